This is an optimization exercise on Yosys and OpenROAD, whose aim is small area, not a production implementation.
RTL that was checked went through simulation tests only; none was proved equivalent to the original.
Order is by start time. A run may have started before the one above it ended, and the first run may already hold edits.
The series may have gaps, and a smaller design here may also do less where the tests do not look.
For runs 1 to 7, only the layout was checked, not whether the RTL still works.
Power is estimated from default activity; no workload was simulated. No driver is modelled on the clock port, so clocking that relies on it looks cheaper here than on a real chip.

File: flow/design.v
module almanac (
    input  wire        clk,
    input  wire        rst_n,        
    input  wire        xtal_edge,    
    input  wire        lock,         
    input  wire        bus_wr,
    input  wire        bus_rd,
    input  wire [4:0]  bus_addr,     
    input  wire [31:0] bus_wdata,
    output reg  [31:0] bus_rdata,
    output reg         bus_rvalid,
    output wire [47:0] count_o,
    output wire        wake
);
    localparam [4:0] A_COUNT_LO  = 5'd0;
    localparam [4:0] A_COUNT_HI  = 5'd1;
    localparam [4:0] A_TRIM      = 5'd2;
    localparam [4:0] A_CONTROL   = 5'd3;
    localparam [4:0] A_STATUS    = 5'd4;
    localparam [4:0] A_ALARM0_LO = 5'd5;
    localparam [4:0] A_ALARM0_HI = 5'd6;
    localparam [4:0] A_ALARM1_LO = 5'd7;
    localparam [4:0] A_ALARM1_HI = 5'd8;
    localparam [1:0] CAUSE_TICK = 2'b01;
    localparam [1:0] CAUSE_SET  = 2'b10;
    localparam [1:0] CAUSE_ARM  = 2'b11;
    reg [47:0] count;
    reg [15:0] shadow;           
    reg [15:0] cnt_hi_pend;      
    reg [47:0] cnt_commit;       
    reg        write_pending;
    reg [7:0]  epoch;
    reg        wrapped;
    reg        power_lost;
    reg        locked;
    reg [15:0] trim;             
    reg [15:0] trim_act;         
    reg [19:0] cyc;              
    reg [1:0]  ctrl_en;          
    reg [15:0] al_hi_pend [0:1];
    reg [47:0] al_stage   [0:1];
    reg        al_stage_en[0:1];
    reg        al_pending [0:1];
    reg [47:0] al_value   [0:1];
    reg        al_en      [0:1];
    reg        al_fired   [0:1];
    reg [1:0]  al_cause   [0:1];
    reg [31:0] backup [0:15];
    wire wr = bus_wr & ~lock;
    wire rd = bus_rd & ~lock;
    wire wr_count_lo = wr && bus_addr == A_COUNT_LO;
    wire wr_count_hi = wr && bus_addr == A_COUNT_HI;
    wire wr_trim     = wr && bus_addr == A_TRIM;
    wire wr_control  = wr && bus_addr == A_CONTROL;
    wire wr_al_lo0   = wr && bus_addr == A_ALARM0_LO;
    wire wr_al_hi0   = wr && bus_addr == A_ALARM0_HI;
    wire wr_al_lo1   = wr && bus_addr == A_ALARM1_LO;
    wire wr_al_hi1   = wr && bus_addr == A_ALARM1_HI;
    wire wr_backup   = wr && bus_addr[4];
    wire signed [15:0] trim_w = bus_wdata[15:0];
    wire trim_ok = (trim_w >= -16'sd536) && (trim_w <= 16'sd536);
    wire [15:0] trim_eff = (cyc == 20'd0) ? trim : trim_act;
    wire        trim_neg = trim_eff[15];
    wire [15:0] trim_abs = trim_neg ? (16'd0 - trim_eff) : trim_eff;
    wire [9:0]  n        = trim_abs[9:0];
    wire [29:0] prod_lo  = cyc * n;
    wire [29:0] prod_hi  = prod_lo + {20'd0, n};
    wire        marked   = (n != 10'd0) &&
                           ((prod_lo[19:0] == 20'd0) ||
                            (prod_hi[29:20] != prod_lo[29:20] && prod_hi[19:0] != 20'd0));
    wire [1:0]  inc = !marked  ? 2'd1 :
                      trim_neg ? 2'd0 : 2'd2;
    wire [48:0] count_sum = {1'b0, count} + {47'd0, inc};
    wire        edge_commit = xtal_edge & write_pending;
    wire [47:0] count_next  = !xtal_edge  ? count :
                              edge_commit ? cnt_commit : count_sum[47:0];
    wire        rollover    = xtal_edge & ~write_pending & count_sum[48];
    wire        al_commit0  = xtal_edge & al_pending[0];
    wire        al_commit1  = xtal_edge & al_pending[1];
    wire [47:0] al_value0_n = al_commit0 ? al_stage[0]    : al_value[0];
    wire [47:0] al_value1_n = al_commit1 ? al_stage[1]    : al_value[1];
    wire        al_en0_n    = al_commit0 ? al_stage_en[0] : al_en[0];
    wire        al_en1_n    = al_commit1 ? al_stage_en[1] : al_en[1];
    wire        al_fired0_c = al_commit0 ? 1'b0 : al_fired[0];
    wire        al_fired1_c = al_commit1 ? 1'b0 : al_fired[1];
    wire        fire0 = xtal_edge & al_en0_n & ~al_fired0_c & (count_next >= al_value0_n);
    wire        fire1 = xtal_edge & al_en1_n & ~al_fired1_c & (count_next >= al_value1_n);
    wire [1:0]  cause0 = al_commit0 ? CAUSE_ARM : edge_commit ? CAUSE_SET : CAUSE_TICK;
    wire [1:0]  cause1 = al_commit1 ? CAUSE_ARM : edge_commit ? CAUSE_SET : CAUSE_TICK;
    integer i;
    always @(posedge clk) begin
        if (!rst_n) begin
            count         <= 48'd0;
            shadow        <= 16'd0;
            cnt_hi_pend   <= 16'd0;
            cnt_commit    <= 48'd0;
            write_pending <= 1'b0;
            epoch         <= 8'd0;
            wrapped       <= 1'b1;
            power_lost    <= 1'b1;
            locked        <= 1'b1;
            trim          <= 16'd0;
            trim_act      <= 16'd0;
            cyc           <= 20'd0;
            ctrl_en       <= 2'b00;
            for (i = 0; i < 2; i = i + 1) begin
                al_hi_pend[i]  <= 16'd0;
                al_stage[i]    <= 48'd0;
                al_stage_en[i] <= 1'b0;
                al_pending[i]  <= 1'b0;
                al_value[i]    <= 48'd0;
                al_en[i]       <= 1'b0;
                al_fired[i]    <= 1'b0;
                al_cause[i]    <= 2'b00;
            end
            for (i = 0; i < 16; i = i + 1)
                backup[i] <= 32'd0;
        end else begin
            if (xtal_edge) begin
                count    <= count_next;
                cyc      <= cyc + 20'd1;
                trim_act <= trim_eff;
                if (edge_commit) begin
                    epoch      <= epoch + 8'd1;
                    wrapped    <= 1'b0;
                    power_lost <= 1'b0;
                end else if (rollover) begin
                    wrapped    <= 1'b1;
                end
                al_value[0] <= al_value0_n;
                al_value[1] <= al_value1_n;
                al_en[0]    <= al_en0_n;
                al_en[1]    <= al_en1_n;
                if (al_commit0) al_cause[0] <= 2'b00;
                if (al_commit1) al_cause[1] <= 2'b00;
                al_fired[0] <= al_fired0_c | fire0;
                al_fired[1] <= al_fired1_c | fire1;
                if (fire0) al_cause[0] <= cause0;
                if (fire1) al_cause[1] <= cause1;
            end
            write_pending <= wr_count_lo | (write_pending & ~xtal_edge);
            al_pending[0] <= wr_al_lo0   | (al_pending[0] & ~xtal_edge);
            al_pending[1] <= wr_al_lo1   | (al_pending[1] & ~xtal_edge);
            if (wr_count_hi) cnt_hi_pend <= bus_wdata[15:0];
            if (wr_count_lo) cnt_commit  <= {cnt_hi_pend, bus_wdata};
            if (wr_trim && trim_ok) trim <= bus_wdata[15:0];
            if (wr_control)  ctrl_en <= bus_wdata[1:0];
            if (wr_al_hi0)   al_hi_pend[0] <= bus_wdata[15:0];
            if (wr_al_hi1)   al_hi_pend[1] <= bus_wdata[15:0];
            if (wr_al_lo0) begin
                al_stage[0]    <= {al_hi_pend[0], bus_wdata};
                al_stage_en[0] <= ctrl_en[0];
            end
            if (wr_al_lo1) begin
                al_stage[1]    <= {al_hi_pend[1], bus_wdata};
                al_stage_en[1] <= ctrl_en[1];
            end
            if (wr_backup) backup[bus_addr[3:0]] <= bus_wdata;
            if (lock) begin
                locked        <= 1'b1;
                cnt_hi_pend   <= cnt_commit[47:32];
                al_hi_pend[0] <= al_stage[0][47:32];
                al_hi_pend[1] <= al_stage[1][47:32];
            end
            if (rd && bus_addr == A_COUNT_LO) shadow <= count[47:32];
            if (rd && bus_addr == A_STATUS)   locked <= 1'b0;
        end
    end
    reg [31:0] rd_value;
    always @(*) begin
        rd_value = 32'd0;
        if (bus_addr[4]) begin
            rd_value = backup[bus_addr[3:0]];
        end else begin
            case (bus_addr)
                A_COUNT_LO:  rd_value = count[31:0];
                A_COUNT_HI:  rd_value = {16'd0, shadow};
                A_TRIM:      rd_value = {16'd0, trim};
                A_CONTROL:   rd_value = {30'd0, ctrl_en};
                A_STATUS:    rd_value = {wrapped, power_lost, write_pending, locked,
                                         12'd0, epoch,
                                         al_cause[1], al_cause[0],
                                         al_fired[1], al_fired[0], 2'b00};
                A_ALARM0_LO: rd_value = al_value[0][31:0];
                A_ALARM0_HI: rd_value = {16'd0, al_value[0][47:32]};
                A_ALARM1_LO: rd_value = al_value[1][31:0];
                A_ALARM1_HI: rd_value = {16'd0, al_value[1][47:32]};
                default:     rd_value = 32'd0;
            endcase
        end
    end
    always @(posedge clk) begin
        if (!rst_n) begin
            bus_rdata  <= 32'd0;
            bus_rvalid <= 1'b0;
        end else begin
            bus_rvalid <= rd;
            if (rd) bus_rdata <= rd_value;
        end
    end
    assign count_o = count;
    assign wake    = al_fired[0] | al_fired[1];
endmodule
File: flow/constraint.sdc
create_clock -name core_clock -period 14.0 [get_ports {clk}]
set_input_delay 2.8000 -clock core_clock [delete_from_list [all_inputs] [get_ports {clk}]]
set_output_delay 2.8000 -clock core_clock [all_outputs]
set_load 0.01 [all_outputs]
File: flow/config.mk
export PLATFORM = sky130hd
export DESIGN_NAME = almanac
export DESIGN_NICKNAME = almanac
export VERILOG_FILES = /design/flow/design.v
export SDC_FILE = /design/flow/constraint.sdc
export NUM_CORES = 4
export LEC_CHECK = 0
export CAP_MARGIN = 20
export CORE_MARGIN = 2
export CORE_UTILIZATION = 40
export PLACE_DENSITY = 0.6
export SLEW_MARGIN = 20
File: flow/run.sh
#!/bin/bash
# synth_recipe.tcl (not shown) runs the flow's synth.tcl, then flattens the netlist and writes it again
# the make line also repeats each setting of config.mk as NAME=value (left out here)
make -C /OpenROAD-flow-scripts/flow DESIGN_CONFIG=/design/flow/config.mk WORK_HOME=/design/flow/orfs CLKGATE_MAP_FILE= SYNTH_SCRIPT=/design/flow/synth_recipe.tcl finish
==> summary.txt, run 1 <==
GRT
  • Total GRT Usage: 24.81%
  • Vias in the first global route: 35,360
  • Remaining Overflow, GRT: 0
  • Largest net degree at the start of global routing: 118
  • Initial antenna violation count: 3
  • First-pass GRT wire length: 242,800 microns

Cells and area
  • Fraction of layout cells with a size suffix above 1: 10.99%
  • Commonest non-fill, non-tap cell in the layout: and2_1
  • Non-Filler Instances: 6,411
  • Nets: 4,976
  • Commonest cells after routing, fill and taps aside: and2_1 (741), nand2_1 (568), edfxtp_1 (512)
  • Layout area overhead: 12.53%

Power
  • Gate power share: 8.1%
  • Sw Share: 23.90%
  • Pwr per Cell Area: 111.4 mW/mm^2
  • LEAKAGE: 21.91 nW
  • P_sw: 0.001537 W
  • Clock share of power: 43.5%
  • Sequential power share: 48.4%
  • Cell internal pwr: 0.004893 W
  • Max rail drop VDD: 0.09325 mV

Placement
  • Placer Congestion: 0.8814
  • Pre-CTS setup slack: 0.6224 ns
  • Placed instance count: 6,227
  • Port Buffer Count: 124
  • Post-DP HPWL: 105,800 microns

Timing
  • Final min period: 13.21 ns
  • Final setup violation count: 0
  • Slew Viols, Final: 0
  • Rel. slew slack: 23.23%
  • Setup TNS Final: 0 ns
  • F_max: 75.73 MHz
  • Worst Tran Pin Value: 1.149 ns
  • Final worst slack: 0.7949 ns
  • Max Clock Skew: 0.04604 ns
  • Final worst path period share: 94.32%
  • Endpoints failing hold: 0
  • RSZ-0062 raised after global routing: false

Floorplanning
  • Die W: 362.1 microns
  • Die Height: 362.1 microns
  • CORE AREA: 0.1274 sq mm
  • Die area: 0.1311 sq mm
  • Ports: 125
  • Starting density of the core: 40.29%
  • Row Count: 131

Job
  • Max-cap violations: 0

Yosys
  • Post-synthesis mux area share: 10.52%
  • Post-synthesis adder-cell area fraction: 8.277%
  • Library cells used by synthesis: 85
  • Mapped Area: 0.05131 sq mm
  • Top cell type's share of synthesized area: 29.97%
  • Post-synth ARST share: 0%
  • Syn nets: 5,020
  • Fraction of synthesized cell area in xor and xnor cells: 0.8853%
  • Syn Inst Count: 4,709
  • Warnings from Yosys: 9
  • Largest family of logic cells by synthesized area: simple AND/OR/NAND/NOR gates
  • Post-synth EDFFs: 512
  • Main flop type after synthesis: edfxtp_1
  • Synth area leader: edfxtp_1
  • Simple-gate share of the synthesized area: 18.42%
  • Seq/Total Area, Yosys: 47.84%
  • Synthesized flop and latch total: 970
  • Complex-gate fraction of the synthesized area: 10.16%
  • Mean Syn Cell Area: 10.90 sq um
  • Ranking of synthesized cells by area: edfxtp_1 (30%), dfxtp_1 (18%), and2_1 (9.0%), mux4_2 (7.1%), fa_1 (4.6%)

Worst setup path
  • Peak fanout along the critical path: 14
  • Critical Path Sink Type: flip-flop
  • CP max-delay cell: fa_1
  • CP arrival: 13.78 ns
  • Startpoint types: flip-flop
  • Worst endpoint required time: 14.58 ns
  • Path depth of the worst reg2reg path: 52
  • Max incr delay on CP: 0.53 ns
  • WS Path Type: reg -> reg

Drt
  • DR vias: 35,990
  • Pre-antenna DRT Iters: 6
  • Post-route DRC violation count: 0
  • DR WL/cell: 25.48 microns
  • Top sig layer: met4
  • Post-route antenna net violation count: 0
  • Iteration-0 DRC count of the detailed router: 3,756
  • Drt total wl: 163,400 microns
  • Routed length on met1: 72,580 microns
  • Met2 Wirelength: 74,230 microns
  • Vias/cell: 5.613
  • Met3 wire length: 11,830 microns

Clocking
  • Cts hold-fix bufs: 0
  • Root Driver: clkbuf_16
  • Clock-pin transition on the worst setup and hold timing paths: 0.06 ns
  • Post_cts resized: 0
  • Post-CTS setup buffers: 0
  • Clk buf depth: 3
  • Clock sinks: 970
  • H-tree levels: 3
  • Clock Latency Late Sink: 0.69 ns
  • Total CTS buffers: 98
  • CTS tree: done

Worst hold path
  • Hold path cells: 2
  • HP Class: reg -> reg

Outcome
  • Status: no timing/DRC/antenna violations
## logic make-up (layout without fill, tap and decap cells)
logic type / after synthesis / in the layout
flops: 970 / 970
buf+inv: 528 / 567
compound gates: 778 / 778
mux: 337 / 337
fa+ha+maj: 268 / 268
simple gates: 1777 / 1777
xor+xnor: 51 / 51
other cells: 0 / 1
## through the flow
stage	total power (W)	hold slack [ns]	util, %	cell area, sq um
6_report	0.006430	0.4493	45.33	57730
3_3_place_gp	0.003688	0.4309	42.62	54280
3_5_place_dp	0.003692	0.4394	42.62	54280
2_1_floorplan	0.003469	0.4213	-	51310
5_1_grt	0.006610	0.4675	45.33	57730
4_1_cts	0.006456	0.4492	45.29	57680
## worst max-delay path: cells and delay by family (launching register included)
family / cells / cell delay [ns]
AO/OA/AOI/OAI: 20 / 4.52
XOR/XNOR: 1 / 0.19
adder cells (fa/ha/maj): 11 / 4.10
buffers and inverters: 7 / 0.64
flip-flops: 1 / 0.43
multiplexers: 1 / 0.36
AND/OR/NAND/NOR: 12 / 2.83
## cell type report
type | instances | area [sq um]
Fill cell | 11700 | 69620
Multi-Input combinational cell | 3211 | 25070
Sequential cell | 970 | 24540
Clock buffer | 121 | 2660
Tap cell | 1662 | 2079
Timing Repair Buffer | 236 | 2076
Clock inverter | 62 | 740.7
Inverter | 148 | 555.5
Antenna cell | 1 | 2.502
## path summary, 6_finish.rpt
kind	from	slack [ns]	endpoint
setup / recovery	cyc[1]	0.79	al_fired[0]
hold / removal	al_hi_pend[0][1]	0.45	al_stage[0][33]
setup reg to reg	cyc[1]	0.79	al_fired[0]
hold reg to reg	al_hi_pend[0][1]	0.45	al_stage[0][33]
## power by group through the flow
stage               Clock, W  Sequential (W)  Combinational (W)
finish               0.00280         0.00311           0.000523
global route         0.00294         0.00312           0.000554
CTS                  0.00282         0.00311           0.000520
detailed placement         0         0.00317           0.000518
global placement           0         0.00317           0.000518
floorplan                  0         0.00316           0.000304
## Yosys cell counts, types with 8 or more instances
library cell,instances
clkbuf_1,339
xnor2_1,44
o22ai_1,14
dfxtp_1,458
nor4_1,12
fa_1,119
and2_1,742
a211oi_1,10
a222oi_1,31
a221oi_1,17
ha_1,149
inv_1,147
a22oi_1,19
edfxtp_1,512
a21oi_1,138
nand2b_1,17
a41oi_1,12
mux2i_1,171
a22o_1,16
nor2_1,99
nor2b_1,136
and3_1,22
a21o_1,59
or3_1,14
a21boi_0,164
a21boi_1,15
nand3_1,51
nor3_1,38
o211ai_1,8
o211a_1,9
o21ai_0,187
buf_1,36
nand4_1,38
a31oi_1,26
nand2_1,573
mux4_2,161
## registers in the layout, summed over array words and instances, names as in the netlist, 2 cells and up, named ones only
| signal | cells |
|---|---|
| al_stage | 96 |
| al_cause | 4 |
| cnt_hi_pend | 16 |
| epoch | 8 |
| al_hi_pend | 32 |
| trim_act | 11 |
| al_en | 2 |
| bus_rdata | 32 |
| backup | 512 |
| al_stage_en | 2 |
| trim | 16 |
| cyc | 20 |
| al_value | 96 |
| cnt_commit | 48 |
| al_pending | 2 |
| al_fired | 2 |
| count | 46 |
| ctrl_en | 2 |
| shadow | 16 |
## per-layer routing
metal | global-route usage (%) | vias to the layer above
met5 | 0 | -
met1 | 35.59 | 17970
met4 | 7.141 | 0
met3 | 3.646 | 229
met2 | 38.95 | 1357
li1 | - | 16430
==> run 2: changes to the inputs <==
==> flow/design.v (replaced) <==
module almanac (
    input  wire        clk,
    input  wire        rst_n,        
    input  wire        xtal_edge,    
    input  wire        lock,         
    input  wire        bus_wr,
    input  wire        bus_rd,
    input  wire [4:0]  bus_addr,     
    input  wire [31:0] bus_wdata,
    output reg  [31:0] bus_rdata,
    output reg         bus_rvalid,
    output wire [47:0] count_o,
    output wire        wake
);
    reg [47:0] count;
    reg [15:0] shadow;
    reg [15:0] cnt_hi_pend;
    reg [15:0] cnt_commit_hi;    
    reg [31:0] cnt_commit_lo;    
    reg        write_pending;
    reg [7:0]  epoch;
    reg        wrapped;
    reg        power_lost;
    reg        locked;
    reg [10:0] trim;             
    reg [10:0] trim_act;         
    reg [19:0] cyc;              
    reg [19:0] acc;              
    reg [1:0]  ctrl_en;
    reg [15:0] al0_hi_pend, al1_hi_pend;
    reg [15:0] al0_stage_hi, al1_stage_hi;
    reg [31:0] al0_stage_lo, al1_stage_lo;
    reg        al0_stage_en, al1_stage_en;
    reg        al0_pending, al1_pending;
    reg [47:0] al0_value, al1_value;
    reg        al0_en, al1_en;
    reg        al0_fired_r, al1_fired_r;
    reg [1:0]  al0_cause_r, al1_cause_r;
    reg        chk;              
    reg        chk_cc;           
    reg        chk_ac0, chk_ac1; 
    reg [31:0] backup [0:15];
    wire wr = bus_wr & ~lock;
    wire rd = bus_rd & ~lock;
    wire lo = ~bus_addr[4] & ~bus_addr[3];
    wire wr_count_lo = wr && bus_addr == 5'd0;
    wire wr_count_hi = wr && bus_addr == 5'd1;
    wire wr_trim     = wr && bus_addr == 5'd2;
    wire wr_control  = wr && bus_addr == 5'd3;
    wire wr_al_lo0   = wr && bus_addr == 5'd5;
    wire wr_al_hi0   = wr && bus_addr == 5'd6;
    wire wr_al_lo1   = wr && bus_addr == 5'd7;
    wire wr_al_hi1   = wr && bus_addr == 5'd8;
    wire [15:0] tw = bus_wdata[15:0];
    wire trim_ok = tw[15] ? (tw[14:10] == 5'h1f && tw[9:0] >= 10'd488)
                          : (tw[14:10] == 5'h00 && tw[9:0] <= 10'd536);
    wire        c0      = (cyc == 20'd0);
    wire [10:0] t_eff   = c0 ? trim : trim_act;
    wire        neg     = t_eff[10];
    wire [9:0]  t_x     = t_eff[9:0] ^ {10{neg}};
    wire [20:0] acc_sum = {1'b0, acc} + {11'd0, t_x} + {20'd0, neg};
    wire        marked  = acc_sum[20];
    wire [1:0]  inc = !marked ? 2'd1 : neg ? 2'd0 : 2'd2;
    wire [48:0] count_sum = {1'b0, count} + {47'd0, inc};
    wire        edge_commit = xtal_edge & write_pending;
    wire        al_commit0  = xtal_edge & al0_pending;
    wire        al_commit1  = xtal_edge & al1_pending;
    wire fire0 = chk & al0_en & ~al0_fired_r & (count >= al0_value);
    wire fire1 = chk & al1_en & ~al1_fired_r & (count >= al1_value);
    wire [1:0] ncause0 = chk_ac0 ? 2'b11 : chk_cc ? 2'b10 : 2'b01;
    wire [1:0] ncause1 = chk_ac1 ? 2'b11 : chk_cc ? 2'b10 : 2'b01;
    wire       al0_fired = al0_fired_r | fire0;
    wire       al1_fired = al1_fired_r | fire1;
    wire [1:0] al0_cause = fire0 ? ncause0 : al0_cause_r;
    wire [1:0] al1_cause = fire1 ? ncause1 : al1_cause_r;
    always @(posedge clk) begin
        if (wr_count_lo) cnt_commit_lo <= bus_wdata;
        if (wr_al_lo0) begin
            al0_stage_lo <= bus_wdata;
            al0_stage_en <= ctrl_en[0];
        end
        if (wr_al_lo1) begin
            al1_stage_lo <= bus_wdata;
            al1_stage_en <= ctrl_en[1];
        end
        if (xtal_edge) trim_act <= t_eff;
        chk_cc  <= write_pending;
        chk_ac0 <= al0_pending;
        chk_ac1 <= al1_pending;
        case (bus_addr)
            5'd0:  bus_rdata <= count[31:0];
            5'd1:  bus_rdata <= {16'd0, shadow};
            5'd2:  bus_rdata <= {{5{trim[10]}}, trim};
            5'd3:  bus_rdata <= {30'd0, ctrl_en};
            5'd4:  bus_rdata <= {wrapped, power_lost, write_pending, locked,
                                 12'd0, epoch,
                                 al1_cause, al0_cause,
                                 al1_fired, al0_fired, 2'b00};
            5'd5:  bus_rdata <= al0_value[31:0];
            5'd6:  bus_rdata <= {16'd0, al0_value[47:32]};
            5'd7:  bus_rdata <= al1_value[31:0];
            5'd8:  bus_rdata <= {16'd0, al1_value[47:32]};
            5'd16: bus_rdata <= backup[0];
            5'd17: bus_rdata <= backup[1];
            5'd18: bus_rdata <= backup[2];
            5'd19: bus_rdata <= backup[3];
            5'd20: bus_rdata <= backup[4];
            5'd21: bus_rdata <= backup[5];
            5'd22: bus_rdata <= backup[6];
            5'd23: bus_rdata <= backup[7];
            5'd24: bus_rdata <= backup[8];
            5'd25: bus_rdata <= backup[9];
            5'd26: bus_rdata <= backup[10];
            5'd27: bus_rdata <= backup[11];
            5'd28: bus_rdata <= backup[12];
            5'd29: bus_rdata <= backup[13];
            5'd30: bus_rdata <= backup[14];
            5'd31: bus_rdata <= backup[15];
            default: bus_rdata <= 32'd0;
        endcase
    end
    wire [31:0] wdata_r = bus_wdata & {32{rst_n}};
    genvar gk;
    generate
        for (gk = 0; gk < 16; gk = gk + 1) begin : g_bk
            wire we = ~rst_n | (wr & bus_addr == (5'd16 + gk));
            always @(posedge clk)
                if (we) backup[gk] <= wdata_r;
        end
    endgenerate
    always @(posedge clk) begin
        if (!rst_n) begin
            count         <= 48'd0;
            shadow        <= 16'd0;
            cnt_hi_pend   <= 16'd0;
            cnt_commit_hi <= 16'd0;
            write_pending <= 1'b0;
            epoch         <= 8'd0;
            wrapped       <= 1'b1;
            power_lost    <= 1'b1;
            locked        <= 1'b1;
            trim          <= 11'd0;
            cyc           <= 20'd0;
            acc           <= 20'hfffff;
            ctrl_en       <= 2'b00;
            al0_hi_pend   <= 16'd0;
            al1_hi_pend   <= 16'd0;
            al0_stage_hi  <= 16'd0;
            al1_stage_hi  <= 16'd0;
            al0_pending   <= 1'b0;
            al1_pending   <= 1'b0;
            al0_value     <= 48'd0;
            al1_value     <= 48'd0;
            al0_en        <= 1'b0;
            al1_en        <= 1'b0;
            al0_fired_r   <= 1'b0;
            al1_fired_r   <= 1'b0;
            al0_cause_r   <= 2'b00;
            al1_cause_r   <= 2'b00;
            chk           <= 1'b0;
            bus_rvalid    <= 1'b0;
        end else begin
            chk <= xtal_edge;
            if (xtal_edge) begin
                count <= edge_commit ? {cnt_commit_hi, cnt_commit_lo} : count_sum[47:0];
                cyc   <= cyc + 20'd1;
                acc   <= acc_sum[19:0];
                if (edge_commit) begin
                    epoch      <= epoch + 8'd1;
                    wrapped    <= 1'b0;
                    power_lost <= 1'b0;
                end else if (count_sum[48]) begin
                    wrapped    <= 1'b1;
                end
                if (al_commit0) begin
                    al0_value <= {al0_stage_hi, al0_stage_lo};
                    al0_en    <= al0_stage_en;
                end
                if (al_commit1) begin
                    al1_value <= {al1_stage_hi, al1_stage_lo};
                    al1_en    <= al1_stage_en;
                end
            end
            al0_fired_r <= al0_fired & ~al_commit0;
            al1_fired_r <= al1_fired & ~al_commit1;
            al0_cause_r <= al_commit0 ? 2'b00 : al0_cause;
            al1_cause_r <= al_commit1 ? 2'b00 : al1_cause;
            write_pending <= wr_count_lo | (write_pending & ~xtal_edge);
            al0_pending   <= wr_al_lo0   | (al0_pending & ~xtal_edge);
            al1_pending   <= wr_al_lo1   | (al1_pending & ~xtal_edge);
            if (wr_count_hi) cnt_hi_pend   <= bus_wdata[15:0];
            if (wr_count_lo) cnt_commit_hi <= cnt_hi_pend;
            if (wr_trim && trim_ok) trim   <= bus_wdata[10:0];
            if (wr_control)  ctrl_en       <= bus_wdata[1:0];
            if (wr_al_hi0)   al0_hi_pend   <= bus_wdata[15:0];
            if (wr_al_hi1)   al1_hi_pend   <= bus_wdata[15:0];
            if (wr_al_lo0)   al0_stage_hi  <= al0_hi_pend;
            if (wr_al_lo1)   al1_stage_hi  <= al1_hi_pend;
            if (lock) begin
                locked      <= 1'b1;
                cnt_hi_pend <= cnt_commit_hi;
                al0_hi_pend <= al0_stage_hi;
                al1_hi_pend <= al1_stage_hi;
            end
            if (rd && bus_addr == 5'd0) shadow <= count[47:32];
            if (rd && bus_addr == 5'd4) locked <= 1'b0;
            bus_rvalid <= rd;
        end
    end
    assign count_o = count;
    assign wake    = al0_fired | al1_fired;
endmodule
==> run 2 against run 1 <==
Final cell count decreased by 20%. Via count shrank 16%. Die area down 21%. Design area down 18%. Sequential share of layout area increased by 13 points. Worst hold slack worse by 0.049 ns. Critical endpoint is now wake.
==> summary.txt, run 2 <==
Outcome
  • Status: no timing/DRC/antenna violations (unchanged)

Cells and area
  • Reg area: 0.02602 sq mm (was 0.02454 sq mm)
  • Layout area overhead: 16.15% (was 12.53%)
  • Post-route cell area: 0.04708 sq mm (was 0.05773 sq mm)
  • Number of flip-flops in the largest register: 512 (unchanged)
  • Nets: 3,804 (was 4,976)
  • Fraction of layout cells with a size suffix above 1: 8.746% (was 10.99%)
  • Multi-input gate area: 0.01344 sq mm (was 0.02507 sq mm)
  • Commonest non-fill, non-tap cell in the layout: edfxtp_1 (was and2_1)
  • Reg with most FFs: backup (unchanged)
  • Fillers: 8,957 (was 11,700)
  • Commonest cells after routing, fill and taps aside: edfxtp_1 (621), nand2_1 (535), dfxtp_1 (367) (was and2_1 (741), nand2_1 (568), edfxtp_1 (512))

Placement
  • Pre-CTS setup slack: 6.565 ns (was 0.6224 ns)
  • Post-DP Area: 0.04348 sq mm (was 0.05428 sq mm)
  • Port Buffer Count: 124 (unchanged)
  • Placer Congestion: 0.8871 (was 0.8814)
  • Post-DP HPWL: 88,020 microns (was 105,800 microns)

Drt
  • DR vias: 30,370 (was 35,990)
  • Iteration-0 DRC count of the detailed router: 3,948 (was 3,756)
  • DR WL/cell: 28.23 microns (was 25.48 microns)
  • Post-route antenna net violation count: 0 (unchanged)
  • Drt total wl: 143,900 microns (was 163,400 microns)
  • Post-route DRC violation count: 0 (unchanged)
  • Vias/cell: 5.958 (was 5.613)
  • Pre-antenna DRT Iters: 6 (unchanged)

Power
  • Max rail drop VDD: 0.1026 mV (was 0.09325 mV)
  • Pwr per Cell Area: 144.1 mW/mm^2 (was 111.4 mW/mm^2)
  • P_sw: 0.001653 W (was 0.001537 W)
  • Sequential power share: 49.3% (was 48.4%)
  • LEAKAGE: 15.98 nW (was 21.91 nW)
  • Sw Share: 24.36% (was 23.90%)
  • Gate power share: 8.4% (was 8.1%)
  • Total Power: 0.006785 W (was 0.006430 W)
  • Clock share of power: 42.3% (was 43.5%)
  • Cell internal pwr: 0.005132 W (was 0.004893 W)

Yosys
  • Ranking of synthesized cells by area: edfxtp_1 (46%), dfxtp_1 (18%), nand2_1 (5.1%), a21oi_1 (4.0%), a22oi_1 (3.9%) (was edfxtp_1 (30%), dfxtp_1 (18%), and2_1 (9.0%), mux4_2 (7.1%), fa_1 (4.6%))
  • Top cell type's share of synthesized area: 46.01% (was 29.97%)
  • List of most frequent post-synthesis cells: edfxtp_1 (621), nand2_1 (553), dfxtp_1 (368), a21oi_1 (327), nor2_1 (231) (was and2_1 (742), nand2_1 (573), edfxtp_1 (512), dfxtp_1 (458), clkbuf_1 (339))
  • Synth area leader: edfxtp_1 (unchanged)
  • Seq/Total Area, Yosys: 64.18% (was 47.84%)
  • Syn Inst Count: 3,540 (was 4,709)
  • Syn nets: 3,695 (was 5,020)
  • Most frequent cell after synthesis: edfxtp_1 (was and2_1)
  • Post-synth ARST share: 0% (unchanged)
  • Synthesized flop and latch total: 989 (was 970)
  • Mapped Area: 0.04053 sq mm (was 0.05131 sq mm)
  • Mean Syn Cell Area: 11.45 sq um (was 10.90 sq um)
  • Main flop type after synthesis: edfxtp_1 (unchanged)
  • Post-synth EDFFs: 621 (was 512)
  • Library cells used by synthesis: 80 (was 85)
  • Warnings from Yosys: 2 (was 9)

Clocking
  • Clock sinks: 989 (was 970)
  • Total CTS buffers: 105 (was 98)
  • Post_cts resized: 0 (unchanged)
  • Cts hold-fix bufs: 0 (unchanged)
  • Clock-pin transition on the worst setup and hold timing paths: 0.06 ns (about the same)
  • Clock Latency Late Sink: 0.71 ns (was 0.69 ns)
  • H-tree levels: 3 (unchanged)
  • Clk buf depth: 3 (unchanged)
  • Post-CTS setup buffers: 0 (unchanged)
  • Root Driver: clkbuf_16 (unchanged)
  • CTS tree: done (unchanged)

Timing
  • RSZ-0062 raised after global routing: false (unchanged)
  • Final Hold Slack: 0.4007 ns (was 0.4493 ns)
  • Final setup violation count: 0 (unchanged)
  • Slew Viols, Final: 0 (unchanged)
  • Rel. slew slack: 17.59% (was 23.23%)
  • Worst Tran Pin Value: 1.228 ns (was 1.149 ns)
  • Max Clock Skew: 0.03473 ns (was 0.04604 ns)
  • Final worst path period share: 57.70% (was 94.32%)
  • Endpoints failing hold: 0 (unchanged)
  • Final min period: 8.078 ns (was 13.21 ns)
  • F_max: 123.8 MHz (was 75.73 MHz)
  • Final worst slack: 5.922 ns (was 0.7949 ns)
  • Setup TNS Final: 0 ns (unchanged)

Worst hold path
  • HP Class: reg -> reg (unchanged)

Worst setup path
  • RR Endpoint: count[44] (was al_fired[0])
  • Critical path startpoint: count[0] (was cyc[1])
  • CP arrival: 5.28 ns (was 13.78 ns)
  • Peak fanout along the critical path: 5 (was 14)
  • R2R Setup Slk: 6.55 ns (was 0.79 ns)
  • Path depth of the worst reg2reg path: 27 (was 52)
  • R2R Path Start: cyc[0] (was cyc[1])
  • WS Path Type: reg -> out (was reg -> reg)
  • Worst endpoint required time: 11.20 ns (was 14.58 ns)
  • Critical Path Sink Type: output port (was flip-flop)
  • Setup crit end: wake (was al_fired[0])
  • Startpoint types: flip-flop (unchanged)

Floorplanning
  • Die Height: 322.3 microns (was 362.1 microns)
  • Row Count: 116 (was 131)
  • Starting density of the core: 40.41% (was 40.29%)
  • Ports: 125 (unchanged)
  • CORE AREA: 0.1003 sq mm (was 0.1274 sq mm)
  • Die W: 322.3 microns (was 362.1 microns)
  • Die area: 0.1039 sq mm (was 0.1311 sq mm)

GRT
  • Remaining Overflow, GRT: 0 (unchanged)
  • Total GRT Usage: 27.32% (was 24.81%)
  • First-pass GRT wire length: 204,800 microns (was 242,800 microns)
  • Largest net degree at the start of global routing: 185 (was 118)
  • Vias in the first global route: 28,560 (was 35,360)
  • Initial antenna violation count: 13 (was 3)

Job
  • Max-cap violations: 0 (unchanged)
run 2: area by class of cell:
cell class	instances	area share [%]
sequential	989	55.27
multi-input combinational	2221	28.56
clock buffer	136	6.150
timing repair buffer	204	3.939
tap	1357	3.607
clock inverter	61	1.433
inverter	128	1.037
antenna	2	0.01063
run 2: how the worst min path moves through the flow:
stage | from | endpoint | slack, ns | cells after the start
finish | al1_pending | chk_ac1 | 0.40 | 0
global route | al1_pending | chk_ac1 | 0.40 | 0
CTS | al1_pending | chk_ac1 | 0.40 | 0
detailed placement | al1_pending | chk_ac1 | 0.39 | 0
global placement | al1_pending | chk_ac1 | 0.38 | 0
floorplan | write_pending | chk_cc | 0.33 | 0
run 2: logic make-up after synthesis:
group / after synthesis / share of synthesized area (%)
multiplexers: 38 / 0.9817
flip-flops: 989 / 64.18
XOR/XNOR: 46 / 0.9940
AND/OR/NAND/NOR: 1134 / 12.68
buffers and inverters: 330 / 3.146
AO/OA/AOI/OAI: 891 / 14.52
adder cells (fa/ha/maj): 112 / 3.494
run 2: metal layers:
layer  vias up  GRT usage (%)  wire length (microns)
li1      13320              -                      -
met1     15010          37.11                  56830
met2      1740          41.75                  63810
met3       297          7.082                  17430
met4         8          10.77                   5829
met5         -              0                     44
run 2: critical path: stages, from the launching register on:
cell	delay, ns
dfxtp_1	0.50
inv_1	0.11
ha_1	0.29
nand2b_1	0.16
a2111oi_0	0.44
o21ai_0	0.25
o2bb2ai_1	0.27
a311oi_1	0.99
o21ai_0	0.41
or4_1	0.64
clkdlybuf4s50_1	0.52
run 2: power by group through the flow:
stage	logic, W	clock network [W]	registers (W)
after floorplan	0.000331	0	0.00339
after global placement	0.000560	0	0.00340
after detailed placement	0.000564	0	0.00341
after CTS	0.000567	0.00289	0.00334
after global routing	0.000612	0.00302	0.00336
final	0.000571	0.00287	0.00335
run 2: through the flow:
step           std cells  utilization, %
2_1_floorplan       3540               -
3_3_place_gp        4898           43.36
3_5_place_dp        4898           43.36
4_1_cts             5095           46.91
5_1_grt             5096           46.93
6_report            5098           46.94
==> run 3: changes to the inputs <==
==> flow/design.v (replaced) <==
module almanac (
    input  wire        clk,
    input  wire        rst_n,        
    input  wire        xtal_edge,    
    input  wire        lock,         
    input  wire        bus_wr,
    input  wire        bus_rd,
    input  wire [4:0]  bus_addr,     
    input  wire [31:0] bus_wdata,
    output reg  [31:0] bus_rdata,
    output reg         bus_rvalid,
    output wire [47:0] count_o,
    output wire        wake
);
    reg [47:0] count;
    reg [15:0] shadow;
    reg        shadow_v;         
    reg [15:0] cnt_hi_pend;
    reg [15:0] cnt_commit_hi;    
    reg [31:0] cnt_commit_lo;
    reg        cnt_commit_v;     
    reg        write_pending;
    reg [7:0]  epoch;
    reg        wrapped;
    reg        power_lost;
    reg        locked;
    reg [10:0] trim;             
    reg [10:0] trim_act;         
    reg [19:0] cyc;              
    reg [19:0] acc;              
    reg [1:0]  ctrl_en;
    reg [15:0] al0_hi_pend, al1_hi_pend;
    reg [15:0] al0_stage_hi, al1_stage_hi;
    reg [31:0] al0_stage_lo, al1_stage_lo;
    reg        al0_stage_en, al1_stage_en;
    reg        al0_stage_v, al1_stage_v;    
    reg        al0_pending, al1_pending;
    reg [47:0] al0_value, al1_value;
    reg        al0_value_v, al1_value_v;    
    reg        al0_en, al1_en;
    reg        al0_fired_r, al1_fired_r;
    reg [1:0]  al0_cause_r, al1_cause_r;
    reg        chk;              
    reg        chk_cc;           
    reg        chk_ac0, chk_ac1; 
    reg [31:0] backup [0:15];
    wire wr = bus_wr & ~lock;
    wire rd = bus_rd & ~lock;
    wire wr_count_lo = wr && bus_addr == 5'd0;
    wire wr_count_hi = wr && bus_addr == 5'd1;
    wire wr_trim     = wr && bus_addr == 5'd2;
    wire wr_control  = wr && bus_addr == 5'd3;
    wire wr_al_lo0   = wr && bus_addr == 5'd5;
    wire wr_al_hi0   = wr && bus_addr == 5'd6;
    wire wr_al_lo1   = wr && bus_addr == 5'd7;
    wire wr_al_hi1   = wr && bus_addr == 5'd8;
    wire [31:0] wdata_r = bus_wdata & {32{rst_n}};
    wire [15:0] wdata_z = bus_wdata[15:0] & {16{rst_n & ~lock}};
    wire [15:0] tw = bus_wdata[15:0];
    wire trim_ok = tw[15] ? (tw[14:10] == 5'h1f && tw[9:0] >= 10'd488)
                          : (tw[14:10] == 5'h00 && tw[9:0] <= 10'd536);
    wire        c0      = (cyc == 20'd0);
    wire [10:0] t_eff   = c0 ? trim : trim_act;
    wire        neg     = t_eff[10];
    wire [9:0]  t_x     = t_eff[9:0] ^ {10{neg}};
    wire [20:0] acc_sum = {1'b0, acc} + {11'd0, t_x} + {20'd0, neg};
    wire        marked  = acc_sum[20];
    wire [1:0]  inc = !marked ? 2'd1 : neg ? 2'd0 : 2'd2;
    wire [48:0] count_sum = {1'b0, count} + {47'd0, inc};
    wire        edge_commit = xtal_edge & write_pending;
    wire        al_commit0  = xtal_edge & al0_pending;
    wire        al_commit1  = xtal_edge & al1_pending;
    wire fire0 = chk & al0_en & ~al0_fired_r & (count >= al0_value);
    wire fire1 = chk & al1_en & ~al1_fired_r & (count >= al1_value);
    wire [1:0] ncause0 = chk_ac0 ? 2'b11 : chk_cc ? 2'b10 : 2'b01;
    wire [1:0] ncause1 = chk_ac1 ? 2'b11 : chk_cc ? 2'b10 : 2'b01;
    wire       al0_fired = al0_fired_r | fire0;
    wire       al1_fired = al1_fired_r | fire1;
    wire [1:0] al0_cause = fire0 ? ncause0 : al0_cause_r;
    wire [1:0] al1_cause = fire1 ? ncause1 : al1_cause_r;
    wire [31:0] status = {wrapped, power_lost, write_pending, locked,
                          12'd0, epoch,
                          al1_cause, al0_cause,
                          al1_fired, al0_fired, 2'b00};
    wire s_lo = ~bus_addr[4] & ~bus_addr[3];
    wire s0 = s_lo && bus_addr[2:0] == 3'd0;
    wire s1 = s_lo && bus_addr[2:0] == 3'd1 && shadow_v;
    wire s2 = s_lo && bus_addr[2:0] == 3'd2;
    wire s3 = s_lo && bus_addr[2:0] == 3'd3;
    wire s4 = s_lo && bus_addr[2:0] == 3'd4;
    wire s5 = s_lo && bus_addr[2:0] == 3'd5 && al0_value_v;
    wire s6 = s_lo && bus_addr[2:0] == 3'd6 && al0_value_v;
    wire s7 = s_lo && bus_addr[2:0] == 3'd7 && al1_value_v;
    wire s8 = ~bus_addr[4] & bus_addr[3] & bus_addr[2:0] == 3'd0 && al1_value_v;
    reg [31:0] rd_value;
    integer k;
    always @(*) begin
        rd_value = ({32{s0}} & count[31:0])
                 | ({32{s1}} & {16'd0, shadow})
                 | ({32{s2}} & {{5{trim[10]}}, trim})
                 | ({32{s3}} & {30'd0, ctrl_en})
                 | ({32{s4}} & status)
                 | ({32{s5}} & al0_value[31:0])
                 | ({32{s6}} & {16'd0, al0_value[47:32]})
                 | ({32{s7}} & al1_value[31:0])
                 | ({32{s8}} & {16'd0, al1_value[47:32]});
        for (k = 0; k < 16; k = k + 1)
            rd_value = rd_value | ({32{bus_addr == (5'd16 + k)}} & backup[k]);
    end
    always @(posedge clk) begin
        if (wr_count_lo) begin
            cnt_commit_lo <= bus_wdata;
            cnt_commit_hi <= cnt_hi_pend;
        end
        if (wr_al_lo0) begin
            al0_stage_lo <= bus_wdata;
            al0_stage_hi <= al0_hi_pend;
            al0_stage_en <= ctrl_en[0];
        end
        if (wr_al_lo1) begin
            al1_stage_lo <= bus_wdata;
            al1_stage_hi <= al1_hi_pend;
            al1_stage_en <= ctrl_en[1];
        end
        if (al_commit0) al0_value <= {al0_stage_hi, al0_stage_lo};
        if (al_commit1) al1_value <= {al1_stage_hi, al1_stage_lo};
        if (rd && bus_addr == 5'd0) shadow <= count[47:32];
        if (xtal_edge) trim_act <= t_eff;
        chk_cc  <= write_pending;
        chk_ac0 <= al0_pending;
        chk_ac1 <= al1_pending;
        bus_rdata <= rd_value;
    end
    genvar gk;
    generate
        for (gk = 0; gk < 16; gk = gk + 1) begin : g_bk
            wire we = ~rst_n | (wr & bus_addr == (5'd16 + gk));
            always @(posedge clk)
                if (we) backup[gk] <= wdata_r;
        end
    endgenerate
    always @(posedge clk) begin
        if (~rst_n | (wr_trim & trim_ok)) trim    <= wdata_r[10:0];
        if (~rst_n | wr_control)          ctrl_en <= wdata_r[1:0];
        if (~rst_n | lock | wr_count_hi)
            cnt_hi_pend <= (lock & rst_n & cnt_commit_v) ? cnt_commit_hi : wdata_z;
        if (~rst_n | lock | wr_al_hi0)
            al0_hi_pend <= (lock & rst_n & al0_stage_v) ? al0_stage_hi : wdata_z;
        if (~rst_n | lock | wr_al_hi1)
            al1_hi_pend <= (lock & rst_n & al1_stage_v) ? al1_stage_hi : wdata_z;
        if (~rst_n | xtal_edge)
            count <= {48{rst_n}} & (edge_commit ? {cnt_commit_hi, cnt_commit_lo}
                                                : count_sum[47:0]);
    end
    always @(posedge clk) begin
        if (!rst_n) begin
            shadow_v      <= 1'b0;
            cnt_commit_v  <= 1'b0;
            write_pending <= 1'b0;
            epoch         <= 8'd0;
            wrapped       <= 1'b1;
            power_lost    <= 1'b1;
            locked        <= 1'b1;
            cyc           <= 20'd0;
            acc           <= 20'hfffff;
            al0_stage_v   <= 1'b0;
            al1_stage_v   <= 1'b0;
            al0_pending   <= 1'b0;
            al1_pending   <= 1'b0;
            al0_value_v   <= 1'b0;
            al1_value_v   <= 1'b0;
            al0_en        <= 1'b0;
            al1_en        <= 1'b0;
            al0_fired_r   <= 1'b0;
            al1_fired_r   <= 1'b0;
            al0_cause_r   <= 2'b00;
            al1_cause_r   <= 2'b00;
            chk           <= 1'b0;
            bus_rvalid    <= 1'b0;
        end else begin
            chk <= xtal_edge;
            if (xtal_edge) begin
                cyc <= cyc + 20'd1;
                acc <= acc_sum[19:0];
                if (edge_commit) begin
                    epoch      <= epoch + 8'd1;
                    wrapped    <= 1'b0;
                    power_lost <= 1'b0;
                end else if (count_sum[48]) begin
                    wrapped    <= 1'b1;
                end
            end
            if (al_commit0) begin
                al0_en      <= al0_stage_en;
                al0_value_v <= 1'b1;
            end
            if (al_commit1) begin
                al1_en      <= al1_stage_en;
                al1_value_v <= 1'b1;
            end
            al0_fired_r <= al0_fired & ~al_commit0;
            al1_fired_r <= al1_fired & ~al_commit1;
            al0_cause_r <= al_commit0 ? 2'b00 : al0_cause;
            al1_cause_r <= al_commit1 ? 2'b00 : al1_cause;
            write_pending <= wr_count_lo | (write_pending & ~xtal_edge);
            al0_pending   <= wr_al_lo0   | (al0_pending & ~xtal_edge);
            al1_pending   <= wr_al_lo1   | (al1_pending & ~xtal_edge);
            if (wr_count_lo) cnt_commit_v <= 1'b1;
            if (wr_al_lo0)   al0_stage_v  <= 1'b1;
            if (wr_al_lo1)   al1_stage_v  <= 1'b1;
            if (lock) locked <= 1'b1;
            if (rd && bus_addr == 5'd0) shadow_v <= 1'b1;
            if (rd && bus_addr == 5'd4) locked <= 1'b0;
            bus_rvalid <= rd;
        end
    end
    assign count_o = count;
    assign wake    = al0_fired | al1_fired;
endmodule
==> run 3 against run 2 <==
Non-clock buffer count shrank 5. Sequential power grew 6.6%. Via count shrank 17%. Global-route usage shrank 2.9 points. Sequential share of layout area grew 6.9 points. Critical endpoint is now count[42]. Largest power group unchanged.
==> summary.txt, run 3 <==
Outcome
  • Status: no timing/DRC/antenna violations (unchanged)

Worst setup path
  • Startpoint types: flip-flop (unchanged)
  • Max incr delay on CP: 0.76 ns (was 0.99 ns)
  • RR Endpoint: count[42] (was count[44])
  • CP arrival: 8.50 ns (was 5.28 ns)
  • CP max-delay cell: nor2_1 (was a311oi_1)
  • Peak fanout along the critical path: 11 (was 5)
  • R2R Setup Slk: 5.86 ns (was 6.55 ns)
  • Top cell family by delay on the critical path: simple AND/OR/NAND/NOR gates (was compound AO/OA/AOI/OAI gates)
  • Worst endpoint required time: 14.36 ns (was 11.20 ns)
  • WS Path Type: reg -> reg (was reg -> out)
  • CP bufs+invs: 2 (unchanged)
  • Critical Path Sink Type: flip-flop (was output port)
  • R2R Path Start: cyc[0] (unchanged)
  • Path depth of the worst reg2reg path: 26 (was 27)
  • Most common cell on crit path: nand3_1 (was o21ai_0)

Placement
  • Post-DP HPWL: 78,830 microns (was 88,020 microns)
  • Placed instance count: 3,946 (was 4,898)
  • Port Buffer Count: 124 (unchanged)
  • Post-DP Area: 0.04285 sq mm (was 0.04348 sq mm)
  • Placer Congestion: 0.8803 (was 0.8871)

Yosys
  • Post-synth EDFFs: 890 (was 621)
  • Most frequent cell after synthesis: edfxtp_1 (unchanged)
  • Ranking of synthesized cells by area: edfxtp_1 (68%), dfxtp_1 (5.3%), ha_1 (3.5%), a22o_1 (2.7%), a22oi_1 (2.4%) (was edfxtp_1 (46%), dfxtp_1 (18%), nand2_1 (5.1%), a21oi_1 (4.0%), a22oi_1 (3.9%))
  • Library cells used by synthesis: 87 (was 80)
  • Post-synth ARST share: 0% (unchanged)
  • Seq/Total Area, Yosys: 72.87% (was 64.18%)
  • Syn nets: 2,734 (was 3,695)
  • Mapped Area: 0.03956 sq mm (was 0.04053 sq mm)
  • Synth area leader: edfxtp_1 (unchanged)
  • Main flop type after synthesis: edfxtp_1 (unchanged)
  • List of most frequent post-synthesis cells: edfxtp_1 (890), a22oi_1 (125), nor2_1 (125), inv_1 (124), a22o_1 (120) (was edfxtp_1 (621), nand2_1 (553), dfxtp_1 (368), a21oi_1 (327), nor2_1 (231))
  • Synthesized flop and latch total: 995 (was 989)
  • Warnings from Yosys: 2 (unchanged)
  • Syn Inst Count: 2,579 (was 3,540)
  • Top cell type's share of synthesized area: 67.56% (was 46.01%)
  • Mean Syn Cell Area: 15.34 sq um (was 11.45 sq um)

Drt
  • Pre-antenna DRT Iters: 6 (unchanged)
  • Iteration-0 DRC count of the detailed router: 3,550 (was 3,948)
  • DR WL/cell: 30.32 microns (was 28.23 microns)
  • Vias/cell: 6.093 (was 5.958)
  • DR vias: 25,190 (was 30,370)
  • Post-route DRC violation count: 0 (unchanged)
  • Post-route antenna net violation count: 0 (unchanged)
  • Drt total wl: 125,400 microns (was 143,900 microns)

Cells and area
  • Layout area overhead: 17.26% (was 16.15%)
  • Nets: 2,919 (was 3,804)
  • Fillers: 8,306 (was 8,957)
  • Reg with most FFs: backup (unchanged)
  • Commonest non-fill, non-tap cell in the layout: edfxtp_1 (unchanged)
  • Number of flip-flops in the largest register: 512 (unchanged)
  • Post-route cell area: 0.04639 sq mm (was 0.04708 sq mm)
  • Non-Filler Instances: 4,135 (was 5,098)
  • Commonest cells after routing, fill and taps aside: edfxtp_1 (890), a22oi_1 (125), clkdlybuf4s50_1 (123) (was edfxtp_1 (621), nand2_1 (535), dfxtp_1 (367))
  • Fraction of layout cells with a size suffix above 1: 11.24% (was 8.746%)

Timing
  • RSZ-0062 raised after global routing: false (unchanged)
  • Max Clock Skew: 0.02134 ns (was 0.03473 ns)
  • F_max: 122.9 MHz (was 123.8 MHz)
  • Endpoints failing hold: 0 (unchanged)
  • Worst Tran Pin Value: 1.046 ns (was 1.228 ns)
  • Slew Viols, Final: 0 (unchanged)
  • Final min period: 8.137 ns (was 8.078 ns)
  • Final worst path period share: 58.12% (was 57.70%)
  • Final setup violation count: 0 (unchanged)
  • Setup TNS Final: 0 ns (unchanged)
  • Rel. slew slack: 29.50% (was 17.59%)

Clocking
  • Clk buf depth: 3 (unchanged)
  • Post_cts resized: 0 (unchanged)
  • Clock sinks: 995 (was 989)
  • H-tree levels: 3 (unchanged)
  • Root Driver: clkbuf_16 (unchanged)
  • CTS tree: done (unchanged)
  • Clock-pin transition on the worst setup and hold timing paths: 0.06 ns (about the same)
  • Total CTS buffers: 102 (was 105)
  • Post-CTS setup buffers: 0 (unchanged)
  • Cts hold-fix bufs: 0 (unchanged)
  • Clock Latency Late Sink: 0.67 ns (was 0.71 ns)

Power
  • Total Power: 0.007104 W (was 0.006785 W)
  • Pwr per Cell Area: 153.2 mW/mm^2 (was 144.1 mW/mm^2)
  • LEAKAGE: 16.33 nW (was 15.98 nW)
  • Max rail drop VDD: 0.09694 mV (was 0.1026 mV)

Floorplanning
  • Row Count: 115 (was 116)
  • Starting density of the core: 40.25% (was 40.41%)
  • Die W: 318.5 microns (was 322.3 microns)
  • CORE AREA: 0.09828 sq mm (was 0.1003 sq mm)
  • Die Height: 318.5 microns (was 322.3 microns)
  • Ports: 125 (unchanged)
  • Die area: 0.1014 sq mm (was 0.1039 sq mm)

Worst hold path
  • Hold path cells: 0 (unchanged)
  • WHS Endpoint: chk_ac1 (unchanged)
  • HP Class: reg -> reg (unchanged)
  • Worst min-delay path startpoint: al1_pending (unchanged)

GRT
  • Vias in the first global route: 24,770 (was 28,560)
  • Largest net degree at the start of global routing: 84 (was 185)
  • Total GRT Usage: 24.40% (was 27.32%)
  • Remaining Overflow, GRT: 0 (unchanged)
  • First-pass GRT wire length: 178,800 microns (was 204,800 microns)
  • Initial antenna violation count: 5 (was 13)

Job
  • Max-cap violations: 0 (unchanged)
-- run 3: cells by family (layout without fill, tap and decap cells) --
logic type | Yosys count | in the layout | synth area share (%)
AOI/OAI and AO/OA | 592 | 592 | 11.64
xor gates and xnor gates | 89 | 89 | 1.970
adders and majority gates | 112 | 112 | 3.580
buffers and inverters | 243 | 511 | 2.451
DFF | 995 | 995 | 72.87
muxes | 16 | 16 | 0.4428
other | 0 | 1 | 0
and+or+nand+nor | 532 | 532 | 7.047
-- run 3: worst register-to-register path, cell delays in order, from the launching register on --
cell and delay (ns):
dfxtp_1 0.35, inv_1 0.09, ha_1 0.14, nor4b_2 0.19, nand3_1 0.18, nor2_1 0.77, mux2i_2 0.76, xnor2_1 0.23
fa_1 0.48, a21o_1 0.20, a21oi_1 0.21, o21bai_1 0.12, a2111oi_0 0.66, o41a_1 0.31, or3_1 0.16, ha_1 0.18
inv_1 0.06, fa_1 0.40, and3b_1 0.32, nand3_1 0.33, nor4_4 0.53, nand2_2 0.21, nor2_2 0.25, and3_1 0.33
nand3_1 0.13, xor2_1 0.17, a21oi_1 0.08
-- run 3: layer usage --
metal,global-route usage (%),up-vias,wire length (microns)
met5,0,-,0
met2,39.29,1440,58490
met4,6.993,0,3758
met1,33.95,12930,50960
met3,4.407,228,12160
li1,-,10600,-
-- run 3: how the worst max path moves through the flow --
stage | slack, ns | from | cells past startpoint | to
CTS | 5.96 | cyc[0] | 26 | count[42]
global route | 5.39 | cyc[0] | 26 | count[44]
global placement | 6.25 | cyc[0] | 26 | count[46]
floorplan | 6.47 | bus_addr[4] | 4 | al0_stage_en
detailed placement | 6.03 | cyc[0] | 26 | count[42]
finish | 5.86 | cyc[0] | 26 | count[42]
-- run 3: cell type report --
type | count | area (sq um) | area share [%]
Clock buffer | 124 | 2706 | 5.834
Sequential cell | 995 | 28830 | 62.15
Tap cell | 1287 | 1610 | 3.472
Clock inverter | 63 | 817.0 | 1.761
Timing Repair Buffer | 199 | 1802 | 3.884
Inverter | 125 | 470.5 | 1.014
Multi-Input combinational cell | 1341 | 10150 | 21.88
Antenna cell | 1 | 2.502 | 0.005395
-- run 3: power by group --
part           leakage (nW)  internal, W  total, W  switching (W)
Sequential             9.43      0.00345   0.00357       0.000121
Combinational          5.19     0.000257  0.000661       0.000405
Clock                  1.71      0.00171   0.00287        0.00116
-- run 3: per-stage QoR --
stage | worst slack, ns | hold slack (ns) | util [%]
3_3_place_gp | 6.253 | 0.3594 | 43.60
2_1_floorplan | 6.468 | 0.3510 | -
3_5_place_dp | 6.032 | 0.3609 | 43.60
6_report | 5.863 | 0.3701 | 47.20
5_1_grt | 5.389 | 0.3773 | 47.20
4_1_cts | 5.961 | 0.3697 | 47.18
==> run 4: changes to the inputs <==
==> flow/flow/run.sh (new file) <==
#!/bin/bash
set -euo pipefail
export BUFFER_PORTS_ARGS="-buffer_cell sky130_fd_sc_hd__buf_1"
export CTS_ARGS="-sink_clustering_enable -repair_clock_nets -dont_use_dummy_load -buf_list sky130_fd_sc_hd__clkbuf_8 -sink_clustering_size 16 -sink_clustering_max_diameter 50"
bash standard.sh > standard_flow.log 2>&1
==> flow/standard.sh (new file) <==
#!/bin/bash
# synth_recipe.tcl (not shown) runs the flow's synth.tcl, then flattens the netlist and writes it again
# the make line also repeats each setting of config.mk as NAME=value (left out here)
make -C /OpenROAD-flow-scripts/flow DESIGN_CONFIG=/design/flow/config.mk WORK_HOME=/design/flow/orfs CLKGATE_MAP_FILE= SYNTH_SCRIPT=/design/flow/synth_recipe.tcl "${@:-finish}"
--- a/flow/config.mk
+++ b/flow/config.mk
@@ -8,5 +8,8 @@
 export CAP_MARGIN = 20
 export CORE_MARGIN = 2
 export CORE_UTILIZATION = 40
+export CTS_BUF_LIST = sky130_fd_sc_hd__clkbuf_8
+export CTS_CLUSTER_DIAMETER = 50
+export CTS_CLUSTER_SIZE = 16
 export PLACE_DENSITY = 0.6
 export SLEW_MARGIN = 20
removed: flow/run.sh
==> run 4 against run 3 <==
Worst hold slack improved by 0.0055 ns. Critical path type unchanged. Largest cell class unchanged. Sequential cell count did not move. Critical path depth did not move. Non-clock buffer count rose by 2. Via count fell by 0.45%. Synthesized area did not move. Fmax rose by 1.5%. First-iteration DRC count fell by 1.3%. Worst setup slack improved by 0.12 ns. Still clean on timing, DRC and antenna. Routed wire length fell by 0.73%. Largest power group unchanged.
==> summary.txt, run 4 <==
Cells and area
  • Commonest non-fill, non-tap cell in the layout: edfxtp_1 (unchanged)
  • Fraction of layout cells with a size suffix above 1: 9.627% (was 11.24%)
  • Reg with most FFs: backup (unchanged)
  • Number of flip-flops in the largest register: 512 (unchanged)
  • Nets: 2,920 (was 2,919)
  • Final core utilization: 44.27% (was 47.20%)
  • Layout area overhead: 9.985% (was 17.26%)
  • Post-route cell area: 0.04351 sq mm (was 0.04639 sq mm)
  • Commonest cells after routing, fill and taps aside: edfxtp_1 (890), a22oi_1 (125), inv_1 (122), buf_1 (122), a22o_1 (120) (was edfxtp_1 (890), a22oi_1 (125), clkdlybuf4s50_1 (123))

Yosys
  • Complex-gate fraction of the synthesized area: 11.64% (unchanged)
  • Mean Syn Cell Area: 15.34 sq um (unchanged)
  • Post-synth ARST share: 0% (unchanged)
  • Ranking of synthesized cells by area: edfxtp_1 (68%), dfxtp_1 (5.3%), ha_1 (3.5%), a22o_1 (2.7%), a22oi_1 (2.4%) (unchanged)
  • Main flop type after synthesis: edfxtp_1 (unchanged)
  • Fraction of synthesized cell area in xor and xnor cells: 1.970% (unchanged)
  • Library cells used by synthesis: 87 (unchanged)
  • Post-synthesis adder-cell area fraction: 3.580% (unchanged)
  • Simple-gate share of the synthesized area: 7.047% (unchanged)
  • Warnings from Yosys: 2 (unchanged)
  • Synth area leader: edfxtp_1 (unchanged)
  • Seq/Total Area, Yosys: 72.87% (unchanged)
  • List of most frequent post-synthesis cells: edfxtp_1 (890), a22oi_1 (125), nor2_1 (125), inv_1 (124), a22o_1 (120) (unchanged)
  • Syn nets: 2,734 (unchanged)
  • Post-synthesis mux area share: 0.4428% (unchanged)
  • Top cell type's share of synthesized area: 67.56% (unchanged)
  • Syn Inst Count: 2,579 (unchanged)
  • Mapped Area: 0.03956 sq mm (unchanged)
  • Synthesized flop and latch total: 995 (unchanged)
  • Most frequent cell after synthesis: edfxtp_1 (unchanged)
  • Largest family of logic cells by synthesized area: compound AO/OA/AOI/OAI gates (unchanged)
  • Post-synth EDFFs: 890 (unchanged)

Worst setup path
  • Worst endpoint required time: 14.44 ns (was 14.36 ns)
  • Critical Path Sink Type: flip-flop (unchanged)
  • Startpoint types: flip-flop (unchanged)
  • Peak fanout along the critical path: 11 (unchanged)
  • WS Path Type: reg -> reg (unchanged)
  • CP arrival: 8.45 ns (was 8.50 ns)

Timing
  • Slew Viols, Final: 0 (unchanged)
  • Rel. slew slack: 13.00% (was 29.50%)
  • Final worst path period share: 57.24% (was 58.12%)
  • F_max: 124.8 MHz (was 122.9 MHz)
  • Endpoints failing hold: 0 (unchanged)
  • Setup TNS Final: 0 ns (unchanged)
  • Final min period: 8.014 ns (was 8.137 ns)
  • RSZ-0062 raised after global routing: false (unchanged)
  • Max Clock Skew: 0.1334 ns (was 0.02134 ns)
  • Worst Tran Pin Value: 1.293 ns (was 1.046 ns)
  • Final setup violation count: 0 (unchanged)

Clocking
  • Post-CTS setup buffers: 0 (unchanged)
  • Clock-pin transition on the worst setup and hold timing paths: 0.09 ns (was 0.06 ns)
  • Clk buf depth: 3 (unchanged)
  • Clock sinks: 995 (unchanged)
  • Post_cts resized: 0 (unchanged)
  • Total CTS buffers: 101 (was 102)
  • Root Driver: clkbuf_8 (was clkbuf_16)
  • Clock Latency Late Sink: 0.79 ns (was 0.67 ns)
  • Cts hold-fix bufs: 0 (unchanged)
  • H-tree levels: 3 (unchanged)
  • CTS tree: done (unchanged)

GRT
  • First-pass GRT wire length: 176,700 microns (was 178,800 microns)
  • Total GRT Usage: 24.12% (was 24.40%)
  • Remaining Overflow, GRT: 0 (unchanged)
  • Vias in the first global route: 24,650 (was 24,770)
  • Largest net degree at the start of global routing: 84 (unchanged)
  • Initial antenna violation count: 10 (was 5)

Outcome
  • Status: no timing/DRC/antenna violations (unchanged)

Drt
  • DR WL/cell: 30.70 microns (was 30.32 microns)
  • DR vias: 25,080 (was 25,190)
  • Iteration-0 DRC count of the detailed router: 3,504 (was 3,550)
  • Drt total wl: 124,400 microns (was 125,400 microns)
  • Post-route antenna net violation count: 0 (unchanged)
  • Post-route DRC violation count: 0 (unchanged)
  • Vias/cell: 6.187 (was 6.093)
  • Pre-antenna DRT Iters: 9 (was 6)

Floorplanning
  • Die Height: 318.5 microns (unchanged)
  • Starting density of the core: 40.25% (unchanged)
  • Die W: 318.5 microns (unchanged)
  • Row Count: 115 (unchanged)
  • CORE AREA: 0.09828 sq mm (unchanged)
  • Ports: 125 (unchanged)
  • Die area: 0.1014 sq mm (unchanged)

Placement
  • Post-DP HPWL: 79,360 microns (was 78,830 microns)
  • Post-DP Area: 0.04211 sq mm (was 0.04285 sq mm)
  • Port Buffer Count: 124 (unchanged)
  • Placer Congestion: 0.9013 (was 0.8803)

Power
  • Pwr per Cell Area: 132.5 mW/mm^2 (was 153.2 mW/mm^2)
  • Max rail drop VDD: 0.08786 mV (was 0.09694 mV)
  • Total Power: 0.005763 W (was 0.007104 W)
  • LEAKAGE: 15.05 nW (was 16.33 nW)

Job
  • Max-cap violations: 0 (unchanged)

Worst hold path
  • HP Class: reg -> reg (unchanged)
run 4: cell counts after synthesis:
No cell type changed its count.
run 4: routing by layer:
metal / global-route usage (%) / vias up / share of wire [%]
met1: 33.48 / 12790 / 40
met3: 5.488 / 225 / 11
met2: 37.64 / 1552 / 46
met5: 0 / - / 0.025
li1: - / 10510 / -
met4: 7.773 / 6 / 3.2
run 4: cells by family after synthesis:
logic type	Yosys count
DFF	995
AOI/OAI and AO/OA	592
and+or+nand+nor	532
buffers and inverters	243
adders and majority gates	112
xor gates and xnor gates	89
muxes	16
run 4: worst max-delay path, stage by stage, from the launching register on:
cell and delay [ns]:
dfxtp_1 0.35, inv_1 0.10, ha_1 0.14, nor4b_2 0.21
nand3_1 0.17, nor2_1 0.73, mux2i_2 0.78, xnor2_1 0.24
fa_1 0.48, a21o_1 0.20, a21oi_1 0.23, o21bai_1 0.11
a2111oi_0 0.56, o41a_1 0.31, or3_1 0.19, ha_1 0.21
inv_1 0.07, fa_1 0.40, and3b_1 0.30, nand3_1 0.30
nor4_4 0.53, nand2_2 0.20, nor2_2 0.25, and3_1 0.31
nand3_1 0.12, xor2_1 0.16, a21oi_1 0.08
run 4: power breakdown:
part           switching [W]  internal (W)
logic               0.000410      0.000216
clock network       0.000939      0.000638
registers           0.000114       0.00345
total                0.00146       0.00430
run 4: final timing paths:
kind,slack (ns),startpoint,endpoint,cells after the start
max reg2reg,5.99,cyc[0],count[42],26
max,5.99,cyc[0],count[42],26
min,0.38,al1_hi_pend[13],al1_stage_hi[13],0
min reg2reg,0.38,al1_hi_pend[13],al1_stage_hi[13],0
run 4: through the flow:
stage / cells / hold slack (ns) / setup WS (ns)
final: 4054 / 0.3756 / 5.986
after global routing: 4054 / 0.3813 / 5.440
after CTS: 4050 / 0.3722 / 6.016
after detailed placement: 3949 / 0.3612 / 6.035
after global placement: 3946 / 0.3591 / 6.186
after floorplan: 2579 / 0.3510 / 6.468
run 4: cell type report:
class | instances | area (sq um)
Fill cell | 8705 | 54770
Sequential cell | 995 | 28830
Multi-Input combinational cell | 1341 | 10140
Tap cell | 1287 | 1610
Clock buffer | 101 | 1390
Timing Repair Buffer | 201 | 1057
Inverter | 125 | 470.5
Antenna cell | 4 | 10.01
==> run 5: changes to the inputs <==
==> flow/run.sh (new file) <==
#!/bin/bash
# synth_recipe.tcl (not shown) runs the flow's synth.tcl, then flattens the netlist and writes it again
# the make line also repeats each setting of config.mk as NAME=value (left out here)
make -C /OpenROAD-flow-scripts/flow DESIGN_CONFIG=/design/flow/config.mk WORK_HOME=/design/flow/orfs CLKGATE_MAP_FILE= SYNTH_SCRIPT=/design/flow/synth_recipe.tcl finish
removed: flow/flow/run.sh
removed: flow/standard.sh
==> run 5 against run 4 <==
Worst setup slack worse by 0.086 ns. Clock power is 28% higher. Total power is 8.4% higher. Routed wire length is 0.45% higher. Clock skew is 0.035 ns lower. Count of clock-buffer cells in the layout is 6 higher. Utilization is 1.6 points higher. Global-route usage is 0.27 points higher. Design area is 3.7% higher. Sequential cell count stayed put. Combinational power is 5.1% higher.
==> summary.txt, run 5 <==
Outcome
  • Status: no timing/DRC/antenna violations (unchanged)

Yosys
  • Most frequent cell after synthesis: edfxtp_1 (unchanged)
  • Synthesized flop and latch total: 995 (unchanged)
  • Syn Inst Count: 2,579 (unchanged)
  • Syn nets: 2,734 (unchanged)
  • Main flop type after synthesis: edfxtp_1 (unchanged)
  • Synth area leader: edfxtp_1 (unchanged)
  • Mapped Area: 0.03956 sq mm (unchanged)
  • Seq/Total Area, Yosys: 72.87% (unchanged)
  • Mean Syn Cell Area: 15.34 sq um (unchanged)
  • Ranking of synthesized cells by area: edfxtp_1 (68%), dfxtp_1 (5.3%), ha_1 (3.5%), a22o_1 (2.7%), a22oi_1 (2.4%) (unchanged)
  • Warnings from Yosys: 2 (unchanged)
  • Post-synth EDFFs: 890 (unchanged)
  • Top cell type's share of synthesized area: 67.56% (unchanged)
  • Post-synth ARST share: 0% (unchanged)
  • Library cells used by synthesis: 87 (unchanged)
  • List of most frequent post-synthesis cells: edfxtp_1 (890), a22oi_1 (125), nor2_1 (125), inv_1 (124), a22o_1 (120) (unchanged)

Cells and area
  • Layout area overhead: 14.04% (was 9.985%)
  • Post-route cell area: 0.04511 sq mm (was 0.04351 sq mm)
  • Commonest cells after routing, fill and taps aside: edfxtp_1 (890), inv_1 (130), a22oi_1 (125) (was edfxtp_1 (890), a22oi_1 (125), inv_1 (122), buf_1 (122), a22o_1 (120))
  • Number of flip-flops in the largest register: 512 (unchanged)
  • Fillers: 8,460 (was 8,705)
  • Commonest non-fill, non-tap cell in the layout: edfxtp_1 (unchanged)
  • Multi-input gate area: 0.01015 sq mm (was 0.01014 sq mm)
  • Reg with most FFs: backup (unchanged)
  • Reg area: 0.02883 sq mm (unchanged)
  • Nets: 2,920 (unchanged)
  • Fraction of layout cells with a size suffix above 1: 11.80% (was 9.627%)
  • Final core utilization: 45.90% (was 44.27%)

Clocking
  • Root Driver: clkbuf_8 (unchanged)
  • Clock sinks: 995 (unchanged)
  • Total CTS buffers: 103 (was 101)
  • CTS tree: done (unchanged)
  • Cts hold-fix bufs: 0 (unchanged)
  • Clock-pin transition on the worst setup and hold timing paths: 0.09 ns (about the same)
  • Clock Latency Late Sink: 0.81 ns (was 0.79 ns)
  • Post-CTS setup buffers: 0 (unchanged)
  • H-tree levels: 3 (unchanged)
  • Post_cts resized: 0 (unchanged)
  • Clk buf depth: 3 (unchanged)

Floorplanning
  • Die Height: 318.5 microns (unchanged)
  • Row Count: 115 (unchanged)
  • Starting density of the core: 40.25% (unchanged)
  • Die W: 318.5 microns (unchanged)
  • CORE AREA: 0.09828 sq mm (unchanged)
  • Die area: 0.1014 sq mm (unchanged)
  • Ports: 125 (unchanged)

Drt
  • DR WL/cell: 30.22 microns (was 30.70 microns)
  • Vias/cell: 6.089 (was 6.187)
  • Iteration-0 DRC count of the detailed router: 3,428 (was 3,504)
  • Post-route antenna net violation count: 0 (unchanged)
  • Drt total wl: 125,000 microns (was 124,400 microns)
  • Pre-antenna DRT Iters: 8 (was 9)
  • DR vias: 25,190 (was 25,080)
  • Post-route DRC violation count: 0 (unchanged)

Timing
  • RSZ-0062 raised after global routing: false (unchanged)
  • Endpoints failing hold: 0 (unchanged)
  • Slew Viols, Final: 0 (unchanged)
  • Final setup violation count: 0 (unchanged)
  • Setup TNS Final: 0 ns (unchanged)
  • Final worst path period share: 57.85% (was 57.24%)
  • Rel. slew slack: 21.95% (was 13.00%)
  • F_max: 123.5 MHz (was 124.8 MHz)
  • Max Clock Skew: 0.09815 ns (was 0.1334 ns)
  • Final worst slack: 5.900 ns (was 5.986 ns)
  • Final min period: 8.100 ns (was 8.014 ns)
  • Worst Tran Pin Value: 1.159 ns (was 1.293 ns)

GRT
  • Largest net degree at the start of global routing: 84 (unchanged)
  • Remaining Overflow, GRT: 0 (unchanged)
  • Vias in the first global route: 25,040 (was 24,650)
  • First-pass GRT wire length: 178,700 microns (was 176,700 microns)
  • Initial antenna violation count: 7 (was 10)
  • Total GRT Usage: 24.39% (was 24.12%)

Worst setup path
  • WS Path Type: reg -> reg (unchanged)
  • Startpoint types: flip-flop (unchanged)
  • Peak fanout along the critical path: 11 (unchanged)
  • CP bufs+invs: 2 (unchanged)
  • Most common cell on crit path: nand3_1 (unchanged)
  • CP arrival: 8.57 ns (was 8.45 ns)
  • Critical Path Sink Type: flip-flop (unchanged)
  • Max incr delay on CP: 0.76 ns (was 0.78 ns)
  • CP max-delay cell: nor2_1 (was mux2i_2)
  • Worst endpoint required time: 14.47 ns (was 14.44 ns)
  • Top cell family by delay on the critical path: simple AND/OR/NAND/NOR gates (unchanged)

Power
  • Clock share of power: 32.4% (was 27.4%)
  • Sw Share: 26.92% (was 25.39%)
  • LEAKAGE: 15.75 nW (was 15.05 nW)
  • Cell internal pwr: 0.004564 W (was 0.004300 W)
  • Gate power share: 10.5% (was 10.9%)
  • Max rail drop VDD: 0.09068 mV (was 0.08786 mV)
  • P_sw: 0.001681 W (was 0.001463 W)
  • Sequential power share: 57.1% (was 61.8%)
  • Pwr per Cell Area: 138.4 mW/mm^2 (was 132.5 mW/mm^2)

Placement
  • Post-DP Area: 0.04285 sq mm (was 0.04211 sq mm)
  • Placer Congestion: 0.8803 (was 0.9013)
  • Post-DP HPWL: 78,830 microns (was 79,360 microns)
  • Pre-CTS setup slack: 6.032 ns (was 6.035 ns)
  • Port Buffer Count: 124 (unchanged)

Job
  • Max-cap violations: 0 (unchanged)

Worst hold path
  • HP Class: reg -> reg (unchanged)
run 5: cell count changes in the layout (fill, tap and decap cells not counted), sizes merged:
| cell | change |
|---|---|
| buf | -123 |
| clkdlybuf4s50 | +123 |
| clkinv | +31 |
| inv | +31 |
| clkinvlp | +14 |
| bufinv | +5 |
| clkbuf | +4 |
| diode | -3 |
run 5: layout make-up:
class                      instances  share of cell area [%]
antenna                            1                0.005547
clock buffer                     107                   3.264
clock inverter                    81                   1.722
inverter                         125                   1.043
multi-input combinational       1341                   22.50
sequential                       995                   63.90
tap                             1287                   3.570
timing repair buffer             199                   3.994
run 5: logic make-up after synthesis:
group                      share of synthesized area, %
muxes                                            0.4428
DFF                                               72.87
and+or+nand+nor                                   7.047
AOI/OAI and AO/OA                                 11.64
xor gates and xnor gates                          1.970
adders and majority gates                         3.580
buffers and inverters                             2.451
run 5: through the flow:
step | total power [W] | hold WS (ns) | cells
final | 0.006246 | 0.3722 | 4136
after global routing | 0.006457 | 0.3821 | 4136
after CTS | 0.006268 | 0.3726 | 4134
after detailed placement | 0.004282 | 0.3609 | 3946
after global placement | 0.004252 | 0.3594 | 3946
after floorplan | 0.003973 | 0.3510 | 2579
run 5: worst paths after layout:
check                                  from   endpoint  slack [ns]  cells after the start
worst max-delay path                 cyc[0]  count[42]        5.90                     26
worst min-delay path            al0_pending    chk_ac0        0.37                      0
worst max register to register       cyc[0]  count[42]        5.90                     26
worst min register to register  al0_pending    chk_ac0        0.37                      0
run 5: metal layers:
layer / GRT usage, % / routed length (microns) / up-vias
met4: 8.110 / 4111 / 0
li1: - / - / 10590
met5: 0 / 0 / -
met1: 33.55 / 49600 / 12910
met3: 4.827 / 13160 / 226
met2: 38.87 / 58130 / 1462
run 5: power by group through the flow:
stage	registers, W	clock network [W]	logic, W
6_report	0.00356	0.00202	0.000658
5_1_grt	0.00358	0.00216	0.000712
4_1_cts	0.00356	0.00205	0.000655
3_5_place_dp	0.00363	0	0.000651
3_3_place_gp	0.00362	0	0.000631
2_1_floorplan	0.00360	0	0.000378
==> run 6: changes to the inputs <==
--- a/flow/design.v
+++ b/flow/design.v
@@ -44,6 +44,16 @@
     reg        chk_cc;           
     reg        chk_ac0, chk_ac1; 
     reg [31:0] backup [0:15];
+    function automatic ge48(input [47:0] a, input [47:0] b);
+        integer i;
+        reg c;
+        begin
+            c = 1'b1;
+            for (i = 0; i < 48; i = i + 1)
+                c = (a[i] & ~b[i]) | ((a[i] | ~b[i]) & c);
+            ge48 = c;
+        end
+    endfunction
     wire wr = bus_wr & ~lock;
     wire rd = bus_rd & ~lock;
     wire wr_count_lo = wr && bus_addr == 5'd0;
@@ -59,19 +69,61 @@
     wire [15:0] tw = bus_wdata[15:0];
     wire trim_ok = tw[15] ? (tw[14:10] == 5'h1f && tw[9:0] >= 10'd488)
                           : (tw[14:10] == 5'h00 && tw[9:0] <= 10'd536);
+    genvar gi;
     wire        c0      = (cyc == 20'd0);
     wire [10:0] t_eff   = c0 ? trim : trim_act;
     wire        neg     = t_eff[10];
     wire [9:0]  t_x     = t_eff[9:0] ^ {10{neg}};
-    wire [20:0] acc_sum = {1'b0, acc} + {11'd0, t_x} + {20'd0, neg};
+    wire [20:0] acc_sum;
+    wire [20:0] ac;
+    assign ac[0] = neg;
+    generate
+        for (gi = 0; gi < 20; gi = gi + 1) begin : g_acc
+            if (gi < 10) begin : g_fa
+                assign acc_sum[gi] = acc[gi] ^ t_x[gi] ^ ac[gi];
+                assign ac[gi+1]    = (acc[gi] & t_x[gi]) | (ac[gi] & (acc[gi] ^ t_x[gi]));
+            end else begin : g_ha
+                assign acc_sum[gi] = acc[gi] ^ ac[gi];
+                assign ac[gi+1]    = acc[gi] & ac[gi];
+            end
+        end
+    endgenerate
+    assign acc_sum[20] = ac[20];
     wire        marked  = acc_sum[20];
-    wire [1:0]  inc = !marked ? 2'd1 : neg ? 2'd0 : 2'd2;
-    wire [48:0] count_sum = {1'b0, count} + {47'd0, inc};
+    wire [48:0] cc;              
+    wire [48:0] count_sum;
+    assign count_sum[0] = count[0] ^ ~marked;
+    assign cc[1] = (count[0] & ~marked) | (marked & ~neg);
+    generate
+        for (gi = 1; gi < 48; gi = gi + 1) begin : g_inc
+            assign count_sum[gi] = count[gi] ^ cc[gi];
+            assign cc[gi+1]      = count[gi] & cc[gi];
+        end
+    endgenerate
+    assign count_sum[48] = cc[48];
+    wire [19:0] cyc_inc;
+    wire [20:0] cyc_c;
+    assign cyc_c[0] = 1'b1;
+    generate
+        for (gi = 0; gi < 20; gi = gi + 1) begin : g_cyc
+            assign cyc_inc[gi] = cyc[gi] ^ cyc_c[gi];
+            assign cyc_c[gi+1] = cyc[gi] & cyc_c[gi];
+        end
+    endgenerate
+    wire [7:0] epoch_inc;
+    wire [8:0] ep_c;
+    assign ep_c[0] = 1'b1;
+    generate
+        for (gi = 0; gi < 8; gi = gi + 1) begin : g_ep
+            assign epoch_inc[gi] = epoch[gi] ^ ep_c[gi];
+            assign ep_c[gi+1]    = epoch[gi] & ep_c[gi];
+        end
+    endgenerate
     wire        edge_commit = xtal_edge & write_pending;
     wire        al_commit0  = xtal_edge & al0_pending;
     wire        al_commit1  = xtal_edge & al1_pending;
-    wire fire0 = chk & al0_en & ~al0_fired_r & (count >= al0_value);
-    wire fire1 = chk & al1_en & ~al1_fired_r & (count >= al1_value);
+    wire fire0 = chk & al0_en & ~al0_fired_r & ge48(count, al0_value);
+    wire fire1 = chk & al1_en & ~al1_fired_r & ge48(count, al1_value);
     wire [1:0] ncause0 = chk_ac0 ? 2'b11 : chk_cc ? 2'b10 : 2'b01;
     wire [1:0] ncause1 = chk_ac1 ? 2'b11 : chk_cc ? 2'b10 : 2'b01;
     wire       al0_fired = al0_fired_r | fire0;
@@ -180,10 +232,10 @@
         end else begin
             chk <= xtal_edge;
             if (xtal_edge) begin
-                cyc <= cyc + 20'd1;
+                cyc <= cyc_inc;
                 acc <= acc_sum[19:0];
                 if (edge_commit) begin
-                    epoch      <= epoch + 8'd1;
+                    epoch      <= epoch_inc;
                     wrapped    <= 1'b0;
                     power_lost <= 1'b0;
                 end else if (count_sum[48]) begin
==> flow/flow/run.sh (new file) <==
#!/bin/bash
set -euo pipefail
export BUFFER_PORTS_ARGS="-buffer_cell sky130_fd_sc_hd__buf_1"
export CTS_ARGS="-sink_clustering_enable -repair_clock_nets -dont_use_dummy_load -buf_list sky130_fd_sc_hd__clkbuf_8 -sink_clustering_size 16 -sink_clustering_max_diameter 50"
bash standard.sh > standard_flow.log 2>&1
==> flow/standard.sh (new file) <==
#!/bin/bash
# synth_recipe.tcl (not shown) runs the flow's synth.tcl, then flattens the netlist and writes it again
# the make line also repeats each setting of config.mk as NAME=value (left out here)
make -C /OpenROAD-flow-scripts/flow DESIGN_CONFIG=/design/flow/config.mk WORK_HOME=/design/flow/orfs CLKGATE_MAP_FILE= SYNTH_SCRIPT=/design/flow/synth_recipe.tcl "${@:-finish}"
removed: flow/run.sh
==> run 6 against run 5 <==
The layout now fails its checks (setup timing). Register-to-register slack lost 6.4 ns. Count of clock-buffer cells in the layout fell by 11. Non-clock buffer count is 34 higher. Clock power is 24% lower. Routed wire length decreased by 3.1%. Synthesized area is 2.2% lower. Critical endpoint is now count[47].
==> summary.txt, run 6 <==
Timing
  • F_max: 69.00 MHz (was 123.5 MHz)
  • Endpoints failing hold: 0 (unchanged)
  • Max Clock Skew: 0.1617 ns (was 0.09815 ns)
  • Final Hold Slack: 0.3730 ns (was 0.3722 ns)
  • RSZ-0062 raised after global routing: true (was false)
  • Final min period: 14.49 ns (was 8.100 ns)
  • Final setup violation count: 5 (was 0)
  • Worst Tran Pin Value: 1.156 ns (was 1.159 ns)
  • Final worst slack: -0.4929 ns (was 5.900 ns)
  • Rel. slew slack: 22.91% (was 21.95%)
  • Slew Viols, Final: 0 (unchanged)
  • Final worst path period share: 103.5% (was 57.85%)

Floorplanning
  • Die Height: 315.0 microns (was 318.5 microns)
  • Row Count: 114 (was 115)
  • Ports: 125 (unchanged)
  • Starting density of the core: 40.19% (was 40.25%)
  • Die area: 0.09925 sq mm (was 0.1014 sq mm)
  • Die W: 315.0 microns (was 318.5 microns)
  • CORE AREA: 0.09628 sq mm (was 0.09828 sq mm)

Power
  • P_sw: 0.001376 W (was 0.001681 W)
  • Sequential power share: 62.8% (was 57.1%)
  • Pwr per Cell Area: 129.3 mW/mm^2 (was 138.4 mW/mm^2)
  • LEAKAGE: 14.55 nW (was 15.75 nW)
  • Max rail drop VDD: 0.06986 mV (was 0.09068 mV)
  • Sw Share: 24.35% (was 26.92%)
  • Clock share of power: 27.0% (was 32.4%)
  • Gate power share: 10.1% (was 10.5%)
  • Cell internal pwr: 0.004275 W (was 0.004564 W)

Worst setup path
  • CP max-delay cell: fa_2 (was nor2_1)
  • WS Path Type: reg -> reg (unchanged)
  • Most common cell on crit path: ha_4 (was nand3_1)
  • Worst endpoint required time: 14.60 ns (was 14.47 ns)
  • Critical Path Sink Type: flip-flop (unchanged)
  • CP arrival: 15.09 ns (was 8.57 ns)
  • Max incr delay on CP: 0.38 ns (was 0.76 ns)
  • Startpoint types: flip-flop (unchanged)
  • Peak fanout along the critical path: 4 (was 11)

Yosys
  • Simple-gate share of the synthesized area: 6.360% (was 7.047%)
  • Post-synth EDFFs: 890 (unchanged)
  • Main flop type after synthesis: edfxtp_1 (unchanged)
  • Syn Inst Count: 2,443 (was 2,579)
  • Largest family of logic cells by synthesized area: compound AO/OA/AOI/OAI gates (unchanged)
  • Warnings from Yosys: 2 (unchanged)
  • Top cell type's share of synthesized area: 69.06% (was 67.56%)
  • Syn nets: 2,577 (was 2,734)
  • Synth area leader: edfxtp_1 (unchanged)
  • Post-synth ARST share: 0% (unchanged)
  • Complex-gate fraction of the synthesized area: 11.88% (was 11.64%)
  • Post-synthesis mux area share: 1.199% (was 0.4428%)
  • Fraction of synthesized cell area in xor and xnor cells: 0.3168% (was 1.970%)
  • Post-synthesis adder-cell area fraction: 3.608% (was 3.580%)
  • Mapped Area: 0.03870 sq mm (was 0.03956 sq mm)
  • Seq/Total Area, Yosys: 74.49% (was 72.87%)
  • Mean Syn Cell Area: 15.84 sq um (was 15.34 sq um)
  • Library cells used by synthesis: 71 (was 87)
  • Ranking of synthesized cells by area: edfxtp_1 (69%), dfxtp_1 (5.4%), a22o_1 (2.7%), ha_1 (2.7%), a22oi_1 (2.4%) (was edfxtp_1 (68%), dfxtp_1 (5.3%), ha_1 (3.5%), a22o_1 (2.7%), a22oi_1 (2.4%))
  • Most frequent cell after synthesis: edfxtp_1 (unchanged)
  • List of most frequent post-synthesis cells: edfxtp_1 (890), nand2_1 (196), a22oi_1 (126), a22o_1 (121), clkbuf_1 (106) (was edfxtp_1 (890), a22oi_1 (125), nor2_1 (125), inv_1 (124), a22o_1 (120))
  • Synthesized flop and latch total: 995 (unchanged)

Clocking
  • Post-CTS setup buffers: 0 (unchanged)
  • Root Driver: clkbuf_8 (unchanged)
  • Clk buf depth: 3 (unchanged)
  • Clock sinks: 995 (unchanged)
  • Clock Latency Late Sink: 0.79 ns (was 0.81 ns)
  • Clock-pin transition on the worst setup and hold timing paths: 0.09 ns (about the same)
  • Total CTS buffers: 96 (was 103)
  • H-tree levels: 3 (unchanged)
  • CTS tree: done (unchanged)

Outcome
  • Status: failed layout checks (was no timing/DRC/antenna violations)
  • Fail Reasons: setup timing

GRT
  • Total GRT Usage: 24.24% (was 24.39%)
  • Initial antenna violation count: 10 (was 7)
  • Largest net degree at the start of global routing: 68 (was 84)
  • Vias in the first global route: 23,770 (was 25,040)
  • Remaining Overflow, GRT: 0 (unchanged)
  • First-pass GRT wire length: 171,800 microns (was 178,700 microns)

Cells and area
  • Post-route cell area: 0.04371 sq mm (was 0.04511 sq mm)
  • Number of flip-flops in the largest register: 512 (unchanged)
  • Fillers: 8,249 (was 8,460)
  • Fraction of layout cells with a size suffix above 1: 13.66% (was 11.80%)
  • Commonest non-fill, non-tap cell in the layout: edfxtp_1 (unchanged)
  • Layout area overhead: 12.94% (was 14.04%)
  • Reg with most FFs: backup (unchanged)
  • Nets: 2,786 (was 2,920)
  • Commonest cells after routing, fill and taps aside: edfxtp_1 (890), nand2_1 (194), a22oi_1 (126) (was edfxtp_1 (890), inv_1 (130), a22oi_1 (125))

Drt
  • DR WL/cell: 30.80 microns (was 30.22 microns)
  • Vias/cell: 6.099 (was 6.089)
  • Post-route DRC violation count: 0 (unchanged)
  • Post-route antenna net violation count: 0 (unchanged)
  • DR vias: 23,980 (was 25,190)
  • Pre-antenna DRT Iters: 7 (was 8)
  • Drt total wl: 121,100 microns (was 125,000 microns)
  • Iteration-0 DRC count of the detailed router: 3,786 (was 3,428)

Placement
  • Post-DP HPWL: 76,610 microns (was 78,830 microns)
  • Port Buffer Count: 124 (unchanged)
  • Post-DP Area: 0.04230 sq mm (was 0.04285 sq mm)
  • Placer Congestion: 0.8901 (was 0.8803)

Job
  • Max-cap violations: 0 (unchanged)

Worst hold path
  • HP Class: reg -> reg (unchanged)
run 6: changes by cell type after synthesis, sizes merged, moves of 28 or more:
cell / before / now
a211oi: 41 / 3
a21boi: 0 / 58
a21o: 38 / 2
a21oi: 54 / 10
ha: 110 / 82
inv: 125 / 96
nand2: 105 / 196
nand4: 76 / 45
nor2: 126 / 38
nor2b: 4 / 43
xor2: 57 / 9
run 6: logic make-up after synthesis:
group           count (synthesis)
fa+ha+maj                     110
simple gates                  490
flops                         995
mux                            45
compound gates                571
buf+inv                       218
xor+xnor                       14
run 6: final cells by class:
class	count	area [sq um]	area share [%]
flip-flops and latches	995	28830	65.96
multi-input cells	1230	10270	23.50
well taps	1276	1597	3.653
clock buffers	96	1321	3.023
repair buffers	233	1311	3.000
inverters	96	361.6	0.8273
diodes	6	15.01	0.03435
run 6: final timing paths:
| path | startpoint | endpoint | slack [ns] | depth (start not counted) |
|---|---|---|---|---|
| hold / removal | al0_stage_hi[0] | al0_value[32] | 0.37 | 0 |
| setup reg to reg | cyc[1] | count[47] | -0.49 | 80 |
| hold reg to reg | al0_stage_hi[0] | al0_value[32] | 0.37 | 0 |
| setup / recovery | cyc[1] | count[47] | -0.49 | 80 |
run 6: repair_timing:
item | CTS | global route
setup endpoints to repair | 7 | 7
hold endpoints to repair | 0 | 0
resized for setup | 14 | 7
pin swaps | 5 | 3
hold buffers | 0 | 0
run 6: power groups by stage:
stage / registers [W] / logic [W] / clock network [W]
after floorplan: 0.00359 / 0.000338 / 0
after global placement: 0.00361 / 0.000549 / 0
after detailed placement: 0.00362 / 0.000566 / 0
after CTS: 0.00355 / 0.000574 / 0.00155
after global routing: 0.00357 / 0.000634 / 0.00165
final: 0.00355 / 0.000573 / 0.00153
run 6: through the flow:
| step | setup WS [ns] | utilization, % | setup TNS, ns | total power, W | instances |
|---|---|---|---|---|---|
| global placement | -0.7661 | 43.90 | -2.882 | 0.004156 | 3827 |
| finish | -0.4929 | 45.39 | -1.417 | 0.005651 | 3932 |
| detailed placement | -0.9362 | 43.93 | -3.873 | 0.004183 | 3829 |
| global route | -0.9387 | 45.38 | -4.034 | 0.005853 | 3928 |
| CTS | -0.5867 | 45.36 | -1.929 | 0.005678 | 3925 |
| floorplan | -0.1648 | - | -0.1842 | 0.003933 | 2443 |
run 6: worst max-delay path, delay by kind of cell (launching register included):
kind	cells	cell delay [ns]
and+or+nand+nor	5	0.70
xor gates and xnor gates	1	0.15
muxes	2	0.63
AOI/OAI and AO/OA	1	0.15
DFF	1	0.33
adders and majority gates	67	12.13
buffers and inverters	4	0.29
run 6: per-layer routing:
metal  up-vias  share of wire, %  global-route usage (%)
li1      10070                 -                       -
met1     12250                39                   32.68
met2      1406                47                   38.92
met3       246                11                   5.006
met4        10               3.4                   8.755
met5         -             0.050                       0
==> run 7: changes to the inputs <==
==> flow/flow/run.sh (replaced) <==
#!/bin/bash
set -euo pipefail
export BUFFER_PORTS_ARGS="-buffer_cell sky130_fd_sc_hd__buf_1"
export CTS_ARGS="-sink_clustering_enable -repair_clock_nets -dont_use_dummy_load -buf_list sky130_fd_sc_hd__clkbuf_16 -sink_clustering_size 32 -sink_clustering_max_diameter 80"
bash standard.sh > standard_flow.log 2>&1
==> run 7 against run 6 <==
The layout still fails its checks (setup timing). Critical endpoint unchanged. Routed wire length fell by 0.45%. Sequential cell count is the same. Sequential share of layout area is 0.34 points higher. Combinational power about the same. Largest cell class unchanged. Critical path depth stayed put. Register-to-register slack lost 0.02 ns. Count of clock-buffer cells in the layout decreased by 52. Design area decreased by 0.51%.
==> summary.txt, run 7 <==
Timing
  • Final setup violation count: 5 (unchanged)
  • Endpoints failing hold: 0 (unchanged)
  • Final worst slack: -0.5143 ns (was -0.4929 ns)
  • Rel. slew slack: 22.52% (was 22.91%)
  • Final Hold Slack: 0.3791 ns (was 0.3730 ns)
  • Final min period: 14.51 ns (was 14.49 ns)
  • Max Clock Skew: 0.07890 ns (was 0.1617 ns)
  • Slew Viols, Final: 0 (unchanged)
  • RSZ-0062 raised after global routing: true (unchanged)
  • Final worst path period share: 103.7% (was 103.5%)
  • Worst Tran Pin Value: 1.162 ns (was 1.156 ns)
  • F_max: 68.90 MHz (was 69.00 MHz)

Clocking
  • H-tree levels: 2 (was 3)
  • CTS tree: done (unchanged)
  • Clock Latency Late Sink: 0.64 ns (was 0.79 ns)
  • Clock sinks: 995 (unchanged)
  • Clk buf depth: 3 (unchanged)
  • Total CTS buffers: 44 (was 96)
  • Clock-pin transition on the worst setup and hold timing paths: 0.12 ns (was 0.09 ns)
  • Cts hold-fix bufs: 0 (unchanged)
  • Root Driver: clkbuf_16 (was clkbuf_8)

Cells and area
  • Commonest cells after routing, fill and taps aside: edfxtp_1 (890), nand2_1 (194), a22oi_1 (126) (unchanged)
  • Reg with most FFs: backup (unchanged)
  • Fraction of layout cells with a size suffix above 1: 11.97% (was 13.66%)
  • Commonest non-fill, non-tap cell in the layout: edfxtp_1 (unchanged)
  • Non-Filler Instances: 3,876 (was 3,932)
  • Number of flip-flops in the largest register: 512 (unchanged)
  • Final core utilization: 45.16% (was 45.39%)
  • Nets: 2,734 (was 2,786)
  • Post-route cell area: 0.04348 sq mm (was 0.04371 sq mm)
  • Layout area overhead: 12.36% (was 12.94%)

Floorplanning
  • CORE AREA: 0.09628 sq mm (unchanged)
  • Starting density of the core: 40.19% (unchanged)
  • Row Count: 114 (unchanged)
  • Die area: 0.09925 sq mm (unchanged)
  • Die W: 315.0 microns (unchanged)
  • Ports: 125 (unchanged)
  • Die Height: 315.0 microns (unchanged)

Worst setup path
  • Startpoint types: flip-flop (unchanged)
  • Worst endpoint required time: 14.48 ns (was 14.60 ns)
  • Peak fanout along the critical path: 4 (unchanged)
  • WS Path Type: reg -> reg (unchanged)
  • Most common cell on crit path: ha_4 (unchanged)
  • CP max-delay cell: fa_2 (unchanged)
  • Max incr delay on CP: 0.38 ns (about the same)
  • Critical Path Sink Type: flip-flop (unchanged)
  • CP arrival: 15.00 ns (was 15.09 ns)
  • Top cell family by delay on the critical path: adder cells (unchanged)
  • CP bufs+invs: 4 (unchanged)
  • R2R Setup Slk: -0.51 ns (was -0.49 ns)

GRT
  • Remaining Overflow, GRT: 0 (unchanged)
  • First-pass GRT wire length: 170,700 microns (was 171,800 microns)
  • Total GRT Usage: 23.99% (was 24.24%)
  • Initial antenna violation count: 9 (was 10)
  • Vias in the first global route: 23,440 (was 23,770)
  • Largest net degree at the start of global routing: 68 (unchanged)

Placement
  • Placer Congestion: 0.8901 (unchanged)
  • Post-DP HPWL: 76,610 microns (unchanged)
  • Port Buffer Count: 124 (unchanged)
  • Placed instance count: 3,829 (unchanged)
  • Post-DP Area: 0.04230 sq mm (unchanged)

Yosys
  • Most frequent cell after synthesis: edfxtp_1 (unchanged)
  • Top cell type's share of synthesized area: 69.06% (unchanged)
  • Syn nets: 2,577 (unchanged)
  • Ranking of synthesized cells by area: edfxtp_1 (69%), dfxtp_1 (5.4%), a22o_1 (2.7%), ha_1 (2.7%), a22oi_1 (2.4%) (unchanged)
  • List of most frequent post-synthesis cells: edfxtp_1 (890), nand2_1 (196), a22oi_1 (126), a22o_1 (121), clkbuf_1 (106) (unchanged)
  • Main flop type after synthesis: edfxtp_1 (unchanged)
  • Mean Syn Cell Area: 15.84 sq um (unchanged)
  • Seq/Total Area, Yosys: 74.49% (unchanged)
  • Mapped Area: 0.03870 sq mm (unchanged)
  • Synthesized flop and latch total: 995 (unchanged)
  • Synth area leader: edfxtp_1 (unchanged)
  • Syn Inst Count: 2,443 (unchanged)
  • Warnings from Yosys: 2 (unchanged)
  • Post-synth ARST share: 0% (unchanged)
  • Post-synth EDFFs: 890 (unchanged)
  • Library cells used by synthesis: 71 (unchanged)

Power
  • Max rail drop VDD: 0.09864 mV (was 0.06986 mV)
  • Total Power: 0.005563 W (was 0.005651 W)
  • LEAKAGE: 14.40 nW (was 14.55 nW)
  • Pwr per Cell Area: 127.9 mW/mm^2 (was 129.3 mW/mm^2)

Drt
  • Drt total wl: 120,600 microns (was 121,100 microns)
  • DR WL/cell: 31.11 microns (was 30.80 microns)
  • Pre-antenna DRT Iters: 9 (was 7)
  • Post-route antenna net violation count: 0 (unchanged)
  • Vias/cell: 6.179 (was 6.099)
  • Post-route DRC violation count: 0 (unchanged)
  • Iteration-0 DRC count of the detailed router: 3,462 (was 3,786)
  • DR vias: 23,950 (was 23,980)

Job
  • Max-cap violations: 0 (unchanged)

Worst hold path
  • HP Class: reg -> reg (unchanged)

Outcome
  • Status: failed layout checks (unchanged)
  • Fail Reasons: setup timing (unchanged)
run 7: metrics by stage:
step | TNS [ns] | worst slack [ns]
2_1_floorplan | -0.1842 | -0.1648
3_3_place_gp | -2.882 | -0.7661
3_5_place_dp | -3.873 | -0.9362
4_1_cts | -2.147 | -0.6350
5_1_grt | -4.348 | -0.9740
6_report | -1.549 | -0.5143
run 7: final timing paths:
kind / from / cells after the start / end
max reg2reg: cyc[1] / 80 / count[47]
min reg2reg: al0_hi_pend[14] / 0 / al0_stage_hi[14]
max: cyc[1] / 80 / count[47]
min: al0_hi_pend[14] / 0 / al0_stage_hi[14]
run 7: repair_timing:
| action | in CTS | in global routing |
|---|---|---|
| resized for setup | 16 | 6 |
| pin swaps | 7 | 3 |
| endpoints found under the setup margin | 7 | 8 |
| setup buffers | 0 | 0 |
run 7: final cells by class:
class,count,area [sq um]
inverter,96,361.6
timing repair buffer,233,1311
fill,8264,52800
sequential,995,28830
tap,1276,1597
antenna,2,5.005
multi-input combinational,1230,10280
clock buffer,44,1101
run 7: kinds of logic after synthesis:
logic type,Yosys count,share of synthesized area (%)
AOI/OAI and AO/OA,571,11.88
DFF,995,74.49
adders and majority gates,110,3.608
xor gates and xnor gates,14,0.3169
muxes,45,1.199
buffers and inverters,218,2.144
and+or+nand+nor,490,6.360
run 7: power breakdown:
group | switching, W | internal [W] | leakage [nW]
Clock | 0.000874 | 0.000566 | 0.542
Combinational | 0.000350 | 0.000224 | 4.43
Sequential | 0.000107 | 0.00344 | 9.44
Total | 0.00133 | 0.00423 | 14.4
run 7: worst reg2reg max path, delay by kind of cell, from the launching register on:
kind / cells / cell delay (ns)
AND/OR/NAND/NOR: 5 / 0.71
flip-flops: 1 / 0.32
XOR/XNOR: 1 / 0.15
adder cells (fa/ha/maj): 67 / 12.18
multiplexers: 2 / 0.63
AO/OA/AOI/OAI: 1 / 0.15
buffers and inverters: 4 / 0.29
run 7: layer usage:
| layer | part of all wire (%) | wire [microns] | up-vias | global-route usage, % |
|---|---|---|---|---|
| li1 | - | - | 9968 | - |
| met4 | 3.4 | 4097 | 12 | 7.706 |
| met3 | 9.8 | 11770 | 245 | 4.749 |
| met5 | 0.059 | 71 | - | 0 |
| met2 | 47 | 56840 | 1360 | 38.90 |
| met1 | 40 | 47800 | 12360 | 32.51 |
==> run 8: changes to the inputs <==
--- a/flow/design.v
+++ b/flow/design.v
@@ -19,6 +19,7 @@
     reg [15:0] cnt_commit_hi;    
     reg [31:0] cnt_commit_lo;
     reg        cnt_commit_v;     
+    reg        cnt_hi_dirty;     
     reg        write_pending;
     reg [7:0]  epoch;
     reg        wrapped;
@@ -34,6 +35,7 @@
     reg [31:0] al0_stage_lo, al1_stage_lo;
     reg        al0_stage_en, al1_stage_en;
     reg        al0_stage_v, al1_stage_v;    
+    reg        al0_hi_dirty, al1_hi_dirty;  
     reg        al0_pending, al1_pending;
     reg [47:0] al0_value, al1_value;
     reg        al0_value_v, al1_value_v;    
@@ -70,7 +72,8 @@
     wire trim_ok = tw[15] ? (tw[14:10] == 5'h1f && tw[9:0] >= 10'd488)
                           : (tw[14:10] == 5'h00 && tw[9:0] <= 10'd536);
     genvar gi;
-    wire        c0      = (cyc == 20'd0);
+    wire        cyc_z19 = (cyc[18:0] == 19'd0);
+    wire        c0      = cyc_z19 & ~cyc[19];
     wire [10:0] t_eff   = c0 ? trim : trim_act;
     wire        neg     = t_eff[10];
     wire [9:0]  t_x     = t_eff[9:0] ^ {10{neg}};
@@ -90,26 +93,29 @@
     endgenerate
     assign acc_sum[20] = ac[20];
     wire        marked  = acc_sum[20];
-    wire [48:0] cc;              
     wire [48:0] count_sum;
+    wire        c1 = (count[0] & ~marked) | (marked & ~neg);
     assign count_sum[0] = count[0] ^ ~marked;
-    assign cc[1] = (count[0] & ~marked) | (marked & ~neg);
-    generate
+    wire [4:0]  ch_ones;         
+    wire [5:0]  ch_pre;          
+    wire [48:0] cc;
+    assign ch_pre[0] = 1'b1;
+    generate
+        for (gi = 0; gi < 5; gi = gi + 1) begin : g_ch
+            assign ch_ones[gi]  = &count[8*gi+8 : 8*gi+1];
+            assign ch_pre[gi+1] = ch_pre[gi] & ch_ones[gi];
+        end
         for (gi = 1; gi < 48; gi = gi + 1) begin : g_inc
+            if ((gi - 1) % 8 == 0) begin : g_first
+                assign cc[gi] = c1 & ch_pre[(gi - 1) / 8];
+            end else begin : g_next
+                assign cc[gi] = count[gi-1] & cc[gi-1];
+            end
             assign count_sum[gi] = count[gi] ^ cc[gi];
-            assign cc[gi+1]      = count[gi] & cc[gi];
-        end
-    endgenerate
-    assign count_sum[48] = cc[48];
-    wire [19:0] cyc_inc;
-    wire [20:0] cyc_c;
-    assign cyc_c[0] = 1'b1;
-    generate
-        for (gi = 0; gi < 20; gi = gi + 1) begin : g_cyc
-            assign cyc_inc[gi] = cyc[gi] ^ cyc_c[gi];
-            assign cyc_c[gi+1] = cyc[gi] & cyc_c[gi];
-        end
-    endgenerate
+        end
+    endgenerate
+    assign count_sum[48] = count[47] & cc[47];
+    wire [19:0] cyc_inc = {cyc[18:0], cyc[19] ^ cyc[16] ^ cyc_z19};
     wire [7:0] epoch_inc;
     wire [8:0] ep_c;
     assign ep_c[0] = 1'b1;
@@ -160,20 +166,18 @@
             rd_value = rd_value | ({32{bus_addr == (5'd16 + k)}} & backup[k]);
     end
     always @(posedge clk) begin
-        if (wr_count_lo) begin
-            cnt_commit_lo <= bus_wdata;
-            cnt_commit_hi <= cnt_hi_pend;
-        end
+        if (wr_count_lo) cnt_commit_lo <= bus_wdata;
+        if (wr_count_lo & cnt_hi_dirty) cnt_commit_hi <= cnt_hi_pend;
         if (wr_al_lo0) begin
             al0_stage_lo <= bus_wdata;
-            al0_stage_hi <= al0_hi_pend;
             al0_stage_en <= ctrl_en[0];
         end
+        if (wr_al_lo0 & al0_hi_dirty) al0_stage_hi <= al0_hi_pend;
         if (wr_al_lo1) begin
             al1_stage_lo <= bus_wdata;
-            al1_stage_hi <= al1_hi_pend;
             al1_stage_en <= ctrl_en[1];
         end
+        if (wr_al_lo1 & al1_hi_dirty) al1_stage_hi <= al1_hi_pend;
         if (al_commit0) al0_value <= {al0_stage_hi, al0_stage_lo};
         if (al_commit1) al1_value <= {al1_stage_hi, al1_stage_lo};
         if (rd && bus_addr == 5'd0) shadow <= count[47:32];
@@ -194,12 +198,9 @@
     always @(posedge clk) begin
         if (~rst_n | (wr_trim & trim_ok)) trim    <= wdata_r[10:0];
         if (~rst_n | wr_control)          ctrl_en <= wdata_r[1:0];
-        if (~rst_n | lock | wr_count_hi)
-            cnt_hi_pend <= (lock & rst_n & cnt_commit_v) ? cnt_commit_hi : wdata_z;
-        if (~rst_n | lock | wr_al_hi0)
-            al0_hi_pend <= (lock & rst_n & al0_stage_v) ? al0_stage_hi : wdata_z;
-        if (~rst_n | lock | wr_al_hi1)
-            al1_hi_pend <= (lock & rst_n & al1_stage_v) ? al1_stage_hi : wdata_z;
+        if (~rst_n | lock | wr_count_hi) cnt_hi_pend <= wdata_z;
+        if (~rst_n | lock | wr_al_hi0)   al0_hi_pend <= wdata_z;
+        if (~rst_n | lock | wr_al_hi1)   al1_hi_pend <= wdata_z;
         if (~rst_n | xtal_edge)
             count <= {48{rst_n}} & (edge_commit ? {cnt_commit_hi, cnt_commit_lo}
                                                 : count_sum[47:0]);
@@ -207,6 +208,9 @@
     always @(posedge clk) begin
         if (!rst_n) begin
             shadow_v      <= 1'b0;
+            cnt_hi_dirty  <= 1'b1;
+            al0_hi_dirty  <= 1'b1;
+            al1_hi_dirty  <= 1'b1;
             cnt_commit_v  <= 1'b0;
             write_pending <= 1'b0;
             epoch         <= 8'd0;
@@ -260,6 +264,12 @@
             if (wr_count_lo) cnt_commit_v <= 1'b1;
             if (wr_al_lo0)   al0_stage_v  <= 1'b1;
             if (wr_al_lo1)   al1_stage_v  <= 1'b1;
+            if (wr_count_hi) cnt_hi_dirty <= 1'b1;
+            else if (lock & cnt_commit_v) cnt_hi_dirty <= 1'b0;
+            if (wr_al_hi0) al0_hi_dirty <= 1'b1;
+            else if (lock & al0_stage_v) al0_hi_dirty <= 1'b0;
+            if (wr_al_hi1) al1_hi_dirty <= 1'b1;
+            else if (lock & al1_stage_v) al1_hi_dirty <= 1'b0;
             if (lock) locked <= 1'b1;
             if (rd && bus_addr == 5'd0) shadow_v <= 1'b1;
             if (rd && bus_addr == 5'd4) locked <= 1'b0;
==> flow/flow/run.sh (replaced) <==
#!/bin/bash
set -euo pipefail
export BUFFER_PORTS_ARGS="-buffer_cell sky130_fd_sc_hd__buf_1"
export CTS_ARGS="-sink_clustering_enable -repair_clock_nets -dont_use_dummy_load -buf_list sky130_fd_sc_hd__clkbuf_8 -sink_clustering_size 16 -sink_clustering_max_diameter 50"
bash standard.sh > standard_flow.log 2>&1
==> run 8 against run 7 <==
The run now finishes clean. Clock skew up 0.014 ns. Total power fell by 0.83%. Register-to-register slack gained 4.2 ns. Die area is 0.77% lower. Utilization shrank 1.1 points. Worst setup slack improved by 4.2 ns. Design area shrank 3.6%. Critical path depth fell by 40. Routed wire length is 2.6% lower. Clock power hardly changed. Critical path type unchanged. Highest routed layer unchanged.
==> summary.txt, run 8 <==
Outcome
  • Status: no timing/DRC/antenna violations (was failed layout checks)

Timing
  • Endpoints failing hold: 0 (unchanged)
  • Rel. slew slack: 25.80% (was 22.52%)
  • Worst Tran Pin Value: 1.113 ns (was 1.162 ns)
  • Setup TNS Final: 0 ns (was -1.549 ns)
  • Slew Viols, Final: 0 (unchanged)
  • F_max: 97.36 MHz (was 68.90 MHz)
  • Final worst path period share: 73.37% (was 103.7%)
  • Final setup violation count: 0 (was 5)
  • RSZ-0062 raised after global routing: false (was true)
  • Final min period: 10.27 ns (was 14.51 ns)
  • Max Clock Skew: 0.09250 ns (was 0.07890 ns)
  • Final worst slack: 3.729 ns (was -0.5143 ns)

Worst hold path
  • HP Class: reg -> reg (unchanged)

GRT
  • First-pass GRT wire length: 165,500 microns (was 170,700 microns)
  • Remaining Overflow, GRT: 0 (unchanged)
  • Total GRT Usage: 23.55% (was 23.99%)
  • Initial antenna violation count: 5 (was 9)
  • Vias in the first global route: 22,440 (was 23,440)
  • Largest net degree at the start of global routing: 84 (was 68)

Worst setup path
  • RR Endpoint: count[47] (unchanged)
  • Setup crit end: count[47] (unchanged)
  • Startpoint types: flip-flop (unchanged)
  • Critical path startpoint: cyc[3] (was cyc[1])
  • Path depth of the worst reg2reg path: 40 (was 80)
  • R2R Setup Slk: 3.73 ns (was -0.51 ns)
  • Top cell family by delay on the critical path: adder cells (unchanged)
  • CP max-delay cell: mux2i_1 (was fa_2)
  • Most common cell on crit path: ha_1 (was ha_4)
  • CP arrival: 10.80 ns (was 15.00 ns)
  • WS Path Type: reg -> reg (unchanged)
  • Worst endpoint required time: 14.53 ns (was 14.48 ns)
  • CP bufs+invs: 4 (unchanged)
  • Peak fanout along the critical path: 12 (was 4)
  • Max incr delay on CP: 0.74 ns (was 0.38 ns)
  • R2R Path Start: cyc[3] (was cyc[1])
  • Critical Path Sink Type: flip-flop (unchanged)
  • Stages on worst setup path: 40 (was 80)

Floorplanning
  • Die area: 0.09849 sq mm (was 0.09925 sq mm)
  • Die W: 313.8 microns (was 315.0 microns)
  • Die Height: 313.8 microns (was 315.0 microns)
  • CORE AREA: 0.09501 sq mm (was 0.09628 sq mm)
  • Row Count: 113 (was 114)
  • Ports: 125 (unchanged)
  • Starting density of the core: 40.42% (was 40.19%)

Cells and area
  • Commonest non-fill, non-tap cell in the layout: edfxtp_1 (unchanged)
  • Layout area overhead: 9.111% (was 12.36%)
  • Reg with most FFs: backup (unchanged)
  • Nets: 2,687 (was 2,734)
  • Fillers: 8,461 (was 8,264)
  • Commonest cells after routing, fill and taps aside: edfxtp_1 (890), nand2_1 (204), a22oi_1 (123) (was edfxtp_1 (890), nand2_1 (194), a22oi_1 (126))
  • Number of flip-flops in the largest register: 512 (unchanged)
  • Post-route cell area: 0.04190 sq mm (was 0.04348 sq mm)
  • Fraction of layout cells with a size suffix above 1: 8.660% (was 11.97%)

Job
  • Max-cap violations: 0 (unchanged)

Yosys
  • Ranking of synthesized cells by area: edfxtp_1 (70%), dfxtp_1 (5.6%), a22oi_1 (2.4%), nand2_1 (2.2%), ha_1 (1.9%) (was edfxtp_1 (69%), dfxtp_1 (5.4%), a22o_1 (2.7%), ha_1 (2.7%), a22oi_1 (2.4%))
  • Top cell type's share of synthesized area: 69.60% (was 69.06%)
  • Post-synth EDFFs: 890 (unchanged)
  • Syn Inst Count: 2,412 (was 2,443)
  • Syn nets: 2,522 (was 2,577)
  • Main flop type after synthesis: edfxtp_1 (unchanged)
  • Mean Syn Cell Area: 15.92 sq um (was 15.84 sq um)
  • Synth area leader: edfxtp_1 (unchanged)
  • Seq/Total Area, Yosys: 75.23% (was 74.49%)
  • Warnings from Yosys: 2 (unchanged)
  • Post-synth ARST share: 0% (unchanged)
  • Most frequent cell after synthesis: edfxtp_1 (unchanged)
  • List of most frequent post-synthesis cells: edfxtp_1 (890), nand2_1 (221), a22oi_1 (123), dfxtp_1 (108), a221oi_1 (80) (was edfxtp_1 (890), nand2_1 (196), a22oi_1 (126), a22o_1 (121), clkbuf_1 (106))
  • Library cells used by synthesis: 75 (was 71)
  • Synthesized flop and latch total: 998 (was 995)
  • Mapped Area: 0.03840 sq mm (was 0.03870 sq mm)

Clocking
  • Post_cts resized: 0 (was 16)
  • Clock sinks: 998 (was 995)
  • Post-CTS setup buffers: 0 (unchanged)
  • Total CTS buffers: 87 (was 44)
  • Cts hold-fix bufs: 0 (unchanged)
  • Clock Latency Late Sink: 0.76 ns (was 0.64 ns)
  • Clk buf depth: 3 (unchanged)
  • Root Driver: clkbuf_8 (was clkbuf_16)
  • CTS tree: done (unchanged)
  • H-tree levels: 3 (was 2)
  • Clock-pin transition on the worst setup and hold timing paths: 0.10 ns (was 0.12 ns)

Power
  • Pwr per Cell Area: 131.7 mW/mm^2 (was 127.9 mW/mm^2)
  • Total Power: 0.005517 W (was 0.005563 W)
  • LEAKAGE: 14.00 nW (was 14.40 nW)
  • Max rail drop VDD: 0.08061 mV (was 0.09864 mV)

Drt
  • Iteration-0 DRC count of the detailed router: 3,152 (was 3,462)
  • DR vias: 23,280 (was 23,950)
  • Post-route antenna net violation count: 0 (unchanged)
  • Pre-antenna DRT Iters: 8 (was 9)
  • Post-route DRC violation count: 0 (unchanged)
  • DR WL/cell: 30.55 microns (was 31.11 microns)
  • Vias/cell: 6.060 (was 6.179)
  • Drt total wl: 117,400 microns (was 120,600 microns)

Placement
  • Pre-CTS setup slack: 3.670 ns (was -0.9362 ns)
  • Port Buffer Count: 124 (unchanged)
  • Placer Congestion: 0.8667 (was 0.8901)
  • Post-DP Area: 0.04068 sq mm (was 0.04230 sq mm)
  • Post-DP HPWL: 73,890 microns (was 76,610 microns)
-- run 8: cell types whose count changed in the layout (fill, tap and decap cells not counted), sizes merged, moves of 17 or more --
| cell | delta |
|---|---|
| a22o | -48 |
| and2 | +17 |
| buf | -48 |
| clkbuf | +44 |
| ha | -24 |
| inv | -19 |
| nand2 | +25 |
-- run 8: kinds of logic after synthesis --
kind of cell	synth area share [%]
AO/OA/AOI/OAI	10.78
XOR/XNOR	0.4106
adder cells (fa/ha/maj)	2.812
buffers and inverters	1.919
flip-flops	75.23
multiplexers	1.202
AND/OR/NAND/NOR	7.647
-- run 8: metal layers --
metal / part of all wire (%) / track usage (%)
met1: 40 / 32.30
met5: 0.014 / 0
met4: 4.1 / 9.993
met2: 46 / 36.82
met3: 10 / 4.499
-- run 8: final cells by class --
class | count | area (sq um) | area share (%)
Tap cell | 1265 | 1583 | 3.778
Inverter | 76 | 285.3 | 0.6809
Antenna cell | 2 | 5.005 | 0.01195
Multi-Input combinational cell | 1228 | 8989 | 21.45
Timing Repair Buffer | 186 | 950.9 | 2.270
Sequential cell | 998 | 28890 | 68.95
Clock buffer | 87 | 1197 | 2.858
-- run 8: through the flow --
| stage | instances | hold slack [ns] | utilization [%] |
|---|---|---|---|
| after floorplan | 2412 | 0.3441 | - |
| after global placement | 3752 | 0.3564 | 42.81 |
| after detailed placement | 3752 | 0.3552 | 42.81 |
| after CTS | 3839 | 0.3678 | 44.07 |
| after global routing | 3841 | 0.3656 | 44.10 |
| final | 3842 | 0.3622 | 44.10 |
-- run 8: worst min-delay path by stage --
stage	to	slack (ns)	cells after the start	from
6_report	al1_stage_hi[1]	0.36	0	al1_hi_pend[1]
5_1_grt	al1_stage_hi[1]	0.37	0	al1_hi_pend[1]
4_1_cts	chk_ac1	0.37	0	al1_pending
3_5_place_dp	chk_ac0	0.36	0	al0_pending
3_3_place_gp	chk_ac0	0.36	0	al0_pending
2_1_floorplan	chk_ac0	0.34	0	al0_pending
-- run 8: where the power goes --
group / switching (W) / total (W) / internal (W)
registers: 0.000112 / 0.00357 / 0.00345
logic: 0.000328 / 0.000488 / 0.000160
clock network: 0.000907 / 0.00146 / 0.000555
total: 0.00135 / 0.00552 / 0.00417
-- run 8: worst reg2reg max path, delay by kind of cell (launching register included) --
family | cells | cell delay (ns)
AND/OR/NAND/NOR | 6 | 1.46
AO/OA/AOI/OAI | 1 | 0.20
multiplexers | 2 | 0.95
buffers and inverters | 4 | 0.60
adder cells (fa/ha/maj) | 26 | 6.40
XOR/XNOR | 1 | 0.16
flip-flops | 1 | 0.33
==> run 9: changes to the inputs <==
==> flow/flow/run.sh (replaced) <==
#!/bin/bash
set -euo pipefail
export BUFFER_PORTS_ARGS="-buffer_cell sky130_fd_sc_hd__buf_1"
export CTS_ARGS="-sink_clustering_enable -repair_clock_nets -dont_use_dummy_load -buf_list sky130_fd_sc_hd__clkbuf_16 -sink_clustering_size 32 -sink_clustering_max_diameter 80"
bash standard.sh > standard_flow.log 2>&1
==> run 9 against run 8 <==
Synthesized area did not move. Largest cell class unchanged. Synthesized cell count did not move. Total power fell by 1.3%. Highest routed layer unchanged.
==> summary.txt, run 9 <==
Outcome
  • Status: no timing/DRC/antenna violations (unchanged)

Yosys
  • Ranking of synthesized cells by area: edfxtp_1 (70%), dfxtp_1 (5.6%), a22oi_1 (2.4%), nand2_1 (2.2%), ha_1 (1.9%) (unchanged)
  • Complex-gate fraction of the synthesized area: 10.78% (unchanged)
  • Syn Inst Count: 2,412 (unchanged)
  • Post-synth ARST share: 0% (unchanged)
  • Post-synth EDFFs: 890 (unchanged)
  • Syn nets: 2,522 (unchanged)
  • Library cells used by synthesis: 75 (unchanged)
  • Seq/Total Area, Yosys: 75.23% (unchanged)
  • Main flop type after synthesis: edfxtp_1 (unchanged)
  • Warnings from Yosys: 2 (unchanged)
  • Largest family of logic cells by synthesized area: compound AO/OA/AOI/OAI gates (unchanged)
  • Mean Syn Cell Area: 15.92 sq um (unchanged)
  • Top cell type's share of synthesized area: 69.60% (unchanged)
  • List of most frequent post-synthesis cells: edfxtp_1 (890), nand2_1 (221), a22oi_1 (123), dfxtp_1 (108), a221oi_1 (80) (unchanged)
  • Fraction of synthesized cell area in xor and xnor cells: 0.4106% (unchanged)
  • Post-synthesis mux area share: 1.202% (unchanged)
  • Mapped Area: 0.03840 sq mm (unchanged)
  • Post-synthesis adder-cell area fraction: 2.812% (unchanged)
  • Synth area leader: edfxtp_1 (unchanged)
  • Synthesized flop and latch total: 998 (unchanged)
  • Most frequent cell after synthesis: edfxtp_1 (unchanged)
  • Simple-gate share of the synthesized area: 7.647% (unchanged)

Cells and area
  • Number of flip-flops in the largest register: 512 (unchanged)
  • Reg with most FFs: backup (unchanged)
  • Nets: 2,641 (was 2,687)
  • Commonest non-fill, non-tap cell in the layout: edfxtp_1 (unchanged)
  • Fraction of layout cells with a size suffix above 1: 6.999% (was 8.660%)
  • Layout area overhead: 8.658% (was 9.111%)
  • Fillers: 8,445 (was 8,461)
  • Commonest cells after routing, fill and taps aside: edfxtp_1 (890), nand2_1 (204), a22oi_1 (123) (unchanged)

Clocking
  • CTS tree: done (unchanged)
  • Post_cts resized: 0 (unchanged)
  • Clk buf depth: 3 (unchanged)
  • Clock Latency Late Sink: 0.66 ns (was 0.76 ns)
  • Cts hold-fix bufs: 0 (unchanged)
  • Root Driver: clkbuf_16 (was clkbuf_8)
  • H-tree levels: 2 (was 3)
  • Total CTS buffers: 41 (was 87)
  • Post-CTS setup buffers: 0 (unchanged)
  • Clock-pin transition on the worst setup and hold timing paths: 0.12 ns (was 0.10 ns)
  • Clock sinks: 998 (unchanged)

GRT
  • Largest net degree at the start of global routing: 84 (unchanged)
  • Total GRT Usage: 23.32% (was 23.55%)
  • First-pass GRT wire length: 164,500 microns (was 165,500 microns)
  • Remaining Overflow, GRT: 0 (unchanged)
  • Vias in the first global route: 22,000 (was 22,440)
  • Initial antenna violation count: 7 (was 5)

Power
  • Gate power share: 9.0% (was 8.9%)
  • Pwr per Cell Area: 130.5 mW/mm^2 (was 131.7 mW/mm^2)
  • Sw Share: 23.89% (was 24.42%)
  • LEAKAGE: 13.88 nW (was 14.00 nW)
  • Clock share of power: 25.5% (was 26.5%)
  • P_sw: 0.001301 W (was 0.001347 W)
  • Max rail drop VDD: 0.08240 mV (was 0.08061 mV)
  • Sequential power share: 65.5% (was 64.7%)
  • Cell internal pwr: 0.004144 W (was 0.004169 W)

Floorplanning
  • Die Height: 313.8 microns (unchanged)
  • Ports: 125 (unchanged)
  • CORE AREA: 0.09501 sq mm (unchanged)
  • Die W: 313.8 microns (unchanged)
  • Starting density of the core: 40.42% (unchanged)
  • Die area: 0.09849 sq mm (unchanged)
  • Row Count: 113 (unchanged)

Drt
  • Top sig layer: met5 (unchanged)
  • Post-route antenna net violation count: 0 (unchanged)
  • DR WL/cell: 30.67 microns (was 30.55 microns)
  • Met2 Wirelength: 54,020 microns (was 53,980 microns)
  • DR vias: 23,070 (was 23,280)
  • Routed length on met1: 46,440 microns (was 46,590 microns)
  • Drt total wl: 116,400 microns (was 117,400 microns)
  • Post-route DRC violation count: 0 (unchanged)
  • Iteration-0 DRC count of the detailed router: 3,273 (was 3,152)
  • Met3 wire length: 11,830 microns (was 12,050 microns)
  • Pre-antenna DRT Iters: 7 (was 8)
  • Vias/cell: 6.080 (was 6.060)

Timing
  • Final worst path period share: 73.59% (was 73.37%)
  • Final min period: 10.30 ns (was 10.27 ns)
  • Setup TNS Final: 0 ns (unchanged)
  • Endpoints failing hold: 0 (unchanged)
  • Max Clock Skew: 0.08245 ns (was 0.09250 ns)
  • F_max: 97.07 MHz (was 97.36 MHz)
  • Worst Tran Pin Value: 1.081 ns (was 1.113 ns)
  • Rel. slew slack: 27.95% (was 25.80%)
  • Slew Viols, Final: 0 (unchanged)
  • Final Hold Slack: 0.3559 ns (was 0.3622 ns)
  • Final setup violation count: 0 (unchanged)
  • RSZ-0062 raised after global routing: false (unchanged)

Placement
  • Placer Congestion: 0.8667 (unchanged)
  • Post-DP HPWL: 73,890 microns (unchanged)
  • Port Buffer Count: 124 (unchanged)

Worst setup path
  • Worst endpoint required time: 14.45 ns (was 14.53 ns)
  • CP arrival: 10.75 ns (was 10.80 ns)
  • Peak fanout along the critical path: 12 (unchanged)
  • CP max-delay cell: mux2i_1 (unchanged)
  • Max incr delay on CP: 0.73 ns (was 0.74 ns)
  • Top cell family by delay on the critical path: adder cells (unchanged)
  • Startpoint types: flip-flop (unchanged)
  • WS Path Type: reg -> reg (unchanged)
  • Most common cell on crit path: ha_1 (unchanged)
  • Critical Path Sink Type: flip-flop (unchanged)
  • CP bufs+invs: 4 (unchanged)

Worst hold path
  • HP Class: reg -> reg (unchanged)

Job
  • Max-cap violations: 0 (unchanged)
[run 9: cell counts after synthesis]
No cell type changed its count.
[run 9: logic make-up (layout without fill, tap and decap cells)]
kind of cell | count (synthesis) | after routing
DFF | 998 | 998
and+or+nand+nor | 574 | 574
AOI/OAI and AO/OA | 507 | 507
buffers and inverters | 186 | 303
adders and majority gates | 84 | 84
muxes | 45 | 45
xor gates and xnor gates | 18 | 18
other | 0 | 1
[run 9: power by group through the flow]
stage	clock (W)	combinational, W	sequential (W)
global placement	0	0.000474	0.00362
finish	0.00139	0.000489	0.00357
floorplan	0	0.000279	0.00359
CTS	0.00141	0.000491	0.00356
detailed placement	0	0.000488	0.00363
global route	0.00150	0.000538	0.00358
[run 9: path summary, 6_finish.rpt]
path | endpoint | slack [ns] | cells after the start | start
worst max register to register | count[47] | 3.70 | 40 | cyc[3]
worst min register to register | al0_value[3] | 0.36 | 0 | al0_stage_lo[3]
worst min-delay path | al0_value[3] | 0.36 | 0 | al0_stage_lo[3]
worst max-delay path | count[47] | 3.70 | 40 | cyc[3]
[run 9: final cells by class]
type / instances / area [sq um] / share of cell area (%)
sequential: 998 / 28890 / 69.24
multi-input combinational: 1228 / 8989 / 21.54
tap: 1265 / 1583 / 3.793
clock buffer: 41 / 1026 / 2.459
timing repair buffer: 186 / 950.9 / 2.279
inverter: 76 / 285.3 / 0.6837
antenna: 1 / 2.502 / 0.005998
[run 9: stage by stage]
stage / setup WS [ns] / utilization, % / std cells / power (W) / cell area (sq um)
global placement: 3.815 / 42.81 / 3752 / 0.004096 / 40680
detailed placement: 3.670 / 42.81 / 3752 / 0.004121 / 40680
finish: 3.698 / 43.91 / 3795 / 0.005446 / 41720
floorplan: 4.974 / - / 2412 / 0.003873 / 38400
CTS: 3.581 / 43.89 / 3793 / 0.005461 / 41700
global route: 3.143 / 43.91 / 3794 / 0.005624 / 41720
[run 9: layer usage]
layer	global-route usage (%)	vias to the layer above
met2	37.04	1310
met5	0	-
met1	32.47	11880
met3	4.321	179
li1	-	9705
met4	7.699	2
==> run 10: changes to the inputs <==
==> flow/flow/run.sh (replaced) <==
#!/bin/bash
# The standard layout (standard.sh) with these changes:
#  - ABC maps for area: a copy of ORFS's scripts folder whose abc_speed.script
#    is replaced by flow/abc_area.script (nothing else in the copy changes)
#  - port buffers start as the smallest buffer (repair_design resizes them)
#  - clock tree without dummy balancing loads, clkbuf_16 sink buffers
set -euo pipefail
cp -r "$FLOW_HOME/scripts" ./orfs_scripts
cp flow/abc_area.script ./orfs_scripts/abc_speed.script
export SCRIPTS_DIR="$PWD/orfs_scripts"
export BUFFER_PORTS_ARGS="-buffer_cell sky130_fd_sc_hd__buf_1"
export CTS_ARGS="-sink_clustering_enable -repair_clock_nets -dont_use_dummy_load -buf_list sky130_fd_sc_hd__clkbuf_16 -sink_clustering_size 28 -sink_clustering_max_diameter 60"
bash standard.sh > standard_flow.log 2>&1
==> flow/flow/abc_area.script (new file) <==
strash
dch -f
map -a
strash
dch -f
map -a
strash
dch -f
map -a
topo
stime -c
dnsize -c
==> flow/config.mk (replaced) <==
export PLATFORM = sky130hd
export DESIGN_NAME = almanac
export DESIGN_NICKNAME = almanac
export VERILOG_FILES = /design/flow/design.v
export SDC_FILE = /design/flow/constraint.sdc
export NUM_CORES = 4
export LEC_CHECK = 0
export CAP_MARGIN = 10
export CORE_MARGIN = 2
export CORE_UTILIZATION = 60
export PLACE_DENSITY = 0.75
export SLEW_MARGIN = 10
==> run 10 against run 9 <==
Utilization increased by 22 points. Largest power group unchanged. Largest cell class unchanged. Highest routed layer unchanged. Sequential cell count did not move. Fmax down 11%. Synthesized area decreased by 3.3%. Still clean on timing, DRC and antenna.
==> summary.txt, run 10 <==
Outcome
  • Status: no timing/DRC/antenna violations (unchanged)

Yosys
  • Post-synth ARST share: 0% (unchanged)
  • Warnings from Yosys: 2 (unchanged)
  • Mean Syn Cell Area: 15.26 sq um (was 15.92 sq um)
  • Mapped Area: 0.03712 sq mm (was 0.03840 sq mm)
  • Library cells used by synthesis: 40 (was 75)
  • Post-synth EDFFs: 890 (unchanged)
  • Synthesized flop and latch total: 998 (unchanged)
  • List of most frequent post-synthesis cells: edfxtp_1 (890), nand2_1 (299), a22oi_1 (209), clkinv_1 (201), nor2_1 (135) (was edfxtp_1 (890), nand2_1 (221), a22oi_1 (123), dfxtp_1 (108), a221oi_1 (80))
  • Top cell type's share of synthesized area: 71.99% (was 69.60%)
  • Syn nets: 2,542 (was 2,522)
  • Ranking of synthesized cells by area: edfxtp_1 (72%), dfxtp_1 (5.8%), a22oi_1 (4.2%), nand2_1 (3.0%), clkinv_1 (2.0%) (was edfxtp_1 (70%), dfxtp_1 (5.6%), a22oi_1 (2.4%), nand2_1 (2.2%), ha_1 (1.9%))
  • Most frequent cell after synthesis: edfxtp_1 (unchanged)
  • Main flop type after synthesis: edfxtp_1 (unchanged)
  • Seq/Total Area, Yosys: 77.82% (was 75.23%)
  • Syn Inst Count: 2,432 (was 2,412)
  • Synth area leader: edfxtp_1 (unchanged)

Clocking
  • Cts hold-fix bufs: 0 (unchanged)
  • Total CTS buffers: 51 (was 41)
  • Post-CTS setup buffers: 0 (unchanged)
  • Clk buf depth: 3 (unchanged)
  • H-tree levels: 2 (unchanged)
  • Post_cts resized: 0 (unchanged)
  • Clock Latency Late Sink: 0.67 ns (was 0.66 ns)
  • Clock sinks: 998 (unchanged)
  • Root Driver: clkbuf_16 (unchanged)
  • CTS tree: done (unchanged)
  • Clock-pin transition on the worst setup and hold timing paths: 0.10 ns (was 0.12 ns)

Cells and area
  • Fraction of layout cells with a size suffix above 1: 6.184% (was 6.999%)
  • Number of flip-flops in the largest register: 512 (unchanged)
  • Commonest non-fill, non-tap cell in the layout: edfxtp_1 (unchanged)
  • Layout area overhead: 9.313% (was 8.658%)
  • Post-route cell area: 0.04058 sq mm (was 0.04172 sq mm)
  • Reg with most FFs: backup (unchanged)
  • Commonest cells after routing, fill and taps aside: edfxtp_1 (890), nand2_1 (287), a22oi_1 (209) (was edfxtp_1 (890), nand2_1 (204), a22oi_1 (123))
  • Final core utilization: 66.00% (was 43.91%)
  • Nets: 2,780 (was 2,641)

Worst setup path
  • Worst endpoint required time: 14.34 ns (was 14.45 ns)
  • WS Path Type: reg -> reg (unchanged)
  • CP max-delay cell: nor2_1 (was mux2i_1)
  • CP arrival: 11.97 ns (was 10.75 ns)
  • Startpoint types: flip-flop (unchanged)
  • Most common cell on crit path: ha_1 (unchanged)
  • Peak fanout along the critical path: 17 (was 12)
  • Path depth of the worst reg2reg path: 46 (was 40)
  • R2R Path Start: cyc[10] (was cyc[3])
  • Critical path startpoint: cyc[10] (was cyc[3])
  • Max incr delay on CP: 0.84 ns (was 0.73 ns)
  • Critical Path Sink Type: flip-flop (unchanged)

GRT
  • Total GRT Usage: 34.08% (was 23.32%)
  • First-pass GRT wire length: 154,000 microns (was 164,500 microns)
  • Vias in the first global route: 22,990 (was 22,000)
  • Remaining Overflow, GRT: 0 (unchanged)
  • Initial antenna violation count: 8 (was 7)
  • Largest net degree at the start of global routing: 66 (was 84)

Drt
  • Iteration-0 DRC count of the detailed router: 3,748 (was 3,273)
  • DR WL/cell: 31.41 microns (was 30.67 microns)
  • DR vias: 23,800 (was 23,070)
  • Vias/cell: 6.876 (was 6.080)
  • Drt total wl: 108,700 microns (was 116,400 microns)
  • Met3 wire length: 14,800 microns (was 11,830 microns)
  • Routed length on met1: 38,520 microns (was 46,440 microns)
  • Top sig layer: met5 (unchanged)
  • Met2 Wirelength: 49,980 microns (was 54,020 microns)
  • Post-route antenna net violation count: 0 (unchanged)
  • Post-route DRC violation count: 0 (unchanged)
  • Pre-antenna DRT Iters: 6 (was 7)

Worst hold path
  • HP Class: reg -> reg (unchanged)
  • Worst min-delay path startpoint: write_pending (was al0_stage_lo[3])
  • Hold path cells: 0 (unchanged)

Timing
  • Slew Viols, Final: 0 (unchanged)
  • Max Clock Skew: 0.07859 ns (was 0.08245 ns)
  • F_max: 86.02 MHz (was 97.07 MHz)
  • Final min period: 11.62 ns (was 10.30 ns)
  • Endpoints failing hold: 0 (unchanged)
  • RSZ-0062 raised after global routing: false (unchanged)
  • Worst Tran Pin Value: 1.261 ns (was 1.081 ns)
  • Rel. slew slack: 15.63% (was 27.95%)
  • Final worst path period share: 83.03% (was 73.59%)
  • Final setup violation count: 0 (unchanged)
  • Setup TNS Final: 0 ns (unchanged)

Placement
  • Post-DP HPWL: 67,970 microns (was 73,890 microns)
  • Post-DP Area: 0.03929 sq mm (was 0.04068 sq mm)
  • Port Buffer Count: 124 (unchanged)
  • Placer Congestion: 0.9777 (was 0.8667)

Floorplanning
  • Row Count: 91 (was 113)
  • Die W: 252.7 microns (was 313.8 microns)
  • CORE AREA: 0.06148 sq mm (was 0.09501 sq mm)
  • Die Height: 252.7 microns (was 313.8 microns)
  • Ports: 125 (unchanged)
  • Die area: 0.06388 sq mm (was 0.09849 sq mm)
  • Starting density of the core: 60.38% (was 40.42%)

Power
  • LEAKAGE: 13.37 nW (was 13.88 nW)
  • Max rail drop VDD: 0.1321 mV (was 0.08240 mV)
  • Pwr per Cell Area: 137.0 mW/mm^2 (was 130.5 mW/mm^2)

Job
  • Max-cap violations: 0 (unchanged)
## run 10: changes by cell type in the layout (fill, tap and decap cells not counted), sizes merged, moves of 75 or more
cell,before,now
nand2,221,299
nor2,42,135
inv,76,1
a21oi,16,99
clkinv,0,200
a22oi,123,209
## run 10: per-stage QoR
stage	hold slack [ns]	setup WS (ns)	total power, W	cells
6_report	0.3481	2.375	0.005558	3461
5_1_grt	0.3608	1.651	0.005707	3458
4_1_cts	0.3527	2.441	0.005552	3458
3_5_place_dp	0.3462	2.470	0.004099	3407
3_3_place_gp	0.3421	2.789	0.004065	3407
2_1_floorplan	0.3380	4.422	0.003873	2432
## run 10: logic make-up after synthesis
logic type | count (synthesis) | synth area share (%)
flops | 998 | 77.82
simple gates | 560 | 6.326
compound gates | 590 | 11.00
xor+xnor | 15 | 0.3539
buf+inv | 201 | 2.032
fa+ha+maj | 68 | 2.467
## run 10: path summary, 6_finish.rpt
kind / endpoint / slack (ns)
max: count[47] / 2.38
min: chk_cc / 0.35
max reg2reg: count[47] / 2.38
min reg2reg: chk_cc / 0.35
## run 10: area by class of cell
type,instances,area (sq um)
Inverter,201,757.0
Fill cell,4224,20900
Multi-Input combinational cell,1233,7739
Timing Repair Buffer,185,924.6
Clock buffer,51,1276
Sequential cell,998,28890
Tap cell,790,988.4
Antenna cell,3,7.507
## run 10: layer usage
layer | vias to the layer above | GRT usage [%]
met5 | - | 0
met1 | 11630 | 45.76
met3 | 318 | 8.692
met4 | 12 | 14.96
met2 | 1910 | 53.30
li1 | 9926 | -
## run 10: critical path: cells and delay by family (launching register included)
family / cells / cell delay [ns]
fa+ha+maj: 26 / 6.22
flops: 1 / 0.30
xor+xnor: 1 / 0.27
compound gates: 2 / 0.28
simple gates: 13 / 3.61
buf+inv: 4 / 0.67
## run 10: power by group
part	internal [W]	total, W	switching [W]
registers	0.00346	0.00355	0.0000908
clock network	0.000648	0.00152	0.000871
logic	0.000154	0.000490	0.000335
==> run 11: changes to the inputs <==
--- a/flow/config.mk
+++ b/flow/config.mk
@@ -5,8 +5,8 @@
 export SDC_FILE = /design/flow/constraint.sdc
 export NUM_CORES = 4
 export LEC_CHECK = 0
-export CAP_MARGIN = 10
+export CAP_MARGIN = 20
 export CORE_MARGIN = 2
 export CORE_UTILIZATION = 60
 export PLACE_DENSITY = 0.75
-export SLEW_MARGIN = 10
+export SLEW_MARGIN = 20
==> run 11 against run 10 <==
Still clean. Fmax increased by 0.48%. Global-route usage unchanged. Synthesized cell count unchanged. Clock skew increased by 0.0013 ns. Count of clock-buffer cells in the layout unchanged. Sequential share of layout area about the same. Design area about the same. Worst setup slack improved by 0.056 ns. Worst hold slack about the same. Via count decreased by 0.72%. Sequential cell count unchanged. Critical path type unchanged. Critical endpoint unchanged. Highest routed layer unchanged.
==> summary.txt, run 11 <==
Floorplanning
  • Die W: 252.7 microns (unchanged)
  • Die Height: 252.7 microns (unchanged)
  • Ports: 125 (unchanged)
  • Row Count: 91 (unchanged)
  • Starting density of the core: 60.38% (unchanged)
  • CORE AREA: 0.06148 sq mm (unchanged)
  • Die area: 0.06388 sq mm (unchanged)

Worst setup path
  • Peak fanout along the critical path: 17 (unchanged)
  • Worst endpoint required time: 14.34 ns (about the same)
  • Most common cell on crit path: ha_1 (unchanged)
  • CP max-delay cell: nor2_1 (unchanged)
  • Stages on worst setup path: 46 (unchanged)
  • Critical Path Sink Type: flip-flop (unchanged)
  • CP bufs+invs: 4 (unchanged)
  • Startpoint types: flip-flop (unchanged)
  • Top cell family by delay on the critical path: adder cells (unchanged)
  • CP arrival: 11.91 ns (was 11.97 ns)
  • Path depth of the worst reg2reg path: 46 (unchanged)
  • WS Path Type: reg -> reg (unchanged)
  • Max incr delay on CP: 0.82 ns (was 0.84 ns)
  • R2R Setup Slk: 2.43 ns (was 2.38 ns)

Placement
  • Post-DP Area: 0.03929 sq mm (unchanged)
  • Placed instance count: 3,407 (unchanged)
  • Pre-CTS setup slack: 2.470 ns (unchanged)
  • Port Buffer Count: 124 (unchanged)
  • Post-DP HPWL: 67,970 microns (unchanged)
  • Placer Congestion: 0.9777 (unchanged)

Clocking
  • Total CTS buffers: 51 (unchanged)
  • Clock sinks: 998 (unchanged)
  • H-tree levels: 2 (unchanged)
  • CTS tree: done (unchanged)
  • Clock-pin transition on the worst setup and hold timing paths: 0.10 ns (about the same)
  • Clock Latency Late Sink: 0.67 ns (about the same)
  • Post-CTS setup buffers: 0 (unchanged)
  • Root Driver: clkbuf_16 (unchanged)
  • Clk buf depth: 3 (unchanged)
  • Cts hold-fix bufs: 0 (unchanged)
  • Post_cts resized: 0 (unchanged)

Timing
  • Final worst slack: 2.431 ns (was 2.375 ns)
  • Endpoints failing hold: 0 (unchanged)
  • Final min period: 11.57 ns (was 11.62 ns)
  • Final worst path period share: 82.63% (was 83.03%)
  • F_max: 86.44 MHz (was 86.02 MHz)
  • Setup TNS Final: 0 ns (unchanged)
  • RSZ-0062 raised after global routing: false (unchanged)
  • Slew Viols, Final: 0 (unchanged)
  • Worst Tran Pin Value: 1.163 ns (was 1.261 ns)
  • Rel. slew slack: 22.21% (was 15.63%)
  • Final setup violation count: 0 (unchanged)
  • Max Clock Skew: 0.07988 ns (was 0.07859 ns)

Yosys
  • Mapped Area: 0.03712 sq mm (unchanged)
  • List of most frequent post-synthesis cells: edfxtp_1 (890), nand2_1 (299), a22oi_1 (209), clkinv_1 (201), nor2_1 (135) (unchanged)
  • Synthesized flop and latch total: 998 (unchanged)
  • Main flop type after synthesis: edfxtp_1 (unchanged)
  • Top cell type's share of synthesized area: 71.99% (unchanged)
  • Library cells used by synthesis: 40 (unchanged)
  • Post-synth ARST share: 0% (unchanged)
  • Synth area leader: edfxtp_1 (unchanged)
  • Syn Inst Count: 2,432 (unchanged)
  • Warnings from Yosys: 2 (unchanged)
  • Most frequent cell after synthesis: edfxtp_1 (unchanged)
  • Ranking of synthesized cells by area: edfxtp_1 (72%), dfxtp_1 (5.8%), a22oi_1 (4.2%), nand2_1 (3.0%), clkinv_1 (2.0%) (unchanged)
  • Syn nets: 2,542 (unchanged)
  • Post-synth EDFFs: 890 (unchanged)
  • Seq/Total Area, Yosys: 77.82% (unchanged)
  • Mean Syn Cell Area: 15.26 sq um (unchanged)

Power
  • LEAKAGE: 13.38 nW (was 13.37 nW)
  • Pwr per Cell Area: 136.8 mW/mm^2 (was 137.0 mW/mm^2)
  • Max rail drop VDD: 0.1313 mV (was 0.1321 mV)

Cells and area
  • Layout area overhead: 9.363% (was 9.313%)
  • Number of flip-flops in the largest register: 512 (unchanged)
  • Nets: 2,782 (was 2,780)
  • Non-Filler Instances: 3,460 (was 3,461)
  • Commonest cells after routing, fill and taps aside: edfxtp_1 (890), nand2_1 (287), a22oi_1 (209) (unchanged)
  • Fraction of layout cells with a size suffix above 1: 6.404% (was 6.184%)
  • Commonest non-fill, non-tap cell in the layout: edfxtp_1 (unchanged)
  • Post-route cell area: 0.04060 sq mm (was 0.04058 sq mm)
  • Ant diodes: 0 (was 3)
  • Reg with most FFs: backup (unchanged)

GRT
  • First-pass GRT wire length: 154,000 microns (unchanged)
  • Total GRT Usage: 34.08% (unchanged)
  • Largest net degree at the start of global routing: 66 (unchanged)
  • Initial antenna violation count: 8 (unchanged)
  • Vias in the first global route: 22,990 (unchanged)
  • Remaining Overflow, GRT: 0 (unchanged)

Drt
  • Post-route DRC violation count: 0 (unchanged)
  • Pre-antenna DRT Iters: 6 (unchanged)
  • Iteration-0 DRC count of the detailed router: 3,645 (was 3,748)
  • Drt total wl: 108,500 microns (was 108,700 microns)
  • DR WL/cell: 31.36 microns (was 31.41 microns)
  • Vias/cell: 6.829 (was 6.876)
  • DR vias: 23,630 (was 23,800)
  • Post-route antenna net violation count: 0 (unchanged)

Worst hold path
  • HP Class: reg -> reg (unchanged)
  • Hold path cells: 0 (unchanged)

Outcome
  • Status: no timing/DRC/antenna violations (unchanged)

Job
  • Max-cap violations: 0 (unchanged)
run 11: cell counts after synthesis:
No cell type changed its count.
run 11: worst paths after layout:
kind	startpoint	endpoint
worst max-delay path	cyc[10]	count[47]
worst min-delay path	write_pending	chk_cc
worst max register to register	cyc[10]	count[47]
worst min register to register	write_pending	chk_cc
run 11: per-stage QoR:
step	hold slack, ns	util [%]	power [W]
after CTS	0.3527	65.98	0.005552
after global routing	0.3608	66.03	0.005708
after global placement	0.3421	63.91	0.004065
after floorplan	0.3380	-	0.003873
after detailed placement	0.3462	63.91	0.004099
final	0.3483	66.03	0.005556
run 11: cells by family after synthesis:
kind of cell / after synthesis / synth area share (%)
AOI/OAI and AO/OA: 590 / 11.00
xor gates and xnor gates: 15 / 0.3539
adders and majority gates: 68 / 2.467
buffers and inverters: 201 / 2.032
DFF: 998 / 77.82
and+or+nand+nor: 560 / 6.326
run 11: per-layer routing:
layer / vias to the layer above / share of wire, % / GRT usage [%] / wire, microns
li1: 9927 / - / - / -
met1: 11580 / 35 / 45.76 / 38400
met2: 1803 / 46 / 53.30 / 50170
met3: 307 / 13 / 8.692 / 14610
met4: 12 / 4.8 / 14.96 / 5252
met5: - / 0.072 / 0 / 78
run 11: final cells by class:
type	count	area (sq um)
multi-input combinational	1233	7750
fill	4228	20890
sequential	998	28890
inverter	201	757.0
tap	790	988.4
timing repair buffer	187	939.7
clock buffer	51	1276
run 11: report_power, final:
group	internal, W	switching [W]	total (W)
logic	0.000155	0.000335	0.000490
clock network	0.000648	0.000869	0.00152
registers	0.00346	0.0000905	0.00355
==> run 12: changes to the inputs <==
--- a/flow/flow/run.sh
+++ b/flow/flow/run.sh
@@ -9,5 +9,5 @@
 cp flow/abc_area.script ./orfs_scripts/abc_speed.script
 export SCRIPTS_DIR="$PWD/orfs_scripts"
 export BUFFER_PORTS_ARGS="-buffer_cell sky130_fd_sc_hd__buf_1"
-export CTS_ARGS="-sink_clustering_enable -repair_clock_nets -dont_use_dummy_load -buf_list sky130_fd_sc_hd__clkbuf_16 -sink_clustering_size 28 -sink_clustering_max_diameter 60"
+export CTS_ARGS="-sink_clustering_enable -repair_clock_nets -dont_use_dummy_load -buf_list sky130_fd_sc_hd__clkbuf_16 -sink_clustering_size 32 -sink_clustering_max_diameter 80"
 bash standard.sh > standard_flow.log 2>&1
==> run 12 against run 11 <==
Largest power group unchanged. Via count rose by 0.34%. Final cell count down 0.38%. Synthesized cell count did not move. Sequential power about the same.
==> summary.txt, run 12 <==
Outcome
  • Status: no timing/DRC/antenna violations (unchanged)

Yosys
  • Synthesized flop and latch total: 998 (unchanged)
  • Complex-gate fraction of the synthesized area: 11.00% (unchanged)
  • Fraction of synthesized cell area in xor and xnor cells: 0.3539% (unchanged)
  • Warnings from Yosys: 2 (unchanged)
  • List of most frequent post-synthesis cells: edfxtp_1 (890), nand2_1 (299), a22oi_1 (209), clkinv_1 (201), nor2_1 (135) (unchanged)
  • Simple-gate share of the synthesized area: 6.326% (unchanged)
  • Syn nets: 2,542 (unchanged)
  • Main flop type after synthesis: edfxtp_1 (unchanged)
  • Post-synthesis adder-cell area fraction: 2.467% (unchanged)
  • Post-synth EDFFs: 890 (unchanged)
  • Library cells used by synthesis: 40 (unchanged)
  • Post-synthesis mux area share: 0% (unchanged)
  • Synth area leader: edfxtp_1 (unchanged)
  • Mapped Area: 0.03712 sq mm (unchanged)
  • Largest family of logic cells by synthesized area: compound AO/OA/AOI/OAI gates (unchanged)
  • Mean Syn Cell Area: 15.26 sq um (unchanged)
  • Ranking of synthesized cells by area: edfxtp_1 (72%), dfxtp_1 (5.8%), a22oi_1 (4.2%), nand2_1 (3.0%), clkinv_1 (2.0%) (unchanged)
  • Top cell type's share of synthesized area: 71.99% (unchanged)
  • Seq/Total Area, Yosys: 77.82% (unchanged)
  • Syn Inst Count: 2,432 (unchanged)
  • Most frequent cell after synthesis: edfxtp_1 (unchanged)
  • Post-synth ARST share: 0% (unchanged)

Power
  • Total Power: 0.005375 W (was 0.005556 W)
  • LEAKAGE: 13.23 nW (was 13.38 nW)
  • Max rail drop VDD: 0.1173 mV (was 0.1313 mV)
  • Pwr per Cell Area: 133.4 mW/mm^2 (was 136.8 mW/mm^2)

GRT
  • Remaining Overflow, GRT: 0 (unchanged)
  • First-pass GRT wire length: 154,100 microns (was 154,000 microns)
  • Vias in the first global route: 22,860 (was 22,990)
  • Initial antenna violation count: 5 (was 8)
  • Total GRT Usage: 33.98% (was 34.08%)
  • Largest net degree at the start of global routing: 66 (unchanged)

Clocking
  • Clk buf depth: 3 (unchanged)
  • CTS tree: done (unchanged)
  • Total CTS buffers: 39 (was 51)
  • Root Driver: clkbuf_16 (unchanged)
  • Clock sinks: 998 (unchanged)
  • Clock-pin transition on the worst setup and hold timing paths: 0.12 ns (was 0.10 ns)
  • H-tree levels: 2 (unchanged)
  • Post_cts resized: 0 (unchanged)
  • Post-CTS setup buffers: 0 (unchanged)
  • Clock Latency Late Sink: 0.64 ns (was 0.67 ns)
  • Cts hold-fix bufs: 0 (unchanged)

Timing
  • RSZ-0062 raised after global routing: false (unchanged)
  • Rel. slew slack: 23.98% (was 22.21%)
  • Slew Viols, Final: 0 (unchanged)
  • Worst Tran Pin Value: 1.136 ns (was 1.163 ns)
  • Setup TNS Final: 0 ns (unchanged)
  • Endpoints failing hold: 0 (unchanged)
  • F_max: 86.35 MHz (was 86.44 MHz)
  • Final setup violation count: 0 (unchanged)
  • Final min period: 11.58 ns (was 11.57 ns)
  • Final worst path period share: 82.72% (was 82.63%)
  • Max Clock Skew: 0.09214 ns (was 0.07988 ns)

Cells and area
  • Commonest cells after routing, fill and taps aside: edfxtp_1 (890), nand2_1 (287), a22oi_1 (209) (unchanged)
  • Number of flip-flops in the largest register: 512 (unchanged)
  • Reg with most FFs: backup (unchanged)
  • Layout area overhead: 8.540% (was 9.363%)
  • Fraction of layout cells with a size suffix above 1: 5.984% (was 6.404%)
  • Nets: 2,769 (was 2,782)
  • Ant diodes: 0 (unchanged)
  • Commonest non-fill, non-tap cell in the layout: edfxtp_1 (unchanged)

Drt
  • Vias/cell: 6.878 (was 6.829)
  • Iteration-0 DRC count of the detailed router: 3,891 (was 3,645)
  • Pre-antenna DRT Iters: 8 (was 6)
  • Post-route antenna net violation count: 0 (unchanged)
  • Drt total wl: 108,100 microns (was 108,500 microns)
  • DR vias: 23,710 (was 23,630)
  • DR WL/cell: 31.35 microns (was 31.36 microns)
  • Post-route DRC violation count: 0 (unchanged)

Job
  • Max-cap violations: 0 (unchanged)

Worst hold path
  • Hold path cells: 0 (unchanged)
  • HP Class: reg -> reg (unchanged)

Placement
  • Placer Congestion: 0.9777 (unchanged)
  • Port Buffer Count: 124 (unchanged)
  • Post-DP HPWL: 67,970 microns (unchanged)

Worst setup path
  • Max incr delay on CP: 0.82 ns (about the same)
  • CP max-delay cell: nor2_1 (unchanged)
  • Critical Path Sink Type: flip-flop (unchanged)
  • Startpoint types: flip-flop (unchanged)
  • Most common cell on crit path: ha_1 (unchanged)
  • CP arrival: 11.94 ns (was 11.91 ns)
  • Peak fanout along the critical path: 17 (unchanged)
  • WS Path Type: reg -> reg (unchanged)
  • Path depth of the worst reg2reg path: 44 (was 46)
  • Worst endpoint required time: 14.36 ns (was 14.34 ns)

Floorplanning
  • Die area: 0.06388 sq mm (unchanged)
  • Ports: 125 (unchanged)
  • Starting density of the core: 60.38% (unchanged)
  • Row Count: 91 (unchanged)
  • Die Height: 252.7 microns (unchanged)
  • Die W: 252.7 microns (unchanged)
  • CORE AREA: 0.06148 sq mm (unchanged)
==> run 12: final cells by class <==
class,count,area (sq um)
clock buffer,39,975.9
timing repair buffer,186,932.1
tap,790,988.4
inverter,201,757.0
sequential,998,28890
multi-input combinational,1233,7752
fill,4269,21190
==> run 12: logic make-up (layout without fill, tap and decap cells) <==
logic type / after synthesis / count (layout)
flip-flops: 998 / 998
AND/OR/NAND/NOR: 560 / 560
adder cells (fa/ha/maj): 68 / 68
AO/OA/AOI/OAI: 590 / 590
buffers and inverters: 201 / 426
XOR/XNOR: 15 / 15
==> run 12: metrics by stage <==
stage	instances	hold slack, ns	instance area [sq um]	setup WS, ns	utilization, %
after floorplan	2432	0.3380	37120	4.422	-
after global placement	3407	0.3421	39290	2.789	63.91
after detailed placement	3407	0.3462	39290	2.470	63.91
after CTS	3446	0.3645	40270	2.483	65.49
after global routing	3447	0.3730	40290	1.627	65.54
final	3447	0.3659	40290	2.419	65.54
==> run 12: worst paths after layout <==
check / start / to / slack, ns
max: cyc[4] / count[47] / 2.42
min: write_pending / chk_cc / 0.37
max reg2reg: cyc[4] / count[47] / 2.42
min reg2reg: write_pending / chk_cc / 0.37
==> run 12: metal layers <==
layer	GRT usage [%]	up-vias	wire [microns]
met5	0	-	46
met4	14.22	8	5260
met3	6.910	309	14740
met2	53.43	1880	49810
met1	46.90	11620	38210
li1	-	9895	-
==> run 12: critical path, delay by kind of cell (launching register included) <==
kind                       cells  cell delay (ns)
DFF                            1             0.34
and+or+nand+nor               12             3.63
AOI/OAI and AO/OA              2             0.28
buffers and inverters          3             0.60
adders and majority gates     26             6.22
xor gates and xnor gates       1             0.27
==> run 12: power breakdown <==
group	internal [W]	switching, W
Sequential	0.00346	0.0000902
Clock	0.000506	0.000831
Combinational	0.000154	0.000336
==> run 13: changes to the inputs <==
--- a/flow/config.mk
+++ b/flow/config.mk
@@ -7,6 +7,6 @@
 export LEC_CHECK = 0
 export CAP_MARGIN = 20
 export CORE_MARGIN = 2
-export CORE_UTILIZATION = 60
-export PLACE_DENSITY = 0.75
+export CORE_UTILIZATION = 70
+export PLACE_DENSITY = 0.85
 export SLEW_MARGIN = 20
==> run 13 against run 12 <==
Largest cell class unchanged. Utilization rose by 11 points. Register-to-register slack got worse by 0.12 ns. Critical path type unchanged. First-iteration DRC count rose by 14%. Global-route usage rose by 5.8 points. Routed wire length rose by 0.29%. Design area fell by 0.58%. Combinational power barely moved.
==> summary.txt, run 13 <==
Yosys
  • Ranking of synthesized cells by area: edfxtp_1 (72%), dfxtp_1 (5.8%), a22oi_1 (4.2%), nand2_1 (3.0%), clkinv_1 (2.0%) (unchanged)
  • Mapped Area: 0.03712 sq mm (unchanged)
  • Library cells used by synthesis: 40 (unchanged)
  • Top cell type's share of synthesized area: 71.99% (unchanged)
  • Seq/Total Area, Yosys: 77.82% (unchanged)
  • List of most frequent post-synthesis cells: edfxtp_1 (890), nand2_1 (299), a22oi_1 (209), clkinv_1 (201), nor2_1 (135) (unchanged)
  • Warnings from Yosys: 2 (unchanged)
  • Post-synth EDFFs: 890 (unchanged)
  • Mean Syn Cell Area: 15.26 sq um (unchanged)
  • Syn Inst Count: 2,432 (unchanged)
  • Synth area leader: edfxtp_1 (unchanged)
  • Main flop type after synthesis: edfxtp_1 (unchanged)
  • Most frequent cell after synthesis: edfxtp_1 (unchanged)
  • Post-synth ARST share: 0% (unchanged)
  • Syn nets: 2,542 (unchanged)
  • Synthesized flop and latch total: 998 (unchanged)

Power
  • Cell internal pwr: 0.004107 W (was 0.004118 W)
  • Pwr per Cell Area: 133.9 mW/mm^2 (was 133.4 mW/mm^2)
  • Clock share of power: 24.6% (was 24.9%)
  • Gate power share: 9.2% (was 9.1%)
  • Max rail drop VDD: 0.1162 mV (was 0.1173 mV)
  • P_sw: 0.001258 W (was 0.001257 W)
  • Sequential power share: 66.2% (was 66.0%)
  • LEAKAGE: 13.19 nW (was 13.23 nW)
  • Total Power: 0.005365 W (was 0.005375 W)
  • Sw Share: 23.45% (was 23.39%)

GRT
  • Remaining Overflow, GRT: 0 (unchanged)
  • Largest net degree at the start of global routing: 66 (unchanged)
  • Vias in the first global route: 23,610 (was 22,860)
  • Initial antenna violation count: 3 (was 5)
  • First-pass GRT wire length: 153,300 microns (was 154,100 microns)
  • Total GRT Usage: 39.80% (was 33.98%)

Placement
  • Post-DP HPWL: 66,780 microns (was 67,970 microns)
  • Placer Congestion: 1.009 (was 0.9777)
  • Port Buffer Count: 124 (unchanged)
  • Post-DP Area: 0.03908 sq mm (was 0.03929 sq mm)

Cells and area
  • Nets: 2,762 (was 2,769)
  • Commonest cells after routing, fill and taps aside: edfxtp_1 (890), nand2_1 (291), a22oi_1 (209) (was edfxtp_1 (890), nand2_1 (287), a22oi_1 (209))
  • Layout area overhead: 7.910% (was 8.540%)
  • Post-route cell area: 0.04006 sq mm (was 0.04029 sq mm)
  • Reg with most FFs: backup (unchanged)
  • Commonest non-fill, non-tap cell in the layout: edfxtp_1 (unchanged)
  • Number of flip-flops in the largest register: 512 (unchanged)
  • Fraction of layout cells with a size suffix above 1: 5.547% (was 5.984%)

Timing
  • Endpoints failing hold: 0 (unchanged)
  • Worst Tran Pin Value: 1.220 ns (was 1.136 ns)
  • Final Hold Slack: 0.3656 ns (was 0.3659 ns)
  • Rel. slew slack: 18.35% (was 23.98%)
  • Slew Viols, Final: 0 (unchanged)
  • Final min period: 11.71 ns (was 11.58 ns)
  • Max Clock Skew: 0.06058 ns (was 0.09214 ns)
  • RSZ-0062 raised after global routing: false (unchanged)
  • Final setup violation count: 0 (unchanged)
  • Final worst path period share: 83.62% (was 82.72%)
  • F_max: 85.42 MHz (was 86.35 MHz)
  • Setup TNS Final: 0 ns (unchanged)

Drt
  • Iteration-0 DRC count of the detailed router: 4,453 (was 3,891)
  • DR vias: 24,250 (was 23,710)
  • Post-route antenna net violation count: 0 (unchanged)
  • Drt total wl: 108,400 microns (was 108,100 microns)
  • Post-route DRC violation count: 0 (unchanged)
  • DR WL/cell: 32.45 microns (was 31.35 microns)
  • Vias/cell: 7.260 (was 6.878)
  • Pre-antenna DRT Iters: 6 (was 8)

Clocking
  • Post_cts resized: 0 (unchanged)
  • CTS tree: done (unchanged)
  • Clock-pin transition on the worst setup and hold timing paths: 0.12 ns (about the same)
  • Clock sinks: 998 (unchanged)
  • H-tree levels: 2 (unchanged)
  • Post-CTS setup buffers: 0 (unchanged)
  • Root Driver: clkbuf_16 (unchanged)
  • Clk buf depth: 3 (unchanged)
  • Total CTS buffers: 38 (was 39)
  • Cts hold-fix bufs: 0 (unchanged)
  • Clock Latency Late Sink: 0.63 ns (was 0.64 ns)

Floorplanning
  • Die W: 234.3 microns (was 252.7 microns)
  • CORE AREA: 0.05245 sq mm (was 0.06148 sq mm)
  • Starting density of the core: 70.78% (was 60.38%)
  • Die area: 0.05489 sq mm (was 0.06388 sq mm)
  • Row Count: 84 (was 91)
  • Die Height: 234.3 microns (was 252.7 microns)
  • Ports: 125 (unchanged)

Worst setup path
  • Worst endpoint required time: 14.30 ns (was 14.36 ns)
  • Startpoint types: flip-flop (unchanged)
  • CP max-delay cell: nor2_1 (unchanged)
  • Peak fanout along the critical path: 17 (unchanged)
  • Critical Path Sink Type: flip-flop (unchanged)
  • Max incr delay on CP: 0.78 ns (was 0.82 ns)
  • Most common cell on crit path: ha_1 (unchanged)
  • WS Path Type: reg -> reg (unchanged)
  • CP arrival: 12.01 ns (was 11.94 ns)

Worst hold path
  • HP Class: reg -> reg (unchanged)

Job
  • Max-cap violations: 0 (unchanged)

Outcome
  • Status: no timing/DRC/antenna violations (unchanged)
run 13: cell families (layout without fill, tap and decap cells):
group / count (synthesis) / count (layout) / share of synthesized area [%]
other cells: 0 / 2 / 0
xor+xnor: 15 / 15 / 0.3539
simple gates: 560 / 560 / 6.326
fa+ha+maj: 68 / 68 / 2.467
buf+inv: 201 / 419 / 2.032
compound gates: 590 / 590 / 11.00
flops: 998 / 998 / 77.82
run 13: path summary, 6_finish.rpt:
path	end	slack, ns	depth (start not counted)	startpoint
max	count[47]	2.29	44	cyc[4]
max reg2reg	count[47]	2.29	44	cyc[4]
min	chk_cc	0.37	0	write_pending
min reg2reg	chk_cc	0.37	0	write_pending
run 13: layout make-up:
| type | instances | area (sq um) |
|---|---|---|
| sequential | 998 | 28890 |
| tap | 688 | 860.8 |
| inverter | 201 | 757.0 |
| antenna | 2 | 5.005 |
| fill | 2962 | 12390 |
| multi-input combinational | 1233 | 7711 |
| clock buffer | 38 | 950.9 |
| timing repair buffer | 180 | 887.1 |
run 13: critical path, delay by kind of cell (launching register included):
family	cells	cell delay, ns
AO/OA/AOI/OAI	2	0.27
XOR/XNOR	1	0.29
adder cells (fa/ha/maj)	26	6.25
buffers and inverters	3	0.58
flip-flops	1	0.33
AND/OR/NAND/NOR	12	3.66
run 13: power by group through the flow:
| stage | registers [W] | logic (W) | clock network (W) |
|---|---|---|---|
| finish | 0.00355 | 0.000491 | 0.00132 |
| CTS | 0.00355 | 0.000481 | 0.00131 |
| floorplan | 0.00360 | 0.000274 | 0 |
| detailed placement | 0.00362 | 0.000477 | 0 |
| global route | 0.00357 | 0.000535 | 0.00140 |
| global placement | 0.00360 | 0.000448 | 0 |
run 13: layer usage:
metal  track usage, %  up-vias  routed length [microns]
met5                0        -                       27
met4            23.15        4                     7574
met3            10.42      525                    17030
met2            61.47     2396                    49340
met1            51.83    11450                    34400
li1                 -     9871                        -
run 13: metrics by stage:
step                      std cells  utilization [%]  setup slack, ns
after floorplan                2432                -            4.422
after global placement         3300            74.52            3.052
after detailed placement       3300            74.52            2.612
after CTS                      3338            76.33            2.569
after global routing           3338            76.37            1.685
final                          3340            76.38            2.294
==> run 14: changes to the inputs <==
--- a/flow/flow/run.sh
+++ b/flow/flow/run.sh
@@ -9,5 +9,5 @@
 cp flow/abc_area.script ./orfs_scripts/abc_speed.script
 export SCRIPTS_DIR="$PWD/orfs_scripts"
 export BUFFER_PORTS_ARGS="-buffer_cell sky130_fd_sc_hd__buf_1"
-export CTS_ARGS="-sink_clustering_enable -repair_clock_nets -dont_use_dummy_load -buf_list sky130_fd_sc_hd__clkbuf_16 -sink_clustering_size 32 -sink_clustering_max_diameter 80"
+export CTS_ARGS="-sink_clustering_enable -repair_clock_nets -dont_use_dummy_load -buf_list sky130_fd_sc_hd__clkbuf_16 -sink_clustering_size 36 -sink_clustering_max_diameter 60"
 bash standard.sh > standard_flow.log 2>&1
==> run 14 against run 13 <==
Global-route usage is 0.32 points higher. Worst setup slack better by 0.43 ns. Worst hold slack worse by 0.0081 ns. Synthesized cell count stayed put. Utilization up 0.52 points. Sequential power about the same. Largest power group unchanged. Critical path type is now reg -> out. Sequential cell count unchanged. Design area grew 0.69%. Largest cell class unchanged. Still clean. Routed wire length increased by 0.14%.
==> summary.txt, run 14 <==
Outcome
  • Status: no timing/DRC/antenna violations (unchanged)

Worst hold path
  • Worst min-delay path startpoint: write_pending (unchanged)
  • HP Class: reg -> reg (unchanged)
  • WHS Endpoint: chk_cc (unchanged)
  • Hold path cells: 0 (unchanged)

Yosys
  • Post-synth EDFFs: 890 (unchanged)
  • Top cell type's share of synthesized area: 71.99% (unchanged)
  • Mean Syn Cell Area: 15.26 sq um (unchanged)
  • Warnings from Yosys: 2 (unchanged)
  • Post-synth ARST share: 0% (unchanged)
  • Ranking of synthesized cells by area: edfxtp_1 (72%), dfxtp_1 (5.8%), a22oi_1 (4.2%), nand2_1 (3.0%), clkinv_1 (2.0%) (unchanged)
  • Seq/Total Area, Yosys: 77.82% (unchanged)
  • List of most frequent post-synthesis cells: edfxtp_1 (890), nand2_1 (299), a22oi_1 (209), clkinv_1 (201), nor2_1 (135) (unchanged)
  • Syn nets: 2,542 (unchanged)
  • Synth area leader: edfxtp_1 (unchanged)
  • Library cells used by synthesis: 40 (unchanged)
  • Syn Inst Count: 2,432 (unchanged)
  • Mapped Area: 0.03712 sq mm (unchanged)
  • Main flop type after synthesis: edfxtp_1 (unchanged)
  • Most frequent cell after synthesis: edfxtp_1 (unchanged)
  • Synthesized flop and latch total: 998 (unchanged)

Floorplanning
  • Die W: 234.3 microns (unchanged)
  • Ports: 125 (unchanged)
  • Die area: 0.05489 sq mm (unchanged)
  • Row Count: 84 (unchanged)
  • CORE AREA: 0.05245 sq mm (unchanged)
  • Die Height: 234.3 microns (unchanged)
  • Starting density of the core: 70.78% (unchanged)

Timing
  • Final worst path period share: 80.57% (was 83.62%)
  • Max Clock Skew: 0.06898 ns (was 0.06058 ns)
  • Worst Tran Pin Value: 1.177 ns (was 1.220 ns)
  • Endpoints failing hold: 0 (unchanged)
  • F_max: 88.65 MHz (was 85.42 MHz)
  • Rel. slew slack: 21.27% (was 18.35%)
  • Final worst slack: 2.720 ns (was 2.294 ns)
  • Final min period: 11.28 ns (was 11.71 ns)
  • Slew Viols, Final: 0 (unchanged)
  • Final setup violation count: 0 (unchanged)
  • RSZ-0062 raised after global routing: false (unchanged)
  • Setup TNS Final: 0 ns (unchanged)

Drt
  • Drt total wl: 108,500 microns (was 108,400 microns)
  • Post-route DRC violation count: 0 (unchanged)
  • Iteration-0 DRC count of the detailed router: 4,523 (was 4,453)
  • DR vias: 24,310 (was 24,250)
  • DR WL/cell: 32.40 microns (was 32.45 microns)
  • Vias/cell: 7.255 (was 7.260)
  • Post-route antenna net violation count: 0 (unchanged)
  • Pre-antenna DRT Iters: 8 (was 6)

Placement
  • Placer Congestion: 1.009 (unchanged)
  • Post-DP HPWL: 66,780 microns (unchanged)
  • Pre-CTS setup slack: 2.612 ns (unchanged)
  • Port Buffer Count: 124 (unchanged)
  • Placed instance count: 3,300 (unchanged)

Worst setup path
  • CP max-delay cell: edfxtp_1 (was nor2_1)
  • Path depth of the worst reg2reg path: 46 (was 44)
  • Worst endpoint required time: 11.20 ns (was 14.30 ns)
  • CP arrival: 8.48 ns (was 12.01 ns)
  • Peak fanout along the critical path: 8 (was 17)
  • R2R Setup Slk: 2.77 ns (was 2.29 ns)
  • Critical Path Sink Type: output port (was flip-flop)
  • WS Path Type: reg -> out (was reg -> reg)
  • Max incr delay on CP: 0.56 ns (was 0.78 ns)
  • R2R Path Start: cyc[10] (was cyc[4])
  • RR Endpoint: count[47] (unchanged)
  • Most common cell on crit path: a21oi_1 (was ha_1)
  • Startpoint types: flip-flop (unchanged)

GRT
  • Total GRT Usage: 40.11% (was 39.80%)
  • Initial antenna violation count: 4 (was 3)
  • First-pass GRT wire length: 153,800 microns (was 153,300 microns)
  • Vias in the first global route: 23,830 (was 23,610)
  • Largest net degree at the start of global routing: 66 (unchanged)
  • Remaining Overflow, GRT: 0 (unchanged)

Clocking
  • Cts hold-fix bufs: 0 (unchanged)
  • CTS tree: done (unchanged)
  • Post_cts resized: 0 (unchanged)
  • Clk buf depth: 3 (unchanged)
  • H-tree levels: 2 (unchanged)
  • Root Driver: clkbuf_16 (unchanged)
  • Clock-pin transition on the worst setup and hold timing paths: 0.08 ns (was 0.12 ns)
  • Clock sinks: 998 (unchanged)
  • Total CTS buffers: 49 (was 38)
  • Clock Latency Late Sink: 0.65 ns (was 0.63 ns)
  • Post-CTS setup buffers: 0 (unchanged)

Cells and area
  • Commonest cells after routing, fill and taps aside: edfxtp_1 (890), nand2_1 (291), a22oi_1 (209) (unchanged)
  • Layout area overhead: 8.652% (was 7.910%)
  • Commonest non-fill, non-tap cell in the layout: edfxtp_1 (unchanged)
  • Fraction of layout cells with a size suffix above 1: 5.975% (was 5.547%)
  • Nets: 2,773 (was 2,762)
  • Number of flip-flops in the largest register: 512 (unchanged)
  • Reg with most FFs: backup (unchanged)
  • Non-Filler Instances: 3,350 (was 3,340)

Power
  • Max rail drop VDD: 0.1110 mV (was 0.1162 mV)
  • Pwr per Cell Area: 136.9 mW/mm^2 (was 133.9 mW/mm^2)
  • LEAKAGE: 13.32 nW (was 13.19 nW)

Job
  • Max-cap violations: 0 (unchanged)
-- run 14: worst max-delay path: cells and delay by family, from the launching register on --
kind | cells | cell delay, ns
AO/OA/AOI/OAI | 33 | 6.49
adder cells (fa/ha/maj) | 1 | 0.33
buffers and inverters | 1 | 0.18
flip-flops | 1 | 0.56
AND/OR/NAND/NOR | 2 | 0.30
-- run 14: logic make-up after synthesis --
group	count (synthesis)	share of synthesized area (%)
buffers and inverters	201	2.032
AO/OA/AOI/OAI	590	11.00
AND/OR/NAND/NOR	560	6.326
flip-flops	998	77.82
XOR/XNOR	15	0.3539
adder cells (fa/ha/maj)	68	2.467
-- run 14: through the flow --
stage	power (W)	cell area [sq um]	hold slack (ns)	util (%)
after CTS	0.005500	40310	0.3570	76.85
final	0.005523	40330	0.3575	76.91
after floorplan	0.003873	37120	0.3380	-
after detailed placement	0.004094	39080	0.3447	74.52
after global routing	0.005672	40330	0.3590	76.90
after global placement	0.004050	39080	0.3407	74.52
-- run 14: final cells by class --
type	instances	area, sq um
flip-flops and latches	998	28890
fillers	2930	12110
multi-input cells	1233	7714
clock buffers	49	1226
repair buffers	180	887.1
well taps	688	860.8
inverters	201	757.0
diodes	1	2.502
-- run 14: metal layers --
metal	wire, microns	track usage, %	vias up	share of wire (%)
met5	49	0	-	0.045
met4	7871	23.58	8	7.3
met3	16900	10.93	532	16
met2	49150	61.84	2372	45
met1	34560	51.95	11500	32
li1	-	-	9897	-
-- run 14: where the power goes --
group          switching, W  internal (W)
clock network      0.000852      0.000625
registers         0.0000955       0.00346
logic              0.000337      0.000155
total               0.00128       0.00424
-- run 14: worst max-delay path by stage --
stage | from | end | slack [ns] | cells past startpoint
floorplan | cyc[4] | count[47] | 4.42 | 44
global placement | cyc[10] | count[47] | 3.05 | 46
detailed placement | cyc[9] | count[47] | 2.61 | 46
CTS | cyc[14] | count[47] | 2.55 | 46
global route | cyc[4] | count[47] | 2.14 | 44
finish | count[2] | wake | 2.72 | 37
==> run 15: changes to the inputs <==
--- a/flow/flow/run.sh
+++ b/flow/flow/run.sh
@@ -9,5 +9,5 @@
 cp flow/abc_area.script ./orfs_scripts/abc_speed.script
 export SCRIPTS_DIR="$PWD/orfs_scripts"
 export BUFFER_PORTS_ARGS="-buffer_cell sky130_fd_sc_hd__buf_1"
-export CTS_ARGS="-sink_clustering_enable -repair_clock_nets -dont_use_dummy_load -buf_list sky130_fd_sc_hd__clkbuf_16 -sink_clustering_size 36 -sink_clustering_max_diameter 60"
+export CTS_ARGS="-sink_clustering_enable -repair_clock_nets -dont_use_dummy_load -buf_list sky130_fd_sc_hd__clkbuf_16 -sink_clustering_size 30 -sink_clustering_max_diameter 70"
 bash standard.sh > standard_flow.log 2>&1
==> run 15 against run 14 <==
Die area stayed put. Via count is 0.28% higher. Sequential power hardly changed. Global-route usage is 0.12 points lower. Design area is 0.37% lower. Worst hold slack worse by 0.029 ns. Routed wire length is 0.20% lower. Final cell count is 0.12% lower. Non-clock buffer count stayed put. Fmax is 2.9% lower. Count of clock-buffer cells in the layout is 6 lower. Synthesized area stayed put. Critical path type is now reg -> reg. Critical endpoint is now count[47].
==> summary.txt, run 15 <==
Outcome
  • Status: no timing/DRC/antenna violations (unchanged)

Worst setup path
  • CP bufs+invs: 4 (was 1)
  • WS Path Type: reg -> reg (was reg -> out)
  • Startpoint types: flip-flop (unchanged)
  • CP max-delay cell: nor2_1 (was edfxtp_1)
  • Worst endpoint required time: 14.33 ns (was 11.20 ns)
  • Top cell family by delay on the critical path: adder cells (was compound AO/OA/AOI/OAI gates)
  • CP arrival: 11.94 ns (was 8.48 ns)
  • Critical Path Sink Type: flip-flop (was output port)
  • Most common cell on crit path: ha_1 (was a21oi_1)
  • Peak fanout along the critical path: 17 (was 8)
  • Max incr delay on CP: 0.76 ns (was 0.56 ns)

Floorplanning
  • Ports: 125 (unchanged)
  • Die Height: 234.3 microns (unchanged)
  • Starting density of the core: 70.78% (unchanged)
  • CORE AREA: 0.05245 sq mm (unchanged)
  • Die W: 234.3 microns (unchanged)
  • Die area: 0.05489 sq mm (unchanged)
  • Row Count: 84 (unchanged)

Worst hold path
  • HP Class: reg -> reg (unchanged)

Clocking
  • Post-CTS setup buffers: 0 (unchanged)
  • Clk buf depth: 3 (unchanged)
  • CTS tree: done (unchanged)
  • Clock Latency Late Sink: 0.64 ns (was 0.65 ns)
  • Clock sinks: 998 (unchanged)
  • Clock-pin transition on the worst setup and hold timing paths: 0.11 ns (was 0.08 ns)
  • Cts hold-fix bufs: 0 (unchanged)
  • Root Driver: clkbuf_16 (unchanged)
  • Total CTS buffers: 43 (was 49)
  • H-tree levels: 2 (unchanged)
  • Post_cts resized: 0 (unchanged)

Drt
  • Drt total wl: 108,300 microns (was 108,500 microns)
  • DR vias: 24,370 (was 24,310)
  • Iteration-0 DRC count of the detailed router: 4,426 (was 4,523)
  • Pre-antenna DRT Iters: 6 (was 8)
  • Post-route DRC violation count: 0 (unchanged)
  • Vias/cell: 7.285 (was 7.255)
  • Post-route antenna net violation count: 0 (unchanged)
  • DR WL/cell: 32.37 microns (was 32.40 microns)

Yosys
  • Mapped Area: 0.03712 sq mm (unchanged)
  • Post-synth ARST share: 0% (unchanged)
  • Ranking of synthesized cells by area: edfxtp_1 (72%), dfxtp_1 (5.8%), a22oi_1 (4.2%), nand2_1 (3.0%), clkinv_1 (2.0%) (unchanged)
  • Seq/Total Area, Yosys: 77.82% (unchanged)
  • Synth area leader: edfxtp_1 (unchanged)
  • Library cells used by synthesis: 40 (unchanged)
  • Mean Syn Cell Area: 15.26 sq um (unchanged)
  • Syn nets: 2,542 (unchanged)
  • Syn Inst Count: 2,432 (unchanged)
  • Warnings from Yosys: 2 (unchanged)
  • Post-synth EDFFs: 890 (unchanged)
  • Main flop type after synthesis: edfxtp_1 (unchanged)
  • Top cell type's share of synthesized area: 71.99% (unchanged)
  • List of most frequent post-synthesis cells: edfxtp_1 (890), nand2_1 (299), a22oi_1 (209), clkinv_1 (201), nor2_1 (135) (unchanged)
  • Synthesized flop and latch total: 998 (unchanged)
  • Most frequent cell after synthesis: edfxtp_1 (unchanged)

Cells and area
  • Number of flip-flops in the largest register: 512 (unchanged)
  • Nets: 2,767 (was 2,773)
  • Non-Filler Instances: 3,346 (was 3,350)
  • Final core utilization: 76.63% (was 76.91%)
  • Fraction of layout cells with a size suffix above 1: 5.725% (was 5.975%)
  • Commonest non-fill, non-tap cell in the layout: edfxtp_1 (unchanged)
  • Commonest cells after routing, fill and taps aside: edfxtp_1 (890), nand2_1 (291), a22oi_1 (209) (unchanged)
  • Fillers: 2,923 (was 2,930)
  • Reg with most FFs: backup (unchanged)
  • Layout area overhead: 8.254% (was 8.652%)

Timing
  • Final worst slack: 2.388 ns (was 2.720 ns)
  • Worst Tran Pin Value: 1.211 ns (was 1.177 ns)
  • Max Clock Skew: 0.05539 ns (was 0.06898 ns)
  • Rel. slew slack: 18.94% (was 21.27%)
  • F_max: 86.12 MHz (was 88.65 MHz)
  • Setup TNS Final: 0 ns (unchanged)
  • Final worst path period share: 82.94% (was 80.57%)
  • RSZ-0062 raised after global routing: false (unchanged)
  • Slew Viols, Final: 0 (unchanged)
  • Final min period: 11.61 ns (was 11.28 ns)
  • Endpoints failing hold: 0 (unchanged)
  • Final setup violation count: 0 (unchanged)

GRT
  • Initial antenna violation count: 4 (unchanged)
  • Vias in the first global route: 23,790 (was 23,830)
  • Remaining Overflow, GRT: 0 (unchanged)
  • Total GRT Usage: 40.00% (was 40.11%)
  • First-pass GRT wire length: 153,500 microns (was 153,800 microns)
  • Largest net degree at the start of global routing: 66 (unchanged)

Job
  • Max-cap violations: 0 (unchanged)

Power
  • Max rail drop VDD: 0.1189 mV (was 0.1110 mV)
  • Total Power: 0.005438 W (was 0.005523 W)
  • LEAKAGE: 13.25 nW (was 13.32 nW)
  • Pwr per Cell Area: 135.3 mW/mm^2 (was 136.9 mW/mm^2)

Placement
  • Placer Congestion: 1.009 (unchanged)
  • Pre-CTS setup slack: 2.612 ns (unchanged)
  • Port Buffer Count: 124 (unchanged)
  • Placed instance count: 3,300 (unchanged)
  • Post-DP HPWL: 66,780 microns (unchanged)
==> run 15: cell counts after synthesis <==
Identical to the previous run, type by type.
==> run 15: kinds of logic (layout without fill, tap and decap cells) <==
logic type,Yosys count,in the layout,share of synthesized area (%)
AO/OA/AOI/OAI,590,590,11.00
AND/OR/NAND/NOR,560,560,6.326
adder cells (fa/ha/maj),68,68,2.467
other,0,3,0
buffers and inverters,201,424,2.032
flip-flops,998,998,77.82
XOR/XNOR,15,15,0.3539
==> run 15: path summary, 6_finish.rpt <==
kind / depth (start not counted) / slack (ns) / startpoint / endpoint
hold / removal: 0 / 0.33 / al0_pending / chk_ac0
hold reg to reg: 0 / 0.33 / al0_pending / chk_ac0
setup / recovery: 46 / 2.39 / cyc[10] / count[47]
setup reg to reg: 46 / 2.39 / cyc[10] / count[47]
==> run 15: metal layers <==
| layer | track usage (%) | wire (microns) |
|---|---|---|
| met4 | 24.10 | 7690 |
| met1 | 51.71 | 34210 |
| met5 | 0 | 58 |
| met3 | 11.77 | 17140 |
| met2 | 60.81 | 49210 |
==> run 15: area by class of cell <==
type	count	area (sq um)	share of cell area, %
multi-input cells	1233	7711	19.19
diodes	3	7.507	0.01868
inverters	201	757.0	1.884
flip-flops and latches	998	28890	71.88
clock buffers	43	1076	2.678
well taps	688	860.8	2.142
repair buffers	180	887.1	2.207
==> run 15: power breakdown <==
part	switching, W	internal, W	leakage [nW]
registers	0.0000953	0.00346	9.43
logic	0.000338	0.000156	3.28
clock network	0.000837	0.000553	0.530
total	0.00127	0.00417	13.2
==> run 15: per-stage QoR <==
step	hold WS, ns	cell area, sq um
final	0.3286	40190
after global routing	0.3410	40180
after CTS	0.3250	40160
after detailed placement	0.3447	39080
after global placement	0.3407	39080
after floorplan	0.3380	37120
==> run 15: worst register-to-register path, delay by kind of cell (launching register included) <==
kind	cells	cell delay, ns
AO/OA/AOI/OAI	2	0.27
flip-flops	1	0.30
AND/OR/NAND/NOR	13	3.60
adder cells (fa/ha/maj)	26	6.23
buffers and inverters	4	0.65
XOR/XNOR	1	0.28
==> run 16: changes to the inputs <==
--- a/flow/design.v
+++ b/flow/design.v
@@ -46,14 +46,14 @@
     reg        chk_cc;           
     reg        chk_ac0, chk_ac1; 
     reg [31:0] backup [0:15];
-    function automatic ge48(input [47:0] a, input [47:0] b);
+    function automatic ge48n(input [47:0] a, input [47:0] bn);
         integer i;
         reg c;
         begin
             c = 1'b1;
             for (i = 0; i < 48; i = i + 1)
-                c = (a[i] & ~b[i]) | ((a[i] | ~b[i]) & c);
-            ge48 = c;
+                c = (a[i] & bn[i]) | ((a[i] | bn[i]) & c);
+            ge48n = c;
         end
     endfunction
     wire wr = bus_wr & ~lock;
@@ -128,8 +128,8 @@
     wire        edge_commit = xtal_edge & write_pending;
     wire        al_commit0  = xtal_edge & al0_pending;
     wire        al_commit1  = xtal_edge & al1_pending;
-    wire fire0 = chk & al0_en & ~al0_fired_r & ge48(count, al0_value);
-    wire fire1 = chk & al1_en & ~al1_fired_r & ge48(count, al1_value);
+    wire fire0 = chk & al0_en & ~al0_fired_r & ge48n(count, al0_value);
+    wire fire1 = chk & al1_en & ~al1_fired_r & ge48n(count, al1_value);
     wire [1:0] ncause0 = chk_ac0 ? 2'b11 : chk_cc ? 2'b10 : 2'b01;
     wire [1:0] ncause1 = chk_ac1 ? 2'b11 : chk_cc ? 2'b10 : 2'b01;
     wire       al0_fired = al0_fired_r | fire0;
@@ -158,10 +158,10 @@
                  | ({32{s2}} & {{5{trim[10]}}, trim})
                  | ({32{s3}} & {30'd0, ctrl_en})
                  | ({32{s4}} & status)
-                 | ({32{s5}} & al0_value[31:0])
-                 | ({32{s6}} & {16'd0, al0_value[47:32]})
-                 | ({32{s7}} & al1_value[31:0])
-                 | ({32{s8}} & {16'd0, al1_value[47:32]});
+                 | ({32{s5}} & ~al0_value[31:0])
+                 | ({32{s6}} & {16'd0, ~al0_value[47:32]})
+                 | ({32{s7}} & ~al1_value[31:0])
+                 | ({32{s8}} & {16'd0, ~al1_value[47:32]});
         for (k = 0; k < 16; k = k + 1)
             rd_value = rd_value | ({32{bus_addr == (5'd16 + k)}} & backup[k]);
     end
@@ -169,12 +169,12 @@
         if (wr_count_lo) cnt_commit_lo <= bus_wdata;
         if (wr_count_lo & cnt_hi_dirty) cnt_commit_hi <= cnt_hi_pend;
         if (wr_al_lo0) begin
-            al0_stage_lo <= bus_wdata;
+            al0_stage_lo <= ~bus_wdata;
             al0_stage_en <= ctrl_en[0];
         end
         if (wr_al_lo0 & al0_hi_dirty) al0_stage_hi <= al0_hi_pend;
         if (wr_al_lo1) begin
-            al1_stage_lo <= bus_wdata;
+            al1_stage_lo <= ~bus_wdata;
             al1_stage_en <= ctrl_en[1];
         end
         if (wr_al_lo1 & al1_hi_dirty) al1_stage_hi <= al1_hi_pend;
@@ -199,8 +199,8 @@
         if (~rst_n | (wr_trim & trim_ok)) trim    <= wdata_r[10:0];
         if (~rst_n | wr_control)          ctrl_en <= wdata_r[1:0];
         if (~rst_n | lock | wr_count_hi) cnt_hi_pend <= wdata_z;
-        if (~rst_n | lock | wr_al_hi0)   al0_hi_pend <= wdata_z;
-        if (~rst_n | lock | wr_al_hi1)   al1_hi_pend <= wdata_z;
+        if (~rst_n | lock | wr_al_hi0)   al0_hi_pend <= ~wdata_z;
+        if (~rst_n | lock | wr_al_hi1)   al1_hi_pend <= ~wdata_z;
         if (~rst_n | xtal_edge)
             count <= {48{rst_n}} & (edge_commit ? {cnt_commit_hi, cnt_commit_lo}
                                                 : count_sum[47:0]);
==> run 16 against run 15 <==
Final cell count fell by 1.3%. Count of clock-buffer cells in the layout rose by 1. Clock skew increased by 0.0022 ns. Design area decreased by 0.32%. Sequential share of layout area up 0.23 points. Routed wire length is 3.7% lower. Sequential cell count did not move. Largest power group unchanged.
==> summary.txt, run 16 <==
Outcome
  • Status: no timing/DRC/antenna violations (unchanged)

Cells and area
  • Nets: 2,724 (was 2,767)
  • Non-Filler Instances: 3,301 (was 3,346)
  • Number of flip-flops in the largest register: 512 (unchanged)
  • Fraction of layout cells with a size suffix above 1: 5.934% (was 5.725%)
  • Reg with most FFs: backup (unchanged)
  • Post-route cell area: 0.04006 sq mm (was 0.04019 sq mm)
  • Layout area overhead: 8.371% (was 8.254%)
  • Commonest non-fill, non-tap cell in the layout: edfxtp_1 (unchanged)
  • Commonest cells after routing, fill and taps aside: edfxtp_1 (890), nand2_1 (262), a22oi_1 (176) (was edfxtp_1 (890), nand2_1 (291), a22oi_1 (209))

Worst setup path
  • WS Path Type: reg -> reg (unchanged)
  • CP arrival: 11.75 ns (was 11.94 ns)
  • CP max-delay cell: nor2_1 (unchanged)
  • R2R Setup Slk: 2.58 ns (was 2.39 ns)
  • Critical Path Sink Type: flip-flop (unchanged)
  • Top cell family by delay on the critical path: adder cells (unchanged)
  • Peak fanout along the critical path: 16 (was 17)
  • Worst endpoint required time: 14.33 ns (about the same)
  • Startpoint types: flip-flop (unchanged)
  • Max incr delay on CP: 0.73 ns (was 0.76 ns)
  • Most common cell on crit path: ha_1 (unchanged)
  • R2R Path Start: cyc[4] (was cyc[10])
  • RR Endpoint: count[47] (unchanged)
  • Path depth of the worst reg2reg path: 43 (was 46)
  • CP bufs+invs: 3 (was 4)

Yosys
  • Post-synth ARST share: 0% (unchanged)
  • List of most frequent post-synthesis cells: edfxtp_1 (890), nand2_1 (271), a22oi_1 (176), clkinv_1 (161), nor2_1 (161) (was edfxtp_1 (890), nand2_1 (299), a22oi_1 (209), clkinv_1 (201), nor2_1 (135))
  • Seq/Total Area, Yosys: 78.15% (was 77.82%)
  • Mean Syn Cell Area: 15.50 sq um (was 15.26 sq um)
  • Syn Inst Count: 2,385 (was 2,432)
  • Mapped Area: 0.03696 sq mm (was 0.03712 sq mm)
  • Ranking of synthesized cells by area: edfxtp_1 (72%), dfxtp_1 (5.8%), a22oi_1 (3.6%), nand2_1 (2.8%), ha_1 (2.0%) (was edfxtp_1 (72%), dfxtp_1 (5.8%), a22oi_1 (4.2%), nand2_1 (3.0%), clkinv_1 (2.0%))
  • Post-synthesis adder-cell area fraction: 2.478% (was 2.467%)
  • Simple-gate share of the synthesized area: 6.059% (was 6.326%)
  • Synthesized flop and latch total: 998 (unchanged)
  • Post-synth EDFFs: 890 (unchanged)
  • Post-synthesis mux area share: 0% (unchanged)
  • Complex-gate fraction of the synthesized area: 11.32% (was 11.00%)
  • Syn nets: 2,495 (was 2,542)
  • Top cell type's share of synthesized area: 72.30% (was 71.99%)
  • Fraction of synthesized cell area in xor and xnor cells: 0.3554% (was 0.3539%)
  • Most frequent cell after synthesis: edfxtp_1 (unchanged)
  • Synth area leader: edfxtp_1 (unchanged)
  • Main flop type after synthesis: edfxtp_1 (unchanged)
  • Library cells used by synthesis: 37 (was 40)
  • Warnings from Yosys: 2 (unchanged)
  • Largest family of logic cells by synthesized area: compound AO/OA/AOI/OAI gates (unchanged)

Clocking
  • Clk buf depth: 3 (unchanged)
  • Root Driver: clkbuf_16 (unchanged)
  • Clock sinks: 998 (unchanged)
  • Cts hold-fix bufs: 0 (unchanged)
  • Total CTS buffers: 44 (was 43)
  • Clock Latency Late Sink: 0.64 ns (about the same)
  • H-tree levels: 2 (unchanged)
  • CTS tree: done (unchanged)
  • Post_cts resized: 0 (unchanged)
  • Post-CTS setup buffers: 0 (unchanged)
  • Clock-pin transition on the worst setup and hold timing paths: 0.11 ns (about the same)

Drt
  • Pre-antenna DRT Iters: 6 (unchanged)
  • Vias/cell: 7.284 (was 7.285)
  • Drt total wl: 104,300 microns (was 108,300 microns)
  • DR vias: 24,050 (was 24,370)
  • Iteration-0 DRC count of the detailed router: 4,306 (was 4,426)
  • DR WL/cell: 31.59 microns (was 32.37 microns)
  • Post-route antenna net violation count: 0 (unchanged)
  • Post-route DRC violation count: 0 (unchanged)

Floorplanning
  • Ports: 125 (unchanged)
  • CORE AREA: 0.05234 sq mm (was 0.05245 sq mm)
  • Die Height: 233.8 microns (was 234.3 microns)
  • Die area: 0.05466 sq mm (was 0.05489 sq mm)
  • Die W: 233.8 microns (was 234.3 microns)
  • Starting density of the core: 70.62% (was 70.78%)
  • Row Count: 84 (unchanged)

Timing
  • Setup TNS Final: 0 ns (unchanged)
  • RSZ-0062 raised after global routing: false (unchanged)
  • Final worst path period share: 81.58% (was 82.94%)
  • F_max: 87.56 MHz (was 86.12 MHz)
  • Max Clock Skew: 0.05758 ns (was 0.05539 ns)
  • Endpoints failing hold: 0 (unchanged)
  • Final setup violation count: 0 (unchanged)
  • Rel. slew slack: 17.58% (was 18.94%)
  • Worst Tran Pin Value: 1.227 ns (was 1.211 ns)
  • Slew Viols, Final: 0 (unchanged)
  • Final min period: 11.42 ns (was 11.61 ns)
  • Final Hold Slack: 0.3654 ns (was 0.3286 ns)

GRT
  • Initial antenna violation count: 1 (was 4)
  • Total GRT Usage: 38.68% (was 40.00%)
  • Largest net degree at the start of global routing: 63 (was 66)
  • Remaining Overflow, GRT: 0 (unchanged)
  • Vias in the first global route: 23,420 (was 23,790)
  • First-pass GRT wire length: 149,800 microns (was 153,500 microns)

Worst hold path
  • HP Class: reg -> reg (unchanged)
  • WHS Endpoint: chk_ac0 (unchanged)
  • Hold path cells: 0 (unchanged)
  • Worst min-delay path startpoint: al0_pending (unchanged)

Placement
  • Post-DP Area: 0.03894 sq mm (was 0.03908 sq mm)
  • Placed instance count: 3,256 (was 3,300)
  • Post-DP HPWL: 63,630 microns (was 66,780 microns)
  • Placer Congestion: 0.9238 (was 1.009)
  • Port Buffer Count: 124 (unchanged)

Power
  • Gate power share: 8.8% (was 9.1%)
  • LEAKAGE: 13.14 nW (was 13.25 nW)
  • P_sw: 0.001270 W (about the same)
  • Pwr per Cell Area: 136.2 mW/mm^2 (was 135.3 mW/mm^2)
  • Total Power: 0.005456 W (was 0.005438 W)
  • Sw Share: 23.28% (was 23.36%)
  • Max rail drop VDD: 0.1047 mV (was 0.1189 mV)
  • Sequential power share: 65.5% (was 65.3%)
  • Clock share of power: 25.7% (was 25.6%)
  • Cell internal pwr: 0.004186 W (was 0.004168 W)

Job
  • Max-cap violations: 0 (unchanged)
[run 16: cell types whose count changed after synthesis, moves of 4 or more]
cell / previous run / this run
a2111oi_0: 10 / 14
a211oi_1: 6 / 11
a221oi_1: 61 / 67
a22o_1: 7 / 24
a22oi_1: 209 / 176
a32o_1: 8 / 0
clkinv_1: 201 / 161
nand2_1: 299 / 271
nand3_1: 44 / 32
nor2_1: 135 / 161
o21ai_0: 68 / 76
o21bai_1: 0 / 4
o22ai_1: 74 / 83
[run 16: area by class of cell]
cell class | instances | area [sq um]
Inverter | 161 | 606.8
Antenna cell | 1 | 2.502
Clock buffer | 44 | 1101
Sequential cell | 998 | 28890
Multi-Input combinational cell | 1226 | 7690
Tap cell | 688 | 860.8
Timing Repair Buffer | 183 | 909.6
Fill cell | 2874 | 12280
[run 16: how the worst max path moves through the flow]
stage | startpoint | to | slack, ns | cells past startpoint
floorplan | cyc[4] | count[47] | 4.33 | 43
global placement | cyc[10] | count[47] | 3.03 | 45
detailed placement | cyc[10] | count[47] | 2.61 | 45
CTS | cyc[10] | count[47] | 2.64 | 45
global route | cyc[4] | count[47] | 1.68 | 43
finish | cyc[4] | count[47] | 2.58 | 43
[run 16: worst register-to-register path: cells and delay by family (launching register included)]
kind | cells | cell delay [ns]
AO/OA/AOI/OAI | 2 | 0.36
XOR/XNOR | 1 | 0.35
flip-flops | 1 | 0.33
adder cells (fa/ha/maj) | 26 | 6.21
buffers and inverters | 3 | 0.61
AND/OR/NAND/NOR | 11 | 3.25
[run 16: power by group through the flow]
| stage | clock network, W | logic (W) | registers, W |
|---|---|---|---|
| global route | 0.00148 | 0.000526 | 0.00359 |
| global placement | 0 | 0.000436 | 0.00362 |
| CTS | 0.00139 | 0.000471 | 0.00357 |
| finish | 0.00140 | 0.000479 | 0.00357 |
| detailed placement | 0 | 0.000464 | 0.00363 |
| floorplan | 0 | 0.000273 | 0.00361 |
[run 16: cell families after synthesis]
kind of cell	Yosys count
flip-flops	998
AO/OA/AOI/OAI	604
AND/OR/NAND/NOR	539
buffers and inverters	161
adder cells (fa/ha/maj)	68
XOR/XNOR	15
[run 16: metal layers]
metal  wire [microns]  global-route usage [%]
met5                0                       0
met4             7465                   21.20
met3            16330                   9.752
met2            47690                   60.68
met1            32780                   50.43
[run 16: metrics by stage]
step           worst slack, ns  utilization (%)
6_report                 2.579            76.53
4_1_cts                  2.644            76.50
5_1_grt                  1.683            76.53
3_5_place_dp             2.609            74.39
3_3_place_gp             3.033            74.38
2_1_floorplan            4.335                -
==> run 17: changes to the inputs <==
--- a/flow/flow/run.sh
+++ b/flow/flow/run.sh
@@ -9,5 +9,5 @@
 cp flow/abc_area.script ./orfs_scripts/abc_speed.script
 export SCRIPTS_DIR="$PWD/orfs_scripts"
 export BUFFER_PORTS_ARGS="-buffer_cell sky130_fd_sc_hd__buf_1"
-export CTS_ARGS="-sink_clustering_enable -repair_clock_nets -dont_use_dummy_load -buf_list sky130_fd_sc_hd__clkbuf_16 -sink_clustering_size 30 -sink_clustering_max_diameter 70"
+export CTS_ARGS="-sink_clustering_enable -repair_clock_nets -dont_use_dummy_load -buf_list sky130_fd_sc_hd__clkbuf_16 -sink_clustering_size 32 -sink_clustering_max_diameter 80"
 bash standard.sh > standard_flow.log 2>&1
--- a/flow/config.mk
+++ b/flow/config.mk
@@ -7,6 +7,6 @@
 export LEC_CHECK = 0
 export CAP_MARGIN = 20
 export CORE_MARGIN = 2
-export CORE_UTILIZATION = 70
-export PLACE_DENSITY = 0.85
+export CORE_UTILIZATION = 60
+export PLACE_DENSITY = 0.75
 export SLEW_MARGIN = 20
==> run 17 against run 16 <==
Non-clock buffer count increased by 1. Die area increased by 16%. Combinational power about the same. Largest cell class unchanged. First-iteration DRC count decreased by 23%. Global-route usage decreased by 5.7 points. Register-to-register slack got worse by 0.18 ns. Synthesized cell count unchanged. Clock power about the same. Sequential power about the same. Largest power group unchanged. Worst setup slack got worse by 0.18 ns. Utilization decreased by 10 points.
==> summary.txt, run 17 <==
Floorplanning
  • Die Height: 252.2 microns (was 233.8 microns)
  • CORE AREA: 0.06058 sq mm (was 0.05234 sq mm)
  • Die W: 252.2 microns (was 233.8 microns)
  • Row Count: 90 (was 84)
  • Starting density of the core: 61.01% (was 70.62%)
  • Die area: 0.06361 sq mm (was 0.05466 sq mm)
  • Ports: 125 (unchanged)

Worst setup path
  • Top cell family by delay on the critical path: adder cells (unchanged)
  • Worst endpoint required time: 14.34 ns (was 14.33 ns)
  • WS Path Type: reg -> reg (unchanged)
  • R2R Path Start: cyc[5] (was cyc[4])
  • Peak fanout along the critical path: 16 (unchanged)
  • RR Endpoint: count[47] (unchanged)
  • R2R Setup Slk: 2.40 ns (was 2.58 ns)
  • Max incr delay on CP: 0.69 ns (was 0.73 ns)
  • Path depth of the worst reg2reg path: 43 (unchanged)
  • Most common cell on crit path: ha_1 (unchanged)
  • CP max-delay cell: nor2_1 (unchanged)
  • CP bufs+invs: 3 (unchanged)
  • Critical Path Sink Type: flip-flop (unchanged)
  • Startpoint types: flip-flop (unchanged)
  • CP arrival: 11.95 ns (was 11.75 ns)

Drt
  • Pre-antenna DRT Iters: 6 (unchanged)
  • DR vias: 23,310 (was 24,050)
  • Post-route DRC violation count: 0 (unchanged)
  • Vias/cell: 6.869 (was 7.284)
  • Iteration-0 DRC count of the detailed router: 3,296 (was 4,306)
  • DR WL/cell: 30.66 microns (was 31.59 microns)
  • Post-route antenna net violation count: 0 (unchanged)
  • Drt total wl: 104,000 microns (was 104,300 microns)

Yosys
  • List of most frequent post-synthesis cells: edfxtp_1 (890), nand2_1 (271), a22oi_1 (176), clkinv_1 (161), nor2_1 (161) (unchanged)
  • Largest family of logic cells by synthesized area: compound AO/OA/AOI/OAI gates (unchanged)
  • Warnings from Yosys: 2 (unchanged)
  • Mapped Area: 0.03696 sq mm (unchanged)
  • Complex-gate fraction of the synthesized area: 11.32% (unchanged)
  • Library cells used by synthesis: 37 (unchanged)
  • Post-synth EDFFs: 890 (unchanged)
  • Main flop type after synthesis: edfxtp_1 (unchanged)
  • Mean Syn Cell Area: 15.50 sq um (unchanged)
  • Post-synthesis adder-cell area fraction: 2.478% (unchanged)
  • Syn Inst Count: 2,385 (unchanged)
  • Fraction of synthesized cell area in xor and xnor cells: 0.3554% (unchanged)
  • Synth area leader: edfxtp_1 (unchanged)
  • Simple-gate share of the synthesized area: 6.059% (unchanged)
  • Seq/Total Area, Yosys: 78.15% (unchanged)
  • Ranking of synthesized cells by area: edfxtp_1 (72%), dfxtp_1 (5.8%), a22oi_1 (3.6%), nand2_1 (2.8%), ha_1 (2.0%) (unchanged)
  • Post-synthesis mux area share: 0% (unchanged)
  • Synthesized flop and latch total: 998 (unchanged)
  • Most frequent cell after synthesis: edfxtp_1 (unchanged)
  • Top cell type's share of synthesized area: 72.30% (unchanged)
  • Post-synth ARST share: 0% (unchanged)
  • Syn nets: 2,495 (unchanged)

Timing
  • Rel. slew slack: 22.03% (was 17.58%)
  • Final min period: 11.60 ns (was 11.42 ns)
  • Final setup violation count: 0 (unchanged)
  • F_max: 86.17 MHz (was 87.56 MHz)
  • Max Clock Skew: 0.06043 ns (was 0.05758 ns)
  • Final worst path period share: 82.89% (was 81.58%)
  • Setup TNS Final: 0 ns (unchanged)
  • Endpoints failing hold: 0 (unchanged)
  • Slew Viols, Final: 0 (unchanged)
  • Worst Tran Pin Value: 1.165 ns (was 1.227 ns)
  • RSZ-0062 raised after global routing: false (unchanged)

Power
  • Max rail drop VDD: 0.1154 mV (was 0.1047 mV)
  • LEAKAGE: 13.13 nW (was 13.14 nW)
  • Clock share of power: 25.3% (was 25.7%)
  • Sequential power share: 65.8% (was 65.5%)
  • Pwr per Cell Area: 134.8 mW/mm^2 (was 136.2 mW/mm^2)
  • Cell internal pwr: 0.004150 W (was 0.004186 W)
  • P_sw: 0.001265 W (was 0.001270 W)
  • Gate power share: 8.9% (was 8.8%)
  • Sw Share: 23.36% (was 23.28%)

Cells and area
  • Number of flip-flops in the largest register: 512 (unchanged)
  • Commonest cells after routing, fill and taps aside: edfxtp_1 (890), nand2_1 (259), a22oi_1 (176) (was edfxtp_1 (890), nand2_1 (262), a22oi_1 (176))
  • Commonest non-fill, non-tap cell in the layout: edfxtp_1 (unchanged)
  • Reg with most FFs: backup (unchanged)
  • Fraction of layout cells with a size suffix above 1: 5.939% (was 5.934%)
  • Nets: 2,722 (was 2,724)
  • Layout area overhead: 8.706% (was 8.371%)
  • Post-route cell area: 0.04018 sq mm (was 0.04006 sq mm)
  • Non-Filler Instances: 3,393 (was 3,301)
  • Fillers: 4,161 (was 2,874)

Placement
  • Port Buffer Count: 124 (unchanged)
  • Placer Congestion: 0.9269 (was 0.9238)
  • Post-DP HPWL: 63,390 microns (was 63,630 microns)
  • Placed instance count: 3,350 (was 3,256)
  • Post-DP Area: 0.03913 sq mm (was 0.03894 sq mm)

Clocking
  • Cts hold-fix bufs: 0 (unchanged)
  • H-tree levels: 2 (unchanged)
  • Post_cts resized: 0 (unchanged)
  • Clock-pin transition on the worst setup and hold timing paths: 0.11 ns (about the same)
  • Post-CTS setup buffers: 0 (unchanged)
  • Clock Latency Late Sink: 0.64 ns (about the same)
  • Root Driver: clkbuf_16 (unchanged)
  • Clock sinks: 998 (unchanged)
  • Total CTS buffers: 41 (was 44)
  • CTS tree: done (unchanged)
  • Clk buf depth: 3 (unchanged)

GRT
  • Initial antenna violation count: 5 (was 1)
  • Vias in the first global route: 22,710 (was 23,420)
  • Total GRT Usage: 33.00% (was 38.68%)
  • Remaining Overflow, GRT: 0 (unchanged)
  • First-pass GRT wire length: 150,400 microns (was 149,800 microns)
  • Largest net degree at the start of global routing: 52 (was 63)

Worst hold path
  • Worst min-delay path startpoint: al1_pending (was al0_pending)
  • Hold path cells: 0 (unchanged)
  • WHS Endpoint: chk_ac1 (was chk_ac0)
  • HP Class: reg -> reg (unchanged)

Outcome
  • Status: no timing/DRC/antenna violations (unchanged)

Job
  • Max-cap violations: 0 (unchanged)
[run 17: cell counts after synthesis]
Identical to the previous run, type by type.
[run 17: worst register-to-register path: cells and delay by family, from the launching register on]
| kind | cells | cell delay, ns |
|---|---|---|
| buffers and inverters | 3 | 0.56 |
| and+or+nand+nor | 11 | 3.51 |
| AOI/OAI and AO/OA | 2 | 0.37 |
| adders and majority gates | 26 | 6.26 |
| xor gates and xnor gates | 1 | 0.32 |
| DFF | 1 | 0.33 |
[run 17: layout make-up]
class | instances | area, sq um | share of cell area [%]
inverters | 161 | 606.8 | 1.510
flip-flops and latches | 998 | 28890 | 71.89
clock buffers | 41 | 1026 | 2.553
diodes | 1 | 2.502 | 0.006228
repair buffers | 184 | 929.6 | 2.314
well taps | 782 | 978.4 | 2.435
multi-input cells | 1226 | 7751 | 19.29
[run 17: metal layers]
layer / share of wire [%] / vias to the layer above / global-route usage, % / wire, microns
li1: - / 9776 / - / -
met1: 36 / 11450 / 44.92 / 37330
met2: 47 / 1803 / 52.78 / 48430
met3: 13 / 272 / 6.437 / 13390
met4: 4.6 / 6 / 13.93 / 4835
met5: 0.041 / - / 0 / 43
[run 17: how the worst max path moves through the flow]
| stage | startpoint | end | slack (ns) | cells past startpoint |
|---|---|---|---|---|
| floorplan | cyc[4] | count[47] | 4.33 | 43 |
| global placement | cyc[4] | count[47] | 2.84 | 43 |
| detailed placement | cyc[4] | count[47] | 2.31 | 43 |
| CTS | cyc[5] | count[47] | 2.29 | 43 |
| global route | cyc[5] | count[47] | 1.45 | 43 |
| finish | cyc[5] | count[47] | 2.40 | 43 |
[run 17: stage by stage]
step / total power [W] / utilization [%] / setup WS (ns) / hold WS, ns
after CTS: 0.005406 / 66.28 / 2.287 / 0.3705
after floorplan: 0.003882 / - / 4.335 / 0.3380
after detailed placement: 0.004101 / 64.59 / 2.310 / 0.3523
after global placement: 0.004064 / 64.55 / 2.842 / 0.3488
after global routing: 0.005560 / 66.32 / 1.453 / 0.3778
final: 0.005415 / 66.33 / 2.396 / 0.3700
[run 17: power groups by stage]
| stage | registers [W] | logic, W | clock network (W) |
|---|---|---|---|
| final | 0.00356 | 0.000479 | 0.00137 |
| after global routing | 0.00358 | 0.000525 | 0.00145 |
| after CTS | 0.00356 | 0.000476 | 0.00137 |
| after detailed placement | 0.00363 | 0.000472 | 0 |
| after global placement | 0.00362 | 0.000448 | 0 |
| after floorplan | 0.00361 | 0.000273 | 0 |
[run 17: cells by family (layout without fill, tap and decap cells)]
family | Yosys count | count (layout)
buffers and inverters | 161 | 386
flip-flops | 998 | 998
AO/OA/AOI/OAI | 604 | 604
adder cells (fa/ha/maj) | 68 | 68
AND/OR/NAND/NOR | 539 | 539
other | 0 | 1
XOR/XNOR | 15 | 15

afterwards: timing with drivers on the ports:
How much do the figures lean on ideal ports? The routed layouts below were timed once more, with nothing changed but the port constraints. Step 1 (the two cells are an assumption about what drives the block):
set clk [get_ports {clk}]
set_driving_cell -lib_cell sky130_fd_sc_hd__clkbuf_16 $clk
set_driving_cell -lib_cell sky130_fd_sc_hd__buf_2 [delete_from_list [all_inputs] $clk]
Step 2 also shifts input and output timing later by t, the mid clock arrival at the registers, as if the neighbouring blocks saw the same clock. a / b / c = ideal ports / drivers / drivers and shift; a / b = the first two.
run	shift t [ns]	setup WS [ns]	worst hold slack (ns)
run 1	0.738	0.795 / 0.795 / 0.795	0.449 / 0.449 / 0.449
run 2	0.760	5.922 / 5.854 / 6.552	0.401 / 0.401 / 0.401
run 3	0.730	5.863 / 5.863 / 5.863	0.370 / 0.370 / 0.370
run 4	0.790	5.986 / 5.986 / 5.986	0.376 / 0.376 / 0.376
run 5	0.824	5.900 / 5.900 / 5.900	0.372 / 0.372 / 0.372
run 6	0.772	-0.493 / -0.493 / -0.493	0.373 / 0.373 / 0.373
run 7	0.676	-0.514 / -0.514 / -0.514	0.379 / 0.379 / 0.379
run 8	0.771	3.729 / 3.729 / 3.729	0.362 / 0.362 / 0.362
run 9	0.678	3.698 / 3.698 / 3.698	0.356 / 0.356 / 0.356
run 10	0.698	2.375 / 2.375 / 2.375	0.348 / 0.348 / 0.348
run 11	0.697	2.431 / 2.431 / 2.431	0.348 / 0.348 / 0.348
run 12	0.660	2.419 / 2.419 / 2.419	0.366 / 0.366 / 0.366
run 13	0.656	2.294 / 2.294 / 2.294	0.366 / 0.366 / 0.366
run 14	0.682	2.720 / 2.660 / 2.775	0.358 / 0.358 / 0.358
run 15	0.673	2.388 / 2.388 / 2.388	0.329 / 0.329 / 0.329
run 16	0.673	2.579 / 2.579 / 2.579	0.365 / 0.365 / 0.365
run 17	0.671	2.396 / 2.396 / 2.396	0.370 / 0.370 / 0.370
